This design comes from an exercise in tuning for small area, a short achievable clock period and few clock cycles per item on the open sky130 flow, not from production work.
Where RTL was checked, it was by simulation tests only, not by an equivalence proof against the original.
Runs are listed by start time; runs that overlapped did not see each other's results, and the first one shown may already differ from the original design.
Not every run is shown, and edits may drop behaviour that the tests do not exercise.
For run 5, only the layout was checked, not whether the RTL still works.

**design/flow/run.sh**
```bash
#!/bin/bash
# synth_recipe.tcl (not shown) runs the flow's synth.tcl, then flattens the netlist and writes it again
# the make line also repeats each setting of config.mk as NAME=value (left out here)
make -C /OpenROAD-flow-scripts/flow DESIGN_CONFIG=/design/flow/config.mk WORK_HOME=/design/flow/orfs CLKGATE_MAP_FILE= SYNTH_SCRIPT=/design/flow/synth_recipe.tcl finish
```
**design/flow/config.mk**
```make
export PLATFORM = sky130hd
export DESIGN_NAME = ray_sampler
export DESIGN_NICKNAME = ray_sampler
export VERILOG_FILES = /design/flow/design.v
export SDC_FILE = /design/flow/constraint.sdc
export NUM_CORES = 4
export LEC_CHECK = 0
export CAP_MARGIN = 20
export CORE_MARGIN = 2
export CORE_UTILIZATION = 45
export SLEW_MARGIN = 20
```
**design/flow/constraint.sdc**
```tcl
create_clock -name core_clock -period 25.0 [get_ports {clk}]
set_input_delay 5.0000 -clock core_clock [delete_from_list [all_inputs] [get_ports {clk}]]
set_output_delay 5.0000 -clock core_clock [all_outputs]
set_load 0.01 [all_outputs]
```
**design/flow/design.v**
```verilog
module ray_sampler (
    input  wire         clk,
    input  wire         rst,
    input  wire         in_valid,
    output wire         in_ready,
    input  wire         wrap,        
    input  wire [8:0]   nu,          
    input  wire [26:0]  cu,          
    input  wire [31:0]  pos_x,       
    input  wire [31:0]  pos_y,       
    input  wire [127:0] taps,        
    output reg          out_valid,
    output reg  [15:0]  s_out,       
    output reg  [23:0]  cu_out,      
    output reg  [16:0]  x0_out,      
    output reg  [16:0]  y0_out       
);
    assign in_ready = 1'b1;
    reg         v1;
    reg         wrap1;
    reg [8:0]   nu1;
    reg [26:0]  cu1;
    reg [31:0]  px1, py1;
    reg [127:0] taps1;
    always @(posedge clk) begin
        if (rst)
            v1 <= 1'b0;
        else
            v1 <= in_valid;
        wrap1 <= wrap;
        nu1   <= nu;
        cu1   <= cu;
        px1   <= pos_x;
        py1   <= pos_y;
        taps1 <= taps;
    end
    wire signed [26:0] cu_s  = $signed(cu1);
    wire signed [11:0] cu_ip = {cu1[26], cu1[26:16]};
    wire signed [11:0] n_s   = {3'b000, nu1};
    wire signed [11:0] rem   = cu_ip % n_s;
    wire signed [11:0] modv  = (rem < 0) ? rem + n_s : rem;
    wire        [8:0]  nm1   = nu1 - 9'd1;
    wire signed [26:0] nmax  = {3'b000, nm1[7:0], 16'd0};
    reg [23:0] cu_e;
    always @(*) begin
        if (wrap1)
            cu_e = {modv[7:0], cu1[15:0]};
        else if (cu_s < 0)
            cu_e = 24'd0;
        else if (cu_s > nmax)
            cu_e = nmax[23:0];
        else
            cu_e = cu1[23:0];
    end
    wire [16:0] wr    = {1'b0, cu_e[15:0]} + 17'd128;
    wire [8:0]  w     = wr[16:8];
    wire [32:0] xs  = {px1[31], px1} - 33'd32768;
    wire [32:0] ys  = {py1[31], py1} - 33'd32768;
    wire [16:0] x0  = xs[32:16];
    wire [16:0] y0  = ys[32:16];
    wire [16:0] wxr = {1'b0, xs[15:0]} + 17'd128;
    wire [16:0] wyr = {1'b0, ys[15:0]} + 17'd128;
    wire [8:0]  wx  = wxr[16:8];
    wire [8:0]  wy  = wyr[16:8];
    wire [16:0] w00 = (17'd256 - {8'd0, wx}) * (17'd256 - {8'd0, wy});
    wire [16:0] w10 = {8'd0, wx} * (17'd256 - {8'd0, wy});
    wire [16:0] w01 = (17'd256 - {8'd0, wx}) * {8'd0, wy};
    wire [16:0] w11 = {8'd0, wx} * {8'd0, wy};
    function [15:0] bilinear;
        input [16:0] a00, a10, a01, a11;
        input [63:0] t;
        reg   [32:0] acc;
        begin
            acc = {16'd0, a00} * {17'd0, t[15:0]}  + {16'd0, a10} * {17'd0, t[31:16]}
                + {16'd0, a01} * {17'd0, t[47:32]} + {16'd0, a11} * {17'd0, t[63:48]}
                + 33'd32768;
            bilinear = acc[31:16];
        end
    endfunction
    wire [15:0] b_lo = bilinear(w00, w10, w01, w11, taps1[63:0]);
    wire [15:0] b_hi = bilinear(w00, w10, w01, w11, taps1[127:64]);
    reg         v2;
    reg [15:0]  blo2, bhi2;
    reg [8:0]   w2;
    reg [23:0]  cue2;
    reg [16:0]  x02, y02;
    always @(posedge clk) begin
        if (rst)
            v2 <= 1'b0;
        else
            v2 <= v1;
        blo2 <= b_lo;
        bhi2 <= b_hi;
        w2   <= w;
        cue2 <= cu_e;
        x02  <= x0;
        y02  <= y0;
    end
    wire [25:0] mix = (26'd256 - {17'd0, w2}) * {10'd0, blo2}
                    + {17'd0, w2} * {10'd0, bhi2} + 26'd128;
    always @(posedge clk) begin
        if (rst)
            out_valid <= 1'b0;
        else
            out_valid <= v2;
        s_out  <= mix[23:8];
        cu_out <= cue2;
        x0_out <= x02;
        y0_out <= y02;
    end
endmodule
```
==> run notes, run 1 <==
status=complete, no violations; Critical Path AT=23840 ps; Buffers on Ports=292; Area Growth Syn to Fin=7.95%; Worst Path Required=between 20000 and 30000 ps; flip-flop and latch area=7830 µm²; Chip Width=a little under 500 µm; Vias=74692; CTS max path bufs=3; Setup WS pre-CTS=954 ps; initial antenna violation count=26; slew margin rel.=0.215; core area=233000 µm²; vias in the first global route=between 80000 and 90000; Peak Freq=43.0 MHz; Worst Path Max Fanout=12; Avg WL per Cell=20.1 µm; #FFs+latches synth=391; DRT antenna net count=0; reg2reg setup slack=1770 ps; Worst Clk Skew=~29 ps; H-tree level count=2; final WL=291000 µm; RSZ-0062 raised after global routing=no; Die Y=488 µm; share of post-route cells with drive strength above 1=0.0328; initial core utilization=0.453; Hold WS=322 ps; largest net degree at the start of global routing=between 50 and 60; placed cells=14391; Slew @ Worst Pin=approximately 1200 ps; Final Hold Violating Endpoints=0; CTS root buffer=clkbuf_16; CP max stage delay=520 ps; CP endpoint kind=flip-flop; # DRC=0; CP Launch Type=flip-flop; synth top area cells=fa_1 (48%), ha_1 (12%), inv_1 (9.8%); Reg clk slew, reported paths=60 ps; initial DRC count=3981; Yosys cell types=93; Post-synth EDFFs=0; first-pass GRT wire length=466000 µm; most area-hungry cell type in the Yosys netlist=fa_1; Final Setup Violations=0; row count=177; CTS Buf Count=56; worst skew pair latency=between 700 and 800 ps; Hold Crit Class=flip-flop to flip-flop; NumNets Final=15116; routed vias/inst=between 5 and 6; GRT Total Usage=0.254; first drt pass iteration count=5; Synth top area share=0.476; fillcell total=22112; CTS tree=built; Max Slew Vio Count=0; dpl hpwl=about 240000 µm; setup ws final=~1800 ps; CP max stage cell=mux4_2; GPL Wtd Cong=0.879; Final Non-Filler Cells=approximately 15000; Async SR Flop Fraction=0; Synth Warn #=1; Final min period=roughly 23000 ps; Post-Syn Nets=~15000; fin crit share=0.929; Multi-input gate area=85900 µm²; I/O pin count=308; cell mode on critical path=ha_1; grt total ovfl=0; Seq/Total Area, Yosys=0.0742; critical path type=flip-flop to flip-flop; Primary FF master, synth=dfxtp_1; clk sinks=391; DIE AREA=238000 µm²; Synth Instances=11341; Cell Area, Synth=106000 µm²; setup TNS=0 ps; Max-Cap Viols=0; Avg Inst Size Synth=9.30 µm²
per-stage QoR:
step	utilization	instance area, µm²
2_1_floorplan	-	106000
3_3_place_gp	0.480	112000
3_5_place_dp	0.480	112000
4_1_cts	0.489	114000
5_1_grt	0.489	114000
6_report	0.489	114000
path summary, 6_finish.rpt:
kind | start | to | cells past startpoint
worst min register to register | x02[5] | x0_out[5] | 0
worst max-delay path | cu1[16] | cue2[23] | 96
worst max register to register | cu1[16] | cue2[23] | 96
worst min-delay path | x02[5] | x0_out[5] | 0
what timing repair did:
| action | in CTS | in global routing |
|---|---|---|
| endpoints found under the hold margin | 0 | 0 |
| setup endpoints to repair | 0 | 7 |
| setup buffers | 0 | 3 |
| hold buffers | 0 | 0 |
| resized for setup | 0 | 9 |
cells by family (layout without fill, tap and decap cells):
kind of cell               after synthesis  after routing  share of synthesized area
other                                    2              6                  0.0000712
and+or+nand+nor                       3367           3367                      0.152
AOI/OAI and AO/OA                      388            388                     0.0250
adders and majority gates             3564           3564                      0.601
muxes                                   43             43                    0.00458
DFF                                    391            391                     0.0742
xor gates and xnor gates               320            320                     0.0266
buffers and inverters                 3266           3291                      0.116
synth_stat cells, drive strengths merged, types with 13 or more instances:
master	number
or2	30
a31oi	13
o21ai	77
and2	801
nand2b	100
o21bai	18
o211ai	20
a21oi	94
or3	22
buf	56
dfxtp	391
nand3	45
nand4	16
nand2	1591
xor2	90
nor4	22
xnor2	230
o21a	34
mux2	26
nor2b	97
ha	1053
a21o	46
nor2	418
mux2i	16
and3	110
clkbuf	441
inv	2769
fa	2511
nor3	66
state kept, by name, indices dropped and copies added, names as in the netlist, 16 cells and up:
name    cells
bhi2       16
blo2       16
cu1        27
cu_out     24
cue2       24
px1        25
py1        25
s_out      16
taps1     128
x02        17
x0_out     17
y02        17
y0_out     17
per-layer routing:
metal	GRT usage	up-vias	routed length (µm)
met2	0.457	2053	150000
met5	0	-	105
li1	-	32883	-
met3	0.0274	646	13600
met1	0.300	39094	110000
met4	0.128	16	17300
worst max-delay path: cells and delay by family (launching register included):
kind            cells  cell delay [ps]
compound gates     45             9290
xor+xnor            1              230
fa+ha+maj          13             4080
buf+inv             8             1220
flops               1              390
mux                 7             2670
simple gates       22             5240
layout by cell type, fill, tap and decap left out, types with 9 or more instances in the layout:
cell type	synthesis	layout
and4_1	10	10
a21o_1	46	46
nand4_1	15	15
xnor2_2	0	39
clkbuf_16	0	57
o211ai_1	19	19
dfxtp_1	391	391
and2_1	801	800
or2_2	30	30
a21oi_1	93	92
and3_1	110	110
mux2_2	25	25
fa_1	2511	2511
a31oi_1	12	12
nand2b_1	100	100
xnor2_1	230	191
or3_1	22	22
o21a_1	33	32
a21boi_0	9	9
nor3_1	65	65
o21bai_1	17	17
nand2_1	1590	1589
nor2_1	418	411
clkdlybuf4s50_1	0	292
buf_4	2	126
o21ai_0	73	71
mux2i_1	15	14
xor2_1	90	82
nor2b_1	97	97
nand3_1	45	45
nor4_1	21	21
ha_1	1053	1049
inv_1	2768	2768
cell type report:
class,instances,share of cell area
Tap cell,3132,0.0344
Timing Repair Buffer,418,0.0340
Multi-Input combinational cell,7684,0.754
Sequential cell,391,0.0687
Antenna cell,4,0.0000879
Clock inverter,36,0.00440
Clock buffer,68,0.0133
Inverter,2769,0.0912
Testbench counts, summed over its fixed seeds: cycles 24,032, items 24,000.
Power of run 1 is not shown: default switching activity piles up to over one toggle a cycle in this logic, so the estimate is an artifact.
## Run 2: large edit since run 1, in outline
design/flow/design.v: 111 -> 2032 lines; modules unchanged: 0
  ray_sampler: edited, 111 -> 2032 lines, shown in part
==> module ray_sampler, changes in run 2, first 57 of 2082 lines <==
@@ -17,72 +17,1729 @@
 );
     assign in_ready = 1'b1;
-    reg         v1;
-    reg         wrap1;
-    reg [8:0]   nu1;
-    reg [26:0]  cu1;
-    reg [31:0]  px1, py1;
-    reg [127:0] taps1;
+    reg         v0;
+    reg         wrap0;
+    reg [8:0]   nu0;
+    reg [26:0]  cu0;
+    reg [31:0]  px0, py0;
+    reg [127:0] taps0;
     always @(posedge clk) begin
         if (rst)
-            v1 <= 1'b0;
+            v0 <= 1'b0;
         else
-            v1 <= in_valid;
-        wrap1 <= wrap;
-        nu1   <= nu;
-        cu1   <= cu;
-        px1   <= pos_x;
-        py1   <= pos_y;
-        taps1 <= taps;
+            v0 <= in_valid;
+        wrap0 <= wrap;
+        nu0   <= nu;
+        cu0   <= cu;
+        px0   <= pos_x;
+        py0   <= pos_y;
+        taps0 <= taps;
     end
-    wire signed [26:0] cu_s  = $signed(cu1);
-    wire signed [11:0] cu_ip = {cu1[26], cu1[26:16]};
-    wire signed [11:0] n_s   = {3'b000, nu1};
-    wire signed [11:0] rem   = cu_ip % n_s;
-    wire signed [11:0] modv  = (rem < 0) ? rem + n_s : rem;
-    wire        [8:0]  nm1   = nu1 - 9'd1;
-    wire signed [26:0] nmax  = {3'b000, nm1[7:0], 16'd0};
-    reg [23:0] cu_e;
-    always @(*) begin
-        if (wrap1)
-            cu_e = {modv[7:0], cu1[15:0]};
-        else if (cu_s < 0)
-            cu_e = 24'd0;
-        else if (cu_s > nmax)
-            cu_e = nmax[23:0];
+    wire [16:0] x0 = {px0[31], px0[31:16]} - {16'd0, ~px0[15]};
+    wire [16:0] y0 = {py0[31], py0[31:16]} - {16'd0, ~py0[15]};
+    wire [7:0]  fx = {~px0[15], px0[14:8]};
+    wire        cx = px0[7];
+    wire [23:0] r00, r01, r10, r11;
+    wire [15:0] r00_m0 = fx[0] ? taps0[31:16] : taps0[15:0];
+    wire [15:0] r00_m1 = fx[1] ? taps0[31:16] : taps0[15:0];
==> run 2 against run 1 <==
Compared with the run above: still clean on timing, DRC and antenna; global-route usage decreased by 4.8 points; maximum frequency increased to 3.4 times the previous value; die area is 44% lower; clock skew rose by 16 ps; cell count fell by 49%; synthesized area shrank 45%; critical path type unchanged.
==> run notes, run 2 <==
Async SR Flop Fraction=0 (unchanged); initial antenna violation count=5 (was 26); first drt pass iteration count=7 (was 5); Final Setup Violations=0 (unchanged); FF-to-FF Start=fy1[1] (was cu1[16]); Die Y=364 µm (was 488 µm); GRT Total Usage=0.206 (was 0.254); commonest non-fill, non-tap cell in the layout=inv_1 (unchanged); NumNets Final=7081 (was 15116); initial DRC count=1519 (was 3981); Worst Path Max Fanout=33 (was 12); CTS Hold Bufs=0 (unchanged); CTS max path bufs=3 (unchanged); status=complete, no violations (unchanged); R2R cell count=23 (was 96); Post-synth EDFFs=0 (unchanged); synth top area cells=fa_1 (28%), dfxtp_1 (20%), mux2_2 (13%) (was fa_1 (48%), ha_1 (12%), inv_1 (9.8%)); Avg Inst Size Synth=10.5 µm² (was 9.30 µm²); Reg clk slew, reported paths=70 ps (was 60 ps); Synth Instances=5577 (was 11341); met3 routed WL=5220 µm (was 13600 µm); biggest regs=taps0 x128, cu0 x27 (was taps1 x128, cu1 x27); setup TNS=0 ps (unchanged); CTS tree=built (unchanged); Chip Width=364 µm (was 488 µm); H-tree level count=3 (was 2); row count=132 (was 177); commonest cells in the netlist=inv_1 (1078), fa_1 (815), mux2_2 (692) (was inv_1 (2768), fa_1 (2511), nand2_1 (1590)); routed vias/inst=5.10 (was 5.15); # Post-CTS Setup Buffers=0 (unchanged); grt total ovfl=0 (unchanged); Avg WL per Cell=18.2 µm (was 20.1 µm); Post-CTS Resized=0 (unchanged); #FFs+latches synth=582 (was 391); I/O pin count=308 (unchanged); Critical Path End=b02[14] (was cue2[23]); Yosys cell types=84 (was 93); most common cell in the netlist=inv_1 (unchanged); most area-hungry cell type in the Yosys netlist=fa_1 (unchanged); Hold Crit Class=flip-flop to flip-flop (unchanged); Max Slew Vio Count=0 (unchanged); Slew @ Worst Pin=1110 ps (was 1170 ps); ant diodes=0 (was 4); critical path type=flip-flop to flip-flop (unchanged); Peak Freq=145 MHz (was 43.0 MHz); vias in the first global route=40536 (was 84222); met2 wire length=65100 µm (was 150000 µm); CP endpoint kind=flip-flop (unchanged); worst skew pair latency=690 ps (was 720 ps); Synth Warn #=1 (unchanged); clk sinks=582 (was 391); Seq/Total Area, Yosys=0.199 (was 0.0742); Worst Path Required=25600 ps (was 25610 ps); Worst Clk Skew=45.1 ps (was 29.0 ps); Synth top area share=0.279 (was 0.476); DRT antenna net count=0 (unchanged); Critical Path AT=7500 ps (was 23840 ps); largest net degree at the start of global routing=51 (was 53); Largest register FFs=128 (unchanged); CTS Buf Count=71 (was 56); origin of the worst setup path=fy1[1] (was cu1[16]); final WL=135000 µm (was 291000 µm); fillcell total=11890 (was 22112); Post-Syn Nets=7024 (was 15137); DIE AREA=133000 µm² (was 238000 µm²); routed length on met1=62500 µm (was 110000 µm); Vias=37876 (was 74692); Primary FF master, synth=dfxtp_1 (unchanged); GPL Wtd Cong=0.831 (was 0.879); CTS root buffer=clkbuf_16 (unchanged); Final min period=6900 ps (was 23230 ps); largest reg by FF count=taps0 (was taps1); dpl hpwl=103000 µm (was 241000 µm); R2R Path End=b02[14] (was cue2[23]); Area Growth Syn to Fin=11.1% (was 7.95%); reg2reg setup slack=18100 ps (was 1770 ps); highest metal used=met4 (was met5); Buffers on Ports=292 (unchanged); Max-Cap Viols=0 (unchanged); first-pass GRT wire length=219000 µm (was 466000 µm); core area=129000 µm² (was 233000 µm²); Final Hold Violating Endpoints=0 (unchanged); leading cell types in the layout, fill and taps excluded=inv_1 (1078), fa_1 (815), mux2_2 (692) (was inv_1 (2768), fa_1 (2511), nand2_1 (1589)); # DRC=0 (unchanged); CP Launch Type=flip-flop (unchanged); Cell Area, Synth=58400 µm² (was 106000 µm²); slew margin rel.=0.259 (was 0.215); initial core utilization=0.452 (was 0.453); RSZ-0062 raised after global routing=no (unchanged); fin crit share=0.276 (was 0.929); share of post-route cells with drive strength above 1=0.155 (was 0.0328)
run 2: cell count changes in the layout (fill, tap and decap cells not counted), moves of 90 or more:
cell     change
mux2_2     +667
nand2_1   -1489
nor2_1     -287
fa_1      -1696
mux2i_1    +471
ha_1       -649
buf_4      -100
dfxtp_1    +173
inv_1     -1690
and3_1      -90
and2_1     -791
run 2: layout make-up:
| cell class | count | area (µm²) | area share |
|---|---|---|---|
| Tap cell | 1742 | 2180 | 0.0336 |
| Multi-Input combinational cell | 3583 | 41500 | 0.639 |
| Clock inverter | 39 | 430 | 0.00663 |
| Inverter | 1078 | 4050 | 0.0623 |
| Sequential cell | 582 | 11700 | 0.180 |
| Clock buffer | 90 | 1950 | 0.0300 |
| Timing Repair Buffer | 318 | 3120 | 0.0480 |
run 2: how the worst min path moves through the flow:
stage          startpoint        end  slack, ps  depth (start not counted)
2_1_floorplan    frac2[0]  cu_out[0]        310                          0
3_3_place_gp       x02[1]  x0_out[1]        310                          0
3_5_place_dp      py0[12]     fy1[4]        310                          0
4_1_cts            y02[4]  y0_out[4]        310                          0
5_1_grt            y02[4]  y0_out[4]        330                          0
6_report          py0[12]     fy1[4]        320                          0
run 2: routing by layer:
metal / up-vias / track usage
met1: 18977 / 0.280
met4: 0 / 0.0515
li1: 18091 / -
met5: - / 0
met2: 660 / 0.351
met3: 148 / 0.0237
run 2: kinds of logic (layout without fill, tap and decap cells):
logic type | after synthesis | in the layout | share of synthesized area
other | 1 | 1 | 0.0000642
flip-flops | 582 | 582 | 0.199
AND/OR/NAND/NOR | 455 | 455 | 0.0387
AO/OA/AOI/OAI | 527 | 527 | 0.0585
multiplexers | 1177 | 1177 | 0.216
XOR/XNOR | 207 | 207 | 0.0310
buffers and inverters | 1412 | 1525 | 0.0909
adder cells (fa/ha/maj) | 1216 | 1216 | 0.365
run 2: critical path: stages, from the launching register on:
cell	delay, ps
dfxtp_2	720
buf_4	590
mux2_2	400
ha_1	300
fa_1	180
inv_1	80
fa_1	540
inv_1	50
fa_1	530
inv_1	50
fa_1	540
inv_1	40
ha_1	340
nand2_1	80
nor2_1	160
nand2_1	130
o31a_1	350
o311ai_4	130
a21oi_1	180
a2111oi_0	660
o21a_1	250
o21ai_2	80
a21boi_0	210
xor2_1	190
run 2: metrics by stage:
stage	std cells	instance area, µm²	setup WS, ps	utilization	hold WS, ps
6_report	7432	64900	18100	0.502	317
3_3_place_gp	7303	62500	18220	0.484	310
3_5_place_dp	7303	62500	18150	0.484	312
4_1_cts	7432	64900	18150	0.502	314
2_1_floorplan	5577	58400	18950	-	310
5_1_grt	7432	64900	17720	0.502	326
Testbench counts for the RTL of run 2, summed over its fixed seeds: cycles 24,040, items 24,000.
Power of run 2 is left out for the same reason.
==> run 3, diff against run 2 <==
==> design/flow/flow/run.sh (new file) <==
#!/bin/bash
# Own layout flow: the standard ORFS flow with two changes.
#  1. Synthesis: the standard synthesis script, except that Yosys's generic
#     `abc -fast` inside `synth` is skipped (-noabc), so the carry-save trees
#     of the RTL reach extract_fa intact instead of being restructured into
#     xnor/inverter forms. Registers, names, flattening and renaming are the
#     standard ones (same script otherwise).
#  2. Port buffers: buffer_ports inserts sky130_fd_sc_hd__buf_2 cells on every
#     input and output instead of its default delay buffer.
set -euo pipefail
W=$(pwd)
sed '1s/yosys synth -nofsm -noshare /yosys synth -nofsm -noshare -noabc /' \
    "$W/synth_recipe.tcl" > "$W/own_synth.tcl"
grep -q -- '-noabc' "$W/own_synth.tcl"
bash "$W/standard.sh" "SYNTH_SCRIPT=$W/own_synth.tcl" \
    "BUFFER_PORTS_ARGS=-buffer_cell sky130_fd_sc_hd__buf_2" finish \
    > "$W/orfs_flow.log" 2>&1
==> design/flow/standard.sh (new file) <==
#!/bin/bash
# synth_recipe.tcl (not shown) runs the flow's synth.tcl, then flattens the netlist and writes it again
# the make line also repeats each setting of config.mk as NAME=value (left out here)
make -C /OpenROAD-flow-scripts/flow DESIGN_CONFIG=/design/flow/config.mk WORK_HOME=/design/flow/orfs CLKGATE_MAP_FILE= SYNTH_SCRIPT=/design/flow/synth_recipe.tcl "${@:-finish}"
removed: design/flow/run.sh
==> run 3 against run 2 <==
Compared with the run above: clock skew is 0.57 ps higher; highest routed layer is now met5; die area is 5.9% lower; first-iteration DRC count is 23% higher; final area is 6.6% lower; register-to-register slack better by 600 ps; still clean on timing, DRC and antenna.
==> run notes, run 3 <==
highest metal used=met5 (was met4); met2 wire length=61400 µm (was 65100 µm); Buffers on Ports=292 (unchanged); setup TNS=0 ps (unchanged); #FFs+latches synth=582 (unchanged); Synth Instances=4488 (was 5577); commonest non-fill, non-tap cell in the layout=mux2_2 (was inv_1); clk sinks=582 (unchanged); Slew @ Worst Pin=985 ps (was 1110 ps); initial core utilization=0.452 (about the same); largest net degree at the start of global routing=51 (unchanged); Hold Crit Class=flip-flop to flip-flop (unchanged); GRT Total Usage=0.216 (was 0.206); Max-Cap Viols=0 (unchanged); grt total ovfl=0 (unchanged); Min-Delay Path Depth=0 (unchanged); reg2reg setup slack=18700 ps (was 18100 ps); Synth top area share=0.297 (was 0.279); worst skew pair latency=700 ps (was 690 ps); Final Setup Violations=0 (unchanged); Final min period=6300 ps (was 6900 ps); Multi-input gate area=42200 µm² (was 41500 µm²); Bufs and invs on worst path=1 (was 5); Cell Area, Synth=55000 µm² (was 58400 µm²); H-tree level count=3 (unchanged); critical path type=flip-flop to flip-flop (unchanged); most area-hungry cell type in the Yosys netlist=fa_1 (unchanged); most common cell in the netlist=mux2_2 (was inv_1); row count=128 (was 132); fin crit share=0.252 (was 0.276); ant diodes=0 (unchanged); Chip Width=354 µm (was 364 µm); # DRC=0 (unchanged); R2R cell count=16 (was 23); Peak Freq=159 MHz (was 145 MHz); fillcell total=10863 (was 11890); CP max stage delay=740 ps (was 720 ps); Worst Clk Skew=45.7 ps (was 45.1 ps); Worst Path Required=25580 ps (was 25600 ps); Post-CTS Resized=0 (unchanged); Adder-Cell Fraction of Synth Area=0.389 (was 0.365); Post-Syn Nets=5941 (was 7024); R2R Path End=r111[22] (was b02[14]); initial DRC count=1863 (was 1519); biggest regs=taps0 x128, cu0 x27 (unchanged); Async SR Flop Fraction=0 (unchanged); FF-to-FF Start=px0[10] (was fy1[1]); Max Slew Vio Count=0 (unchanged); Seq/Total Area, Yosys=0.212 (was 0.199); Avg WL per Cell=20.8 µm (was 18.2 µm); CP delay by family, top=adder cells (unchanged); first drt pass iteration count=5 (was 7); core area=122000 µm² (was 129000 µm²); CTS tree=built (unchanged); CTS root buffer=clkbuf_16 (unchanged); crit path cell chain=buf_4, mux2_2, fa_1, fa_1, fa_1, fa_1, ha_1, a21o_1, a21oi_1, nor2b_1, a311oi_1, o21ai_1, a2111oi_0, o31ai_1, a21oi_1, xnor2_1 (was buf_4, mux2_2, ha_1, fa_1, inv_1, fa_1, inv_1, fa_1, inv_1, fa_1, inv_1, ha_1, nand2_1, nor2_1, nand2_1, o31a_1, o311ai_4, a21oi_1, a2111oi_0, o21a_1, o21ai_2, a21boi_0, xor2_1); leading cell types in the layout, fill and taps excluded=mux2_2 (1145), fa_1 (815), dfxtp_1 (564) (was inv_1 (1078), fa_1 (815), mux2_2 (692)); CTS max path bufs=3 (unchanged); CTS Hold Bufs=0 (unchanged); initial antenna violation count=4 (was 5); Post-synth EDFFs=0 (unchanged); hold path start=x02[8] (was py0[12]); dpl hpwl=99600 µm (was 103000 µm); Avg Inst Size Synth=12.2 µm² (was 10.5 µm²); Primary FF master, synth=dfxtp_1 (unchanged); CP max stage cell=a2111oi_0 (was dfxtp_2); Critical Path AT=6870 ps (was 7500 ps); Reg clk slew, reported paths=60 ps (was 70 ps); CP Launch Type=flip-flop (unchanged); RSZ-0062 raised after global routing=no (unchanged); main combinational cell family by area after synthesis=adder cells (unchanged); DIE AREA=125000 µm² (was 133000 µm²); Largest register FFs=128 (unchanged); DRT antenna net count=0 (unchanged); CTS Buf Count=70 (was 71); vias in the first global route=38491 (was 40536); I/O pin count=308 (unchanged); simple-gate share of the synthesized area=0.0418 (was 0.0387); slew margin rel.=0.343 (was 0.259); commonest cells in the netlist=mux2_2 (1145), fa_1 (815), dfxtp_1 (582) (was inv_1 (1078), fa_1 (815), mux2_2 (692)); # Post-CTS Setup Buffers=0 (unchanged); origin of the worst setup path=px0[10] (was fy1[1]); routed vias/inst=5.46 (was 5.10); Die Y=354 µm (was 364 µm); flip-flop and latch area=11700 µm² (unchanged); share of post-route cells with drive strength above 1=0.338 (was 0.155); first-pass GRT wire length=215000 µm (was 219000 µm); mux contribution to synthesized area=0.239 (was 0.216); Vias=35080 (was 37876); met3 routed WL=5510 µm (was 5220 µm); Synth Warn #=1 (unchanged); Yosys cell types=79 (was 84); NumNets Final=6193 (was 7081); largest reg by FF count=taps0 (unchanged); CP endpoint kind=flip-flop (unchanged); routed length on met1=63800 µm (was 62500 µm); Worst Hold Path EP=x0_out[8] (was fy1[4]); Final Hold Violating Endpoints=0 (unchanged); XOR/XNOR Fraction of Synth Area=0.0338 (was 0.0310); final WL=133000 µm (was 135000 µm); status=complete, no violations (unchanged); cell mode on critical path=fa_1; synth top area cells=fa_1 (30%), mux2_2 (23%), dfxtp_1 (21%) (was fa_1 (28%), dfxtp_1 (20%), mux2_2 (13%)); GPL Wtd Cong=0.840 (was 0.831); post-synthesis compound-gate area fraction=0.0640 (was 0.0585); Worst Path Max Fanout=36 (was 33); Area Growth Syn to Fin=10.3% (was 11.1%)
==> run 3: cell types whose count changed after synthesis, moves of 7 or more <==
cell / before / now
inv_1: 1078 / 153
mux2i_1: 485 / 22
mux2_2: 692 / 1145
buf_1: 189 / 16
o21ai_0: 111 / 55
o21ai_1: 3 / 46
clkbuf_1: 140 / 123
a21boi_1: 1 / 17
a21oi_1: 149 / 165
a21boi_0: 15 / 3
and3_1: 20 / 12
nor3_1: 37 / 45
nor2b_1: 55 / 62
o211ai_1: 5 / 12
==> run 3: worst register-to-register path, stage by stage, from the launching register on <==
cell,delay [ps]
dfxtp_4,690
buf_4,640
mux2_2,460
fa_1,470
fa_1,470
fa_1,530
fa_1,420
ha_1,380
a21o_1,200
a21oi_1,140
nor2b_1,60
a311oi_1,230
o21ai_1,190
a2111oi_0,740
o31ai_1,150
a21oi_1,220
xnor2_1,180
==> run 3: how the worst max path moves through the flow <==
stage	to	slack, ps	depth (start not counted)
after CTS	r101[23]	18690	17
after detailed placement	r101[23]	18730	17
after global routing	r101[23]	18270	17
after floorplan	b12[14]	19400	18
after global placement	r101[23]	18740	17
final	r111[22]	18700	16
==> run 3: per-layer routing <==
layer,GRT usage,vias up
met5,0,-
met2,0.345,660
li1,-,16373
met1,0.307,17898
met3,0.0308,145
met4,0.0585,4
==> run 3: layout make-up <==
type,count,share of cell area
clock buffer,85,0.0308
clock inverter,42,0.00910
inverter,155,0.00960
multi-input combinational,3609,0.696
sequential,582,0.193
tap,1625,0.0335
timing repair buffer,322,0.0278
==> run 3: logic make-up after synthesis <==
group | Yosys count
buf+inv | 297
fa+ha+maj | 1221
mux | 1168
xor+xnor | 212
compound gates | 543
flops | 582
simple gates | 464
other cells | 1
==> run 3: stage by stage <==
stage	utilization	instance area [µm²]	worst slack [ps]	std cells	hold slack, ps
final	0.499	60600	18700	6420	302
after global routing	0.499	60600	18270	6420	299
after CTS	0.499	60600	18690	6420	297
after detailed placement	0.479	58200	18730	6293	312
after global placement	0.479	58200	18740	6293	310
after floorplan	-	55000	19400	4488	310
Power of run 3 is left out for the same reason.
==> run 4, diff against run 3 <==
--- a/design/flow/config.mk
+++ b/design/flow/config.mk
@@ -9,3 +9,5 @@
 export CORE_MARGIN = 2
 export CORE_UTILIZATION = 45
+export CTS_CLUSTER_DIAMETER = 100
+export CTS_CLUSTER_SIZE = 30
 export SLEW_MARGIN = 20
==> run 4 against run 3 <==
Compared with the run above: still clean; critical path depth is 1 higher; flip-flop and latch count stayed put; non-clock buffer count stayed put; cell count is 1.0% lower; register-to-register slack worse by 70 ps; sequential share of layout area is 0.37 points higher; global-route usage is 0.32 points lower; worst hold slack better by 25 ps; maximum frequency is 1.1% lower; routed wire length is 1.1% lower; clock skew is 19 ps lower; die area stayed put; highest routed layer unchanged.
==> run notes, run 4 <==
GRT Total Usage=0.213 (was 0.216); Primary FF master, synth=dfxtp_1 (unchanged); Setup WS pre-CTS=18730 ps (unchanged); setup ws final=18640 ps (was 18700 ps); most common cell in the netlist=mux2_2 (unchanged); final WL=132000 µm (was 133000 µm); vias in the first global route=38073 (was 38491); Avg Inst Size Synth=12.2 µm² (unchanged); R2R Path End=r101[23] (was r111[22]); largest reg by FF count=taps0 (unchanged); cell mode on critical path=fa_1 (unchanged); RSZ-0062 raised after global routing=no (unchanged); CP endpoint kind=flip-flop (unchanged); clk sinks=582 (unchanged); Post-synth EDFFs=0 (unchanged); # DRC=0 (unchanged); slew margin rel.=0.343 (about the same); FF-to-FF Start=px0[10] (unchanged); row count=128 (unchanged); Avg WL per Cell=20.8 µm (about the same); Hold Crit Class=flip-flop to flip-flop (unchanged); most area-hungry cell type in the Yosys netlist=fa_1 (unchanged); Final Setup Violations=0 (unchanged); first drt pass iteration count=5 (unchanged); Seq/Total Area, Yosys=0.212 (unchanged); Synth Instances=4488 (unchanged); Vias=34846 (was 35080); Die Y=354 µm (unchanged); initial core utilization=0.452 (unchanged); Critical Path AT=6800 ps (was 6870 ps); Synth Warn #=1 (unchanged); CTS root buffer=clkbuf_16 (unchanged); GPL Wtd Cong=0.840 (unchanged); CP Launch Type=flip-flop (unchanged); leading cell types in the layout, fill and taps excluded=mux2_2 (1145), fa_1 (815), dfxtp_1 (564) (unchanged); Hold WS=326 ps (was 302 ps); Buffers on Ports=292 (unchanged); CP delay by family, top=adder cells (unchanged); setup TNS=0 ps (unchanged); CP max stage delay=710 ps (was 740 ps); crit path cell chain=buf_4, mux2_2, fa_1, fa_1, fa_1, fa_1, ha_1, a21o_1, a21oi_1, o21bai_1, a21oi_1, a31oi_1, a21oi_1, o21ai_1, a2111o_1, a31oi_1, o21ai_1 (was buf_4, mux2_2, fa_1, fa_1, fa_1, fa_1, ha_1, a21o_1, a21oi_1, nor2b_1, a311oi_1, o21ai_1, a2111oi_0, o31ai_1, a21oi_1, xnor2_1); biggest regs=taps0 x128, cu0 x27 (unchanged); H-tree level count=2 (was 3); Final Hold Violating Endpoints=0 (unchanged); initial antenna violation count=4 (unchanged); share of post-route cells with drive strength above 1=0.331 (was 0.338); first-pass GRT wire length=214000 µm (was 215000 µm); Worst Path Required=25440 ps (was 25580 ps); Cell Area, Synth=55000 µm² (unchanged); Worst Clk Skew=26.5 ps (was 45.7 ps); Async SR Flop Fraction=0 (unchanged); Chip Width=354 µm (unchanged); Bufs and invs on worst path=1 (unchanged); Peak Freq=157 MHz (was 159 MHz); status=complete, no violations (unchanged); WP depth=17 (was 16); fin crit share=0.255 (was 0.252); Post-CTS Resized=0 (unchanged); commonest non-fill, non-tap cell in the layout=mux2_2 (unchanged); DRT antenna net count=0 (unchanged); critical path type=flip-flop to flip-flop (unchanged); core area=122000 µm² (unchanged); Max-Cap Viols=0 (unchanged); largest net degree at the start of global routing=51 (unchanged); #FFs+latches synth=582 (unchanged); Yosys cell types=79 (unchanged); Slew @ Worst Pin=985 ps (about the same); CTS Hold Bufs=0 (unchanged); worst skew pair latency=650 ps (was 700 ps); R2R cell count=17 (was 16); origin of the worst setup path=px0[10] (unchanged); Reg clk slew, reported paths=110 ps (was 60 ps); dpl hpwl=99600 µm (unchanged); Critical Path End=r101[23] (was r111[22]); NumNets Final=6158 (was 6193); CTS tree=built (unchanged); CTS Buf Count=35 (was 70); initial DRC count=1839 (was 1863); Max Slew Vio Count=0 (unchanged); Area Growth Syn to Fin=8.20% (was 10.3%); grt total ovfl=0 (unchanged); synth top area cells=fa_1 (30%), mux2_2 (23%), dfxtp_1 (21%) (unchanged); I/O pin count=308 (unchanged); ant diodes=0 (unchanged); Synth top area share=0.297 (unchanged); routed vias/inst=5.48 (was 5.46); Final min period=6360 ps (was 6300 ps); reg2reg setup slack=18640 ps (was 18700 ps); Post-Syn Nets=5941 (unchanged); CTS max path bufs=3 (unchanged); Largest register FFs=128 (unchanged); CP max stage cell=dfxtp_4 (was a2111oi_0); Worst Path Max Fanout=36 (unchanged); # Post-CTS Setup Buffers=0 (unchanged); commonest cells in the netlist=mux2_2 (1145), fa_1 (815), dfxtp_1 (582) (unchanged); DIE AREA=125000 µm² (unchanged)
-- run 4: changes by cell type in the layout (fill, tap and decap cells not counted), sizes merged --
cell / before / now
clkinv: 19 / 9
clkinvlp: 9 / 2
clkbuf: 85 / 36
bufinv: 7 / 0
inv: 162 / 170
-- run 4: final cells by class --
cell class / instances / area [µm²]
multi-input combinational: 3609 / 42200
inverter: 155 / 582
clock buffer: 36 / 880
clock inverter: 26 / 414
timing repair buffer: 322 / 1690
fill: 10972 / 62100
tap: 1625 / 2030
sequential: 582 / 11700
-- run 4: worst min path at each step --
stage                     startpoint        end  cells past startpoint
after floorplan             frac2[0]  cu_out[0]                      0
after global placement        y02[3]  y0_out[3]                      0
after detailed placement     x01[11]    x02[11]                      0
after CTS                  frac1[10]  frac2[10]                      0
after global routing       frac1[10]  frac2[10]                      0
final                      frac1[10]  frac2[10]                      0
-- run 4: per-stage QoR --
| step | instance area [µm²] | cells | utilization |
|---|---|---|---|
| after global placement | 58200 | 6293 | 0.479 |
| after floorplan | 55000 | 4488 | - |
| after CTS | 59500 | 6355 | 0.489 |
| after detailed placement | 58200 | 6293 | 0.479 |
| final | 59500 | 6355 | 0.489 |
| after global routing | 59500 | 6355 | 0.489 |
-- run 4: layer usage --
| metal | wire length, µm | vias up | GRT usage |
|---|---|---|---|
| met4 | 2550 | 4 | 0.0475 |
| met5 | 24 | - | 0 |
| met3 | 5300 | 117 | 0.0260 |
| met2 | 61000 | 665 | 0.343 |
| li1 | - | 16269 | - |
| met1 | 63200 | 17791 | 0.307 |
-- run 4: cells by family after synthesis --
group / count (synthesis) / share of synthesized area
other: 1 / 0.0000682
buffers and inverters: 297 / 0.0206
muxes: 1168 / 0.239
DFF: 582 / 0.212
and+or+nand+nor: 464 / 0.0418
adders and majority gates: 1221 / 0.389
xor gates and xnor gates: 212 / 0.0338
AOI/OAI and AO/OA: 543 / 0.0640
Power of run 4 is left out for the same reason.
==> run 5, diff against run 4 <==
--- a/design/flow/design.v
+++ b/design/flow/design.v
@@ -23,4 +23,5 @@
     reg [31:0]  px0, py0;
     reg [127:0] taps0;
+    reg [8:0]   pxn0;       
     always @(posedge clk) begin
         if (rst)
@@ -34,4 +35,5 @@
         py0   <= pos_y;
         taps0 <= taps;
+        pxn0  <= ~pos_x[15:7];
     end
     wire [16:0] x0 = {px0[31], px0[31:16]} - {16'd0, ~px0[15]};
@@ -39,4 +41,6 @@
     wire [7:0]  fx = {~px0[15], px0[14:8]};
     wire        cx = px0[7];
+    wire [7:0]  fxn = {~pxn0[8], pxn0[7:1]};    
+    wire        cxn = pxn0[0];                  
     wire [23:0] r00, r01, r10, r11;
     wire [15:0] r00_m0 = fx[0] ? taps0[31:16] : taps0[15:0];
@@ -486,13 +490,13 @@
     wire [23:0] r01_s = r01_a + r01_b;
     assign r01 = r01_s[23:0];
-    wire [15:0] r10_m0 = fx[0] ? taps0[95:80] : taps0[79:64];
-    wire [15:0] r10_m1 = fx[1] ? taps0[95:80] : taps0[79:64];
-    wire [15:0] r10_m2 = fx[2] ? taps0[95:80] : taps0[79:64];
-    wire [15:0] r10_m3 = fx[3] ? taps0[95:80] : taps0[79:64];
-    wire [15:0] r10_m4 = fx[4] ? taps0[95:80] : taps0[79:64];
-    wire [15:0] r10_m5 = fx[5] ? taps0[95:80] : taps0[79:64];
-    wire [15:0] r10_m6 = fx[6] ? taps0[95:80] : taps0[79:64];
-    wire [15:0] r10_m7 = fx[7] ? taps0[95:80] : taps0[79:64];
-    wire [15:0] r10_mc = cx ? taps0[95:80] : taps0[79:64];
+    wire [15:0] r10_m0 = fxn[0] ? taps0[79:64] : taps0[95:80];
+    wire [15:0] r10_m1 = fxn[1] ? taps0[79:64] : taps0[95:80];
+    wire [15:0] r10_m2 = fxn[2] ? taps0[79:64] : taps0[95:80];
+    wire [15:0] r10_m3 = fxn[3] ? taps0[79:64] : taps0[95:80];
+    wire [15:0] r10_m4 = fxn[4] ? taps0[79:64] : taps0[95:80];
+    wire [15:0] r10_m5 = fxn[5] ? taps0[79:64] : taps0[95:80];
+    wire [15:0] r10_m6 = fxn[6] ? taps0[79:64] : taps0[95:80];
+    wire [15:0] r10_m7 = fxn[7] ? taps0[79:64] : taps0[95:80];
+    wire [15:0] r10_mc = cxn ? taps0[79:64] : taps0[95:80];
     wire r10_1 = r10_m0[5] ^ r10_m1[4];
     wire r10_2 = r10_m0[5] & r10_m1[4];
@@ -709,13 +713,13 @@
     wire [23:0] r10_s = r10_a + r10_b;
     assign r10 = r10_s[23:0];
-    wire [15:0] r11_m0 = fx[0] ? taps0[127:112] : taps0[111:96];
-    wire [15:0] r11_m1 = fx[1] ? taps0[127:112] : taps0[111:96];
-    wire [15:0] r11_m2 = fx[2] ? taps0[127:112] : taps0[111:96];
-    wire [15:0] r11_m3 = fx[3] ? taps0[127:112] : taps0[111:96];
-    wire [15:0] r11_m4 = fx[4] ? taps0[127:112] : taps0[111:96];
-    wire [15:0] r11_m5 = fx[5] ? taps0[127:112] : taps0[111:96];
-    wire [15:0] r11_m6 = fx[6] ? taps0[127:112] : taps0[111:96];
-    wire [15:0] r11_m7 = fx[7] ? taps0[127:112] : taps0[111:96];
-    wire [15:0] r11_mc = cx ? taps0[127:112] : taps0[111:96];
+    wire [15:0] r11_m0 = fxn[0] ? taps0[111:96] : taps0[127:112];
+    wire [15:0] r11_m1 = fxn[1] ? taps0[111:96] : taps0[127:112];
+    wire [15:0] r11_m2 = fxn[2] ? taps0[111:96] : taps0[127:112];
+    wire [15:0] r11_m3 = fxn[3] ? taps0[111:96] : taps0[127:112];
+    wire [15:0] r11_m4 = fxn[4] ? taps0[111:96] : taps0[127:112];
+    wire [15:0] r11_m5 = fxn[5] ? taps0[111:96] : taps0[127:112];
+    wire [15:0] r11_m6 = fxn[6] ? taps0[111:96] : taps0[127:112];
+    wire [15:0] r11_m7 = fxn[7] ? taps0[111:96] : taps0[127:112];
+    wire [15:0] r11_mc = cxn ? taps0[111:96] : taps0[127:112];
     wire r11_1 = r11_m0[5] ^ r11_m1[4];
     wire r11_2 = r11_m0[5] & r11_m1[4];
@@ -954,4 +958,6 @@
     reg [7:0]   fy1;
     reg         cy1;
+    reg [7:0]   fyn1;     
+    reg         cyn1;
     reg [23:0]  r001, r011, r101, r111;
     reg         wrap1, neg1;
@@ -970,4 +976,6 @@
         fy1    <= {~py0[15], py0[14:8]};
         cy1    <= py0[7];
+        fyn1   <= {py0[15], ~py0[14:8]};
+        cyn1   <= ~py0[7];
         r001   <= r00;
         r011   <= r01;
@@ -1350,13 +1358,13 @@
     wire [31:0] b0_s = b0_a + b0_b;
     assign b0 = b0_s[31:16];
-    wire [23:0] b1_m0 = fy1[0] ? r111 : r101;
-    wire [23:0] b1_m1 = fy1[1] ? r111 : r101;
-    wire [23:0] b1_m2 = fy1[2] ? r111 : r101;
-    wire [23:0] b1_m3 = fy1[3] ? r111 : r101;
-    wire [23:0] b1_m4 = fy1[4] ? r111 : r101;
-    wire [23:0] b1_m5 = fy1[5] ? r111 : r101;
-    wire [23:0] b1_m6 = fy1[6] ? r111 : r101;
-    wire [23:0] b1_m7 = fy1[7] ? r111 : r101;
-    wire [23:0] b1_mc = cy1 ? r111 : r101;
+    wire [23:0] b1_m0 = fyn1[0] ? r101 : r111;
+    wire [23:0] b1_m1 = fyn1[1] ? r101 : r111;
+    wire [23:0] b1_m2 = fyn1[2] ? r101 : r111;
+    wire [23:0] b1_m3 = fyn1[3] ? r101 : r111;
+    wire [23:0] b1_m4 = fyn1[4] ? r101 : r111;
+    wire [23:0] b1_m5 = fyn1[5] ? r101 : r111;
+    wire [23:0] b1_m6 = fyn1[6] ? r101 : r111;
+    wire [23:0] b1_m7 = fyn1[7] ? r101 : r111;
+    wire [23:0] b1_mc = cyn1 ? r101 : r111;
     wire b1_1 = b1_m0[15] ^ b1_m1[14];
     wire b1_2 = b1_m0[15] & b1_m1[14];
--- a/design/flow/config.mk
+++ b/design/flow/config.mk
@@ -9,5 +9,3 @@
 export CORE_MARGIN = 2
 export CORE_UTILIZATION = 45
-export CTS_CLUSTER_DIAMETER = 100
-export CTS_CLUSTER_SIZE = 30
 export SLEW_MARGIN = 20
==> run 5 against run 4 <==
Compared with the run above: clock skew decreased by 1.7 ps; register-to-register slack better by 220 ps; first-iteration DRC count decreased by 4.0%; global-route usage barely moved; critical path type unchanged.
==> run notes, run 5 <==
Post-synth EDFFs=0 (unchanged); RSZ-0062 raised after global routing=no (unchanged); initial DRC count=1766 (was 1839); cell mode on critical path=o21ai_0 (was fa_1); Final min period=6140 ps (was 6360 ps); Final Setup Violations=0 (unchanged); CTS Hold Bufs=0 (unchanged); Post-Syn Nets=6091 (was 5941); GRT Total Usage=0.213 (about the same); most area-hungry cell type in the Yosys netlist=fa_1 (unchanged); GPL Wtd Cong=0.861 (was 0.840); Reg clk slew, reported paths=60 ps (was 110 ps); dpl hpwl=101000 µm (was 99600 µm); Max-Cap Viols=0 (unchanged); CTS tree=built (unchanged); CP Launch Type=flip-flop (unchanged); Chip Width=357 µm (was 354 µm); #FFs+latches synth=600 (was 582); Async SR Flop Fraction=0 (unchanged); setup TNS=0 ps (unchanged); Critical Path AT=6690 ps (was 6800 ps); Synth Instances=4638 (was 4488); CP max stage cell=dfxtp_1 (was dfxtp_4); CTS Buf Count=71 (was 35); worst skew pair latency=670 ps (was 650 ps); Cell Area, Synth=56000 µm² (was 55000 µm²); CP max stage delay=670 ps (was 710 ps); Largest register FFs=128 (unchanged); vias in the first global route=39101 (was 38073); Setup WS pre-CTS=18850 ps (was 18730 ps); grt total ovfl=0 (unchanged); CP delay by family, top=compound AO/OA/AOI/OAI gates (was adder cells); initial core utilization=0.453 (was 0.452); commonest non-fill, non-tap cell in the layout=mux2_2 (unchanged); CTS root buffer=clkbuf_16 (unchanged); routed vias/inst=5.47 (was 5.48); crit path cell chain=inv_1, ha_1, nor2b_1, o21ai_0, a21boi_0, o21a_1, o21a_1, o21ai_2, nor3_1, o31a_1, ha_1, nor2b_1, o21ai_0, a21boi_1, o21ai_0, a21boi_0, o21a_1, o21ai_0, and2_1, mux2_2, a311o_1 (was buf_4, mux2_2, fa_1, fa_1, fa_1, fa_1, ha_1, a21o_1, a21oi_1, o21bai_1, a21oi_1, a31oi_1, a21oi_1, o21ai_1, a2111o_1, a31oi_1, o21ai_1); placed cells=6454 (was 6293); Max Slew Vio Count=0 (unchanged); Avg Inst Size Synth=12.1 µm² (was 12.2 µm²); Slew @ Worst Pin=1060 ps (was 985 ps); largest net degree at the start of global routing=34 (was 51); fin crit share=0.246 (was 0.255); Synth top area share=0.291 (was 0.297); Worst Clk Skew=24.9 ps (was 26.5 ps); Yosys cell types=77 (was 79); final WL=134000 µm (was 132000 µm); leading cell types in the layout, fill and taps excluded=mux2_2 (1145), fa_1 (815), dfxtp_1 (600) (was mux2_2 (1145), fa_1 (815), dfxtp_1 (564)); slew margin rel.=0.292 (was 0.343); critical path type=flip-flop to flip-flop (unchanged); Bufs and invs on worst path=1 (unchanged); NumNets Final=6343 (was 6158); largest reg by FF count=taps0 (unchanged); Worst Path Required=25550 ps (was 25440 ps); Hold WS=314 ps (was 326 ps); setup ws final=18860 ps (was 18640 ps); initial antenna violation count=22 (was 4); commonest cells in the netlist=mux2_2 (1145), fa_1 (815), dfxtp_1 (600) (was mux2_2 (1145), fa_1 (815), dfxtp_1 (582)); Hold Crit Class=flip-flop to flip-flop (unchanged); Worst Path Max Fanout=11 (was 36); Area Growth Syn to Fin=10.3% (was 8.20%); Die Y=357 µm (was 354 µm); synth top area cells=fa_1 (29%), mux2_2 (23%), dfxtp_1 (21%) (was fa_1 (30%), mux2_2 (23%), dfxtp_1 (21%)); Final Hold Violating Endpoints=0 (unchanged); first-pass GRT wire length=216000 µm (was 214000 µm); Avg WL per Cell=20.3 µm (was 20.8 µm); # Post-CTS Setup Buffers=0 (unchanged); row count=129 (was 128); DIE AREA=127000 µm² (was 125000 µm²); first drt pass iteration count=5 (unchanged); # DRC=0 (unchanged); biggest regs=taps0 x128, cu0 x27 (unchanged); CTS max path bufs=3 (unchanged); DRT antenna net count=0 (unchanged); most common cell in the netlist=mux2_2 (unchanged); CP endpoint kind=flip-flop (unchanged); Vias=36026 (was 34846); Primary FF master, synth=dfxtp_1 (unchanged); Final Non-Filler Cells=6590 (was 6355); I/O pin count=308 (unchanged); core area=124000 µm² (was 122000 µm²); Post-CTS Resized=0 (unchanged); Buffers on Ports=292 (unchanged); Seq/Total Area, Yosys=0.214 (was 0.212); clk sinks=600 (was 582); Peak Freq=163 MHz (was 157 MHz); share of post-route cells with drive strength above 1=0.328 (was 0.331); Synth Warn #=1 (unchanged); status=complete, no violations (unchanged); H-tree level count=3 (was 2)
run 5: final timing paths:
check,startpoint,end,slack (ps),cells past startpoint
max reg2reg,n1[1],m82[7],18860,21
max,n1[1],m82[7],18860,21
min,x02[15],x0_out[15],310,0
min reg2reg,x02[15],x0_out[15],310,0
run 5: layout make-up:
class                      instances  area [µm²]
fill                           11131       61800
multi-input combinational       3673       42600
sequential                       600       12000
tap                             1637        2050
clock buffer                      98        2020
timing repair buffer             339        1810
inverter                         205         769
clock inverter                    30         464
antenna                            8        20.0
run 5: logic make-up (layout without fill, tap and decap cells):
family	Yosys count	in the layout	share of synthesized area
AOI/OAI and AO/OA	603	603	0.0713
buffers and inverters	365	672	0.0247
DFF	600	600	0.214
xor gates and xnor gates	203	203	0.0317
other	1	9	0.0000669
and+or+nand+nor	485	485	0.0433
muxes	1160	1160	0.233
adders and majority gates	1221	1221	0.382
run 5: worst register-to-register path, cell delays in order, from the launching register on:
cell and delay [ps]:
dfxtp_1 670, inv_1 290, ha_1 330, nor2b_1 120, o21ai_0 200, a21boi_0 150
o21a_1 220, o21a_1 210, o21ai_2 350, nor3_1 80, o31a_1 400, ha_1 360
nor2b_1 140, o21ai_0 220, a21boi_1 130, o21ai_0 230, a21boi_0 160, o21a_1 190
o21ai_0 380, and2_1 440, mux2_2 400, a311o_1 360
run 5: per-layer routing:
layer	global-route usage	vias to the layer above	wire, µm
met5	0	-	138
met1	0.303	18189	64200
met2	0.337	749	60500
met4	0.0475	24	2460
li1	-	16886	-
met3	0.0420	178	6790
run 5: through the flow:
stage	cell area, µm²	util
2_1_floorplan	56000	-
3_3_place_gp	59300	0.480
3_5_place_dp	59300	0.480
4_1_cts	61800	0.500
5_1_grt	61800	0.500
6_report	61800	0.500
Power of run 5 is left out for the same reason.
==> run 6, diff against run 5 <==
--- a/design/flow/design.v
+++ b/design/flow/design.v
@@ -943,15 +943,36 @@
     wire [7:0]  cl_int  = c_neg ? 8'd0 : (c_hi ? nm1[7:0] : cu0[23:16]);
     wire [15:0] cl_frac = (c_neg || c_hi) ? 16'd0 : cu0[15:0];
-    wire [9:0]  mu = c_neg ? ~cu0[25:16] : cu0[25:16];
-    wire [0:0] m1 = (nu0 == 9'd1) ? 1'b0 : mu[9];
-    wire [1:0] t2 = {m1, mu[8]};
-    wire [2:0] d2 = {1'b0, t2} - {1'b0, nu0[1:0]};
-    wire [1:0] m2 = (nu0[8:2] == 7'd0 && !d2[2]) ? d2[1:0] : t2;
-    wire [2:0] t3 = {m2, mu[7]};
-    wire [3:0] d3 = {1'b0, t3} - {1'b0, nu0[2:0]};
-    wire [2:0] m3 = (nu0[8:3] == 6'd0 && !d3[3]) ? d3[2:0] : t3;
-    wire [3:0] t4 = {m3, mu[6]};
-    wire [4:0] d4 = {1'b0, t4} - {1'b0, nu0[3:0]};
-    wire [3:0] m4 = (nu0[8:4] == 5'd0 && !d4[4]) ? d4[3:0] : t4;
+    wire [9:0] mu  = c_neg ? ~cu0[25:16] : cu0[25:16];
+    wire [9:0] n3  = {1'b0, nu0} + {nu0, 1'b0};
+    wire [1:0] ma_t = mu[9:8];
+    wire [1:0] ma_k1 = nu0[1:0];
+    wire [1:0] ma_k2 = {nu0[0:0], 1'b0};
+    wire [1:0] ma_k3 = nu0[1:0] + ma_k2;
+    wire        ma_f1 = nu0[8:2] == 7'd0;
+    wire        ma_f2 = nu0[8:1] == 8'd0;
+    wire        ma_f3 = nu0 <= 9'd1;
+    wire [2:0] ma_d1 = {1'b0, ma_t} - {1'b0, ma_k1};
+    wire        ma_g1 = !ma_d1[2] && ma_f1;
+    wire [2:0] ma_d2 = {1'b0, ma_t} - {1'b0, ma_k2};
+    wire        ma_g2 = !ma_d2[2] && ma_f2;
+    wire [2:0] ma_d3 = {1'b0, ma_t} - {1'b0, ma_k3};
+    wire        ma_g3 = !ma_d3[2] && ma_f3;
+    wire [1:0] ma = ma_g3 ? ma_d3[1:0] : ma_g2 ? ma_d2[1:0]
+                     : ma_g1 ? ma_d1[1:0] : ma_t[1:0];
+    wire [3:0] mb_t = {ma, mu[7:6]};
+    wire [3:0] mb_k1 = nu0[3:0];
+    wire [3:0] mb_k2 = {nu0[2:0], 1'b0};
+    wire [3:0] mb_k3 = nu0[3:0] + mb_k2;
+    wire        mb_f1 = nu0[8:4] == 5'd0;
+    wire        mb_f2 = nu0[8:3] == 6'd0;
+    wire        mb_f3 = nu0 <= 9'd5;
+    wire [4:0] mb_d1 = {1'b0, mb_t} - {1'b0, mb_k1};
+    wire        mb_g1 = !mb_d1[4] && mb_f1;
+    wire [4:0] mb_d2 = {1'b0, mb_t} - {1'b0, mb_k2};
+    wire        mb_g2 = !mb_d2[4] && mb_f2;
+    wire [4:0] mb_d3 = {1'b0, mb_t} - {1'b0, mb_k3};
+    wire        mb_g3 = !mb_d3[4] && mb_f3;
+    wire [3:0] mb = mb_g3 ? mb_d3[3:0] : mb_g2 ? mb_d2[3:0]
+                     : mb_g1 ? mb_d1[3:0] : mb_t[3:0];
     reg         v1;
     reg [16:0]  x01, y01;
@@ -963,5 +984,5 @@
     reg         wrap1, neg1;
     reg [15:0]  frac1;
-    reg [3:0]   m41;
+    reg [3:0]   mb1;
     reg [5:0]   mu1;
     reg [8:0]   n1;       
@@ -985,8 +1006,8 @@
         neg1   <= c_neg;
         frac1  <= wrap0 ? cu0[15:0] : cl_frac;
-        m41    <= m4;
+        mb1    <= mb;
         mu1    <= mu[5:0];
         n1     <= wrap0 ? nu0 : {1'b0, cl_int};
-        n31    <= {1'b0, nu0} + {nu0, 1'b0};
+        n31    <= n3;
     end
     wire [15:0] b0, b1;
@@ -1725,26 +1746,39 @@
     wire [31:0] b1_s = b1_a + b1_b;
     assign b1 = b1_s[31:16];
-    function [7:0] mstep4;
-        input [7:0] r;
-        input [1:0] b;
-        input [8:0] n;
-        input [9:0] n3;
-        reg   [9:0]  t;
-        reg   [10:0] d1, d2, d3;
-        begin
-            t  = {r, b};
-            d1 = {1'b0, t} - {2'b00, n};
-            d2 = {1'b0, t} - {1'b0, n, 1'b0};
-            d3 = {1'b0, t} - {1'b0, n3};
-            mstep4 = !d3[10] ? d3[7:0] : !d2[10] ? d2[7:0] : !d1[10] ? d1[7:0] : t[7:0];
-        end
-    endfunction
-    wire [7:0] m6 = mstep4({4'd0, m41}, mu1[5:4], n1, n31);
-    wire [7:0] m8 = mstep4(m6, mu1[3:2], n1, n31);
+    wire [5:0] mc_t = {mb1, mu1[5:4]};
+    wire [5:0] mc_k1 = n1[5:0];
+    wire [5:0] mc_k2 = {n1[4:0], 1'b0};
+    wire [5:0] mc_k3 = n31[5:0];
+    wire        mc_f1 = n1[8:6] == 3'd0;
+    wire        mc_f2 = n1[8:5] == 4'd0;
+    wire        mc_f3 = n1 <= 9'd21;
+    wire [6:0] mc_d1 = {1'b0, mc_t} - {1'b0, mc_k1};
+    wire        mc_g1 = !mc_d1[6] && mc_f1;
+    wire [6:0] mc_d2 = {1'b0, mc_t} - {1'b0, mc_k2};
+    wire        mc_g2 = !mc_d2[6] && mc_f2;
+    wire [6:0] mc_d3 = {1'b0, mc_t} - {1'b0, mc_k3};
+    wire        mc_g3 = !mc_d3[6] && mc_f3;
+    wire [5:0] mc = mc_g3 ? mc_d3[5:0] : mc_g2 ? mc_d2[5:0]
+                     : mc_g1 ? mc_d1[5:0] : mc_t[5:0];
+    wire [7:0] md_t = {mc, mu1[3:2]};
+    wire [7:0] md_k1 = n1[7:0];
+    wire [7:0] md_k2 = {n1[6:0], 1'b0};
+    wire [7:0] md_k3 = n31[7:0];
+    wire        md_f1 = n1[8:8] == 1'd0;
+    wire        md_f2 = n1[8:7] == 2'd0;
+    wire        md_f3 = n1 <= 9'd85;
+    wire [8:0] md_d1 = {1'b0, md_t} - {1'b0, md_k1};
+    wire        md_g1 = !md_d1[8] && md_f1;
+    wire [8:0] md_d2 = {1'b0, md_t} - {1'b0, md_k2};
+    wire        md_g2 = !md_d2[8] && md_f2;
+    wire [8:0] md_d3 = {1'b0, md_t} - {1'b0, md_k3};
+    wire        md_g3 = !md_d3[8] && md_f3;
+    wire [7:0] md = md_g3 ? md_d3[7:0] : md_g2 ? md_d2[7:0]
+                     : md_g1 ? md_d1[7:0] : md_t[7:0];
     reg         v2;
     reg [16:0]  x02, y02;
     reg [15:0]  b02, b12;
     reg [15:0]  frac2;
-    reg [7:0]   m82;
+    reg [7:0]   md2;
     reg [1:0]   mu2;
     reg         wrap2, neg2;
@@ -1760,5 +1794,5 @@
         b12   <= b1;
         frac2 <= frac1;
-        m82   <= m8;
+        md2   <= md;
         mu2   <= mu1[1:0];
         wrap2 <= wrap1;
@@ -2024,8 +2058,13 @@
     wire [23:0] mx_s = mx_a + mx_b;
     assign mix = mx_s[23:8];
-    wire [9:0]  n32  = {1'b0, n2} + {n2, 1'b0};
-    wire [7:0]  m10  = mstep4(m82, mu2, n2, n32);
-    wire [8:0]  mneg = n2 + {1'b1, ~m10};      
-    wire [7:0]  wint = neg2 ? mneg[7:0] : m10;
+    wire [9:0]  te  = {md2, mu2};
+    wire [9:0]  n32 = {1'b0, n2} + {n2, 1'b0};
+    wire [10:0] e1  = {1'b0, te} - {2'b00, n2};
+    wire [10:0] e2  = {1'b0, te} - {1'b0, n2, 1'b0};
+    wire [10:0] e3  = {1'b0, te} - {1'b0, n32};
+    wire [10:0] e4  = {1'b0, te} - {n2, 2'b00};
+    wire [7:0]  wpos = !e3[10] ? e3[7:0] : !e2[10] ? e2[7:0] : !e1[10] ? e1[7:0] : te[7:0];
+    wire [7:0]  wneg = !e3[10] ? ~e4[7:0] : !e2[10] ? ~e3[7:0] : !e1[10] ? ~e2[7:0] : ~e1[7:0];
+    wire [7:0]  wint = neg2 ? wneg : wpos;
     always @(posedge clk) begin
         if (rst)
==> run 6 against run 5 <==
Compared with the run above: still clean; flip-flop and latch count shrank 2; clock skew up 2.0 ps; critical path depth fell by 5; die area is 0.77% lower; critical path type unchanged.
==> run notes, run 6 <==
post-synthesis compound-gate area fraction=0.0613 (was 0.0713); Worst Path Required=25600 ps (was 25550 ps); R2R cell count=16 (was 21); Avg WL per Cell=20.6 µm (was 20.3 µm); Final min period=6440 ps (was 6140 ps); commonest non-fill, non-tap cell in the layout=mux2_2 (unchanged); Worst Clk Skew=26.8 ps (was 24.9 ps); fin crit share=0.257 (was 0.246); Slew @ Worst Pin=1100 ps (was 1060 ps); Post-Syn Nets=6014 (was 6091); initial antenna violation count=16 (was 22); setup TNS=0 ps (unchanged); # Post-CTS Setup Buffers=0 (unchanged); critical path type=flip-flop to flip-flop (unchanged); CTS Hold Bufs=0 (unchanged); Max Slew Vio Count=0 (unchanged); row count=128 (was 129); Synth top area share=0.294 (was 0.291); Critical Path AT=7030 ps (was 6690 ps); GPL Wtd Cong=0.835 (was 0.861); Die Y=356 µm (was 357 µm); largest reg by FF count=taps0 (unchanged); Post-CTS Resized=0 (unchanged); Avg Inst Size Synth=12.2 µm² (was 12.1 µm²); mux contribution to synthesized area=0.239 (was 0.233); Buffers on Ports=292 (unchanged); #FFs+latches synth=598 (was 600); R2R Path End=s_out[15] (was m82[7]); core area=122000 µm² (was 124000 µm²); worst skew pair latency=670 ps (about the same); DRT antenna net count=0 (unchanged); first drt pass iteration count=5 (unchanged); RSZ-0062 raised after global routing=no (unchanged); dpl hpwl=99800 µm (was 101000 µm); DIE AREA=126000 µm² (was 127000 µm²); clk sinks=598 (was 600); CTS max path bufs=3 (unchanged); Chip Width=356 µm (was 357 µm); Reg clk slew, reported paths=60 ps (about the same); I/O pin count=308 (unchanged); slew margin rel.=0.263 (was 0.292); hold path start=frac2[0] (was x02[15]); Largest register FFs=128 (unchanged); grt total ovfl=0 (unchanged); Primary FF master, synth=dfxtp_1 (unchanged); Hold Crit Class=flip-flop to flip-flop (unchanged); H-tree level count=3 (unchanged); NumNets Final=6259 (was 6343); final WL=133000 µm (was 134000 µm); routed vias/inst=5.44 (was 5.47); synth top area cells=fa_1 (29%), mux2_2 (23%), dfxtp_1 (22%) (was fa_1 (29%), mux2_2 (23%), dfxtp_1 (21%)); simple-gate share of the synthesized area=0.0417 (was 0.0433); Vias=35298 (was 36026); most common cell in the netlist=mux2_2 (unchanged); Async SR Flop Fraction=0 (unchanged); leading cell types in the layout, fill and taps excluded=mux2_2 (1141), fa_1 (817), dfxtp_1 (596) (was mux2_2 (1145), fa_1 (815), dfxtp_1 (600)); commonest cells in the netlist=mux2_2 (1141), fa_1 (817), dfxtp_1 (598) (was mux2_2 (1145), fa_1 (815), dfxtp_1 (600)); reg2reg setup slack=18560 ps (was 18860 ps); Area Growth Syn to Fin=10.4% (was 10.3%); CTS tree=built (unchanged); first-pass GRT wire length=216000 µm (about the same); CTS Buf Count=73 (was 71); FF-to-FF Start=frac2[9] (was n1[1]); Worst Hold Path EP=cu_out[0] (was x0_out[15]); Cell Area, Synth=55600 µm² (was 56000 µm²); Min-Delay Path Depth=0 (unchanged); Adder-Cell Fraction of Synth Area=0.386 (was 0.382); Final Setup Violations=0 (unchanged); Peak Freq=155 MHz (was 163 MHz); initial core utilization=0.455 (was 0.453); status=complete, no violations (unchanged); Synth Warn #=1 (unchanged); biggest regs=taps0 x128, cu0 x27 (unchanged); main combinational cell family by area after synthesis=adder cells (unchanged); Seq/Total Area, Yosys=0.215 (was 0.214); share of post-route cells with drive strength above 1=0.334 (was 0.328); CTS root buffer=clkbuf_16 (unchanged); most area-hungry cell type in the Yosys netlist=fa_1 (unchanged); # DRC=0 (unchanged); CP endpoint kind=flip-flop (unchanged); GRT Total Usage=0.215 (was 0.213); largest net degree at the start of global routing=34 (unchanged); Post-synth EDFFs=0 (unchanged); vias in the first global route=38708 (was 39101); Worst Path Max Fanout=18 (was 11); Final Hold Violating Endpoints=0 (unchanged); XOR/XNOR Fraction of Synth Area=0.0337 (was 0.0317); Max-Cap Viols=0 (unchanged); CP Launch Type=flip-flop (unchanged); initial DRC count=1721 (was 1766); Synth Instances=4556 (was 4638); Yosys cell types=81 (was 77)
-- run 6: changes by cell type in the layout (fill, tap and decap cells not counted), moves of 9 or more --
cell      delta
a21boi_1    +11
a21o_1      -15
inv_1       -34
o21ai_1     +53
o211ai_1    -11
clkbuf_1    -10
o21a_1       -9
mux2i_1     +19
o21ai_0     -51
nor2b_1      -9
a21boi_0    -20
nor2_1      +14
-- run 6: worst max-delay path, cell delays in order (launching register included) --
cell	delay [ps]
dfxtp_1	940
mux2_2	420
ha_1	300
fa_1	490
fa_1	410
fa_1	530
fa_1	420
ha_1	250
or3_1	380
a211oi_1	240
o221ai_1	220
a31oi_1	370
o21ai_1	210
o41ai_2	600
o21ai_1	210
a21oi_1	210
xnor2_1	140
-- run 6: how the worst max path moves through the flow --
| stage | slack [ps] | from | cells after the start | to |
|---|---|---|---|---|
| after CTS | 18540 | frac2[8] | 16 | s_out[15] |
| after global routing | 18160 | frac2[8] | 16 | s_out[15] |
| after global placement | 18620 | frac2[8] | 16 | s_out[15] |
| after detailed placement | 18550 | frac2[8] | 16 | s_out[15] |
| final | 18560 | frac2[9] | 16 | s_out[15] |
| after floorplan | 19460 | fy1[1] | 18 | b02[15] |
-- run 6: logic make-up (layout without fill, tap and decap cells) --
logic type | after synthesis | in the layout
simple gates | 474 | 474
compound gates | 528 | 528
other cells | 1 | 3
fa+ha+maj | 1226 | 1226
flops | 598 | 598
mux | 1181 | 1181
xor+xnor | 214 | 214
buf+inv | 334 | 638
-- run 6: metal layers --
layer,track usage,wire length [µm]
met1,0.309,64600
met2,0.338,60400
met3,0.0362,5620
met4,0.0497,2590
met5,0,134
-- run 6: final cells by class --
| cell class | instances | area, µm² |
|---|---|---|
| repair buffers | 333 | 1770 |
| inverters | 171 | 642 |
| clock buffers | 90 | 2010 |
| well taps | 1625 | 2030 |
| fillers | 10931 | 60800 |
| clock inverters | 44 | 551 |
| flip-flops and latches | 598 | 12000 |
| multi-input cells | 3624 | 42400 |
| diodes | 2 | 5.00 |
-- run 6: per-stage QoR --
stage	util	hold WS (ps)	cells	area, µm²	setup slack (ps)
after floorplan	-	310	4556	55600	19460
after global placement	0.481	310	6351	58800	18620
after detailed placement	0.481	312	6351	58800	18550
after CTS	0.502	304	6485	61400	18540
after global routing	0.502	307	6487	61400	18160
final	0.502	310	6487	61400	18560
Testbench counts for the RTL of run 6, summed over its fixed seeds: cycles 24,040, items 24,000.
Power of run 6 is left out for the same reason.
==> run 7, diff against run 6 <==
--- a/design/flow/flow/run.sh
+++ b/design/flow/flow/run.sh
@@ -6,4 +6,7 @@
 #     xnor/inverter forms. Registers, names, flattening and renaming are the
 #     standard ones (same script otherwise).
+#  3. Timing repair after CTS and global routing aims for SETUP_MARGIN ns
+#     of setup slack (ORFS's SETUP_SLACK_MARGIN), so the resizer shortens the
+#     longest register-to-register paths; the constraints stay the design's.
 #  2. Port buffers: buffer_ports inserts sky130_fd_sc_hd__buf_2 cells on every
 #     input and output instead of its default delay buffer.
@@ -14,4 +17,5 @@
 grep -q -- '-noabc' "$W/own_synth.tcl"
 bash "$W/standard.sh" "SYNTH_SCRIPT=$W/own_synth.tcl" \
-    "BUFFER_PORTS_ARGS=-buffer_cell sky130_fd_sc_hd__buf_2" finish \
+    "BUFFER_PORTS_ARGS=-buffer_cell sky130_fd_sc_hd__buf_2" \
+    "SETUP_SLACK_MARGIN=18.8" finish \
     > "$W/orfs_flow.log" 2>&1
==> run 7 against run 6 <==
Compared with the run above: non-clock buffer count is the same; register-to-register slack gained 480 ps; cell count is the same; critical endpoint is now s_out[5]; flip-flop and latch count is the same; largest cell class unchanged.
==> run notes, run 7 <==
CTS root buffer=clkbuf_16 (unchanged); Vias=35290 (was 35298); commonest non-fill, non-tap cell in the layout=mux2_2 (unchanged); CTS max path bufs=3 (unchanged); # DRC=0 (unchanged); Async SR Flop Fraction=0 (unchanged); Worst Hold Path EP=cu_out[0] (unchanged); NumNets Final=6259 (unchanged); slew margin rel.=0.300 (was 0.263); fillcell total=10919 (was 10931); Avg Inst Size Synth=12.2 µm² (unchanged); vias in the first global route=38707 (was 38708); grt total ovfl=0 (unchanged); GPL Wtd Cong=0.835 (unchanged); Synth Instances=4556 (unchanged); Reg clk slew, reported paths=60 ps (about the same); largest reg by FF count=taps0 (unchanged); initial core utilization=0.455 (unchanged); largest net degree at the start of global routing=34 (unchanged); dpl hpwl=99800 µm (unchanged); simple-gate share of the synthesized area=0.0417 (unchanged); Buffers on Ports=292 (unchanged); setup TNS=0 ps (unchanged); leading cell types in the layout, fill and taps excluded=mux2_2 (1141), fa_1 (817), dfxtp_1 (579) (was mux2_2 (1141), fa_1 (817), dfxtp_1 (596)); Synth Warn #=1 (unchanged); most common cell in the netlist=mux2_2 (unchanged); Hold Crit Class=flip-flop to flip-flop (unchanged); Worst Path Max Fanout=1 (was 18); CP delay by family, top=flip-flops (was adder cells); Worst Clk Skew=25.5 ps (was 26.8 ps); commonest cells in the netlist=mux2_2 (1141), fa_1 (817), dfxtp_1 (598) (unchanged); Peak Freq=163 MHz (was 155 MHz); first drt pass iteration count=7 (was 5); Post-Syn Nets=6014 (unchanged); clk sinks=598 (unchanged); Adder-Cell Fraction of Synth Area=0.386 (unchanged); Primary FF master, synth=dfxtp_1 (unchanged); Synth top area share=0.294 (unchanged); mux contribution to synthesized area=0.239 (unchanged); synth top area cells=fa_1 (29%), mux2_2 (23%), dfxtp_1 (22%) (unchanged); H-tree level count=3 (unchanged); CTS Buf Count=73 (unchanged); Final Hold Violating Endpoints=0 (unchanged); worst skew pair latency=670 ps (about the same); critical path type=flip-flop to output port (was flip-flop to flip-flop); post-synthesis compound-gate area fraction=0.0613 (unchanged); Post-synth EDFFs=0 (unchanged); Final min period=6130 ps (was 6440 ps); routed vias/inst=5.44 (about the same); CP max stage delay=350 ps (was 940 ps); DRT antenna net count=0 (unchanged); DIE AREA=126000 µm² (unchanged); crit path cell chain=buf_6 (was mux2_2, ha_1, fa_1, fa_1, fa_1, fa_1, ha_1, or3_1, a211oi_1, o221ai_1, a31oi_1, o21ai_1, o41ai_2, o21ai_1, a21oi_1, xnor2_1); status=complete, no violations (unchanged); Max Slew Vio Count=0 (unchanged); reg2reg setup slack=19040 ps (was 18560 ps); first-pass GRT wire length=216000 µm (about the same); Chip Width=356 µm (unchanged); biggest regs=taps0 x128, cu0 x27 (unchanged); #FFs+latches synth=598 (unchanged); Avg WL per Cell=20.5 µm (was 20.6 µm); share of post-route cells with drive strength above 1=0.338 (was 0.334); CTS Hold Bufs=0 (unchanged); XOR/XNOR Fraction of Synth Area=0.0337 (unchanged); R2R Path End=b02[15] (was s_out[15]); FF-to-FF Start=fy1[0] (was frac2[9]); Slew @ Worst Pin=1050 ps (was 1100 ps); Min-Delay Path Depth=0 (unchanged); Cell Area, Synth=55600 µm² (unchanged); Max-Cap Viols=0 (unchanged); Area Growth Syn to Fin=10.5% (was 10.4%); Die Y=356 µm (unchanged); row count=128 (unchanged); final WL=133000 µm (about the same); Final Setup Violations=0 (unchanged); Largest register FFs=128 (unchanged); initial DRC count=1682 (was 1721); CP endpoint kind=output port (was flip-flop); Bufs and invs on worst path=1 (was 0); Worst Path Required=20000 ps (was 25600 ps); Seq/Total Area, Yosys=0.215 (unchanged); GRT Total Usage=0.215 (about the same); initial antenna violation count=16 (unchanged); hold path start=frac2[0] (unchanged); CTS tree=built (unchanged); fin crit share=0.245 (was 0.257); main combinational cell family by area after synthesis=adder cells (unchanged); R2R cell count=16 (unchanged); most area-hungry cell type in the Yosys netlist=fa_1 (unchanged); RSZ-0062 raised after global routing=yes (was no); core area=122000 µm² (unchanged); CP Launch Type=flip-flop (unchanged); Yosys cell types=81 (unchanged); CP max stage cell=dfxtp_2 (was dfxtp_1); Critical Path AT=1130 ps (was 7030 ps); origin of the worst setup path=s_out[5] (was frac2[9]); I/O pin count=308 (unchanged)
## run 7: cell counts after synthesis
Identical to the previous run, type by type.
## run 7: worst max path at each step
stage	to	slack, ps	cells after the start
detailed placement	s_out[15]	18550	16
finish	s_out[5]	18870	1
global placement	s_out[15]	18620	16
global route	s_out[0]	18800	1
floorplan	b02[15]	19460	18
CTS	s_out[15]	18780	15
## run 7: cell families after synthesis
kind of cell,after synthesis
AO/OA/AOI/OAI,528
XOR/XNOR,214
adder cells (fa/ha/maj),1226
buffers and inverters,334
flip-flops,598
multiplexers,1181
other,1
AND/OR/NAND/NOR,474
## run 7: final cells by class
cell class / count / area (µm²) / area share
Tap cell: 1625 / 2030 / 0.0331
Sequential cell: 598 / 12000 / 0.195
Clock inverter: 44 / 551 / 0.00896
Multi-Input combinational cell: 3624 / 42400 / 0.690
Inverter: 171 / 642 / 0.0104
Clock buffer: 90 / 2010 / 0.0327
Antenna cell: 2 / 5.00 / 0.0000814
Timing Repair Buffer: 333 / 1840 / 0.0299
## run 7: repair_timing
action                                  in CTS  in global routing
endpoints found under the setup margin      22                 10
setup buffers                                0                  0
resized for setup                           30                  8
## run 7: metrics by stage
stage	hold slack, ps	instances	utilization	cell area [µm²]	setup slack (ps)
final	311	6487	0.503	61500	18870
after floorplan	310	4556	-	55600	19460
after global placement	310	6351	0.481	58800	18620
after global routing	307	6487	0.503	61500	18800
after detailed placement	312	6351	0.481	58800	18550
after CTS	304	6485	0.503	61400	18780
## run 7: metal layers
metal  routed length [µm]  vias up  global-route usage
li1                     -    16548                   -
met1                64300    17886               0.309
met2                60500      657               0.338
met3                 5740      177              0.0362
met4                 2560       22              0.0497
met5                  134        -                   0
Power of run 7 is left out for the same reason.
==> run 8, diff against run 7 <==
--- a/design/flow/config.mk
+++ b/design/flow/config.mk
@@ -8,4 +8,4 @@
 export CAP_MARGIN = 20
 export CORE_MARGIN = 2
-export CORE_UTILIZATION = 45
+export CORE_UTILIZATION = 65
 export SLEW_MARGIN = 20
==> run 8 against run 7 <==
Compared with the run above: critical path type unchanged; synthesized area unchanged; synthesized cell count unchanged; worst hold slack improved by 9.2 ps; flip-flop and latch count unchanged; final area decreased by 1.6%; register-to-register slack improved by 50 ps; die area decreased by 30%; non-clock buffer count increased by 2; cell count decreased by 7.6%; clock skew increased by 8.9 ps; still clean.
==> run notes, run 8 <==
Min-Delay Path Depth=0 (unchanged); final core utilization=0.712 (was 0.503); Seq/Total Area, Yosys=0.215 (unchanged); hold path start=x01[11] (was frac2[0]); Async SR Flop Fraction=0 (unchanged); final WL=131000 µm (was 133000 µm); Final Setup Violations=0 (unchanged); Worst Clk Skew=34.4 ps (was 25.5 ps); Chip Width=296 µm (was 356 µm); placed cells=5872 (was 6351); Finished Cell Area=60500 µm² (was 61500 µm²); dpl hpwl=96900 µm (was 99800 µm); fin crit share=0.246 (was 0.245); commonest cells in the netlist=mux2_2 (1141), fa_1 (817), dfxtp_1 (598) (unchanged); row count=107 (was 128); Cell Area, Synth=55600 µm² (unchanged); DIE AREA=87900 µm² (was 126000 µm²); Critical Path AT=1150 ps (was 1130 ps); Buffers on Ports=292 (unchanged); status=complete, no violations (unchanged); Synth Warn #=1 (unchanged); initial DRC count=1788 (was 1682); fillcell total=6221 (was 10919); Vias=35810 (was 35290); most common cell in the netlist=mux2_2 (unchanged); Bufs and invs on worst path=1 (unchanged); # DRC=0 (unchanged); Worst Path Required=20000 ps (about the same); CP max stage delay=310 ps (was 350 ps); commonest non-fill, non-tap cell in the layout=mux2_2 (unchanged); area of placed instances=58200 µm² (was 58800 µm²); CTS root buffer=clkbuf_16 (unchanged); vias in the first global route=38176 (was 38707); CP Launch Type=flip-flop (unchanged); Yosys cell types=81 (unchanged); NumNets Final=6254 (was 6259); Die Y=296 µm (was 356 µm); grt total ovfl=0 (unchanged); Final Hold Violating Endpoints=0 (unchanged); Avg Inst Size Synth=12.2 µm² (unchanged); first-pass GRT wire length=209000 µm (was 216000 µm); CP max stage cell=dfxtp_1 (was dfxtp_2); GRT Total Usage=0.304 (was 0.215); biggest regs=taps0 x128, cu0 x27 (unchanged); Post-Syn Nets=6014 (unchanged); Hold Crit Class=flip-flop to flip-flop (unchanged); Largest register FFs=128 (unchanged); Slew @ Worst Pin=1070 ps (was 1050 ps); Multi-input gate area=42400 µm² (about the same); CTS max path bufs=3 (unchanged); Synth Instances=4556 (unchanged); DRT antenna net count=0 (unchanged); clk sinks=598 (unchanged); #FFs+latches synth=598 (unchanged); initial core utilization=0.654 (was 0.455); setup TNS=0 ps (unchanged); # Post-CTS Setup Buffers=0 (unchanged); core area=85000 µm² (was 122000 µm²); Post-synth EDFFs=0 (unchanged); CP endpoint kind=output port (unchanged); share of post-route cells with drive strength above 1=0.333 (was 0.338); synth top area cells=fa_1 (29%), mux2_2 (23%), dfxtp_1 (22%) (unchanged); Area Growth Syn to Fin=8.81% (was 10.5%); Worst Hold Path EP=x02[11] (was cu_out[0]); crit path cell chain=buf_2 (was buf_6); Peak Freq=163 MHz (about the same); flip-flop and latch area=12000 µm² (about the same); routed vias/inst=5.97 (was 5.44); FF-to-FF Start=fy1[0] (unchanged); Synth top area share=0.294 (unchanged); worst skew pair latency=650 ps (was 670 ps); first drt pass iteration count=5 (was 7); WP depth=1 (unchanged); Avg WL per Cell=21.8 µm (was 20.5 µm); CP delay by family, top=flip-flops (unchanged); Max-Cap Viols=0 (unchanged); Reg clk slew, reported paths=70 ps (was 60 ps); H-tree level count=3 (unchanged); Primary FF master, synth=dfxtp_1 (unchanged); I/O pin count=308 (unchanged); CTS tree=built (unchanged); RSZ-0062 raised after global routing=no (was yes); largest reg by FF count=taps0 (unchanged); Final min period=6150 ps (was 6130 ps); R2R cell count=17 (was 16); initial antenna violation count=13 (was 16); reg2reg setup slack=19090 ps (was 19040 ps); R2R Path End=b02[15] (unchanged); largest net degree at the start of global routing=34 (unchanged); Final Non-Filler Cells=5995 (was 6487); Worst Path Max Fanout=1 (unchanged); GPL Wtd Cong=0.861 (was 0.835); slew margin rel.=0.290 (was 0.300); Max Slew Vio Count=0 (unchanged); critical path type=flip-flop to output port (unchanged); leading cell types in the layout, fill and taps excluded=mux2_2 (1141), fa_1 (817), dfxtp_1 (588) (was mux2_2 (1141), fa_1 (817), dfxtp_1 (579)); CTS Buf Count=66 (was 73); most area-hungry cell type in the Yosys netlist=fa_1 (unchanged)
-- run 8: layer usage --
metal	GRT usage	wire [µm]	vias up
met5	0	94	-
met4	0.0744	2660	16
met3	0.0598	7610	188
met2	0.491	61000	940
met1	0.422	59200	18153
li1	-	-	16513
-- run 8: how the worst max path moves through the flow --
stage                   start   endpoint
finish              s_out[12]  s_out[12]
global route        s_out[12]  s_out[12]
CTS                 s_out[12]  s_out[12]
detailed placement   frac2[8]  s_out[15]
global placement     frac2[9]  s_out[15]
floorplan              fy1[1]    b02[15]
-- run 8: what timing repair did --
item,in CTS,in global routing
gates resized for setup,3,9
gates cloned,0,0
hold buffers,0,0
endpoints found under the setup margin,2,5
-- run 8: area by class of cell --
cell class	instances	area share
clock buffers	82	0.0298
multi-input cells	3624	0.700
inverters	171	0.0106
well taps	1144	0.0237
repair buffers	335	0.0296
flip-flops and latches	598	0.198
diodes	6	0.000248
clock inverters	35	0.00759
-- run 8: logic make-up (layout without fill, tap and decap cells) --
family / Yosys count / after routing / synth area share
flops: 598 / 598 / 0.215
simple gates: 474 / 474 / 0.0417
other cells: 1 / 7 / 0.0000674
compound gates: 528 / 528 / 0.0613
mux: 1181 / 1181 / 0.239
xor+xnor: 214 / 214 / 0.0337
fa+ha+maj: 1226 / 1226 / 0.386
buf+inv: 334 / 623 / 0.0228
-- run 8: through the flow --
step / worst slack, ps / hold slack [ps]
after floorplan: 19460 / 310
after global placement: 18730 / 309
after detailed placement: 18750 / 312
after CTS: 18800 / 322
after global routing: 18810 / 323
final: 18850 / 320
Power of run 8 is left out for the same reason.
==> run 9, diff against run 8 <==
--- a/design/flow/config.mk
+++ b/design/flow/config.mk
@@ -9,3 +9,5 @@
 export CORE_MARGIN = 2
 export CORE_UTILIZATION = 65
+export CTS_CLUSTER_DIAMETER = 100
+export CTS_CLUSTER_SIZE = 30
 export SLEW_MARGIN = 20
==> run 9 against run 8 <==
Compared with the run above: register-to-register slack about the same; clock skew rose by 5.4 ps; critical path type unchanged; highest routed layer unchanged; count of clock-buffer cells in the layout down 44; largest cell class unchanged.
==> run notes, run 9 <==
most area-hungry cell type in the Yosys netlist=fa_1 (unchanged); Avg Inst Size Synth=12.2 µm² (unchanged); NumNets Final=6222 (was 6254); routed vias/inst=5.95 (was 5.97); Post-Syn Nets=6014 (unchanged); setup TNS=0 ps (unchanged); commonest non-fill, non-tap cell in the layout=mux2_2 (unchanged); initial DRC count=1724 (was 1788); Bufs and invs on worst path=1 (unchanged); largest net degree at the start of global routing=34 (unchanged); CP endpoint kind=output port (unchanged); CTS max path bufs=3 (unchanged); final WL=129000 µm (was 131000 µm); Seq/Total Area, Yosys=0.215 (unchanged); worst skew pair latency=620 ps (was 650 ps); Hold Crit Class=flip-flop to flip-flop (unchanged); crit path cell chain=buf_2 (unchanged); RSZ-0062 raised after global routing=no (unchanged); Final min period=6120 ps (was 6150 ps); Synth Instances=4556 (unchanged); grt total ovfl=0 (unchanged); Slew @ Worst Pin=1060 ps (was 1070 ps); leading cell types in the layout, fill and taps excluded=mux2_2 (1141), fa_1 (817), dfxtp_1 (588) (unchanged); CP max stage cell=dfxtp_1 (unchanged); #FFs+latches synth=598 (unchanged); Final Hold Violating Endpoints=0 (unchanged); Yosys cell types=81 (unchanged); Largest register FFs=128 (unchanged); share of post-route cells with drive strength above 1=0.327 (was 0.333); slew margin rel.=0.291 (was 0.290); # Post-CTS Setup Buffers=0 (unchanged); DIE AREA=87900 µm² (unchanged); Vias=35326 (was 35810); first drt pass iteration count=5 (unchanged); H-tree level count=2 (was 3); initial core utilization=0.654 (unchanged); commonest cells in the netlist=mux2_2 (1141), fa_1 (817), dfxtp_1 (598) (unchanged); Final Setup Violations=0 (unchanged); CTS root buffer=clkbuf_16 (unchanged); Max-Cap Viols=0 (unchanged); Setup WS pre-CTS=18750 ps (unchanged); Worst Path Max Fanout=1 (unchanged); largest reg by FF count=taps0 (unchanged); CP max stage delay=330 ps (was 310 ps); # DRC=0 (unchanged); Area Growth Syn to Fin=6.96% (was 8.81%); Worst Path Required=20000 ps (about the same); CTS tree=built (unchanged); Die Y=296 µm (unchanged); core area=85000 µm² (unchanged); setup ws final=18880 ps (was 18850 ps); I/O pin count=308 (unchanged); CTS Buf Count=34 (was 66); Critical Path AT=1120 ps (was 1150 ps); Worst Clk Skew=39.8 ps (was 34.4 ps); status=complete, no violations (unchanged); synth top area cells=fa_1 (29%), mux2_2 (23%), dfxtp_1 (22%) (unchanged); placed cells=5872 (unchanged); Post-synth EDFFs=0 (unchanged); vias in the first global route=37639 (was 38176); first-pass GRT wire length=206000 µm (was 209000 µm); DRT antenna net count=0 (unchanged); biggest regs=taps0 x128, cu0 x27 (unchanged); most common cell in the netlist=mux2_2 (unchanged); Primary FF master, synth=dfxtp_1 (unchanged); GRT Total Usage=0.299 (was 0.304); Peak Freq=163 MHz (about the same); Synth top area share=0.294 (unchanged); Chip Width=296 µm (unchanged); Avg WL per Cell=21.7 µm (was 21.8 µm); CP delay by family, top=flip-flops (unchanged); Reg clk slew, reported paths=100 ps (was 70 ps); Final Non-Filler Cells=5933 (was 5995); dpl hpwl=96900 µm (unchanged); critical path type=flip-flop to output port (unchanged); Hold WS=329 ps (was 320 ps); Async SR Flop Fraction=0 (unchanged); GPL Wtd Cong=0.861 (unchanged); initial antenna violation count=11 (was 13); Buffers on Ports=292 (unchanged); Max Slew Vio Count=0 (unchanged); CP Launch Type=flip-flop (unchanged); fin crit share=0.245 (was 0.246); row count=107 (unchanged); clk sinks=598 (unchanged); Synth Warn #=1 (unchanged); Cell Area, Synth=55600 µm² (unchanged)
[run 9: cell counts after synthesis]
No cell type changed its count.
[run 9: per-layer routing]
metal / routed length [µm] / track usage
met1: 59400 / 0.422
met3: 6930 / 0.0525
met2: 60200 / 0.484
met4: 2210 / 0.0663
met5: 69 / 0
[run 9: final timing paths]
kind | to | cells after the start | from | slack [ps]
setup reg to reg | b02[15] | 17 | fy1[0] | 19080
hold reg to reg | y02[1] | 0 | y01[1] | 330
setup / recovery | s_out[12] | 1 | s_out[12] | 18880
hold / removal | y02[1] | 0 | y01[1] | 330
[run 9: cells by family after synthesis]
family / Yosys count / synth area share
compound gates: 528 / 0.0613
xor+xnor: 214 / 0.0337
fa+ha+maj: 1226 / 0.386
buf+inv: 334 / 0.0228
flops: 598 / 0.215
mux: 1181 / 0.239
other cells: 1 / 0.0000674
simple gates: 474 / 0.0417
[run 9: metrics by stage]
step           instance area [µm²]   util
6_report                     59500  0.700
5_1_grt                      59500  0.700
4_1_cts                      59400  0.699
3_5_place_dp                 58200  0.685
3_3_place_gp                 58200  0.685
2_1_floorplan                55600      -
[run 9: cell type report]
cell class,instances,area (µm²)
diodes,4,10.0
clock buffers,38,940
clock inverters,19,298
fillers,6350,25500
inverters,171,642
multi-input cells,3624,42400
flip-flops and latches,598,12000
well taps,1144,1430
repair buffers,335,1790
[run 9: timing repair]
item | 4_1_cts | 5_1_grt
cloned | 0 | 0
pin swaps | 0 | 0
resized for setup | 2 | 10
hold buffers | 0 | 0
endpoints found under the setup margin | 2 | 5
Power of run 9 is left out for the same reason.
==> run 10, diff against run 9 <==
--- a/design/flow/flow/run.sh
+++ b/design/flow/flow/run.sh
@@ -9,4 +9,7 @@
 #     of setup slack (ORFS's SETUP_SLACK_MARGIN), so the resizer shortens the
 #     longest register-to-register paths; the constraints stay the design's.
+#  4. Adders: Yosys's own Brent-Kung carry lookahead instead of ORFS's
+#     Kogge-Stone extra map (SYNTH_OPERATIONS_ARGS replaces that map; -noshare
+#     is already on every synth call).
 #  2. Port buffers: buffer_ports inserts sky130_fd_sc_hd__buf_2 cells on every
 #     input and output instead of its default delay buffer.
@@ -18,4 +21,4 @@
 bash "$W/standard.sh" "SYNTH_SCRIPT=$W/own_synth.tcl" \
     "BUFFER_PORTS_ARGS=-buffer_cell sky130_fd_sc_hd__buf_2" \
-    "SETUP_SLACK_MARGIN=18.8" finish \
+    "SETUP_SLACK_MARGIN=18.8" "SYNTH_OPERATIONS_ARGS=-noshare" finish \
     > "$W/orfs_flow.log" 2>&1
==> run 10 against run 9 <==
Compared with the run above: still clean on timing, DRC and antenna; critical path depth did not move; worst hold slack got worse by 6.0 ps; clock skew decreased by 14 ps; routed wire length is 1.7% lower; first-iteration DRC count grew 7.0%; via count fell by 6.1%; non-clock buffer count is 2 lower; sequential share of layout area increased by 0.35 points; largest cell class unchanged.
==> run notes, run 10 <==
status=complete, no violations (unchanged); Adder-Cell Fraction of Synth Area=0.425 (was 0.386); initial DRC count=1845 (was 1724); Buffers on Ports=292 (unchanged); placed cells=5446 (was 5872); Avg Inst Size Synth=13.0 µm² (was 12.2 µm²); vias in the first global route=36331 (was 37639); commonest cells in the netlist=mux2_2 (1149), fa_1 (918), dfxtp_1 (598) (was mux2_2 (1141), fa_1 (817), dfxtp_1 (598)); Worst Clk Skew=26.2 ps (was 39.8 ps); final core utilization=0.699 (was 0.700); Synth top area share=0.336 (was 0.294); initial antenna violation count=6 (was 11); setup TNS=0 ps (unchanged); Synth Instances=4200 (was 4556); main combinational cell family by area after synthesis=adder cells (unchanged); Synth Warn #=1 (unchanged); most area-hungry cell type in the Yosys netlist=fa_1 (unchanged); NumNets Final=5942 (was 6222); Slew @ Worst Pin=960 ps (was 1060 ps); simple-gate share of the synthesized area=0.0258 (was 0.0417); row count=106 (was 107); worst skew pair latency=670 ps (was 620 ps); slew margin rel.=0.359 (was 0.291); fin crit share=0.246 (was 0.245); Yosys cell types=73 (was 81); #FFs+latches synth=598 (unchanged); Primary FF master, synth=dfxtp_1 (unchanged); CP delay by family, top=flip-flops (unchanged); CP max stage delay=310 ps (was 330 ps); CP Launch Type=flip-flop (unchanged); largest reg by FF count=taps0 (unchanged); Async SR Flop Fraction=0 (unchanged); commonest non-fill, non-tap cell in the layout=mux2_2 (unchanged); share of post-route cells with drive strength above 1=0.355 (was 0.327); Final Non-Filler Cells=5500 (was 5933); critical path type=flip-flop to output port (unchanged); # DRC=0 (unchanged); I/O pin count=308 (unchanged); final WL=127000 µm (was 129000 µm); H-tree level count=1 (was 2); Die Y=294 µm (was 296 µm); CTS tree=built (unchanged); Chip Width=294 µm (was 296 µm); CP max stage cell=dfxtp_1 (unchanged); grt total ovfl=0 (unchanged); CTS Hold Bufs=0 (unchanged); largest net degree at the start of global routing=43 (was 34); CP endpoint kind=output port (unchanged); first-pass GRT wire length=203000 µm (was 206000 µm); DRT antenna net count=0 (unchanged); Max Slew Vio Count=0 (unchanged); Critical Path AT=1150 ps (was 1120 ps); clk sinks=598 (unchanged); Post-Syn Nets=5743 (was 6014); dpl hpwl=94300 µm (was 96900 µm); XOR/XNOR Fraction of Synth Area=0.0200 (was 0.0337); GPL Wtd Cong=0.887 (was 0.861); Hold Crit Class=flip-flop to flip-flop (unchanged); GRT Total Usage=0.299 (about the same); routed vias/inst=6.03 (was 5.95); Avg WL per Cell=23.0 µm (was 21.7 µm); Seq/Total Area, Yosys=0.219 (was 0.215); CTS Buf Count=30 (was 34); Area Growth Syn to Fin=6.71% (was 6.96%); CTS root buffer=clkbuf_16 (unchanged); Reg clk slew, reported paths=100 ps (about the same); Post-synth EDFFs=0 (unchanged); crit path cell chain=buf_2 (unchanged); initial core utilization=0.655 (was 0.654); Bufs and invs on worst path=1 (unchanged); biggest regs=taps0 x128, cu0 x27 (unchanged); core area=83600 µm² (was 85000 µm²); Final Hold Violating Endpoints=0 (unchanged); Worst Path Max Fanout=1 (unchanged); synth top area cells=fa_1 (34%), mux2_2 (24%), dfxtp_1 (22%) (was fa_1 (29%), mux2_2 (23%), dfxtp_1 (22%)); RSZ-0062 raised after global routing=no (unchanged); Peak Freq=163 MHz (about the same); Max-Cap Viols=0 (unchanged); first drt pass iteration count=5 (unchanged); Largest register FFs=128 (unchanged); Vias=33180 (was 35326); Cell Area, Synth=54800 µm² (was 55600 µm²); mux contribution to synthesized area=0.239 (about the same); CTS max path bufs=3 (unchanged); post-synthesis compound-gate area fraction=0.0474 (was 0.0613); DIE AREA=86600 µm² (was 87900 µm²); Worst Path Required=20000 ps (about the same); leading cell types in the layout, fill and taps excluded=mux2_2 (1149), fa_1 (918), dfxtp_1 (590) (was mux2_2 (1141), fa_1 (817), dfxtp_1 (588)); Final min period=6150 ps (was 6120 ps); most common cell in the netlist=mux2_2 (unchanged); Final Setup Violations=0 (unchanged)
==> run 10: kinds of logic (layout without fill, tap and decap cells) <==
kind of cell / count (synthesis) / after routing
AOI/OAI and AO/OA: 383 / 383
xor gates and xnor gates: 125 / 125
adders and majority gates: 1311 / 1311
buffers and inverters: 337 / 553
DFF: 598 / 598
muxes: 1166 / 1166
other: 1 / 5
and+or+nand+nor: 279 / 279
==> run 10: cell type report <==
cell class | count | area, µm²
inverters | 171 | 642
fillers | 6145 | 25100
clock buffers | 30 | 751
clock inverters | 19 | 307
well taps | 1080 | 1350
repair buffers | 333 | 1850
diodes | 4 | 10.0
flip-flops and latches | 598 | 12000
multi-input cells | 3265 | 41500
==> run 10: worst paths after layout <==
path	startpoint	to	slack, ps	cells after the start
max	cu_out[16]	cu_out[16]	18850	1
min	y02[6]	y0_out[6]	320	0
min reg2reg	y02[6]	y0_out[6]	320	0
max reg2reg	px0[8]	r001[21]	19030	18
==> run 10: timing repair <==
| action | 4_1_cts | 5_1_grt |
|---|---|---|
| gates resized for setup | 3 | 32 |
| setup buffers | 0 | 1 |
| setup endpoints to repair | 4 | 17 |
==> run 10: per-layer routing <==
| layer | share of wire | track usage | wire, µm | vias up |
|---|---|---|---|---|
| met4 | 0.016 | 0.0554 | 2080 | 6 |
| met3 | 0.055 | 0.0443 | 6980 | 110 |
| met2 | 0.47 | 0.482 | 59200 | 871 |
| met5 | 0.00029 | 0 | 37 | - |
| met1 | 0.46 | 0.434 | 58300 | 17164 |
| li1 | - | - | - | 15029 |
==> run 10: per-stage QoR <==
step                      cell area (µm²)  setup slack, ps  hold WS, ps
after floorplan                     54800            19340          310
after detailed placement            57200            18660          312
after global placement              57200            18790          310
after CTS                           58300            18800          325
after global routing                58400            18800          326
final                               58400            18850          323
Power of run 10 is left out for the same reason.
==> run 11, diff against run 10 <==
--- a/design/flow/design.v
+++ b/design/flow/design.v
@@ -23,5 +23,4 @@
     reg [31:0]  px0, py0;
     reg [127:0] taps0;
-    reg [8:0]   pxn0;       
     always @(posedge clk) begin
         if (rst)
@@ -35,5 +34,4 @@
         py0   <= pos_y;
         taps0 <= taps;
-        pxn0  <= ~pos_x[15:7];
     end
     wire [16:0] x0 = {px0[31], px0[31:16]} - {16'd0, ~px0[15]};
@@ -41,6 +39,4 @@
     wire [7:0]  fx = {~px0[15], px0[14:8]};
     wire        cx = px0[7];
-    wire [7:0]  fxn = {~pxn0[8], pxn0[7:1]};    
-    wire        cxn = pxn0[0];                  
     wire [23:0] r00, r01, r10, r11;
     wire [15:0] r00_m0 = fx[0] ? taps0[31:16] : taps0[15:0];
@@ -490,13 +486,13 @@
     wire [23:0] r01_s = r01_a + r01_b;
     assign r01 = r01_s[23:0];
-    wire [15:0] r10_m0 = fxn[0] ? taps0[79:64] : taps0[95:80];
-    wire [15:0] r10_m1 = fxn[1] ? taps0[79:64] : taps0[95:80];
-    wire [15:0] r10_m2 = fxn[2] ? taps0[79:64] : taps0[95:80];
-    wire [15:0] r10_m3 = fxn[3] ? taps0[79:64] : taps0[95:80];
-    wire [15:0] r10_m4 = fxn[4] ? taps0[79:64] : taps0[95:80];
-    wire [15:0] r10_m5 = fxn[5] ? taps0[79:64] : taps0[95:80];
-    wire [15:0] r10_m6 = fxn[6] ? taps0[79:64] : taps0[95:80];
-    wire [15:0] r10_m7 = fxn[7] ? taps0[79:64] : taps0[95:80];
-    wire [15:0] r10_mc = cxn ? taps0[79:64] : taps0[95:80];
+    wire [15:0] r10_m0 = fx[0] ? taps0[95:80] : taps0[79:64];
+    wire [15:0] r10_m1 = fx[1] ? taps0[95:80] : taps0[79:64];
+    wire [15:0] r10_m2 = fx[2] ? taps0[95:80] : taps0[79:64];
+    wire [15:0] r10_m3 = fx[3] ? taps0[95:80] : taps0[79:64];
+    wire [15:0] r10_m4 = fx[4] ? taps0[95:80] : taps0[79:64];
+    wire [15:0] r10_m5 = fx[5] ? taps0[95:80] : taps0[79:64];
+    wire [15:0] r10_m6 = fx[6] ? taps0[95:80] : taps0[79:64];
+    wire [15:0] r10_m7 = fx[7] ? taps0[95:80] : taps0[79:64];
+    wire [15:0] r10_mc = cx ? taps0[95:80] : taps0[79:64];
     wire r10_1 = r10_m0[5] ^ r10_m1[4];
     wire r10_2 = r10_m0[5] & r10_m1[4];
@@ -713,13 +709,13 @@
     wire [23:0] r10_s = r10_a + r10_b;
     assign r10 = r10_s[23:0];
-    wire [15:0] r11_m0 = fxn[0] ? taps0[111:96] : taps0[127:112];
-    wire [15:0] r11_m1 = fxn[1] ? taps0[111:96] : taps0[127:112];
-    wire [15:0] r11_m2 = fxn[2] ? taps0[111:96] : taps0[127:112];
-    wire [15:0] r11_m3 = fxn[3] ? taps0[111:96] : taps0[127:112];
-    wire [15:0] r11_m4 = fxn[4] ? taps0[111:96] : taps0[127:112];
-    wire [15:0] r11_m5 = fxn[5] ? taps0[111:96] : taps0[127:112];
-    wire [15:0] r11_m6 = fxn[6] ? taps0[111:96] : taps0[127:112];
-    wire [15:0] r11_m7 = fxn[7] ? taps0[111:96] : taps0[127:112];
-    wire [15:0] r11_mc = cxn ? taps0[111:96] : taps0[127:112];
+    wire [15:0] r11_m0 = fx[0] ? taps0[127:112] : taps0[111:96];
+    wire [15:0] r11_m1 = fx[1] ? taps0[127:112] : taps0[111:96];
+    wire [15:0] r11_m2 = fx[2] ? taps0[127:112] : taps0[111:96];
+    wire [15:0] r11_m3 = fx[3] ? taps0[127:112] : taps0[111:96];
+    wire [15:0] r11_m4 = fx[4] ? taps0[127:112] : taps0[111:96];
+    wire [15:0] r11_m5 = fx[5] ? taps0[127:112] : taps0[111:96];
+    wire [15:0] r11_m6 = fx[6] ? taps0[127:112] : taps0[111:96];
+    wire [15:0] r11_m7 = fx[7] ? taps0[127:112] : taps0[111:96];
+    wire [15:0] r11_mc = cx ? taps0[127:112] : taps0[111:96];
     wire r11_1 = r11_m0[5] ^ r11_m1[4];
     wire r11_2 = r11_m0[5] & r11_m1[4];
@@ -979,6 +975,4 @@
     reg [7:0]   fy1;
     reg         cy1;
-    reg [7:0]   fyn1;     
-    reg         cyn1;
     reg [23:0]  r001, r011, r101, r111;
     reg         wrap1, neg1;
@@ -997,6 +991,4 @@
         fy1    <= {~py0[15], py0[14:8]};
         cy1    <= py0[7];
-        fyn1   <= {py0[15], ~py0[14:8]};
-        cyn1   <= ~py0[7];
         r001   <= r00;
         r011   <= r01;
@@ -1379,13 +1371,13 @@
     wire [31:0] b0_s = b0_a + b0_b;
     assign b0 = b0_s[31:16];
-    wire [23:0] b1_m0 = fyn1[0] ? r101 : r111;
-    wire [23:0] b1_m1 = fyn1[1] ? r101 : r111;
-    wire [23:0] b1_m2 = fyn1[2] ? r101 : r111;
-    wire [23:0] b1_m3 = fyn1[3] ? r101 : r111;
-    wire [23:0] b1_m4 = fyn1[4] ? r101 : r111;
-    wire [23:0] b1_m5 = fyn1[5] ? r101 : r111;
-    wire [23:0] b1_m6 = fyn1[6] ? r101 : r111;
-    wire [23:0] b1_m7 = fyn1[7] ? r101 : r111;
-    wire [23:0] b1_mc = cyn1 ? r101 : r111;
+    wire [23:0] b1_m0 = fy1[0] ? r111 : r101;
+    wire [23:0] b1_m1 = fy1[1] ? r111 : r101;
+    wire [23:0] b1_m2 = fy1[2] ? r111 : r101;
+    wire [23:0] b1_m3 = fy1[3] ? r111 : r101;
+    wire [23:0] b1_m4 = fy1[4] ? r111 : r101;
+    wire [23:0] b1_m5 = fy1[5] ? r111 : r101;
+    wire [23:0] b1_m6 = fy1[6] ? r111 : r101;
+    wire [23:0] b1_m7 = fy1[7] ? r111 : r101;
+    wire [23:0] b1_mc = cy1 ? r111 : r101;
     wire b1_1 = b1_m0[15] ^ b1_m1[14];
     wire b1_2 = b1_m0[15] & b1_m1[14];
==> run 11 against run 10 <==
Compared with the run above: critical path type unchanged; non-clock buffer count up 11; global-route usage rose by 0.32 points; critical endpoint is now x0_out[1]; flip-flop and latch count is 18 lower; still clean on timing, DRC and antenna; first-iteration DRC count up 3.8%; register-to-register slack worse by 50 ps; synthesized cell count decreased by 0.88%; sequential share of layout area fell by 0.56 points; worst setup slack better by 80 ps; routed wire length rose by 1.1%.
==> run notes, run 11 <==
Synth Warn #=1 (unchanged); CP endpoint kind=output port (unchanged); Max-Cap Viols=0 (unchanged); commonest cells in the netlist=mux2_2 (1146), fa_1 (918), dfxtp_1 (580) (was mux2_2 (1149), fa_1 (918), dfxtp_1 (598)); initial antenna violation count=2 (was 6); CTS root buffer=clkbuf_16 (unchanged); vias in the first global route=37017 (was 36331); first-pass GRT wire length=204000 µm (was 203000 µm); Multi-input gate area=41500 µm² (about the same); initial DRC count=1916 (was 1845); CTS max path bufs=3 (unchanged); biggest regs=taps0 x128, cu0 x27 (unchanged); flip-flop and latch area=11700 µm² (was 12000 µm²); Die Y=293 µm (was 294 µm); Synth Instances=4163 (was 4200); Final Hold Violating Endpoints=0 (unchanged); Vias=33460 (was 33180); CTS Buf Count=34 (was 30); fin crit share=0.243 (was 0.246); Bufs and invs on worst path=1 (unchanged); # DRC=0 (unchanged); initial core utilization=0.658 (was 0.655); largest net degree at the start of global routing=64 (was 43); row count=105 (was 106); DRT antenna net count=0 (unchanged); Largest register FFs=128 (unchanged); status=complete, no violations (unchanged); Area Growth Syn to Fin=7.84% (was 6.71%); clk sinks=580 (was 598); Max Slew Vio Count=0 (unchanged); GRT Total Usage=0.302 (was 0.299); Slew @ Worst Pin=1030 ps (was 960 ps); fillcell total=5998 (was 6145); NumNets Final=5937 (was 5942); Buffers on Ports=292 (unchanged); CTS Hold Bufs=0 (unchanged); DIE AREA=85700 µm² (was 86600 µm²); GPL Wtd Cong=0.871 (was 0.887); Cell Area, Synth=54200 µm² (was 54800 µm²); CP delay by family, top=flip-flops (unchanged); slew margin rel.=0.309 (was 0.359); dpl hpwl=92700 µm (was 94300 µm); leading cell types in the layout, fill and taps excluded=mux2_2 (1146), fa_1 (918), dfxtp_1 (561) (was mux2_2 (1149), fa_1 (918), dfxtp_1 (590)); Avg WL per Cell=23.3 µm (was 23.0 µm); Peak Freq=165 MHz (was 163 MHz); first drt pass iteration count=5 (unchanged); CTS tree=built (unchanged); Post-Syn Nets=5706 (was 5743); RSZ-0062 raised after global routing=yes (was no); Final min period=6070 ps (was 6150 ps); Hold Crit Class=flip-flop to flip-flop (unchanged); Seq/Total Area, Yosys=0.214 (was 0.219); H-tree level count=2 (was 1); crit path cell chain=buf_2 (unchanged); Worst Path Max Fanout=1 (unchanged); Critical Path AT=1070 ps (was 1150 ps); Primary FF master, synth=dfxtp_1 (unchanged); Chip Width=293 µm (was 294 µm); Reg clk slew, reported paths=100 ps (about the same); Worst Clk Skew=36.9 ps (was 26.2 ps); Async SR Flop Fraction=0 (unchanged); routed vias/inst=6.10 (was 6.03); setup TNS=0 ps (unchanged); Final Setup Violations=0 (unchanged); core area=82400 µm² (was 83600 µm²); CP Launch Type=flip-flop (unchanged); Post-synth EDFFs=0 (unchanged); Synth top area share=0.339 (was 0.336); share of post-route cells with drive strength above 1=0.357 (was 0.355); Avg Inst Size Synth=13.0 µm² (about the same); #FFs+latches synth=580 (was 598); critical path type=flip-flop to output port (unchanged); CP max stage delay=340 ps (was 310 ps); most area-hungry cell type in the Yosys netlist=fa_1 (unchanged); final WL=128000 µm (was 127000 µm); worst skew pair latency=600 ps (was 670 ps); Worst Path Required=20000 ps (about the same); largest reg by FF count=taps0 (unchanged); I/O pin count=308 (unchanged); grt total ovfl=0 (unchanged); synth top area cells=fa_1 (34%), mux2_2 (24%), dfxtp_1 (21%) (was fa_1 (34%), mux2_2 (24%), dfxtp_1 (22%)); commonest non-fill, non-tap cell in the layout=mux2_2 (unchanged); most common cell in the netlist=mux2_2 (unchanged); CP max stage cell=dfxtp_1 (unchanged); Yosys cell types=62 (was 73)
==> run 11: final cells by class <==
class | count | area share
Multi-Input combinational cell | 3278 | 0.709
Sequential cell | 580 | 0.200
Timing Repair Buffer | 344 | 0.0381
Tap cell | 1070 | 0.0229
Clock buffer | 37 | 0.0151
Inverter | 156 | 0.0100
Clock inverter | 18 | 0.00495
Antenna cell | 1 | 0.0000428
==> run 11: worst register-to-register path: cells and delay by family, from the launching register on <==
kind	cells	cell delay, ps
xor+xnor	1	330
compound gates	5	1070
flops	1	500
fa+ha+maj	6	2600
simple gates	3	540
buf+inv	2	390
mux	1	440
==> run 11: kinds of logic after synthesis <==
group,Yosys count,synth area share
AND/OR/NAND/NOR,298,0.0275
multiplexers,1158,0.240
buffers and inverters,305,0.0213
adder cells (fa/ha/maj),1311,0.430
XOR/XNOR,124,0.0200
other,1,0.0000692
AO/OA/AOI/OAI,386,0.0465
flip-flops,580,0.214
==> run 11: stage by stage <==
stage / worst slack, ps / hold slack [ps] / util / cell area [µm²] / instances
2_1_floorplan: 19300 / 310 / - / 54200 / 4163
3_3_place_gp: 18210 / 310 / 0.687 / 56600 / 5400
3_5_place_dp: 18140 / 312 / 0.687 / 56600 / 5400
4_1_cts: 18800 / 320 / 0.704 / 58000 / 5458
5_1_grt: 18640 / 314 / 0.709 / 58400 / 5484
6_report: 18930 / 322 / 0.709 / 58400 / 5484
==> run 11: worst paths after layout <==
check	startpoint	to	slack (ps)	depth (start not counted)
min	x02[0]	x0_out[0]	320	0
max	x0_out[1]	x0_out[1]	18930	1
max reg2reg	px0[7]	r001[21]	18980	18
min reg2reg	x02[0]	x0_out[0]	320	0
==> run 11: what timing repair did <==
| action | CTS | global route |
|---|---|---|
| setup buffers | 3 | 20 |
| pin swaps | 0 | 1 |
| endpoints found under the setup margin | 26 | 22 |
| gates cloned | 0 | 5 |
| gates resized for setup | 40 | 33 |
==> run 11: layer usage <==
layer / vias up / global-route usage / part of all wire
met4: 0 / 0.0708 / 0.024
met5: - / 0 / 0
li1: 14998 / - / -
met1: 17292 / 0.411 / 0.43
met3: 172 / 0.0641 / 0.068
met2: 998 / 0.499 / 0.48
Testbench counts for the RTL of run 11, summed over its fixed seeds: cycles 24,040, items 24,000.
Power of run 11 is left out for the same reason.
==> run 12, diff against run 11 <==
--- a/design/flow/config.mk
+++ b/design/flow/config.mk
@@ -8,5 +8,5 @@
 export CAP_MARGIN = 20
 export CORE_MARGIN = 2
-export CORE_UTILIZATION = 65
+export CORE_UTILIZATION = 80
 export CTS_CLUSTER_DIAMETER = 100
 export CTS_CLUSTER_SIZE = 30
==> run 12 against run 11 <==
Compared with the run above: worst hold slack lost 3.6 ps; maximum frequency shrank 2.0%; clock skew shrank 8.8 ps; non-clock buffer count shrank 11; via count grew 5.3%; largest cell class unchanged; synthesized area is the same; flip-flop and latch count is the same; register-to-register slack lost 90 ps; still clean on timing, DRC and antenna.
==> run notes, run 12 <==
Post-synth EDFFs=0 (unchanged); slew margin rel.=0.303 (was 0.309); GPL Wtd Cong=0.921 (was 0.871); commonest non-fill, non-tap cell in the layout=mux2_2 (unchanged); setup TNS=0 ps (unchanged); Yosys cell types=62 (unchanged); NumNets Final=5921 (was 5937); first drt pass iteration count=5 (unchanged); CP delay by family, top=flip-flops (unchanged); most common cell in the netlist=mux2_2 (unchanged); #FFs+latches synth=580 (unchanged); Bufs and invs on worst path=1 (unchanged); row count=95 (was 105); I/O pin count=308 (unchanged); placed cells=5200 (was 5400); clk sinks=580 (unchanged); Critical Path AT=1190 ps (was 1070 ps); Primary FF master, synth=dfxtp_1 (unchanged); Final Non-Filler Cells=5272 (was 5484); Worst Path Max Fanout=1 (unchanged); Final Hold Violating Endpoints=0 (unchanged); Synth Warn #=1 (unchanged); commonest cells in the netlist=mux2_2 (1146), fa_1 (918), dfxtp_1 (580) (unchanged); R2R cell count=18 (unchanged); largest reg by FF count=taps0 (unchanged); Worst Clk Skew=28.0 ps (was 36.9 ps); crit path cell chain=buf_2 (unchanged); DRT antenna net count=0 (unchanged); final WL=136000 µm (was 128000 µm); fin crit share=0.248 (was 0.243); Post-Syn Nets=5706 (unchanged); Cell Area, Synth=54200 µm² (unchanged); # DRC=0 (unchanged); Avg Inst Size Synth=13.0 µm² (unchanged); status=complete, no violations (unchanged); initial core utilization=0.807 (was 0.658); largest net degree at the start of global routing=57 (was 64); Vias=35232 (was 33460); dpl hpwl=93500 µm (was 92700 µm); initial DRC count=2653 (was 1916); routed vias/inst=6.68 (was 6.10); Slew @ Worst Pin=1040 ps (was 1030 ps); CTS max path bufs=3 (unchanged); Max-Cap Viols=0 (unchanged); Reg clk slew, reported paths=110 ps (was 100 ps); synth top area cells=fa_1 (34%), mux2_2 (24%), dfxtp_1 (21%) (unchanged); share of post-route cells with drive strength above 1=0.356 (was 0.357); Synth top area share=0.339 (unchanged); CTS tree=built (unchanged); Seq/Total Area, Yosys=0.214 (unchanged); DIE AREA=69800 µm² (was 85700 µm²); H-tree level count=1 (was 2); CTS root buffer=clkbuf_16 (unchanged); CTS Buf Count=29 (was 34); GRT Total Usage=0.384 (was 0.302); Avg WL per Cell=25.8 µm (was 23.3 µm); Max Slew Vio Count=0 (unchanged); Peak Freq=162 MHz (was 165 MHz); Min-Delay Path Depth=0 (unchanged); Largest register FFs=128 (unchanged); fillcell total=3307 (was 5998); Area Growth Syn to Fin=7.07% (was 7.84%); vias in the first global route=39259 (was 37017); Synth Instances=4163 (unchanged); RSZ-0062 raised after global routing=yes (unchanged); leading cell types in the layout, fill and taps excluded=mux2_2 (1146), fa_1 (918), dfxtp_1 (557) (was mux2_2 (1146), fa_1 (918), dfxtp_1 (561)); Hold Crit Class=flip-flop to flip-flop (unchanged); Chip Width=264 µm (was 293 µm); first-pass GRT wire length=211000 µm (was 204000 µm); initial antenna violation count=10 (was 2); WP depth=1 (unchanged); CTS Hold Bufs=0 (unchanged); worst skew pair latency=680 ps (was 600 ps); Async SR Flop Fraction=0 (unchanged); critical path type=flip-flop to output port (unchanged); CP max stage cell=dfxtp_1 (unchanged); most area-hungry cell type in the Yosys netlist=fa_1 (unchanged); CP Launch Type=flip-flop (unchanged); biggest regs=taps0 x128, cu0 x27 (unchanged); CP endpoint kind=output port (unchanged); CP max stage delay=360 ps (was 340 ps); Final min period=6190 ps (was 6070 ps); Die Y=264 µm (was 293 µm); Worst Path Required=20000 ps (about the same); core area=67200 µm² (was 82400 µm²); Final Setup Violations=0 (unchanged); Buffers on Ports=292 (unchanged); grt total ovfl=0 (unchanged)
[run 12: final timing paths]
path              from         end  slack, ps
min            y02[12]  y0_out[12]        320
max          x0_out[3]   x0_out[3]      18810
min reg2reg    y02[12]  y0_out[12]        320
max reg2reg    px0[12]    r001[21]      18890
[run 12: timing repair]
action | in CTS | in global routing
setup endpoints to repair | 23 | 24
cloned | 0 | 7
setup buffers | 2 | 11
gates resized for setup | 36 | 52
[run 12: per-stage QoR]
stage | utilization | area, µm² | hold WS [ps] | setup WS (ps)
after floorplan | - | 54200 | 310 | 19300
after global placement | 0.839 | 56400 | 310 | 18410
after detailed placement | 0.839 | 56400 | 312 | 18340
after CTS | 0.857 | 57600 | 325 | 18790
after global routing | 0.864 | 58000 | 319 | 18730
final | 0.864 | 58000 | 319 | 18810
[run 12: kinds of logic (layout without fill, tap and decap cells)]
logic type	count (synthesis)	after routing	share of synthesized area
fa+ha+maj	1311	1311	0.430
xor+xnor	124	124	0.0200
simple gates	298	298	0.0275
compound gates	386	386	0.0465
buf+inv	305	536	0.0213
flops	580	580	0.214
mux	1158	1158	0.240
other cells	1	6	0.0000692
[run 12: routing by layer]
metal | routed length [µm] | track usage | up-vias
met1 | 50900 | 0.492 | 17885
li1 | - | - | 14947
met5 | 41 | 0 | -
met2 | 67500 | 0.651 | 1974
met4 | 4970 | 0.135 | 6
met3 | 12600 | 0.0790 | 420
[run 12: layout make-up]
| type | instances | area, µm² | area share |
|---|---|---|---|
| well taps | 873 | 1090 | 0.0188 |
| diodes | 5 | 12.5 | 0.000216 |
| inverters | 156 | 586 | 0.0101 |
| multi-input cells | 3278 | 41500 | 0.715 |
| clock inverters | 16 | 285 | 0.00492 |
| repair buffers | 333 | 2180 | 0.0376 |
| clock buffers | 31 | 743 | 0.0128 |
| flip-flops and latches | 580 | 11700 | 0.201 |
Power of run 12 is left out for the same reason.
==> run 13, diff against run 12 <==
--- a/design/flow/config.mk
+++ b/design/flow/config.mk
@@ -8,6 +8,7 @@
 export CAP_MARGIN = 20
 export CORE_MARGIN = 2
-export CORE_UTILIZATION = 80
-export CTS_CLUSTER_DIAMETER = 100
+export CORE_UTILIZATION = 70
+export CTS_CLUSTER_DIAMETER = 60
 export CTS_CLUSTER_SIZE = 30
+export PLACE_DENSITY = 0.8
 export SLEW_MARGIN = 20
==> run 13 against run 12 <==
Compared with the run above: maximum frequency increased by 0.56%; worst setup slack improved by 34 ps; cell count increased by 4.5%; largest cell class unchanged; die area increased by 14%.
==> run notes, run 13 <==
core area=77100 µm² (was 67200 µm²); crit path cell chain=buf_2 (unchanged); largest reg by FF count=taps0 (unchanged); Final Hold Violating Endpoints=0 (unchanged); CTS max path bufs=3 (unchanged); Synth top area share=0.339 (unchanged); initial DRC count=2108 (was 2653); Min-Delay Path Depth=0 (unchanged); synth top area cells=fa_1 (34%), mux2_2 (24%), dfxtp_1 (21%) (unchanged); initial antenna violation count=3 (was 10); row count=102 (was 95); Synth Instances=4163 (unchanged); CTS Buf Count=50 (was 29); Die Y=282 µm (was 264 µm); H-tree level count=2 (was 1); CP max stage delay=380 ps (was 360 ps); Avg WL per Cell=23.4 µm (was 25.8 µm); setup ws final=18850 ps (was 18810 ps); GPL Wtd Cong=0.907 (was 0.921); Worst Path Max Fanout=1 (unchanged); Post-Syn Nets=5706 (unchanged); worst skew pair latency=660 ps (was 680 ps); Max-Cap Viols=0 (unchanged); most common cell in the netlist=mux2_2 (unchanged); Post-synth EDFFs=0 (unchanged); NumNets Final=5966 (was 5921); Reg clk slew, reported paths=90 ps (was 110 ps); most area-hungry cell type in the Yosys netlist=fa_1 (unchanged); first drt pass iteration count=5 (unchanged); final WL=129000 µm (was 136000 µm); dpl hpwl=91700 µm (was 93500 µm); WP depth=1 (unchanged); commonest non-fill, non-tap cell in the layout=mux2_2 (unchanged); Seq/Total Area, Yosys=0.214 (unchanged); CP max stage cell=dfxtp_4 (was dfxtp_1); DRT antenna net count=0 (unchanged); commonest cells in the netlist=mux2_2 (1146), fa_1 (918), dfxtp_1 (580) (unchanged); RSZ-0062 raised after global routing=yes (unchanged); leading cell types in the layout, fill and taps excluded=mux2_2 (1146), fa_1 (918), dfxtp_1 (559) (was mux2_2 (1146), fa_1 (918), dfxtp_1 (557)); hold path start=py0[13] (was y02[12]); fin crit share=0.246 (was 0.248); CP endpoint kind=output port (unchanged); Hold Crit Class=flip-flop to flip-flop (unchanged); Bufs and invs on worst path=1 (unchanged); Largest register FFs=128 (unchanged); clk sinks=580 (unchanged); DIE AREA=79700 µm² (was 69800 µm²); Synth Warn #=1 (unchanged); Yosys cell types=62 (unchanged); GRT Total Usage=0.325 (was 0.384); grt total ovfl=0 (unchanged); largest net degree at the start of global routing=55 (was 57); CP Launch Type=flip-flop (unchanged); critical path type=flip-flop to output port (unchanged); Primary FF master, synth=dfxtp_1 (unchanged); I/O pin count=308 (unchanged); Finished Cell Area=59500 µm² (was 58000 µm²); status=complete, no violations (unchanged); Avg Inst Size Synth=13.0 µm² (unchanged); reg2reg setup slack=18980 ps (was 18890 ps); Async SR Flop Fraction=0 (unchanged); #FFs+latches synth=580 (unchanged); Vias=34407 (was 35232); # DRC=0 (unchanged); biggest regs=taps0 x128, cu0 x27 (unchanged); Cell Area, Synth=54200 µm² (unchanged); initial core utilization=0.703 (was 0.807); Peak Freq=162 MHz (about the same); Worst Clk Skew=48.2 ps (was 28.0 ps); Area Growth Syn to Fin=9.84% (was 7.07%); Chip Width=282 µm (was 264 µm); FF-to-FF Start=px0[7] (was px0[12]); Max Slew Vio Count=0 (unchanged); Worst Path Required=20000 ps (about the same); CTS Hold Bufs=0 (unchanged); vias in the first global route=38077 (was 39259); Buffers on Ports=292 (unchanged); share of post-route cells with drive strength above 1=0.365 (was 0.356); Worst Hold Path EP=fy1[5] (was y0_out[12]); CTS tree=built (unchanged); R2R cell count=18 (unchanged); first-pass GRT wire length=204000 µm (was 211000 µm); R2R Path End=r011[21] (was r001[21]); slew margin rel.=0.315 (was 0.303); CTS root buffer=clkbuf_16 (unchanged); area of placed instances=56600 µm² (was 56400 µm²); setup TNS=0 ps (unchanged); Final min period=6150 ps (was 6190 ps); Final Setup Violations=0 (unchanged); CP delay by family, top=flip-flops (unchanged); Critical Path AT=1150 ps (was 1190 ps); routed vias/inst=6.25 (was 6.68); Slew @ Worst Pin=1030 ps (was 1040 ps); Setup WS pre-CTS=18240 ps (was 18340 ps); final core utilization=0.772 (was 0.864)
-- run 13: worst reg2reg max path: stages (launching register included) --
cell and delay, ps:
dfxtp_4 520, buf_16 330, mux2_2 480, fa_1 470, fa_1 420, fa_1 550, fa_1 420, ha_1 350
and4_1 250, and2_1 160, o21ai_0 200, a31oi_1 170, or2_1 280, a21o_1 190, a21o_1 190, a21boi_1 170
inv_1 70, fa_1 370, xor2_1 300
-- run 13: how the worst max path moves through the flow --
stage                     from          to  slack, ps
finish              cu_out[17]  cu_out[17]      18850
global route           px0[14]    r001[21]      18770
CTS                    px0[12]    r001[21]      18770
detailed placement      px0[8]    r001[21]      18240
global placement        px0[8]    r001[21]      18340
floorplan               fy1[0]     b02[15]      19300
-- run 13: kinds of logic (layout without fill, tap and decap cells) --
family                   Yosys count  after routing  share of synthesized area
adder cells (fa/ha/maj)         1311           1311                      0.430
multiplexers                    1158           1158                      0.240
flip-flops                       580            580                      0.214
AO/OA/AOI/OAI                    386            386                     0.0465
buffers and inverters            305            606                     0.0213
AND/OR/NAND/NOR                  298            298                     0.0275
XOR/XNOR                         124            124                     0.0200
other                              1              4                  0.0000692
-- run 13: cell type report --
type	count	area, µm²
Fill cell	4860	17600
Clock inverter	40	825
Antenna cell	3	7.51
Tap cell	1040	1300
Inverter	156	586
Clock buffer	53	1280
Multi-Input combinational cell	3278	41400
Sequential cell	580	11700
Timing Repair Buffer	357	2400
-- run 13: per-stage QoR --
| step | instances | hold slack [ps] |
|---|---|---|
| 3_3_place_gp | 5368 | 310 |
| 3_5_place_dp | 5368 | 312 |
| 6_report | 5507 | 325 |
| 2_1_floorplan | 4163 | 310 |
| 5_1_grt | 5506 | 330 |
| 4_1_cts | 5463 | 324 |
-- run 13: metal layers --
| layer | global-route usage | vias to the layer above | share of wire |
|---|---|---|---|
| met4 | 0.0932 | 2 | 0.028 |
| met5 | 0 | - | 0.00010 |
| met3 | 0.0605 | 241 | 0.073 |
| li1 | - | 15075 | - |
| met1 | 0.438 | 17768 | 0.41 |
| met2 | 0.542 | 1321 | 0.49 |
-- run 13: what timing repair did --
item                                    in CTS  in global routing
endpoints found under the setup margin      29                 22
gates cloned                                 0                  7
pin swaps                                    1                  0
resized for setup                           49                 38
setup buffers                                2                 34
Power of run 13 is left out for the same reason.
==> run 14, diff against run 13 <==
==> design/flow/design.v: back to that of run 6 <==
==> design/flow/flow/run.sh (replaced) <==
#!/bin/bash
# Own layout flow: the standard ORFS flow (standard.sh, same config.mk,
# SDC and clock period) with these changes:
#  1. Synthesis runs the standard script (synth_recipe.tcl) with Yosys's generic
#     `abc -fast` inside `synth` skipped (-noabc), so the carry-save trees of
#     the RTL reach extract_fa as written instead of being restructured into
#     xnor/inverter forms. Registers, their names, flattening and renaming are
#     those of the standard synthesis.
#  2. Adders use Yosys's own Brent-Kung carry lookahead instead of ORFS's
#     Kogge-Stone extra map (SYNTH_OPERATIONS_ARGS replaces that map; -noshare
#     is already on every synth call, so repeating it changes nothing else).
#  3. buffer_ports puts a sky130_fd_sc_hd__buf_2 on every input and output
#     instead of its default delay buffer.
# make's full output goes to orfs_flow.log here; each ORFS step also writes
# its own log under orfs/logs/.
set -euo pipefail
W=$(pwd)
sed '1s/yosys synth -nofsm -noshare /yosys synth -nofsm -noshare -noabc /' \
    "$W/synth_recipe.tcl" > "$W/own_synth.tcl"
grep -q -- '-noabc' "$W/own_synth.tcl"
bash "$W/standard.sh" "SYNTH_SCRIPT=$W/own_synth.tcl" \
    "SYNTH_OPERATIONS_ARGS=-noshare" \
    "BUFFER_PORTS_ARGS=-buffer_cell sky130_fd_sc_hd__buf_2" finish \
    > "$W/orfs_flow.log" 2>&1
--- a/design/flow/config.mk
+++ b/design/flow/config.mk
@@ -8,7 +8,6 @@
 export CAP_MARGIN = 20
 export CORE_MARGIN = 2
-export CORE_UTILIZATION = 70
-export CTS_CLUSTER_DIAMETER = 60
+export CORE_UTILIZATION = 65
+export CTS_CLUSTER_DIAMETER = 100
 export CTS_CLUSTER_SIZE = 30
-export PLACE_DENSITY = 0.8
 export SLEW_MARGIN = 20
==> run 14 against run 13 <==
Compared with the run above: die area up 8.7%; non-clock buffer count down 25; worst setup slack worse by 220 ps; register-to-register slack got worse by 350 ps; first-iteration DRC count shrank 18%; final area fell by 2.0%; critical endpoint is now b12[15]; core utilization shrank 7.4 points.
==> run notes, run 14 <==
setup ws final=18630 ps (was 18850 ps); GRT Total Usage=0.299 (was 0.325); Final Hold Violating Endpoints=0 (unchanged); Cell Area, Synth=54800 µm² (was 54200 µm²); crit path cell chain=mux2_2, fa_1, fa_1, fa_1, fa_1, ha_1, a21oi_1, o21ai_0, a41o_1, o311ai_0, o31ai_1, o31a_1, a21boi_0, o21ai_0, fa_1, xor2_1 (was buf_2); status=complete, no violations (unchanged); final core utilization=0.698 (was 0.772); CP Launch Type=flip-flop (unchanged); Avg Inst Size Synth=13.0 µm² (about the same); Multi-input gate area=41500 µm² (was 41400 µm²); Synth Instances=4200 (was 4163); Area Growth Syn to Fin=6.46% (was 9.84%); # Post-CTS Setup Buffers=0 (was 2); DIE AREA=86600 µm² (was 79700 µm²); fillcell total=6160 (was 4860); critical path type=flip-flop to flip-flop (was flip-flop to output port); Synth Warn #=1 (unchanged); CP max stage delay=870 ps (was 380 ps); Yosys cell types=73 (was 62); NumNets Final=5941 (was 5966); Post-CTS Resized=0 (was 49); flip-flop and latch area=12000 µm² (was 11700 µm²); commonest cells in the netlist=mux2_2 (1149), fa_1 (918), dfxtp_1 (598) (was mux2_2 (1146), fa_1 (918), dfxtp_1 (580)); most area-hungry cell type in the Yosys netlist=fa_1 (unchanged); initial core utilization=0.655 (was 0.703); setup TNS=0 ps (unchanged); GPL Wtd Cong=0.887 (was 0.907); #FFs+latches synth=598 (was 580); grt total ovfl=0 (unchanged); Avg WL per Cell=23.0 µm (was 23.4 µm); Largest register FFs=128 (unchanged); Post-synth EDFFs=0 (unchanged); commonest non-fill, non-tap cell in the layout=mux2_2 (unchanged); worst skew pair latency=670 ps (was 660 ps); Worst Clk Skew=25.7 ps (was 48.2 ps); dpl hpwl=94300 µm (was 91700 µm); fin crit share=0.255 (was 0.246); Finished Cell Area=58300 µm² (was 59500 µm²); first-pass GRT wire length=203000 µm (was 204000 µm); initial antenna violation count=6 (was 3); Vias=33097 (was 34407); # DRC=0 (unchanged); Worst Path Required=25520 ps (was 20000 ps); share of post-route cells with drive strength above 1=0.352 (was 0.365); area of placed instances=57200 µm² (was 56600 µm²); core area=83600 µm² (was 77100 µm²); first drt pass iteration count=5 (unchanged); CTS Buf Count=30 (was 50); Chip Width=294 µm (was 282 µm); Synth top area share=0.336 (was 0.339); row count=106 (was 102); final WL=126000 µm (was 129000 µm); Worst Path Max Fanout=24 (was 1); biggest regs=taps0 x128, cu0 x27 (unchanged); Critical Path AT=6890 ps (was 1150 ps); CTS Hold Bufs=0 (unchanged); Async SR Flop Fraction=0 (unchanged); largest net degree at the start of global routing=43 (was 55); Post-Syn Nets=5743 (was 5706); CTS max path bufs=3 (unchanged); Max-Cap Viols=0 (unchanged); most common cell in the netlist=mux2_2 (unchanged); Die Y=294 µm (was 282 µm); Min-Delay Path Depth=0 (unchanged); Final Setup Violations=0 (unchanged); Final min period=6370 ps (was 6150 ps); Hold Crit Class=flip-flop to flip-flop (unchanged); Primary FF master, synth=dfxtp_1 (unchanged); Peak Freq=157 MHz (was 162 MHz); Slew @ Worst Pin=1040 ps (was 1030 ps); CTS root buffer=clkbuf_16 (unchanged); leading cell types in the layout, fill and taps excluded=mux2_2 (1149), fa_1 (918), dfxtp_1 (595) (was mux2_2 (1146), fa_1 (918), dfxtp_1 (559)); CP endpoint kind=flip-flop (was output port); DRT antenna net count=0 (unchanged); synth top area cells=fa_1 (34%), mux2_2 (24%), dfxtp_1 (22%) (was fa_1 (34%), mux2_2 (24%), dfxtp_1 (21%)); routed vias/inst=6.02 (was 6.25); CP max stage cell=dfxtp_2 (was dfxtp_4); Max Slew Vio Count=0 (unchanged); CTS tree=built (unchanged); largest reg by FF count=taps0 (unchanged); R2R cell count=16 (was 18); Buffers on Ports=292 (unchanged); initial DRC count=1738 (was 2108); vias in the first global route=36330 (was 38077); Setup WS pre-CTS=18660 ps (was 18240 ps); Reg clk slew, reported paths=100 ps (was 90 ps); cell mode on critical path=fa_1; clk sinks=598 (was 580); Seq/Total Area, Yosys=0.219 (was 0.214); I/O pin count=308 (unchanged); H-tree level count=1 (was 2); RSZ-0062 raised after global routing=no (was yes); slew margin rel.=0.304 (was 0.315)
==> run 14: critical path, delay by kind of cell (launching register included) <==
family	cells	cell delay, ps
xor gates and xnor gates	1	400
muxes	1	430
DFF	1	870
adders and majority gates	6	2460
AOI/OAI and AO/OA	8	2050
==> run 14: path summary, 6_finish.rpt <==
kind | startpoint | end | slack (ps)
worst min register to register | y02[6] | y0_out[6] | 320
worst max-delay path | fyn1[1] | b12[15] | 18630
worst min-delay path | y02[6] | y0_out[6] | 320
worst max register to register | fyn1[1] | b12[15] | 18630
==> run 14: cells by family after synthesis <==
family	after synthesis	synth area share
compound gates	383	0.0474
buf+inv	337	0.0235
fa+ha+maj	1311	0.425
xor+xnor	125	0.0200
mux	1166	0.239
simple gates	279	0.0258
other cells	1	0.0000685
flops	598	0.219
==> run 14: area by class of cell <==
cell class                      count  share of cell area
Antenna cell                        3            0.000129
Clock buffer                       30              0.0129
Clock inverter                     19             0.00526
Inverter                          171              0.0110
Multi-Input combinational cell   3265               0.712
Sequential cell                   598               0.205
Tap cell                         1080              0.0232
Timing Repair Buffer              332              0.0302
==> run 14: per-layer routing <==
metal / track usage / up-vias / routed length, µm
met1: 0.434 / 17160 / 58500
met4: 0.0554 / 6 / 2130
li1: - / 15018 / -
met2: 0.482 / 799 / 59100
met5: 0 / - / 37
met3: 0.0443 / 114 / 6590
==> run 14: per-stage QoR <==
step           hold slack (ps)  std cells
5_1_grt                    326       5497
3_5_place_dp               312       5446
6_report                   324       5498
2_1_floorplan              310       4200
3_3_place_gp               310       5446
4_1_cts                    325       5495
Testbench counts for the RTL of run 14, summed over its fixed seeds: cycles 24,040, items 24,000.
Power of run 14 is left out for the same reason.
==> run 15, diff against run 14 <==
==> design/flow/design.v: back to that of run 11 <==
--- a/design/flow/flow/run.sh
+++ b/design/flow/flow/run.sh
@@ -12,4 +12,7 @@
 #  3. buffer_ports puts a sky130_fd_sc_hd__buf_2 on every input and output
 #     instead of its default delay buffer.
+#  4. The resizer's timing repair after CTS and global routing aims for
+#     SETUP_SLACK_MARGIN ns of setup slack, so it shortens the longest paths;
+#     the constraints and the clock period stay the design's.
 # make's full output goes to orfs_flow.log here; each ORFS step also writes
 # its own log under orfs/logs/.
@@ -21,4 +24,6 @@
 bash "$W/standard.sh" "SYNTH_SCRIPT=$W/own_synth.tcl" \
     "SYNTH_OPERATIONS_ARGS=-noshare" \
-    "BUFFER_PORTS_ARGS=-buffer_cell sky130_fd_sc_hd__buf_2" finish \
+    "BUFFER_PORTS_ARGS=-buffer_cell sky130_fd_sc_hd__buf_2" \
+    "SETUP_SLACK_MARGIN=18.8" \
+    "CTS_ARGS=-sink_clustering_enable -repair_clock_nets -sink_clustering_size 30 -sink_clustering_max_diameter 100 -sink_clustering_levels 1" finish \
     > "$W/orfs_flow.log" 2>&1
==> run 15 against run 14 <==
Compared with the run above: still clean on timing, DRC and antenna; non-clock buffer count rose by 12; flip-flop and latch count fell by 18; synthesized cell count fell by 0.88%; clock skew rose by 11 ps; register-to-register slack improved by 350 ps; core utilization rose by 1.2 points; via count rose by 1.1%; final area rose by 0.22%; global-route usage rose by 0.32 points; count of clock-buffer cells in the layout rose by 7; maximum frequency rose by 5.0%; critical path type is now flip-flop to output port.
==> run notes, run 15 <==
status=complete, no violations (unchanged); Primary FF master, synth=dfxtp_1 (unchanged); placed cells=5400 (was 5446); NumNets Final=5937 (was 5941); Avg WL per Cell=23.3 µm (was 23.0 µm); Final Hold Violating Endpoints=0 (unchanged); first-pass GRT wire length=204000 µm (was 203000 µm); Final Setup Violations=0 (unchanged); CTS Buf Count=34 (was 30); CTS tree=built (unchanged); final core utilization=0.709 (was 0.698); # DRC=0 (unchanged); CTS root buffer=clkbuf_16 (unchanged); fin crit share=0.243 (was 0.255); routed vias/inst=6.10 (was 6.02); CP Launch Type=flip-flop (unchanged); #FFs+latches synth=580 (was 598); critical path type=flip-flop to output port (was flip-flop to flip-flop); Cell Area, Synth=54200 µm² (was 54800 µm²); Max Slew Vio Count=0 (unchanged); first drt pass iteration count=5 (unchanged); dpl hpwl=92700 µm (was 94300 µm); Chip Width=293 µm (was 294 µm); vias in the first global route=37017 (was 36330); CP max stage delay=340 ps (was 870 ps); Avg Inst Size Synth=13.0 µm² (about the same); fillcell total=5998 (was 6160); Area Growth Syn to Fin=7.84% (was 6.46%); Synth Warn #=1 (unchanged); CTS max path bufs=3 (unchanged); CP delay by family, top=flip-flops (was adder cells); Seq/Total Area, Yosys=0.214 (was 0.219); Worst Clk Skew=36.9 ps (was 25.7 ps); biggest regs=taps0 x128, cu0 x27 (unchanged); Hold Crit Class=flip-flop to flip-flop (unchanged); share of post-route cells with drive strength above 1=0.357 (was 0.352); Yosys cell types=62 (was 73); Final min period=6070 ps (was 6370 ps); clk sinks=580 (was 598); initial DRC count=1916 (was 1738); largest reg by FF count=taps0 (unchanged); H-tree level count=2 (was 1); commonest non-fill, non-tap cell in the layout=mux2_2 (unchanged); Buffers on Ports=292 (unchanged); Worst Path Max Fanout=1 (was 24); most area-hungry cell type in the Yosys netlist=fa_1 (unchanged); Synth top area share=0.339 (was 0.336); Slew @ Worst Pin=1030 ps (was 1040 ps); I/O pin count=308 (unchanged); DIE AREA=85700 µm² (was 86600 µm²); core area=82400 µm² (was 83600 µm²); leading cell types in the layout, fill and taps excluded=mux2_2 (1146), fa_1 (918), dfxtp_1 (561) (was mux2_2 (1149), fa_1 (918), dfxtp_1 (595)); initial core utilization=0.658 (was 0.655); crit path cell chain=buf_2 (was mux2_2, fa_1, fa_1, fa_1, fa_1, ha_1, a21oi_1, o21ai_0, a41o_1, o311ai_0, o31ai_1, o31a_1, a21boi_0, o21ai_0, fa_1, xor2_1); CP endpoint kind=output port (was flip-flop); initial antenna violation count=2 (was 6); grt total ovfl=0 (unchanged); DRT antenna net count=0 (unchanged); largest net degree at the start of global routing=64 (was 43); Post-Syn Nets=5706 (was 5743); Max-Cap Viols=0 (unchanged); most common cell in the netlist=mux2_2 (unchanged); final WL=128000 µm (was 126000 µm); Final Non-Filler Cells=5484 (was 5498); Synth Instances=4163 (was 4200); row count=105 (was 106); commonest cells in the netlist=mux2_2 (1146), fa_1 (918), dfxtp_1 (580) (was mux2_2 (1149), fa_1 (918), dfxtp_1 (598)); Reg clk slew, reported paths=100 ps (about the same); Bufs and invs on worst path=1 (was 0); Post-synth EDFFs=0 (unchanged); Async SR Flop Fraction=0 (unchanged); worst skew pair latency=600 ps (was 670 ps); setup TNS=0 ps (unchanged); Worst Path Required=20000 ps (was 25520 ps); slew margin rel.=0.309 (was 0.304); Peak Freq=165 MHz (was 157 MHz); Vias=33460 (was 33097); Critical Path AT=1070 ps (was 6890 ps); RSZ-0062 raised after global routing=yes (was no); Largest register FFs=128 (unchanged); GRT Total Usage=0.302 (was 0.299); synth top area cells=fa_1 (34%), mux2_2 (24%), dfxtp_1 (21%) (was fa_1 (34%), mux2_2 (24%), dfxtp_1 (22%)); CP max stage cell=dfxtp_1 (was dfxtp_2); Die Y=293 µm (was 294 µm); GPL Wtd Cong=0.871 (was 0.887)
run 15: changes by cell type in the layout (fill, tap and decap cells not counted), sizes merged, moves of 5 or more:
| cell | previous run | this run |
|---|---|---|
| dfxtp | 598 | 580 |
| a211oi | 16 | 8 |
| clkbuf | 30 | 44 |
| o211ai | 12 | 19 |
| nor3 | 23 | 30 |
| inv | 180 | 168 |
| buf | 332 | 337 |
| o21ai | 69 | 85 |
| nor2 | 67 | 62 |
| nand2 | 60 | 71 |
| mux2i | 17 | 12 |
run 15: cell families after synthesis:
logic type | synth area share
multiplexers | 0.240
AND/OR/NAND/NOR | 0.0275
buffers and inverters | 0.0213
other | 0.0000692
adder cells (fa/ha/maj) | 0.430
AO/OA/AOI/OAI | 0.0465
XOR/XNOR | 0.0200
flip-flops | 0.214
run 15: path summary, 6_finish.rpt:
check,from,endpoint,slack (ps),depth (start not counted)
max,x0_out[1],x0_out[1],18930,1
max reg2reg,px0[7],r001[21],18980,18
min,x02[0],x0_out[0],320,0
min reg2reg,x02[0],x0_out[0],320,0
run 15: repair_timing:
item                                    4_1_cts  5_1_grt
hold buffers                                  0        0
hold endpoints to repair                      0        0
setup buffers                                 3       20
cloned                                        0        5
gates resized for setup                      40       33
endpoints found under the setup margin       26       22
pin swaps                                     0        1
run 15: area by class of cell:
| cell class | instances | area, µm² | area share |
|---|---|---|---|
| clock buffers | 37 | 883 | 0.0151 |
| clock inverters | 18 | 289 | 0.00495 |
| inverters | 156 | 586 | 0.0100 |
| flip-flops and latches | 580 | 11700 | 0.200 |
| well taps | 1070 | 1340 | 0.0229 |
| repair buffers | 344 | 2220 | 0.0381 |
| diodes | 1 | 2.50 | 0.0000428 |
| multi-input cells | 3278 | 41500 | 0.709 |
run 15: through the flow:
stage                     worst slack (ps)  instance area (µm²)  hold slack, ps
final                                18930                58400             322
after global routing                 18640                58400             314
after CTS                            18800                58000             320
after detailed placement             18140                56600             312
after global placement               18210                56600             310
after floorplan                      19300                54200             310
run 15: metal layers:
metal | track usage | vias to the layer above | share of wire
li1 | - | 14998 | -
met1 | 0.411 | 17292 | 0.43
met2 | 0.499 | 998 | 0.48
met3 | 0.0641 | 172 | 0.068
met4 | 0.0708 | 0 | 0.024
met5 | 0 | - | 0
Testbench counts for the RTL of run 15, summed over its fixed seeds: cycles 24,040, items 24,000.
Power of run 15 is left out for the same reason.
==> run 16, diff against run 15 <==
--- a/design/flow/flow/run.sh
+++ b/design/flow/flow/run.sh
@@ -25,5 +25,4 @@
     "SYNTH_OPERATIONS_ARGS=-noshare" \
     "BUFFER_PORTS_ARGS=-buffer_cell sky130_fd_sc_hd__buf_2" \
-    "SETUP_SLACK_MARGIN=18.8" \
-    "CTS_ARGS=-sink_clustering_enable -repair_clock_nets -sink_clustering_size 30 -sink_clustering_max_diameter 100 -sink_clustering_levels 1" finish \
+    "SETUP_SLACK_MARGIN=18.8" finish \
     > "$W/orfs_flow.log" 2>&1
==> run 16 against run 15 <==
Compared with the run above: critical path type unchanged; via count unchanged; sequential share of layout area stayed put; register-to-register slack is essentially flat; worst hold slack unchanged; maximum frequency unchanged; die area unchanged; routed wire length is the same; flip-flop and latch count unchanged; synthesized cell count did not move; worst setup slack did not move; largest cell class unchanged; first-iteration DRC count stayed put; cell count stayed put.
==> run notes, run 16 <==
I/O pin count=308 (unchanged); CTS root buffer=clkbuf_16 (unchanged); core area=82400 µm² (unchanged); Avg WL per Cell=23.3 µm (unchanged); most area-hungry cell type in the Yosys netlist=fa_1 (unchanged); Die Y=293 µm (unchanged); crit path cell chain=buf_2 (unchanged); dpl hpwl=92700 µm (unchanged); Max Slew Vio Count=0 (unchanged); DIE AREA=85700 µm² (unchanged); # DRC=0 (unchanged); initial core utilization=0.658 (unchanged); grt total ovfl=0 (unchanged); largest net degree at the start of global routing=64 (unchanged); Reg clk slew, reported paths=100 ps (about the same); Peak Freq=165 MHz (unchanged); CP max stage cell=dfxtp_1 (unchanged); RSZ-0062 raised after global routing=yes (unchanged); CTS Buf Count=34 (unchanged); Slew @ Worst Pin=1030 ps (unchanged); commonest cells in the netlist=mux2_2 (1146), fa_1 (918), dfxtp_1 (580) (unchanged); Bufs and invs on worst path=1 (unchanged); Final min period=6070 ps (unchanged); initial DRC count=1916 (unchanged); Area Growth Syn to Fin=7.84% (unchanged); Largest register FFs=128 (unchanged); leading cell types in the layout, fill and taps excluded=mux2_2 (1146), fa_1 (918), dfxtp_1 (561) (unchanged); critical path type=flip-flop to output port (unchanged); area of placed instances=56600 µm² (unchanged); GRT Total Usage=0.302 (unchanged); #FFs+latches synth=580 (unchanged); Worst Path Required=20000 ps (about the same); Vias=33460 (unchanged); Chip Width=293 µm (unchanged); CTS tree=built (unchanged); most common cell in the netlist=mux2_2 (unchanged); GPL Wtd Cong=0.871 (unchanged); commonest non-fill, non-tap cell in the layout=mux2_2 (unchanged); NumNets Final=5937 (unchanged); Worst Clk Skew=36.9 ps (unchanged); status=complete, no violations (unchanged); Synth Warn #=1 (unchanged); Final Setup Violations=0 (unchanged); Yosys cell types=62 (unchanged); FF-to-FF Start=px0[7] (unchanged); R2R cell count=18 (unchanged); synth top area cells=fa_1 (34%), mux2_2 (24%), dfxtp_1 (21%) (unchanged); CP endpoint kind=output port (unchanged); first drt pass iteration count=5 (unchanged); Synth Instances=4163 (unchanged); Avg Inst Size Synth=13.0 µm² (unchanged); slew margin rel.=0.309 (unchanged); Buffers on Ports=292 (unchanged); CTS max path bufs=3 (unchanged); setup TNS=0 ps (unchanged); Worst Path Max Fanout=1 (unchanged); CP Launch Type=flip-flop (unchanged); Final Hold Violating Endpoints=0 (unchanged); largest reg by FF count=taps0 (unchanged); biggest regs=taps0 x128, cu0 x27 (unchanged); H-tree level count=2 (unchanged); routed vias/inst=6.10 (unchanged); Post-synth EDFFs=0 (unchanged); share of post-route cells with drive strength above 1=0.357 (unchanged); Worst Hold Path EP=x0_out[0] (unchanged); Critical Path AT=1070 ps (about the same); Max-Cap Viols=0 (unchanged); CP max stage delay=340 ps (about the same); R2R Path End=r001[21] (unchanged); Synth top area share=0.339 (unchanged); clk sinks=580 (unchanged); final WL=128000 µm (unchanged); Cell Area, Synth=54200 µm² (unchanged); Post-Syn Nets=5706 (unchanged); DRT antenna net count=0 (unchanged); fin crit share=0.243 (unchanged); Min-Delay Path Depth=0 (unchanged); worst skew pair latency=600 ps (about the same); Async SR Flop Fraction=0 (unchanged); hold path start=x02[0] (unchanged); first-pass GRT wire length=204000 µm (unchanged); vias in the first global route=37017 (unchanged); row count=105 (unchanged); Primary FF master, synth=dfxtp_1 (unchanged); CTS Hold Bufs=0 (unchanged); CP delay by family, top=flip-flops (unchanged); Seq/Total Area, Yosys=0.214 (unchanged); Finished Cell Area=58400 µm² (unchanged); Hold Crit Class=flip-flop to flip-flop (unchanged); reg2reg setup slack=18980 ps (about the same); initial antenna violation count=2 (unchanged)
-- run 16: cell counts after synthesis --
Identical to the previous run, type by type.
-- run 16: cells by family after synthesis --
logic type / synth area share
AND/OR/NAND/NOR: 0.0275
AO/OA/AOI/OAI: 0.0465
XOR/XNOR: 0.0200
flip-flops: 0.214
buffers and inverters: 0.0213
adder cells (fa/ha/maj): 0.430
other: 0.0000692
multiplexers: 0.240
-- run 16: per-stage QoR --
step           hold WS, ps  setup WS [ps]  utilization  instances
4_1_cts                320          18800        0.704       5458
6_report               322          18930        0.709       5484
2_1_floorplan          310          19300            -       4163
3_3_place_gp           310          18210        0.687       5400
5_1_grt                314          18640        0.709       5484
3_5_place_dp           312          18140        0.687       5400
-- run 16: final cells by class --
class | instances | area [µm²]
inverter | 156 | 586
fill | 5998 | 23900
tap | 1070 | 1340
clock buffer | 37 | 883
multi-input combinational | 3278 | 41500
timing repair buffer | 344 | 2220
clock inverter | 18 | 289
antenna | 1 | 2.50
sequential | 580 | 11700
-- run 16: worst max path at each step --
stage	end	depth (start not counted)	startpoint
CTS	b12[15]	17	fy1[7]
detailed placement	r001[21]	18	px0[9]
global placement	r001[21]	18	px0[9]
finish	x0_out[1]	1	x0_out[1]
floorplan	b02[15]	19	fy1[0]
global route	b12[15]	17	fy1[6]
-- run 16: what timing repair did --
| item | 4_1_cts | 5_1_grt |
|---|---|---|
| setup buffers | 3 | 20 |
| endpoints found under the setup margin | 26 | 22 |
| resized for setup | 40 | 33 |
| gates cloned | 0 | 5 |
| pin swaps | 0 | 1 |
-- run 16: metal layers --
metal,wire (µm),up-vias,global-route usage
met5,0,-,0
met4,3010,0,0.0708
met3,8670,172,0.0641
met2,60800,998,0.499
met1,55500,17292,0.411
li1,-,14998,-
Power of run 16 is left out for the same reason.

## port drivers added, routing unchanged
The results above use ideal ports. As a check the final layouts listed here were re-extracted and re-timed, cells and wires unchanged.
Step 1, drivers: a clkbuf_16 drives clk and a buf_2 each remaining input, both assumed.
Step 2 adds t to the input delays and takes it off the output delays; t is the mean of the earliest and latest rising clock arrival at the registers after step 1. Input paths then give back, and output paths get back, about the clock's delay inside the block.
Slacks: ideal ports / drivers / drivers and shift; pairs: ideal ports / drivers.
run | t, ns | slack for setup (ns) | hold slack, ns
run 1 | 0.798 | 1.767 / 1.767 / 1.767 | 0.322 / 0.322 / 0.322
run 2 | 0.744 | 18.103 / 18.103 / 18.103 | 0.317 / 0.317 / 0.317
run 3 | 0.751 | 18.704 / 18.681 / 18.704 | 0.302 / 0.302 / 0.302
run 4 | 0.707 | 18.635 / 18.635 / 18.635 | 0.326 / 0.326 / 0.326
run 5 | 0.731 | 18.857 / 18.806 / 18.857 | 0.314 / 0.314 / 0.314
run 6 | 0.734 | 18.564 / 18.564 / 18.564 | 0.310 / 0.310 / 0.310
run 7 | 0.732 | 18.870 / 18.797 / 19.036 | 0.311 / 0.311 / 0.311
run 8 | 0.708 | 18.853 / 18.779 / 19.092 | 0.320 / 0.320 / 0.320
run 9 | 0.674 | 18.878 / 18.806 / 19.084 | 0.329 / 0.329 / 0.329
run 10 | 0.726 | 18.854 / 18.786 / 19.034 | 0.323 / 0.323 / 0.323
run 11 | 0.652 | 18.934 / 18.867 / 18.983 | 0.322 / 0.322 / 0.322
run 12 | 0.736 | 18.811 / 18.743 / 18.892 | 0.319 / 0.319 / 0.319
run 13 | 0.700 | 18.846 / 18.775 / 18.984 | 0.325 / 0.325 / 0.325
run 14 | 0.726 | 18.629 / 18.629 / 18.629 | 0.324 / 0.324 / 0.324
run 15 | 0.652 | 18.934 / 18.867 / 18.983 | 0.322 / 0.322 / 0.322
run 16 | 0.652 | 18.934 / 18.867 / 18.983 | 0.322 / 0.322 / 0.322
After both steps setup and hold are still met in every run listed.
